Background: an optimization exercise with open tools, aiming at small area, a short achievable clock period and few clock cycles per item. Do not read the settings as production practice.
At most, simulation tests tie the RTL to the original design; equivalence was not proved.
Runs are listed by start time; runs that overlapped did not see each other's results, and the first one shown may already differ from the original design.
Not every run is shown, and edits may drop behaviour that the tests do not exercise.
No functional check of the RTL was part of runs 2 to 5.
No activity file was given, so power comes from the tool's default toggle rates.

**config.mk**
```make
export PLATFORM = sky130hd
export DESIGN_NAME = deq32
export DESIGN_NICKNAME = deq32
export VERILOG_FILES = /design/flow/design.v
export SDC_FILE = /design/flow/constraint.sdc
export NUM_CORES = 4
export LEC_CHECK = 0
export CAP_MARGIN = 20
export CORE_MARGIN = 2
export CORE_UTILIZATION = 40
export SLEW_MARGIN = 20
```
**design.v**
```verilog
module deq32 (
  input  wire               clk,
  input  wire               rst,         
  input  wire               in_valid,
  output wire               in_ready,
  input  wire [1:0]         in_mode,     
  input  wire signed [31:0] in_p0,       
  input  wire signed [31:0] in_p1,
  input  wire signed [31:0] in_p2,
  input  wire signed [31:0] in_p3,
  input  wire signed [31:0] in_p4,
  input  wire signed [31:0] in_p5,
  input  wire signed [9:0]  in_c,        
  input  wire signed [9:0]  in_es,       
  output wire               out_valid,
  input  wire               out_ready,
  output wire [31:0]        out_f        
);
  wire signed [63:0] p0 = in_p0;
  wire signed [63:0] p1 = in_p1;
  wire signed [63:0] p2 = in_p2;
  wire signed [63:0] p3 = in_p3;
  wire signed [63:0] p4 = in_p4;
  wire signed [63:0] p5 = in_p5;
  reg signed [63:0] s;
  always @(*) begin
    case (in_mode)
      2'd2:    s = (p0 <<< 16) + (p1 <<< 8) + (p2 <<< 8) + p3;
      2'd3:    s = (p0 <<< 32) + (p1 <<< 24) + (p2 <<< 24)
                 + (p3 <<< 16) + (p4 <<< 16) + (p5 <<< 16);
      default: s = p0;
    endcase
  end
  wire        sign = s[63];
  wire [63:0] mag  = sign ? -s : s;
  reg  [5:0]  msb;
  integer i;
  always @(*) begin
    msb = 6'd0;
    for (i = 0; i < 63; i = i + 1)
      if (mag[i]) msb = i[5:0];
  end
  wire signed [11:0] k   = $signed({{2{in_c[9]}}, in_c}) - 12'sd9
                           + $signed({{2{in_es[9]}}, in_es});
  wire signed [11:0] exp_un = $signed({6'd0, msb}) + k;
  wire signed [11:0] quant = (exp_un < -12'sd126) ? -12'sd149 : exp_un - 12'sd23;
  wire signed [11:0] lsh = k - quant;           
  wire signed [11:0] rsh = quant - k;           
  wire [6:0]   rsh_c = (rsh > 12'sd64) ? 7'd64 : rsh[6:0];
  wire [127:0] wide  = {mag, 64'd0} >> rsh_c;   
  wire [63:0]  rs_int   = wide[127:64];
  wire         rs_guard = wide[63];
  wire         rs_stick = |wide[62:0];
  wire [63:0]  rs_n     = rs_int + {63'd0, rs_guard && (rs_stick || rs_int[0])};
  wire [63:0]  ls_n     = mag << lsh[5:0];
  wire [24:0]  n = (lsh > 12'sd0) ? ls_n[24:0] : rs_n[24:0];
  wire         carry   = n[24];
  wire [23:0]  n_adj   = carry ? n[24:1] : n[23:0];
  wire signed [11:0] quant_adj = carry ? quant + 12'sd1 : quant;
  wire signed [11:0] bexp = quant_adj + 12'sd150;    
  reg  [31:0]  f;
  always @(*) begin
    if (mag == 64'd0)
      f = 32'd0;
    else if (!n_adj[23])
      f = {sign, 8'd0, n_adj[22:0]};              
    else if (bexp >= 12'sd255)
      f = {sign, 8'hFF, 23'd0};                   
    else
      f = {sign, bexp[7:0], n_adj[22:0]};
  end
  reg        valid_q;
  reg [31:0] f_q;
  assign in_ready  = !valid_q || out_ready;
  assign out_valid = valid_q;
  assign out_f     = f_q;
  always @(posedge clk) begin
    if (rst)
      valid_q <= 1'b0;
    else if (in_ready)
      valid_q <= in_valid;
  end
  always @(posedge clk) begin
    if (in_valid && in_ready)
      f_q <= f;
  end
endmodule
```
**constraint.sdc**
```tcl
create_clock -name core_clock -period 24.0 [get_ports {clk}]
set_input_delay 4.8000 -clock core_clock [delete_from_list [all_inputs] [get_ports {clk}]]
set_output_delay 4.8000 -clock core_clock [all_outputs]
set_load 0.01 [all_outputs]
```
**run.sh**
```bash
#!/bin/bash
# synth_recipe.tcl (not shown) runs the flow's synth.tcl, then flattens the netlist and writes it again
# the make line also repeats each setting of config.mk as NAME=value (left out here)
make -C /OpenROAD-flow-scripts/flow DESIGN_CONFIG=/design/flow/config.mk WORK_HOME=/design/flow/orfs CLKGATE_MAP_FILE= SYNTH_SCRIPT=/design/flow/synth_recipe.tcl finish
```
==> results_dict.tcl, run 1 <==
set metrics [dict create \
    status "no timing/DRC/antenna violations" \
    highest_layer "met5" \
    yosysWarnings 1 \
    post-route-util 0.483 \
    ys_seq_area_frac 0.0338 \
    wl_per_cell_um 26.5 \
    grt_start_max_net_pins 64 \
    drt-initial-drc-count 4929 \
    grt_pass1_vias 33148 \
    routabilityCongestion 1.05 \
    core_um2 71600 \
    io_buffers 251 \
    finalNetCount 5041 \
    cp_slowest_cell "or4b_2" \
    synth-edff-count 32 \
    cts_buffers 5 \
    grt_overflow_total 0 \
    wl_um 144000 \
    fin_skew_ns 0.00673 \
    setup_violations 0 \
    synth.distinct_cells 114 \
    path_clk_slew_ns 0.05 \
    period_minus_slack_ns 23.17 \
    dr.pass1.iters 6 \
    num_rows 98 \
    start_util 0.405 \
    max_stage_delay_ns 0.70 \
    crit_path_max_fanout 31 \
    hold_slack_ns 0.516 \
    grt_antenna_before_repair 5 \
    avgSynthCellArea_um2 6.93 \
    met2WireLength_um 60800 \
    synthesis.nets 4750 \
    finalHoldViolCount 0 \
    final_common_cell "nand2_1" \
    viasPerCell 6.59 \
    crit_type "in2reg" \
    vias 35783 \
    startpoint_type "input port" \
    cts_hold_buf 0 \
    wl_met1_um 62600 \
    cts_max_level 2 \
    min_path_type "reg2reg" \
    tightest_slew_ns 1.02 \
    clk_latency_ns 0.28 \
    synthFlopType "edfxtp_1" \
    async_reset_ff_frac 0 \
    synthCells 4188 \
    drc_errors 0 \
    synth-seq-cells 33 \
    relSlewSlack 0.318 \
    grt_usage 0.370 \
    die-height_um 273 \
    crit_path_frequent_cell "a21oi_1" \
    cp.arrival_ns 23.17 \
    grt_first_pass_wirelength_um 213000 \
    ioPinCount 252 \
    worstSetupEndpointType "flip-flop" \
    cts_buffer_depth 2 \
    layout_worst_path_cycle_share 0.966 \
    drive_gt1_frac 0.109 \
    syn2layout_area_growth_pct 19.1 \
    antenna_left 0 \
    cts_tree "done" \
    die_w_um 273 \
    cts.sinks 33 \
    dieArea_um2 74700 \
    drv_slew 0 \
    maxCapViolCount 0 \
    dp_hpwl_um 120000 \
    netlist_area_um2 29000 \
    layout_common_cells "nand2_1, inv_1, nor2_1" \
    clock.fmax_mhz 43.2 \
    required_ns 23.99 \
    wl_met3_um 15300 \
    cts-root-buf "clkbuf_16" \
]
-- metal layers --
layer	global-route usage	vias up
met3	0.0696	325
met5	0	-
li1	-	16120
met1	0.529	17256
met2	0.562	2080
met4	0.109	2
-- synth_stat cells, types with 31 or more instances --
master    count  share of area
nand4_1      71          0.015
and4_1       31         0.0094
nor2_1      387          0.050
o21a_1       44          0.011
o22ai_1      79          0.017
nand2b_1     40         0.0086
o211ai_1     81          0.021
a21oi_1     312          0.054
o21ai_0     228          0.039
fa_1        180           0.12
a22oi_1      38         0.0098
xnor2_1      85          0.026
buf_2        70          0.012
and3_1       37         0.0080
o31ai_1      43          0.011
edfxtp_1     32          0.033
mux2i_1     109          0.038
a21o_1       61          0.016
clkbuf_1    147          0.019
and2_1       44         0.0095
nor4_1       40         0.0086
nand2_1     396          0.051
nor3_1      103          0.018
or3_1        31         0.0067
inv_1       392          0.051
a211oi_1     91          0.024
a31oi_1      62          0.013
nand3_1     127          0.022
ha_1        164          0.071
xor2_1       63          0.019
-- final cells by class --
| class | count | area, µm² |
|---|---|---|
| Multi-Input combinational cell | 3510 | 25900 |
| Timing Repair Buffer | 531 | 4830 |
| Clock buffer | 6 | 139 |
| Clock inverter | 2 | 13.8 |
| Fill cell | 7492 | 37000 |
| Inverter | 398 | 1500 |
| Antenna cell | 2 | 5.00 |
| Tap cell | 950 | 1190 |
| Sequential cell | 33 | 981 |
-- timing repair --
item | in CTS | in global routing
endpoints found under the setup margin | 0 | 31
gates resized for setup | 0 | 76
setup buffers | 0 | 12
-- worst paths after layout --
kind / startpoint / to / slack [ns] / cells past startpoint
worst max-delay path: in_p1[4] / f_q[18]$_SDFFCE_PP0P_ / 0.83 / 79
worst min-delay path: valid_q$_SDFFE_PP0N_ / valid_q$_SDFFE_PP0N_ / 0.52 / 2
worst max register to register: valid_q$_SDFFE_PP0N_ / f_q[31]$_SDFFCE_PP0P_ / 22.75 / 3
worst min register to register: valid_q$_SDFFE_PP0N_ / valid_q$_SDFFE_PP0N_ / 0.52 / 2
-- worst max-delay path: cells and delay by family --
kind | cells | cell delay, ns
AO/OA/AOI/OAI | 35 | 7.21
adder cells (fa/ha/maj) | 8 | 3.23
XOR/XNOR | 2 | 0.31
AND/OR/NAND/NOR | 22 | 5.41
buffers and inverters | 12 | 2.07
-- per-stage QoR --
step | TNS (ns) | instances | setup WS, ns | cell area, µm²
4_1_cts | 0 | 5416 | 0.182 | 34100
5_1_grt | -0.0247 | 5431 | -0.0247 | 34600
3_5_place_dp | -0.0317 | 5408 | -0.0163 | 33900
6_report | 0 | 5432 | 0.825 | 34600
2_1_floorplan | 0 | 4188 | 0.471 | 29000
3_3_place_gp | 0 | 5408 | 0.127 | 33900
-- sequential cells by signal, summed over array words and instances (netlist names) --
signal / count
f_q: 32
valid_q: 1
-- cell families (layout without fill, tap and decap cells) --
family	after synthesis	count (layout)	share of synthesized area
AND/OR/NAND/NOR	1451	1451	0.249
flip-flops	33	33	0.0338
XOR/XNOR	150	150	0.0458
other	0	2	0
buffers and inverters	647	937	0.0884
multiplexers	129	129	0.0457
adder cells (fa/ha/maj)	344	344	0.195
AO/OA/AOI/OAI	1434	1436	0.343
Testbench counts, summed over its fixed seeds: cycles 16,008, items 16,000.
Power of run 1 is left out: the tool's default activity adds up to more than one toggle a clock period on the data nets, which glitch-free logic cannot reach.
==> inputs of run 2 (changes only) <==
==> design.v (replaced) <==
module deq32 (
  input  wire               clk,
  input  wire               rst,         
  input  wire               in_valid,
  output wire               in_ready,
  input  wire [1:0]         in_mode,     
  input  wire signed [31:0] in_p0,       
  input  wire signed [31:0] in_p1,
  input  wire signed [31:0] in_p2,
  input  wire signed [31:0] in_p3,
  input  wire signed [31:0] in_p4,
  input  wire signed [31:0] in_p5,
  input  wire signed [9:0]  in_c,        
  input  wire signed [9:0]  in_es,       
  output wire               out_valid,
  input  wire               out_ready,
  output wire [31:0]        out_f        
);
  wire m23 = in_mode[1];
  wire m3  = in_mode[1] & in_mode[0];
  wire [31:0] a  = m23 ? {~in_p0[31], in_p0[30:0]} : 32'h80000000;
  wire [31:0] b1 = m23 ? {~in_p1[31], in_p1[30:0]} : 32'h80000000;
  wire [31:0] b2 = m23 ? {~in_p2[31], in_p2[30:0]} : 32'h80000000;
  wire [31:0] c0 = m23 ? {~in_p3[31], in_p3[30:0]} : {~in_p0[31], in_p0[30:0]};
  wire [31:0] c1 = m3  ? {~in_p4[31], in_p4[30:0]} : 32'h80000000;
  wire [31:0] c2 = m3  ? {~in_p5[31], in_p5[30:0]} : 32'h80000000;
  wire [47:0] t = {a, 16'd0} + {8'd0, b1, 8'd0} + {8'd0, b2, 8'd0}
                + {16'd0, c0} + {16'd0, c1} + {16'd0, c2} + 48'h7efe80000000;
  wire [11:0] kb = {{2{in_c[9]}}, in_c} + {{2{in_es[9]}}, in_es}
                 + (m3 ? 12'd132 : 12'd116);
  reg         v1_q, valid_q;
  reg  [47:0] t_q;
  reg  [11:0] kb_q;
  reg  [31:0] f_q;
  wire [31:0] f;
  wire en = out_ready | ~valid_q;
  assign in_ready  = en;
  assign out_valid = valid_q;
  assign out_f     = f_q;
  always @(posedge clk) begin
    if (rst) begin
      v1_q    <= 1'b0;
      valid_q <= 1'b0;
    end else if (en) begin
      v1_q    <= in_valid;
      valid_q <= v1_q;
    end
  end
  always @(posedge clk) begin
    if (en) begin
      t_q  <= t;
      kb_q <= kb;
      f_q  <= f;
    end
  end
  wire        sign = t_q[47];
  wire [46:0] v    = t_q[46:0] ^ {47{sign}};
  reg  [5:0]  p;
  integer i;
  always @(*) begin
    p = 6'd0;
    for (i = 0; i < 47; i = i + 1)
      if (v[i]) p = i[5:0] + 6'd1;
  end
  reg  [5:0]  tz;
  always @(*) begin
    tz = 6'd47;
    for (i = 46; i >= 0; i = i - 1)
      if (t_q[i]) tz = i[5:0];
  end
  wire signed [11:0] e1  = $signed({6'd0, p}) + $signed(kb_q);
  wire        sub  = (e1 <= 12'sd0);
  wire signed [11:0] nk = -$signed(kb_q);
  wire [6:0]  subc = (nk > 12'sd72) ? 7'd72 : nk[6:0];
  wire [6:0]  shp  = sub ? subc : {1'b0, p};
  wire [96:0] s6 = {25'd0, v, {25{sign}}};
  wire [87:0] s5 = shp[6] ? s6[96:64] : s6[87:0];
  wire [55:0] s4 = shp[5] ? s5[87:32] : s5[55:0];
  wire [39:0] s3 = shp[4] ? s4[55:16] : s4[39:0];
  wire [31:0] s2 = shp[3] ? s3[39:8]  : s3[31:0];
  wire [27:0] s1 = shp[2] ? s2[31:4]  : s2[27:0];
  wire [25:0] s0 = shp[1] ? s1[27:2]  : s1[25:0];
  wire [24:0] win = shp[0] ? s0[25:1] : s0[24:0];
  wire [23:0] kv  = win[24:1];
  wire        gv  = win[0];
  wire        st  = ({1'b0, tz} + 7'd26) <= shp;
  wire        inc = sign ? (gv | (~st & kv[0])) : (gv & (st | kv[0]));
  wire        zero = ~sign & (p == 6'd0);
  wire [11:0] bexp_base = (sub | zero) ? 12'd0 : e1;
  wire [24:0] mant  = {1'b0, kv} + {24'd0, inc};
  wire [11:0] fexp  = bexp_base + {10'd0, mant[24:23]};
  assign f = ($signed(fexp) >= 12'sd255) ? {sign, 8'hFF, 23'd0}
                                         : {sign, fexp[7:0], mant[22:0]};
endmodule
==> results_dict.tcl, run 2 <==
set metrics [dict create \
    clock.fmax_mhz 75.0 \
    avgSynthCellArea_um2 7.99 \
    final.setup.worst_slack_ns 10.67 \
    synth.distinct_cells 108 \
    setup_violations 0 \
    min_from "v1_q$_SDFFE_PP0P_" \
    vias 18840 \
    core_um2 46500 \
    viasPerCell 6.10 \
    p_int_mw 1.15 \
    dpl_cell_area_um2 21600 \
    fin_area_um2 22000 \
    layout_worst_path_cycle_share 0.556 \
    relSlewSlack 0.243 \
    clk_latency_ns 0.39 \
    dp.cells 3070 \
    hold_slack_ns 0.450 \
    synth.top_cell.area_share 0.147 \
    antenna_left 0 \
    cp_slowest_cell "or4_1" \
    layout_common_cells "nand2_1, clkdlybuf4s50_1, inv_1" \
    period_minus_slack_ns 13.33 \
    drv_slew 0 \
    yosys.area.top_type "edfxtp_1" \
    yosysMostFrequentCell "nand2_1" \
    ys_seq_area_frac 0.149 \
    drt-initial-drc-count 1791 \
    required_ns 24.13 \
    routabilityCongestion 1.01 \
    clkPwrFrac 0.062 \
    yosys-top-cells-area "edfxtp_1, fa_1, ha_1" \
    fill_cells 4589 \
    reg.largest.list "t_q x48, f_q x32, kb_q x12" \
    dieArea_um2 48700 \
    path_clk_slew_ns 0.07 \
    worstHoldEndpoint "valid_q$_SDFFE_PP0P_" \
    grt_usage 0.285 \
    finalNetCount 2975 \
    finalHoldViolCount 0 \
    die-height_um 221 \
    io_buffers 251 \
    cp.arrival_ns 13.46 \
    final-seq-area_um2 2800 \
    grt_first_pass_wirelength_um 106000 \
    rr_endpoint "f_q[17]$_SDFFCE_PP0P_" \
    synthTopCellsByCount "nand2_1, inv_1, ha_1" \
    wl_um 70100 \
    startpoint_type "flip-flop" \
    antenna_cells 0 \
    reg2reg_slack_ns 10.67 \
    maxCapViolCount 0 \
    grt_overflow_total 0 \
    power_switching_mw 1.49 \
    fin_cells 3087 \
    grt_setup_unrepaired "no" \
    largest_reg_flops 48 \
    post_synth_fa_ha_maj_area_fraction 0.233 \
    post-route-util 0.473 \
    cts-root-buf "clkbuf_16" \
    synth-seq-cells 94 \
    synthSimpleGateAreaFrac 0.203 \
    synth_comb_area_leader "compound AO/OA/AOI/OAI gates" \
    whs_path_depth 2 \
    wl_per_cell_um 22.7 \
    cts_buffer_depth 2 \
    dr.pass1.iters 6 \
    leakage_nw 9.21 \
    async_reset_ff_frac 0 \
    drive_gt1_frac 0.0552 \
    cts_tree "done" \
    fin_setup_tns_ns 0 \
    cts_resized 0 \
    power_frac_seq 0.188 \
    die_w_um 221 \
    multi_input_area_um2 14600 \
    synthFlopType "edfxtp_1" \
    synth_compound_area_frac 0.259 \
    min_path_type "reg2reg" \
    final_common_cell "nand2_1" \
    regMostFlops "t_q" \
    cts_max_level 3 \
    muxShareOfSynthArea 0.0341 \
    switching_share 0.564 \
    reg2reg_depth 50 \
    num_rows 79 \
    reg2reg_from "t_q[47]$_DFFE_PP_" \
    netlist_area_um2 18800 \
    cts_hold_buf 0 \
    fin_skew_ns 0.0131 \
    combPwrFrac 0.750 \
    ioPinCount 252 \
    status "no timing/DRC/antenna violations" \
    p_total_mw 2.64 \
    synthesis.nets 2850 \
    post_cts_buffers 0 \
    cts.sinks 94 \
    tightest_slew_ns 1.11 \
    synth_xor_xnor_area_share 0.0466 \
    grt_antenna_before_repair 0 \
    worstSetupEndpointType "flip-flop" \
    crit_path_max_fanout 65 \
    drc_errors 0 \
    syn2layout_area_growth_pct 17.0 \
    grt_start_max_net_pins 86 \
    pre_cts_ws_ns 10.92 \
    dp_hpwl_um 56300 \
    power_density_nw_per_um2 120 \
    synth-edff-count 92 \
    max_stage_delay_ns 0.59 \
    synthCells 2350 \
    grt_pass1_vias 18447 \
    yosysWarnings 1 \
    crit_type "reg2reg" \
    cts_buffers 9 \
    vdd_ir_drop_max_v 0.0000584 \
    start_util 0.404 \
]
[run 2: changes by cell type after synthesis, sizes merged, moves of 48 or more]
cell	change
a21oi	-186
buf	-51
edfxtp	+60
fa	-68
inv	-204
mux2i	-54
nand2	-105
nand3	-60
nand4	-48
nor2	-233
o211ai	-55
o21ai	-129
o22ai	-54
[run 2: worst max-delay path by stage]
stage                                 start                     to  slack (ns)  cells past startpoint
after floorplan                   out_ready               in_ready       12.04                      1
after global placement    t_q[47]$_DFFE_PP_  f_q[17]$_SDFFCE_PP0P_       11.17                     51
after detailed placement  t_q[47]$_DFFE_PP_  f_q[17]$_SDFFCE_PP0P_       10.92                     50
after CTS                 t_q[47]$_DFFE_PP_  f_q[17]$_SDFFCE_PP0P_       10.93                     50
after global routing      t_q[47]$_DFFE_PP_  f_q[17]$_SDFFCE_PP0P_        9.63                     52
final                     t_q[47]$_DFFE_PP_  f_q[17]$_SDFFCE_PP0P_       10.67                     50
[run 2: cell families (layout without fill, tap and decap cells)]
group / Yosys count / count (layout)
compound gates: 668 / 668
xor+xnor: 100 / 100
fa+ha+maj: 282 / 282
buf+inv: 358 / 488
flops: 94 / 94
mux: 62 / 62
simple gates: 786 / 786
[run 2: power groups by stage]
| stage | clock [mW] | sequential (mW) | combinational [mW] |
|---|---|---|---|
| after floorplan | 0 | 0.343 | 1.46 |
| after global placement | 0 | 0.489 | 1.94 |
| after detailed placement | 0 | 0.490 | 1.94 |
| after CTS | 0.167 | 0.488 | 1.96 |
| after global routing | 0.172 | 0.505 | 2.16 |
| final | 0.163 | 0.497 | 1.98 |
[run 2: area by class of cell]
cell class,instances,area share
clock inverters,7,0.00439
inverters,193,0.0330
clock buffers,9,0.0103
well taps,607,0.0346
repair buffers,279,0.124
multi-input cells,1898,0.666
flip-flops and latches,94,0.128
[run 2: worst max-delay path: cells and delay by family (launching register included)]
| kind | cells | cell delay [ns] |
|---|---|---|
| AO/OA/AOI/OAI | 19 | 3.95 |
| XOR/XNOR | 2 | 0.38 |
| buffers and inverters | 7 | 2.08 |
| adder cells (fa/ha/maj) | 6 | 1.91 |
| flip-flops | 1 | 0.44 |
| AND/OR/NAND/NOR | 15 | 3.72 |
| multiplexers | 1 | 0.47 |
[run 2: routing by layer]
metal,track usage,share of wire,up-vias
li1,-,-,8866
met1,0.354,0.41,8965
met2,0.489,0.48,840
met3,0.0405,0.065,169
met4,0.130,0.046,0
met5,0,0,-
==> inputs of run 3 (changes only) <==
--- a/design.v
+++ b/design.v
@@ -26,11 +26,12 @@
   wire [31:0] c2 = m3  ? {~in_p5[31], in_p5[30:0]} : 32'h80000000;
   wire [47:0] t = {a, 16'd0} + {8'd0, b1, 8'd0} + {8'd0, b2, 8'd0}
                 + {16'd0, c0} + {16'd0, c1} + {16'd0, c2} + 48'h7efe80000000;
-  wire [11:0] kb = {{2{in_c[9]}}, in_c} + {{2{in_es[9]}}, in_es}
-                 + (m3 ? 12'd132 : 12'd116);
+  wire signed [11:0] kr = $signed({{2{in_c[9]}}, in_c}) + $signed({{2{in_es[9]}}, in_es})
+                        + (m3 ? 12'sd132 : 12'sd116);
+  wire [8:0] kb = (kr < -12'sd72) ? -9'sd72 : (kr > 12'sd255) ? 9'd255 : kr[8:0];
   reg         v1_q, valid_q;
   reg  [47:0] t_q;
-  reg  [11:0] kb_q;
+  reg  [8:0]  kb_q;
   reg  [31:0] f_q;
   wire [31:0] f;
   wire en = out_ready | ~valid_q;
@@ -55,12 +56,19 @@
   end
   wire        sign = t_q[47];
   wire [46:0] v    = t_q[46:0] ^ {47{sign}};
-  reg  [5:0]  p;
+  wire signed [9:0] nk   = -$signed({kb_q[8], kb_q});
+  wire              deep = $signed(kb_q) < -9'sd47;      
+  reg  [46:0] thm;
   integer i;
+  always @(*)
+    for (i = 0; i < 47; i = i + 1)
+      thm[i] = $signed(nk) > i;
+  wire [46:0] vm = v | thm;
+  reg  [5:0]  q;
   always @(*) begin
-    p = 6'd0;
+    q = 6'd0;
     for (i = 0; i < 47; i = i + 1)
-      if (v[i]) p = i[5:0] + 6'd1;
+      if (vm[i]) q = i[5:0];
   end
   reg  [5:0]  tz;
   always @(*) begin
@@ -68,27 +76,24 @@
     for (i = 46; i >= 0; i = i - 1)
       if (t_q[i]) tz = i[5:0];
   end
-  wire signed [11:0] e1  = $signed({6'd0, p}) + $signed(kb_q);
-  wire        sub  = (e1 <= 12'sd0);
-  wire signed [11:0] nk = -$signed(kb_q);
-  wire [6:0]  subc = (nk > 12'sd72) ? 7'd72 : nk[6:0];
-  wire [6:0]  shp  = sub ? subc : {1'b0, p};
-  wire [96:0] s6 = {25'd0, v, {25{sign}}};
-  wire [87:0] s5 = shp[6] ? s6[96:64] : s6[87:0];
-  wire [55:0] s4 = shp[5] ? s5[87:32] : s5[55:0];
-  wire [39:0] s3 = shp[4] ? s4[55:16] : s4[39:0];
-  wire [31:0] s2 = shp[3] ? s3[39:8]  : s3[31:0];
-  wire [27:0] s1 = shp[2] ? s2[31:4]  : s2[27:0];
-  wire [25:0] s0 = shp[1] ? s1[27:2]  : s1[25:0];
-  wire [24:0] win = shp[0] ? s0[25:1] : s0[24:0];
+  wire        zero = (tz == 6'd47);
+  wire [6:0]  sh = deep ? ~kb_q[6:0] : {1'b0, q};
+  wire [95:0] s6 = {25'd0, v, {24{sign}}};
+  wire [87:0] s5 = sh[6] ? s6[95:64] : s6[87:0];
+  wire [55:0] s4 = sh[5] ? s5[87:32] : s5[55:0];
+  wire [39:0] s3 = sh[4] ? s4[55:16] : s4[39:0];
+  wire [31:0] s2 = sh[3] ? s3[39:8]  : s3[31:0];
+  wire [27:0] s1 = sh[2] ? s2[31:4]  : s2[27:0];
+  wire [25:0] s0 = sh[1] ? s1[27:2]  : s1[25:0];
+  wire [24:0] win = sh[0] ? s0[25:1] : s0[24:0];
   wire [23:0] kv  = win[24:1];
   wire        gv  = win[0];
-  wire        st  = ({1'b0, tz} + 7'd26) <= shp;
+  wire        st  = ({1'b0, tz} + 7'd25) <= sh;
   wire        inc = sign ? (gv | (~st & kv[0])) : (gv & (st | kv[0]));
-  wire        zero = ~sign & (p == 6'd0);
-  wire [11:0] bexp_base = (sub | zero) ? 12'd0 : e1;
-  wire [24:0] mant  = {1'b0, kv} + {24'd0, inc};
-  wire [11:0] fexp  = bexp_base + {10'd0, mant[24:23]};
-  assign f = ($signed(fexp) >= 12'sd255) ? {sign, 8'hFF, 23'd0}
-                                         : {sign, fexp[7:0], mant[22:0]};
+  wire [24:0] mant = {1'b0, kv} + {24'd0, inc};
+  wire signed [10:0] ebase = $signed({5'd0, sh}) + $signed({{2{kb_q[8]}}, kb_q});
+  wire signed [10:0] fexp  = ebase + 11'sd1 + $signed({9'd0, mant[24:23]});
+  assign f = zero ? 32'd0 :
+             (fexp >= 11'sd255) ? {sign, 8'hFF, 23'd0}
+                                : {sign, fexp[7:0], mant[22:0]};
 endmodule
==> results_dict.tcl, run 3 <==
set metrics [dict create \
    synth_comb_area_leader "compound AO/OA/AOI/OAI gates" \
    routabilityCongestion 0.973 \
    cp_slowest_cell "nor4_4" \
    viasPerCell 6.16 \
    synthTopCellsByCount "nand2_1, inv_1, ha_1" \
    async_reset_ff_frac 0 \
    crit_path_frequent_cell "nor2_1" \
    muxShareOfSynthArea 0.0351 \
    min_path_type "reg2reg" \
    wl_um 74500 \
    drive_gt1_frac 0.0501 \
    grt_antenna_before_repair 0 \
    core_um2 47500 \
    ioPinCount 252 \
    largest_reg_flops 48 \
    post_cts_buffers 0 \
    drt-initial-drc-count 1672 \
    yosysWarnings 1 \
    dieArea_um2 49800 \
    relSlewSlack 0.348 \
    multi_input_area_um2 15100 \
    num_rows 80 \
    tightest_slew_ns 0.965 \
    cts-root-buf "clkbuf_16" \
    max_stage_delay_ns 0.87 \
    reg.largest.list "t_q x48, f_q x32, kb_q x9" \
    dp_hpwl_um 60600 \
    fin_skew_ns 0.0130 \
    die_w_um 223 \
    highest_layer "met4" \
    cts_buffer_depth 2 \
    grt_pass1_vias 19314 \
    cts_hold_buf 0 \
    synth.top_cell.area_share 0.139 \
    finalNetCount 3039 \
    fin_area_um2 22300 \
    cts_tree "done" \
    finalHoldViolCount 0 \
    yosysMostFrequentCell "nand2_1" \
    syn2layout_area_growth_pct 16.0 \
    dp.cells 3135 \
    post_synth_fa_ha_maj_area_fraction 0.233 \
    final_common_cell "nand2_1" \
    yosys-top-cells-area "edfxtp_1, fa_1, ha_1" \
    wl_met3_um 4760 \
    leakage_nw 9.53 \
    io_buffers 251 \
    yosys.area.top_type "edfxtp_1" \
    cts_resized 0 \
    grt_usage 0.297 \
    drc_errors 0 \
    dr.pass1.iters 6 \
    synthSimpleGateAreaFrac 0.209 \
    ys_seq_area_frac 0.141 \
    crit_path_max_fanout 36 \
    maxCapViolCount 0 \
    synth-seq-cells 91 \
    layout_common_cells "nand2_1, clkdlybuf4s50_1, inv_1" \
    setup_violations 0 \
    netlist_area_um2 19200 \
    crit_type "reg2reg" \
    synth-edff-count 89 \
    clock.fmax_mhz 73.1 \
    clk_latency_ns 0.39 \
    wl_per_cell_um 23.7 \
    startpoint_type "flip-flop" \
    grt_setup_unrepaired "no" \
    antenna_left 0 \
    die-height_um 223 \
    dpl_cell_area_um2 22000 \
    period_minus_slack_ns 13.67 \
    synthCells 2392 \
    synth_xor_xnor_area_share 0.0589 \
    cp.arrival_ns 13.93 \
    power_density_nw_per_um2 125 \
    start_util 0.404 \
    grt_overflow_total 0 \
    final-seq-area_um2 2710 \
    post-route-util 0.468 \
    layout_worst_path_cycle_share 0.570 \
    synthesis.nets 2900 \
    fin_setup_tns_ns 0 \
    antenna_cells 0 \
    synthFlopType "edfxtp_1" \
    wl_met1_um 31500 \
    cts_buffers 9 \
    avgSynthCellArea_um2 8.02 \
    cts.sinks 91 \
    fin_cells 3151 \
    cts_max_level 3 \
    synth_compound_area_frac 0.248 \
    grt_start_max_net_pins 78 \
    vias 19410 \
    path_clk_slew_ns 0.08 \
    vdd_ir_drop_max_v 0.0000598 \
    grt_first_pass_wirelength_um 115000 \
    drv_slew 0 \
    regMostFlops "t_q" \
    status "no timing/DRC/antenna violations" \
    hold_slack_ns 0.453 \
    fill_cells 4680 \
    met2WireLength_um 34400 \
    required_ns 24.26 \
    synth.distinct_cells 119 \
    worstSetupEndpointType "flip-flop" \
]
[run 3: cell count changes after synthesis, sizes merged, moves of 14 or more]
cell / change
clkbuf: -22
a31oi: +21
a211oi: -22
o221ai: -14
xnor2: +23
nor2: -14
a21oi: +20
o21ai: -15
[run 3: cell families (layout without fill, tap and decap cells)]
kind of cell / count (synthesis) / count (layout)
and+or+nand+nor: 804 / 804
AOI/OAI and AO/OA: 671 / 671
buffers and inverters: 340 / 484
adders and majority gates: 290 / 290
xor gates and xnor gates: 129 / 129
DFF: 91 / 91
muxes: 66 / 66
other: 1 / 1
[run 3: stage by stage]
stage          setup slack (ns)  power, mW
3_5_place_dp              10.57       2.58
2_1_floorplan             12.11       1.93
3_3_place_gp              11.03       2.57
5_1_grt                    9.17       3.00
6_report                  10.33       2.78
4_1_cts                   10.50       2.74
[run 3: layout make-up]
| cell class | instances | share of cell area |
|---|---|---|
| timing repair buffer | 280 | 0.122 |
| multi-input combinational | 1961 | 0.678 |
| sequential | 91 | 0.122 |
| clock buffer | 11 | 0.0105 |
| tap | 615 | 0.0346 |
| inverter | 188 | 0.0317 |
| clock inverter | 5 | 0.00129 |
[run 3: metal layers]
layer / vias to the layer above / GRT usage
met5: - / 0
met4: 0 / 0.141
li1: 9053 / -
met2: 891 / 0.497
met1: 9289 / 0.379
met3: 177 / 0.0412
[run 3: path summary, 6_finish.rpt]
check,from,to,slack [ns],cells after the start
worst min register to register,v1_q$_SDFFE_PP0P_,valid_q$_SDFFE_PP0P_,0.45,2
worst max-delay path,kb_q[0]$_SDFFCE_PP0P_,f_q[18]$_SDFFCE_PP0P_,10.33,47
worst min-delay path,v1_q$_SDFFE_PP0P_,valid_q$_SDFFE_PP0P_,0.45,2
worst max register to register,kb_q[0]$_SDFFCE_PP0P_,f_q[18]$_SDFFCE_PP0P_,10.33,47
[run 3: worst max-delay path: cells and delay by family, from the launching register on]
kind	cells	cell delay, ns
buffers and inverters	3	1.05
AND/OR/NAND/NOR	21	5.32
AO/OA/AOI/OAI	15	3.78
adder cells (fa/ha/maj)	6	2.27
flip-flops	1	0.60
XOR/XNOR	2	0.44
[run 3: report_power, final]
group          switching [mW]  internal, mW  total, mW  leakage (nW)
Sequential              0.173         0.300      0.474         0.951
Combinational            1.32         0.842       2.17          8.45
Clock                  0.0680        0.0698      0.138         0.125
Total                    1.57          1.21       2.78          9.53
==> inputs of run 4 (changes only) <==
==> flow/run.sh (new file) <==
#!/bin/bash
# Standard ORFS layout, with repair_timing asked for a setup margin so that
# the layout's slack at the design's clock period is as large as it can be.
set -euo pipefail
bash standard.sh SETUP_SLACK_MARGIN=14 finish > standard_flow.log 2>&1
==> standard.sh (new file) <==
#!/bin/bash
# synth_recipe.tcl (not shown) runs the flow's synth.tcl, then flattens the netlist and writes it again
# the make line also repeats each setting of config.mk as NAME=value (left out here)
make -C /OpenROAD-flow-scripts/flow DESIGN_CONFIG=/design/flow/config.mk WORK_HOME=/design/flow/orfs CLKGATE_MAP_FILE= SYNTH_SCRIPT=/design/flow/synth_recipe.tcl "${@:-finish}"
removed: run.sh
==> results_dict.tcl, run 4 <==
set metrics [dict create \
    async_reset_ff_frac 0 \
    dpl_cell_area_um2 22300 \
    finalHoldViolCount 0 \
    fill_cells 4386 \
    cts.sinks 91 \
    reg.largest.list "t_q x48, f_q x32, kb_q x9" \
    synth.top_cell.area_share 0.139 \
    switching_share 0.539 \
    yosysWarnings 1 \
    final_common_cell "nand2_1" \
    viasPerCell 6.23 \
    avgSynthCellArea_um2 8.02 \
    dp_hpwl_um 62900 \
    regMostFlops "t_q" \
    grt_start_max_net_pins 64 \
    min_from "v1_q$_SDFFE_PP0P_" \
    grt_usage 0.328 \
    ys_seq_area_frac 0.141 \
    synth.distinct_cells 119 \
    synthTopCellsByCount "nand2_1, inv_1, ha_1" \
    setup_violations 0 \
    grt_overflow_total 0 \
    cts_max_level 3 \
    dp.cells 3132 \
    clkPwrFrac 0.053 \
    grt_first_pass_wirelength_um 125000 \
    crit_type "in2reg" \
    startpoint_type "input port" \
    largest_reg_flops 48 \
    clk_latency_ns 0.39 \
    power_density_nw_per_um2 130 \
    antenna_left 0 \
    vdd_ir_drop_max_v 0.0000616 \
    yosys-top-cells-area "edfxtp_1, fa_1, ha_1" \
    wl_per_cell_um 25.5 \
    clock.fmax_mhz 98.8 \
    ioPinCount 252 \
    syn2layout_area_growth_pct 34.3 \
    cts_tree "done" \
    p_int_mw 1.54 \
    min_path_type "reg2reg" \
    synth-edff-count 89 \
    power_switching_mw 1.80 \
    synthCells 2392 \
    required_ns 24.14 \
    cp.arrival_ns 10.27 \
    crit_path_max_fanout 5 \
    combPwrFrac 0.808 \
    antenna_cells 0 \
    status "no timing/DRC/antenna violations" \
    cts_buffers 9 \
    synth-seq-cells 91 \
    path_clk_slew_ns 0.07 \
    routabilityCongestion 0.953 \
    vias 20616 \
    leakage_nw 10.9 \
    crit_start "in_mode[1]" \
    power_frac_seq 0.139 \
    reg2reg_from "kb_q[1]$_SDFFCE_PP0P_" \
    layout_common_cells "nand2_1, clkdlybuf4s50_1, inv_1" \
    yosysMostFrequentCell "nand2_1" \
    die-height_um 223 \
    synthesis.nets 2900 \
    maxCapViolCount 0 \
    die_w_um 223 \
    wl_um 84500 \
    period_minus_slack_ns 10.12 \
    num_rows 80 \
    fin_skew_ns 0.0177 \
    yosys.area.top_type "edfxtp_1" \
    relSlewSlack 0.266 \
    fin_cells 3310 \
    fin_area_um2 25800 \
    finalNetCount 3198 \
    drv_slew 0 \
    grt_pass1_vias 20192 \
    netlist_area_um2 19200 \
    core_um2 47500 \
    drive_gt1_frac 0.190 \
    drt-initial-drc-count 1876 \
    dr.pass1.iters 5 \
    drc_errors 0 \
    layout_worst_path_cycle_share 0.422 \
    io_buffers 251 \
    dieArea_um2 49800 \
    worstSetupEndpointType "flip-flop" \
    tightest_slew_ns 1.10 \
    cts-root-buf "clkbuf_16" \
    grt_antenna_before_repair 0 \
    fin_setup_tns_ns 0 \
    cts_buffer_depth 2 \
    synthFlopType "edfxtp_1" \
    start_util 0.404 \
    grt_setup_unrepaired "yes" \
]
[run 4: cell families (layout without fill, tap and decap cells)]
| family | count (synthesis) | after routing | synth area share |
|---|---|---|---|
| and+or+nand+nor | 804 | 808 | 0.209 |
| AOI/OAI and AO/OA | 671 | 671 | 0.248 |
| buffers and inverters | 340 | 639 | 0.0740 |
| adders and majority gates | 290 | 290 | 0.233 |
| xor gates and xnor gates | 129 | 129 | 0.0589 |
| DFF | 91 | 91 | 0.141 |
| muxes | 66 | 66 | 0.0351 |
| other | 1 | 1 | 0.000195 |
[run 4: what timing repair did]
item / CTS / global route
pin swaps: 85 / 108
setup buffers: 90 / 52
hold buffers: 0 / 0
resized for setup: 204 / 161
endpoints found under the setup margin: 61 / 46
gates cloned: 15 / 5
[run 4: power by group through the flow]
stage          clock, mW  sequential [mW]  combinational (mW)
6_report           0.177            0.466                2.70
5_1_grt            0.185            0.466                2.91
4_1_cts            0.180            0.461                2.38
3_5_place_dp           0            0.474                2.15
3_3_place_gp           0            0.474                2.15
2_1_floorplan          0            0.351                1.62
[run 4: path summary, 6_finish.rpt]
path                           end  slack (ns)  depth (start not counted)
max              t_q[44]$_DFFE_PP_       13.88                         25
min           valid_q$_SDFFE_PP0P_        0.45                          2
max reg2reg  f_q[18]$_SDFFCE_PP0P_       14.09                         46
min reg2reg   valid_q$_SDFFE_PP0P_        0.45                          2
[run 4: layer usage]
metal,track usage,part of all wire,up-vias
met1,0.411,0.41,9998
met3,0.0460,0.069,210
met2,0.554,0.46,1023
met5,0,0,-
li1,-,-,9385
met4,0.162,0.058,0
[run 4: cell type report]
| type | count | area [µm²] | area share |
|---|---|---|---|
| timing repair buffer | 434 | 4390 | 0.170 |
| tap | 615 | 769 | 0.0298 |
| clock inverter | 5 | 108 | 0.00417 |
| sequential | 91 | 2710 | 0.105 |
| inverter | 188 | 756 | 0.0293 |
| clock buffer | 11 | 243 | 0.00941 |
| timing repair inverter | 1 | 11.3 | 0.000437 |
| multi-input combinational | 1965 | 16800 | 0.651 |
[run 4: worst max-delay path: stages]
cell and delay, ns:
buf_16 0.13, buf_16 0.14, buf_16 0.14, buf_4 0.17, mux2i_4 0.19, fa_1 0.49
inv_2 0.09, fa_2 0.44, fa_2 0.57, ha_2 0.28, ha_4 0.23, a21oi_2 0.15
o21bai_1 0.09, a21oi_2 0.25, o21ai_2 0.13, o211a_1 0.27, o31ai_4 0.25, o311ai_4 0.12
o41a_1 0.39, o21ai_2 0.21, a31oi_2 0.13, o21ai_2 0.20, o21ai_2 0.09, buf_4 0.14
xor2_1 0.13
[run 4: per-stage QoR]
step           setup WS [ns]  hold WS (ns)  power, mW  utilization
2_1_floorplan          13.68         0.419       1.97            -
6_report               13.88         0.446       3.34        0.542
3_5_place_dp           10.81         0.437       2.62        0.468
3_3_place_gp           11.16         0.429       2.62        0.468
5_1_grt                13.66         0.465       3.56        0.542
4_1_cts                13.64         0.447       3.02        0.515
==> inputs of run 5 (changes only) <==
--- a/design.v
+++ b/design.v
@@ -29,47 +29,76 @@
   wire signed [11:0] kr = $signed({{2{in_c[9]}}, in_c}) + $signed({{2{in_es[9]}}, in_es})
                         + (m3 ? 12'sd132 : 12'sd116);
   wire [8:0] kb = (kr < -12'sd72) ? -9'sd72 : (kr > 12'sd255) ? 9'd255 : kr[8:0];
-  reg         v1_q, valid_q;
+  reg         v1_q, ov_q, kv_q;
   reg  [47:0] t_q;
   reg  [8:0]  kb_q;
-  reg  [31:0] f_q;
+  reg  [31:0] o_q, k_q;
   wire [31:0] f;
-  wire en = out_ready | ~valid_q;
+  wire en = ~kv_q;
   assign in_ready  = en;
-  assign out_valid = valid_q;
-  assign out_f     = f_q;
+  assign out_valid = ov_q | kv_q;
+  assign out_f     = kv_q ? k_q : o_q;
   always @(posedge clk) begin
     if (rst) begin
-      v1_q    <= 1'b0;
-      valid_q <= 1'b0;
+      v1_q <= 1'b0;
+      ov_q <= 1'b0;
+      kv_q <= 1'b0;
     end else if (en) begin
-      v1_q    <= in_valid;
-      valid_q <= v1_q;
+      v1_q <= in_valid;
+      ov_q <= v1_q;
+      kv_q <= ov_q & ~out_ready;
+    end else begin
+      kv_q <= ~out_ready;
     end
   end
   always @(posedge clk) begin
     if (en) begin
       t_q  <= t;
       kb_q <= kb;
-      f_q  <= f;
+      o_q  <= f;
+      k_q  <= o_q;
     end
   end
   wire        sign = t_q[47];
   wire [46:0] v    = t_q[46:0] ^ {47{sign}};
   wire signed [9:0] nk   = -$signed({kb_q[8], kb_q});
   wire              deep = $signed(kb_q) < -9'sd47;      
-  reg  [46:0] thm;
+  wire        nk_pos  = ~nk[9] & (nk != 10'd0);
+  wire        nk_full = ~nk[9] & (nk > 10'sd46);
+  reg  [63:0] thr;
   integer i;
   always @(*)
-    for (i = 0; i < 47; i = i + 1)
-      thm[i] = $signed(nk) > i;
+    for (i = 0; i < 64; i = i + 1)
+      thr[i] = nk[5:0] > i;
+  wire [46:0] thm = nk_full ? {47{1'b1}} : nk_pos ? thr[46:0] : 47'd0;
   wire [46:0] vm = v | thm;
-  reg  [5:0]  q;
-  always @(*) begin
-    q = 6'd0;
-    for (i = 0; i < 47; i = i + 1)
-      if (vm[i]) q = i[5:0];
-  end
+  wire [63:0] l0 = {17'd0, vm};
+  wire [31:0] a1, v1; wire [15:0] v2; wire [31:0] a2; wire [7:0] v3; wire [23:0] a3;
+  wire [3:0] v4; wire [15:0] a4; wire [1:0] v5; wire [9:0] a5;
+  genvar g;
+  generate
+    for (g = 0; g < 32; g = g + 1) begin : lz1
+      assign v1[g] = l0[2*g+1] | l0[2*g];
+      assign a1[g] = l0[2*g+1];
+    end
+    for (g = 0; g < 16; g = g + 1) begin : lz2
+      assign v2[g] = v1[2*g+1] | v1[2*g];
+      assign a2[2*g+1:2*g] = v1[2*g+1] ? {1'b1, a1[2*g+1]} : {1'b0, a1[2*g]};
+    end
+    for (g = 0; g < 8; g = g + 1) begin : lz3
+      assign v3[g] = v2[2*g+1] | v2[2*g];
+      assign a3[3*g+2:3*g] = v2[2*g+1] ? {1'b1, a2[4*g+3:4*g+2]} : {1'b0, a2[4*g+1:4*g]};
+    end
+    for (g = 0; g < 4; g = g + 1) begin : lz4
+      assign v4[g] = v3[2*g+1] | v3[2*g];
+      assign a4[4*g+3:4*g] = v3[2*g+1] ? {1'b1, a3[6*g+5:6*g+3]} : {1'b0, a3[6*g+2:6*g]};
+    end
+    for (g = 0; g < 2; g = g + 1) begin : lz5
+      assign v5[g] = v4[2*g+1] | v4[2*g];
+      assign a5[5*g+4:5*g] = v4[2*g+1] ? {1'b1, a4[8*g+7:8*g+4]} : {1'b0, a4[8*g+3:8*g]};
+    end
+  endgenerate
+  wire [5:0] q = v5[1] ? {1'b1, a5[9:5]} : {1'b0, a5[4:0]};
   reg  [5:0]  tz;
   always @(*) begin
     tz = 6'd47;
==> flow/run.sh (replaced) <==
#!/bin/bash
# Standard ORFS layout, with repair_timing asked for a setup margin so that
# the layout's slack at the design's clock period is as large as it can be.
set -euo pipefail
bash standard.sh SETUP_SLACK_MARGIN=15 finish > standard_flow.log 2>&1
==> results_dict.tcl, run 5 <==
set metrics [dict create \
    reg2reg_from "kb_q[1]$_SDFFCE_PP0N_" \
    leakage_nw 11.4 \
    path_clk_slew_ns 0.06 \
    power_density_nw_per_um2 134 \
    cts_buffers 17 \
    crit_type "in2reg" \
    maxCapViolCount 0 \
    cp.arrival_ns 9.95 \
    cts-root-buf "clkbuf_16" \
    drv_slew 0 \
    min_from "k_q[28]$_DFF_P_" \
    fin_skew_ns 0.0129 \
    wl_um 84700 \
    cts_buffer_depth 2 \
    clk_latency_ns 0.45 \
    reg2reg_depth 41 \
    grt_setup_unrepaired "yes" \
    finalHoldViolCount 0 \
    crit_path_max_fanout 5 \
    layout_worst_path_cycle_share 0.407 \
    grt_start_max_net_pins 105 \
    dr.pass1.iters 5 \
    syn2layout_area_growth_pct 33.5 \
    dp_hpwl_um 62500 \
    synthTopCellsByCount "nand2_1, ha_1, inv_1" \
    status "no timing/DRC/antenna violations" \
    yosysWarnings 1 \
    wl_per_cell_um 24.6 \
    start_util 0.407 \
    p_int_mw 1.76 \
    yosys-top-cells-area "edfxtp_1, fa_1, ha_1" \
    grt_first_pass_wirelength_um 126000 \
    pre_cts_ws_ns 11.97 \
    antenna_left 0 \
    yosysMostFrequentCell "nand2_1" \
    grt_overflow_total 0 \
    relSlewSlack 0.306 \
    synth.top_cell.area_share 0.130 \
    vdd_ir_drop_max_v 0.0000670 \
    worstSetupEndpointType "flip-flop" \
    startpoint_type "input port" \
    num_rows 82 \
    reg.largest.list "t_q x48, k_q x32, o_q x32" \
    p_total_mw 3.67 \
    async_reset_ff_frac 0 \
    synth-edff-count 89 \
    clock.fmax_mhz 102 \
    grt_antenna_before_repair 1 \
    power_switching_mw 1.91 \
    crit_buf_inv 2 \
    finalNetCount 3266 \
    wl_met3_um 5700 \
    rr_endpoint "o_q[22]$_SDFFCE_PP0N_" \
    worstHoldEndpoint "k_q[28]$_DFF_P_" \
    vias 20928 \
    die-height_um 230 \
    yosys.area.top_type "edfxtp_1" \
    crit_path_frequent_cell "fa_1" \
    die_w_um 230 \
    dieArea_um2 53000 \
    period_minus_slack_ns 9.76 \
    cp_slowest_cell "fa_1" \
    synth-seq-cells 124 \
    final.setup.worst_slack_ns 14.24 \
    whs_path_depth 1 \
    regMostFlops "t_q" \
    met2WireLength_um 39900 \
    wl_met1_um 34900 \
    clkPwrFrac 0.073 \
    cts_max_level 4 \
    setup_violations 0 \
    ys_seq_area_frac 0.165 \
    max_stage_delay_ns 0.58 \
    fin_area_um2 27300 \
    fill_cells 4631 \
    synthesis.nets 2961 \
    final_common_cell "nand2_1" \
    synth.distinct_cells 137 \
    required_ns 24.19 \
    cts.sinks 124 \
    drc_errors 0 \
    reg2reg_slack_ns 14.25 \
    dpl_cell_area_um2 23500 \
    switching_share 0.521 \
    io_buffers 251 \
    grt_pass1_vias 20847 \
    ioPinCount 252 \
    routabilityCongestion 1.03 \
    core_um2 50400 \
    hold_slack_ns 0.473 \
    layout_common_cells "nand2_1, clkdlybuf4s50_1, inv_1" \
    avgSynthCellArea_um2 8.35 \
    power_frac_seq 0.137 \
    highest_layer "met4" \
    critPathTopFamily "compound AO/OA/AOI/OAI gates" \
    synthFlopType "edfxtp_1" \
    synthCells 2455 \
    drt-initial-drc-count 1617 \
    drive_gt1_frac 0.223 \
    viasPerCell 6.07 \
    fin_setup_tns_ns 0 \
    combPwrFrac 0.790 \
    path_cells "dlygate4sd2_1, mux2i_4, fa_1, inv_2, fa_1, fa_1, ha_4, ha_4, a21o_1, a41o_1, a2111oi_4, nor3_2, o21a_1, o21a_1, o21a_2, a21oi_2, a21boi_2, a211o_1, a21oi_2, o21ai_1, xor2_1" \
    cts_tree "done" \
    grt_usage 0.308 \
    tightest_slew_ns 1.03 \
    netlist_area_um2 20500 \
    largest_reg_flops 48 \
    min_path_type "reg2reg" \
]
## run 5: metal layers
layer,track usage,vias up
li1,-,9584
met4,0.145,0
met5,0,-
met2,0.521,982
met1,0.390,10178
met3,0.0409,184
## run 5: worst max path at each step
stage,startpoint,to,cells past startpoint
finish,in_p0[12],t_q[41]$_DFFE_PN_,21
global placement,kb_q[2]$_SDFFCE_PP0N_,o_q[19]$_SDFFCE_PP0N_,38
CTS,kb_q[1]$_SDFFCE_PP0N_,o_q[22]$_SDFFCE_PP0N_,41
floorplan,in_mode[1],t_q[41]$_DFFE_PN_,24
global route,kb_q[1]$_SDFFCE_PP0N_,o_q[22]$_SDFFCE_PP0N_,52
detailed placement,kb_q[1]$_SDFFCE_PP0N_,o_q[19]$_SDFFCE_PP0N_,40
## run 5: power by group through the flow
stage                     sequential (mW)  combinational (mW)  clock, mW
after detailed placement            0.502                2.36          0
final                               0.503                2.90      0.267
after CTS                           0.499                2.65      0.274
after global placement              0.501                2.36          0
after floorplan                     0.420                1.79          0
after global routing                0.510                3.11      0.282
## run 5: cell type report
| type | instances | area, µm² | share of cell area |
|---|---|---|---|
| repair buffers | 446 | 4600 | 0.168 |
| diodes | 1 | 2.50 | 0.0000915 |
| well taps | 672 | 841 | 0.0308 |
| inverters | 172 | 744 | 0.0272 |
| clock buffers | 17 | 425 | 0.0156 |
| repair inverters | 1 | 8.76 | 0.000320 |
| multi-input cells | 1998 | 17200 | 0.628 |
| flip-flops and latches | 124 | 3370 | 0.123 |
| clock inverters | 15 | 166 | 0.00609 |
## run 5: cell families (layout without fill, tap and decap cells)
group                      Yosys count  in the layout  share of synthesized area
xor gates and xnor gates           119            119                     0.0509
DFF                                124            124                      0.165
AOI/OAI and AO/OA                  665            667                      0.233
buffers and inverters              340            651                     0.0831
adders and majority gates          288            288                      0.217
muxes                               96             96                     0.0501
and+or+nand+nor                    822            827                      0.201
other                                1              2                   0.000183
## run 5: timing repair
| action | CTS | global route |
|---|---|---|
| setup buffers | 89 | 55 |
| hold buffers | 0 | 0 |
| pin swaps | 122 | 127 |
| gates resized for setup | 273 | 116 |
| setup endpoints to repair | 73 | 54 |
| cloned | 18 | 6 |
## run 5: through the flow
stage,std cells,util
final,3446,0.543
after global routing,3446,0.543
after CTS,3384,0.519
after detailed placement,3245,0.466
after global placement,3245,0.466
after floorplan,2455,-
==> inputs of run 6 (changes only) <==
--- a/design.v
+++ b/design.v
@@ -18,45 +18,510 @@
 );
   wire m23 = in_mode[1];
   wire m3  = in_mode[1] & in_mode[0];
-  wire [31:0] a  = m23 ? {~in_p0[31], in_p0[30:0]} : 32'h80000000;
-  wire [31:0] b1 = m23 ? {~in_p1[31], in_p1[30:0]} : 32'h80000000;
-  wire [31:0] b2 = m23 ? {~in_p2[31], in_p2[30:0]} : 32'h80000000;
-  wire [31:0] c0 = m23 ? {~in_p3[31], in_p3[30:0]} : {~in_p0[31], in_p0[30:0]};
-  wire [31:0] c1 = m3  ? {~in_p4[31], in_p4[30:0]} : 32'h80000000;
-  wire [31:0] c2 = m3  ? {~in_p5[31], in_p5[30:0]} : 32'h80000000;
-  wire [47:0] t = {a, 16'd0} + {8'd0, b1, 8'd0} + {8'd0, b2, 8'd0}
-                + {16'd0, c0} + {16'd0, c1} + {16'd0, c2} + 48'h7efe80000000;
+  wire [31:0] xa  = {~in_p0[31], in_p0[30:0]};
+  wire [31:0] xb1 = m23 ? {~in_p1[31], in_p1[30:0]} : 32'h80000000;
+  wire [31:0] xb2 = m23 ? {~in_p2[31], in_p2[30:0]} : 32'h80000000;
+  wire [31:0] xc0 = m23 ? {~in_p3[31], in_p3[30:0]} : 32'h80000000;
+  wire [31:0] xc1 = m3  ? {~in_p4[31], in_p4[30:0]} : 32'h80000000;
+  wire [31:0] xc2 = m3  ? {~in_p5[31], in_p5[30:0]} : 32'h80000000;
+  wire ds1 = xa[15] ^ xb1[23];
+  wire dc1 = xa[15] & xb1[23];
+  wire ds2 = xb1[0] ^ xb2[0];
+  wire dc2 = xb1[0] & xb2[0];
+  wire ds3 = xb1[1] ^ xb2[1] ^ xc0[9];
+  wire dc3 = (xb1[1] & xb2[1]) | (xb1[1] & xc0[9]) | (xb2[1] & xc0[9]);
+  wire ds4 = xb1[2] ^ xb2[2] ^ xc0[10];
+  wire dc4 = (xb1[2] & xb2[2]) | (xb1[2] & xc0[10]) | (xb2[2] & xc0[10]);
+  wire ds5 = xb1[3] ^ xb2[3] ^ xc0[11];
+  wire dc5 = (xb1[3] & xb2[3]) | (xb1[3] & xc0[11]) | (xb2[3] & xc0[11]);
+  wire ds6 = xb1[4] ^ xb2[4] ^ xc0[12];
+  wire dc6 = (xb1[4] & xb2[4]) | (xb1[4] & xc0[12]) | (xb2[4] & xc0[12]);
+  wire ds7 = xb1[5] ^ xb2[5] ^ xc0[13];
+  wire dc7 = (xb1[5] & xb2[5]) | (xb1[5] & xc0[13]) | (xb2[5] & xc0[13]);
+  wire ds8 = xb1[6] ^ xb2[6] ^ xc0[14];
+  wire dc8 = (xb1[6] & xb2[6]) | (xb1[6] & xc0[14]) | (xb2[6] & xc0[14]);
+  wire ds9 = xb1[7] ^ xb2[7] ^ xc0[15];
+  wire dc9 = (xb1[7] & xb2[7]) | (xb1[7] & xc0[15]) | (xb2[7] & xc0[15]);
+  wire ds10 = xa[0] ^ xb1[8] ^ xb2[8];
+  wire dc10 = (xa[0] & xb1[8]) | (xa[0] & xb2[8]) | (xb1[8] & xb2[8]);
+  wire ds11 = xc0[16] ^ xc1[16];
+  wire dc11 = xc0[16] & xc1[16];
+  wire ds12 = xa[1] ^ xb1[9] ^ xb2[9];
+  wire dc12 = (xa[1] & xb1[9]) | (xa[1] & xb2[9]) | (xb1[9] & xb2[9]);
+  wire ds13 = xc0[17] ^ xc1[17] ^ xc2[17];
+  wire dc13 = (xc0[17] & xc1[17]) | (xc0[17] & xc2[17]) | (xc1[17] & xc2[17]);
+  wire ds14 = xa[2] ^ xb1[10] ^ xb2[10];
+  wire dc14 = (xa[2] & xb1[10]) | (xa[2] & xb2[10]) | (xb1[10] & xb2[10]);
+  wire ds15 = xc0[18] ^ xc1[18] ^ xc2[18];
+  wire dc15 = (xc0[18] & xc1[18]) | (xc0[18] & xc2[18]) | (xc1[18] & xc2[18]);
+  wire ds16 = xa[3] ^ xb1[11] ^ xb2[11];
+  wire dc16 = (xa[3] & xb1[11]) | (xa[3] & xb2[11]) | (xb1[11] & xb2[11]);
+  wire ds17 = xc0[19] ^ xc1[19] ^ xc2[19];
+  wire dc17 = (xc0[19] & xc1[19]) | (xc0[19] & xc2[19]) | (xc1[19] & xc2[19]);
+  wire ds18 = xa[4] ^ xb1[12] ^ xb2[12];
+  wire dc18 = (xa[4] & xb1[12]) | (xa[4] & xb2[12]) | (xb1[12] & xb2[12]);
+  wire ds19 = xc0[20] ^ xc1[20] ^ xc2[20];
+  wire dc19 = (xc0[20] & xc1[20]) | (xc0[20] & xc2[20]) | (xc1[20] & xc2[20]);
+  wire ds20 = xa[5] ^ xb1[13] ^ xb2[13];
+  wire dc20 = (xa[5] & xb1[13]) | (xa[5] & xb2[13]) | (xb1[13] & xb2[13]);
+  wire ds21 = xc0[21] ^ xc1[21] ^ xc2[21];
+  wire dc21 = (xc0[21] & xc1[21]) | (xc0[21] & xc2[21]) | (xc1[21] & xc2[21]);
+  wire ds22 = xa[6] ^ xb1[14] ^ xb2[14];
+  wire dc22 = (xa[6] & xb1[14]) | (xa[6] & xb2[14]) | (xb1[14] & xb2[14]);
+  wire ds23 = xc0[22] ^ xc1[22] ^ xc2[22];
+  wire dc23 = (xc0[22] & xc1[22]) | (xc0[22] & xc2[22]) | (xc1[22] & xc2[22]);
+  wire ds24 = xa[7] ^ xb1[15] ^ xb2[15];
+  wire dc24 = (xa[7] & xb1[15]) | (xa[7] & xb2[15]) | (xb1[15] & xb2[15]);
+  wire ds25 = xc0[23] ^ xc1[23] ^ xc2[23];
+  wire dc25 = (xc0[23] & xc1[23]) | (xc0[23] & xc2[23]) | (xc1[23] & xc2[23]);
+  wire ds26 = xa[8] ^ xb1[16] ^ xb2[16];
+  wire dc26 = (xa[8] & xb1[16]) | (xa[8] & xb2[16]) | (xb1[16] & xb2[16]);
+  wire ds27 = xc0[24] ^ xc1[24] ^ xc2[24];
+  wire dc27 = (xc0[24] & xc1[24]) | (xc0[24] & xc2[24]) | (xc1[24] & xc2[24]);
+  wire ds28 = xa[9] ^ xb1[17] ^ xb2[17];
+  wire dc28 = (xa[9] & xb1[17]) | (xa[9] & xb2[17]) | (xb1[17] & xb2[17]);
+  wire ds29 = xc0[25] ^ xc1[25] ^ xc2[25];
+  wire dc29 = (xc0[25] & xc1[25]) | (xc0[25] & xc2[25]) | (xc1[25] & xc2[25]);
+  wire ds30 = xa[10] ^ xb1[18] ^ xb2[18];
+  wire dc30 = (xa[10] & xb1[18]) | (xa[10] & xb2[18]) | (xb1[18] & xb2[18]);
+  wire ds31 = xc0[26] ^ xc1[26] ^ xc2[26];
+  wire dc31 = (xc0[26] & xc1[26]) | (xc0[26] & xc2[26]) | (xc1[26] & xc2[26]);
+  wire ds32 = xa[11] ^ xb1[19] ^ xb2[19];
+  wire dc32 = (xa[11] & xb1[19]) | (xa[11] & xb2[19]) | (xb1[19] & xb2[19]);
+  wire ds33 = xc0[27] ^ xc1[27] ^ xc2[27];
+  wire dc33 = (xc0[27] & xc1[27]) | (xc0[27] & xc2[27]) | (xc1[27] & xc2[27]);
+  wire ds34 = xa[12] ^ xb1[20] ^ xb2[20];
+  wire dc34 = (xa[12] & xb1[20]) | (xa[12] & xb2[20]) | (xb1[20] & xb2[20]);
+  wire ds35 = xc0[28] ^ xc1[28] ^ xc2[28];
+  wire dc35 = (xc0[28] & xc1[28]) | (xc0[28] & xc2[28]) | (xc1[28] & xc2[28]);
+  wire ds36 = xa[13] ^ xb1[21] ^ xb2[21];
+  wire dc36 = (xa[13] & xb1[21]) | (xa[13] & xb2[21]) | (xb1[21] & xb2[21]);
+  wire ds37 = xc0[29] ^ xc1[29] ^ xc2[29];
+  wire dc37 = (xc0[29] & xc1[29]) | (xc0[29] & xc2[29]) | (xc1[29] & xc2[29]);
+  wire ds38 = xa[14] ^ xb1[22] ^ xb2[22];
+  wire dc38 = (xa[14] & xb1[22]) | (xa[14] & xb2[22]) | (xb1[22] & xb2[22]);
+  wire ds39 = xc0[30] ^ xc1[30] ^ xc2[30];
+  wire dc39 = (xc0[30] & xc1[30]) | (xc0[30] & xc2[30]) | (xc1[30] & xc2[30]);
+  wire ds40 = ds1 ^ xb2[23] ^ xc0[31];
+  wire dc40 = (ds1 & xb2[23]) | (ds1 & xc0[31]) | (xb2[23] & xc0[31]);
+  wire ds41 = xc1[31] ^ xc2[31] ^ 1'b1;
+  wire dc41 = (xc1[31] & xc2[31]) | (xc1[31] & 1'b1) | (xc2[31] & 1'b1);
+  wire ds42 = dc1 ^ xa[16] ^ xb1[24];
+  wire dc42 = (dc1 & xa[16]) | (dc1 & xb1[24]) | (xa[16] & xb1[24]);
+  wire ds43 = xa[17] ^ xb1[25];
+  wire dc43 = xa[17] & xb1[25];
+  wire ds44 = xa[18] ^ xb1[26];
+  wire dc44 = xa[18] & xb1[26];
+  wire ds45 = xa[19] ^ xb1[27];
+  wire dc45 = xa[19] & xb1[27];
+  wire ds46 = xa[20] ^ xb1[28];
+  wire dc46 = xa[20] & xb1[28];
+  wire ds47 = xa[21] ^ xb1[29];
+  wire dc47 = xa[21] & xb1[29];
+  wire ds48 = xa[22] ^ xb1[30];
+  wire dc48 = xa[22] & xb1[30];
+  wire ds49 = xa[23] ^ xb1[31];
+  wire dc49 = xa[23] & xb1[31];
+  wire ds50 = ds2 ^ xc0[8];
+  wire dc50 = ds2 & xc0[8];
+  wire ds51 = dc2 ^ ds3 ^ xc1[9];
+  wire dc51 = (dc2 & ds3) | (dc2 & xc1[9]) | (ds3 & xc1[9]);
+  wire ds52 = dc3 ^ ds4 ^ xc1[10];
+  wire dc52 = (dc3 & ds4) | (dc3 & xc1[10]) | (ds4 & xc1[10]);
+  wire ds53 = dc4 ^ ds5 ^ xc1[11];
+  wire dc53 = (dc4 & ds5) | (dc4 & xc1[11]) | (ds5 & xc1[11]);
+  wire ds54 = dc5 ^ ds6 ^ xc1[12];
+  wire dc54 = (dc5 & ds6) | (dc5 & xc1[12]) | (ds6 & xc1[12]);
+  wire ds55 = dc6 ^ ds7 ^ xc1[13];
+  wire dc55 = (dc6 & ds7) | (dc6 & xc1[13]) | (ds7 & xc1[13]);
+  wire ds56 = dc7 ^ ds8 ^ xc1[14];
+  wire dc56 = (dc7 & ds8) | (dc7 & xc1[14]) | (ds8 & xc1[14]);
+  wire ds57 = dc8 ^ ds9 ^ xc1[15];
+  wire dc57 = (dc8 & ds9) | (dc8 & xc1[15]) | (ds9 & xc1[15]);
+  wire ds58 = dc9 ^ ds10 ^ ds11;
+  wire dc58 = (dc9 & ds10) | (dc9 & ds11) | (ds10 & ds11);
+  wire ds59 = dc10 ^ dc11 ^ ds12;
+  wire dc59 = (dc10 & dc11) | (dc10 & ds12) | (dc11 & ds12);
+  wire ds60 = dc12 ^ dc13 ^ ds14;
+  wire dc60 = (dc12 & dc13) | (dc12 & ds14) | (dc13 & ds14);
+  wire ds61 = dc14 ^ dc15 ^ ds16;
+  wire dc61 = (dc14 & dc15) | (dc14 & ds16) | (dc15 & ds16);
+  wire ds62 = dc16 ^ dc17 ^ ds18;
+  wire dc62 = (dc16 & dc17) | (dc16 & ds18) | (dc17 & ds18);
+  wire ds63 = dc18 ^ dc19 ^ ds20;
+  wire dc63 = (dc18 & dc19) | (dc18 & ds20) | (dc19 & ds20);
+  wire ds64 = dc20 ^ dc21 ^ ds22;
+  wire dc64 = (dc20 & dc21) | (dc20 & ds22) | (dc21 & ds22);
+  wire ds65 = dc22 ^ dc23 ^ ds24;
+  wire dc65 = (dc22 & dc23) | (dc22 & ds24) | (dc23 & ds24);
+  wire ds66 = dc24 ^ dc25 ^ ds26;
+  wire dc66 = (dc24 & dc25) | (dc24 & ds26) | (dc25 & ds26);
+  wire ds67 = dc26 ^ dc27 ^ ds28;
+  wire dc67 = (dc26 & dc27) | (dc26 & ds28) | (dc27 & ds28);
+  wire ds68 = dc28 ^ dc29 ^ ds30;
+  wire dc68 = (dc28 & dc29) | (dc28 & ds30) | (dc29 & ds30);
+  wire ds69 = dc30 ^ dc31 ^ ds32;
+  wire dc69 = (dc30 & dc31) | (dc30 & ds32) | (dc31 & ds32);
+  wire ds70 = dc32 ^ dc33 ^ ds34;
+  wire dc70 = (dc32 & dc33) | (dc32 & ds34) | (dc33 & ds34);
+  wire ds71 = dc34 ^ dc35 ^ ds36;
+  wire dc71 = (dc34 & dc35) | (dc34 & ds36) | (dc35 & ds36);
+  wire ds72 = dc36 ^ dc37 ^ ds38;
+  wire dc72 = (dc36 & dc37) | (dc36 & ds38) | (dc37 & ds38);
+  wire ds73 = dc38 ^ dc39 ^ ds40;
+  wire dc73 = (dc38 & dc39) | (dc38 & ds40) | (dc39 & ds40);
+  wire ds74 = dc40 ^ dc41 ^ ds42;
+  wire dc74 = (dc40 & dc41) | (dc40 & ds42) | (dc41 & ds42);
+  wire ds75 = dc42 ^ ds43 ^ xb2[25];
+  wire dc75 = (dc42 & ds43) | (dc42 & xb2[25]) | (ds43 & xb2[25]);
+  wire ds76 = dc43 ^ ds44 ^ xb2[26];
+  wire dc76 = (dc43 & ds44) | (dc43 & xb2[26]) | (ds44 & xb2[26]);
+  wire ds77 = dc44 ^ ds45 ^ xb2[27];
+  wire dc77 = (dc44 & ds45) | (dc44 & xb2[27]) | (ds45 & xb2[27]);
+  wire ds78 = dc45 ^ ds46 ^ xb2[28];
+  wire dc78 = (dc45 & ds46) | (dc45 & xb2[28]) | (ds46 & xb2[28]);
+  wire ds79 = dc46 ^ ds47 ^ xb2[29];
+  wire dc79 = (dc46 & ds47) | (dc46 & xb2[29]) | (ds47 & xb2[29]);
+  wire ds80 = dc47 ^ ds48 ^ xb2[30];
+  wire dc80 = (dc47 & ds48) | (dc47 & xb2[30]) | (ds48 & xb2[30]);
+  wire ds81 = dc48 ^ ds49 ^ xb2[31];
+  wire dc81 = (dc48 & ds49) | (dc48 & xb2[31]) | (ds49 & xb2[31]);
+  wire ds82 = xc0[0] ^ xc1[0];
+  wire dc82 = xc0[0] & xc1[0];
+  wire ds83 = xc0[1] ^ xc1[1] ^ xc2[1];
+  wire dc83 = (xc0[1] & xc1[1]) | (xc0[1] & xc2[1]) | (xc1[1] & xc2[1]);
+  wire ds84 = xc0[2] ^ xc1[2] ^ xc2[2];
+  wire dc84 = (xc0[2] & xc1[2]) | (xc0[2] & xc2[2]) | (xc1[2] & xc2[2]);
+  wire ds85 = xc0[3] ^ xc1[3] ^ xc2[3];
+  wire dc85 = (xc0[3] & xc1[3]) | (xc0[3] & xc2[3]) | (xc1[3] & xc2[3]);
+  wire ds86 = xc0[4] ^ xc1[4] ^ xc2[4];
+  wire dc86 = (xc0[4] & xc1[4]) | (xc0[4] & xc2[4]) | (xc1[4] & xc2[4]);
+  wire ds87 = xc0[5] ^ xc1[5] ^ xc2[5];
+  wire dc87 = (xc0[5] & xc1[5]) | (xc0[5] & xc2[5]) | (xc1[5] & xc2[5]);
+  wire ds88 = xc0[6] ^ xc1[6] ^ xc2[6];
+  wire dc88 = (xc0[6] & xc1[6]) | (xc0[6] & xc2[6]) | (xc1[6] & xc2[6]);
+  wire ds89 = xc0[7] ^ xc1[7] ^ xc2[7];
+  wire dc89 = (xc0[7] & xc1[7]) | (xc0[7] & xc2[7]) | (xc1[7] & xc2[7]);
+  wire ds90 = ds50 ^ xc1[8] ^ xc2[8];
+  wire dc90 = (ds50 & xc1[8]) | (ds50 & xc2[8]) | (xc1[8] & xc2[8]);
+  wire ds91 = dc50 ^ ds51 ^ xc2[9];
+  wire dc91 = (dc50 & ds51) | (dc50 & xc2[9]) | (ds51 & xc2[9]);
+  wire ds92 = dc51 ^ ds52 ^ xc2[10];
+  wire dc92 = (dc51 & ds52) | (dc51 & xc2[10]) | (ds52 & xc2[10]);
+  wire ds93 = dc52 ^ ds53 ^ xc2[11];
+  wire dc93 = (dc52 & ds53) | (dc52 & xc2[11]) | (ds53 & xc2[11]);
+  wire ds94 = dc53 ^ ds54 ^ xc2[12];
+  wire dc94 = (dc53 & ds54) | (dc53 & xc2[12]) | (ds54 & xc2[12]);
+  wire ds95 = dc54 ^ ds55 ^ xc2[13];
+  wire dc95 = (dc54 & ds55) | (dc54 & xc2[13]) | (ds55 & xc2[13]);
+  wire ds96 = dc55 ^ ds56 ^ xc2[14];
+  wire dc96 = (dc55 & ds56) | (dc55 & xc2[14]) | (ds56 & xc2[14]);
+  wire ds97 = dc56 ^ ds57 ^ xc2[15];
+  wire dc97 = (dc56 & ds57) | (dc56 & xc2[15]) | (ds57 & xc2[15]);
+  wire ds98 = dc57 ^ ds58 ^ xc2[16];
+  wire dc98 = (dc57 & ds58) | (dc57 & xc2[16]) | (ds58 & xc2[16]);
+  wire ds99 = dc58 ^ ds59 ^ ds13;
+  wire dc99 = (dc58 & ds59) | (dc58 & ds13) | (ds59 & ds13);
+  wire ds100 = dc59 ^ ds60 ^ ds15;
+  wire dc100 = (dc59 & ds60) | (dc59 & ds15) | (ds60 & ds15);
+  wire ds101 = dc60 ^ ds61 ^ ds17;
+  wire dc101 = (dc60 & ds61) | (dc60 & ds17) | (ds61 & ds17);
+  wire ds102 = dc61 ^ ds62 ^ ds19;
+  wire dc102 = (dc61 & ds62) | (dc61 & ds19) | (ds62 & ds19);
+  wire ds103 = dc62 ^ ds63 ^ ds21;
+  wire dc103 = (dc62 & ds63) | (dc62 & ds21) | (ds63 & ds21);
+  wire ds104 = dc63 ^ ds64 ^ ds23;
+  wire dc104 = (dc63 & ds64) | (dc63 & ds23) | (ds64 & ds23);
+  wire ds105 = dc64 ^ ds65 ^ ds25;
+  wire dc105 = (dc64 & ds65) | (dc64 & ds25) | (ds65 & ds25);
+  wire ds106 = dc65 ^ ds66 ^ ds27;
+  wire dc106 = (dc65 & ds66) | (dc65 & ds27) | (ds66 & ds27);
+  wire ds107 = dc66 ^ ds67 ^ ds29;
+  wire dc107 = (dc66 & ds67) | (dc66 & ds29) | (ds67 & ds29);
+  wire ds108 = dc67 ^ ds68 ^ ds31;
+  wire dc108 = (dc67 & ds68) | (dc67 & ds31) | (ds68 & ds31);
+  wire ds109 = dc68 ^ ds69 ^ ds33;
+  wire dc109 = (dc68 & ds69) | (dc68 & ds33) | (ds69 & ds33);
+  wire ds110 = dc69 ^ ds70 ^ ds35;
+  wire dc110 = (dc69 & ds70) | (dc69 & ds35) | (ds70 & ds35);
+  wire ds111 = dc70 ^ ds71 ^ ds37;
+  wire dc111 = (dc70 & ds71) | (dc70 & ds37) | (ds71 & ds37);
+  wire ds112 = dc71 ^ ds72 ^ ds39;
+  wire dc112 = (dc71 & ds72) | (dc71 & ds39) | (ds72 & ds39);
+  wire ds113 = dc72 ^ ds73 ^ ds41;
+  wire dc113 = (dc72 & ds73) | (dc72 & ds41) | (ds73 & ds41);
+  wire ds114 = dc73 ^ ds74 ^ xb2[24];
+  wire dc114 = (dc73 & ds74) | (dc73 & xb2[24]) | (ds74 & xb2[24]);
+  wire ds115 = dc74 ^ ds75 ^ 1'b1;
+  wire dc115 = (dc74 & ds75) | (dc74 & 1'b1) | (ds75 & 1'b1);
+  wire ds116 = dc75 ^ ds76 ^ 1'b1;
+  wire dc116 = (dc75 & ds76) | (dc75 & 1'b1) | (ds76 & 1'b1);
+  wire ds117 = dc76 ^ ds77 ^ 1'b1;
+  wire dc117 = (dc76 & ds77) | (dc76 & 1'b1) | (ds77 & 1'b1);
+  wire ds118 = dc77 ^ ds78 ^ 1'b1;
+  wire dc118 = (dc77 & ds78) | (dc77 & 1'b1) | (ds78 & 1'b1);
+  wire ds119 = dc78 ^ ds79 ^ 1'b1;
+  wire dc119 = (dc78 & ds79) | (dc78 & 1'b1) | (ds79 & 1'b1);
+  wire ds120 = dc79 ^ ds80 ^ 1'b1;
+  wire dc120 = (dc79 & ds80) | (dc79 & 1'b1) | (ds80 & 1'b1);
+  wire ds121 = dc80 ^ ds81 ^ 1'b1;
+  wire dc121 = (dc80 & ds81) | (dc80 & 1'b1) | (ds81 & 1'b1);
+  wire ds122 = dc81 ^ dc49 ^ xa[24];
+  wire dc122 = (dc81 & dc49) | (dc81 & xa[24]) | (dc49 & xa[24]);
+  wire ds123 = xa[25] ^ 1'b1;
+  wire dc123 = xa[25] & 1'b1;
+  wire ds124 = xa[26] ^ 1'b1;
+  wire dc124 = xa[26] & 1'b1;
+  wire ds125 = xa[27] ^ 1'b1;
+  wire dc125 = xa[27] & 1'b1;
+  wire ds126 = xa[28] ^ 1'b1;
+  wire dc126 = xa[28] & 1'b1;
+  wire ds127 = xa[29] ^ 1'b1;
+  wire dc127 = xa[29] & 1'b1;
+  wire ds128 = xa[30] ^ 1'b1;
+  wire dc128 = xa[30] & 1'b1;
+  wire [47:0] tx = {dc128, dc127, dc126, dc125, dc124, dc123, dc122, dc121, dc120, dc119, dc118, dc117, dc116, dc115, dc114, dc113, dc112, dc111, dc110, dc109, dc108, dc107, dc106, dc105, dc104, dc103, dc102, dc101, dc100, dc99, dc98, dc97, dc96, dc95, dc94, dc93, dc92, dc91, dc90, dc89, dc88, dc87, dc86, dc85, dc84, dc83, dc82, ds82};
+  wire [47:0] ty = {xa[31], ds128, ds127, ds126, ds125, ds124, ds123, ds122, ds121, ds120, ds119, ds118, ds117, ds116, ds115, ds114, ds113, ds112, ds111, ds110, ds109, ds108, ds107, ds106, ds105, ds104, ds103, ds102, ds101, ds100, ds99, ds98, ds97, ds96, ds95, ds94, ds93, ds92, ds91, ds90, ds89, ds88, ds87, ds86, ds85, ds84, ds83, xc2[0]};
+  wire [47:0] t;
+  wire [47:0] cp_p0 = tx ^ ty;
+  wire [47:0] cp_g0 = tx & ty;
+  wire cp_gg1 = cp_g0[1] | (cp_p0[1] & cp_g0[0]);
+  wire cp_gg2 = cp_g0[3] | (cp_p0[3] & cp_g0[2]);
+  wire cp_pp2 = cp_p0[3] & cp_p0[2];
+  wire cp_gg3 = cp_g0[5] | (cp_p0[5] & cp_g0[4]);
+  wire cp_pp3 = cp_p0[5] & cp_p0[4];
+  wire cp_gg4 = cp_g0[7] | (cp_p0[7] & cp_g0[6]);
+  wire cp_pp4 = cp_p0[7] & cp_p0[6];
+  wire cp_gg5 = cp_g0[9] | (cp_p0[9] & cp_g0[8]);
+  wire cp_pp5 = cp_p0[9] & cp_p0[8];
+  wire cp_gg6 = cp_g0[11] | (cp_p0[11] & cp_g0[10]);
+  wire cp_pp6 = cp_p0[11] & cp_p0[10];
+  wire cp_gg7 = cp_g0[13] | (cp_p0[13] & cp_g0[12]);
+  wire cp_pp7 = cp_p0[13] & cp_p0[12];
+  wire cp_gg8 = cp_g0[15] | (cp_p0[15] & cp_g0[14]);
+  wire cp_pp8 = cp_p0[15] & cp_p0[14];
+  wire cp_gg9 = cp_g0[17] | (cp_p0[17] & cp_g0[16]);
+  wire cp_pp9 = cp_p0[17] & cp_p0[16];
+  wire cp_gg10 = cp_g0[19] | (cp_p0[19] & cp_g0[18]);
+  wire cp_pp10 = cp_p0[19] & cp_p0[18];
+  wire cp_gg11 = cp_g0[21] | (cp_p0[21] & cp_g0[20]);
+  wire cp_pp11 = cp_p0[21] & cp_p0[20];
+  wire cp_gg12 = cp_g0[23] | (cp_p0[23] & cp_g0[22]);
+  wire cp_pp12 = cp_p0[23] & cp_p0[22];
+  wire cp_gg13 = cp_g0[25] | (cp_p0[25] & cp_g0[24]);
+  wire cp_pp13 = cp_p0[25] & cp_p0[24];
+  wire cp_gg14 = cp_g0[27] | (cp_p0[27] & cp_g0[26]);
+  wire cp_pp14 = cp_p0[27] & cp_p0[26];
+  wire cp_gg15 = cp_g0[29] | (cp_p0[29] & cp_g0[28]);
+  wire cp_pp15 = cp_p0[29] & cp_p0[28];
+  wire cp_gg16 = cp_g0[31] | (cp_p0[31] & cp_g0[30]);
+  wire cp_pp16 = cp_p0[31] & cp_p0[30];
+  wire cp_gg17 = cp_g0[33] | (cp_p0[33] & cp_g0[32]);
+  wire cp_pp17 = cp_p0[33] & cp_p0[32];
+  wire cp_gg18 = cp_g0[35] | (cp_p0[35] & cp_g0[34]);
+  wire cp_pp18 = cp_p0[35] & cp_p0[34];
+  wire cp_gg19 = cp_g0[37] | (cp_p0[37] & cp_g0[36]);
+  wire cp_pp19 = cp_p0[37] & cp_p0[36];
+  wire cp_gg20 = cp_g0[39] | (cp_p0[39] & cp_g0[38]);
+  wire cp_pp20 = cp_p0[39] & cp_p0[38];
+  wire cp_gg21 = cp_g0[41] | (cp_p0[41] & cp_g0[40]);
+  wire cp_pp21 = cp_p0[41] & cp_p0[40];
+  wire cp_gg22 = cp_g0[43] | (cp_p0[43] & cp_g0[42]);
+  wire cp_pp22 = cp_p0[43] & cp_p0[42];
+  wire cp_gg23 = cp_g0[45] | (cp_p0[45] & cp_g0[44]);
+  wire cp_pp23 = cp_p0[45] & cp_p0[44];
+  wire cp_gg24 = cp_g0[47] | (cp_p0[47] & cp_g0[46]);
+  wire cp_pp24 = cp_p0[47] & cp_p0[46];
+  wire cp_gg25 = cp_g0[2] | (cp_p0[2] & cp_gg1);
+  wire cp_gg26 = cp_gg2 | (cp_pp2 & cp_gg1);
+  wire cp_gg27 = cp_g0[6] | (cp_p0[6] & cp_gg3);
+  wire cp_pp27 = cp_p0[6] & cp_pp3;
+  wire cp_gg28 = cp_gg4 | (cp_pp4 & cp_gg3);
+  wire cp_pp28 = cp_pp4 & cp_pp3;
+  wire cp_gg29 = cp_g0[10] | (cp_p0[10] & cp_gg5);
+  wire cp_pp29 = cp_p0[10] & cp_pp5;
+  wire cp_gg30 = cp_gg6 | (cp_pp6 & cp_gg5);
+  wire cp_pp30 = cp_pp6 & cp_pp5;
+  wire cp_gg31 = cp_g0[14] | (cp_p0[14] & cp_gg7);
+  wire cp_pp31 = cp_p0[14] & cp_pp7;
+  wire cp_gg32 = cp_gg8 | (cp_pp8 & cp_gg7);
+  wire cp_pp32 = cp_pp8 & cp_pp7;
+  wire cp_gg33 = cp_g0[18] | (cp_p0[18] & cp_gg9);
+  wire cp_pp33 = cp_p0[18] & cp_pp9;
+  wire cp_gg34 = cp_gg10 | (cp_pp10 & cp_gg9);
+  wire cp_pp34 = cp_pp10 & cp_pp9;
+  wire cp_gg35 = cp_g0[22] | (cp_p0[22] & cp_gg11);
+  wire cp_pp35 = cp_p0[22] & cp_pp11;
+  wire cp_gg36 = cp_gg12 | (cp_pp12 & cp_gg11);
+  wire cp_pp36 = cp_pp12 & cp_pp11;
+  wire cp_gg37 = cp_g0[26] | (cp_p0[26] & cp_gg13);
+  wire cp_pp37 = cp_p0[26] & cp_pp13;
+  wire cp_gg38 = cp_gg14 | (cp_pp14 & cp_gg13);
+  wire cp_pp38 = cp_pp14 & cp_pp13;
+  wire cp_gg39 = cp_g0[30] | (cp_p0[30] & cp_gg15);
+  wire cp_pp39 = cp_p0[30] & cp_pp15;
+  wire cp_gg40 = cp_gg16 | (cp_pp16 & cp_gg15);
+  wire cp_pp40 = cp_pp16 & cp_pp15;
+  wire cp_gg41 = cp_g0[34] | (cp_p0[34] & cp_gg17);
+  wire cp_pp41 = cp_p0[34] & cp_pp17;
+  wire cp_gg42 = cp_gg18 | (cp_pp18 & cp_gg17);
+  wire cp_pp42 = cp_pp18 & cp_pp17;
+  wire cp_gg43 = cp_g0[38] | (cp_p0[38] & cp_gg19);
+  wire cp_pp43 = cp_p0[38] & cp_pp19;
+  wire cp_gg44 = cp_gg20 | (cp_pp20 & cp_gg19);
+  wire cp_pp44 = cp_pp20 & cp_pp19;
+  wire cp_gg45 = cp_g0[42] | (cp_p0[42] & cp_gg21);
+  wire cp_pp45 = cp_p0[42] & cp_pp21;
+  wire cp_gg46 = cp_gg22 | (cp_pp22 & cp_gg21);
+  wire cp_pp46 = cp_pp22 & cp_pp21;
+  wire cp_gg47 = cp_g0[46] | (cp_p0[46] & cp_gg23);
+  wire cp_pp47 = cp_p0[46] & cp_pp23;
+  wire cp_gg48 = cp_gg24 | (cp_pp24 & cp_gg23);
+  wire cp_pp48 = cp_pp24 & cp_pp23;
+  wire cp_gg49 = cp_g0[4] | (cp_p0[4] & cp_gg26);
+  wire cp_gg50 = cp_gg3 | (cp_pp3 & cp_gg26);
+  wire cp_gg51 = cp_gg27 | (cp_pp27 & cp_gg26);
+  wire cp_gg52 = cp_gg28 | (cp_pp28 & cp_gg26);
+  wire cp_gg53 = cp_g0[12] | (cp_p0[12] & cp_gg30);
+  wire cp_pp53 = cp_p0[12] & cp_pp30;
+  wire cp_gg54 = cp_gg7 | (cp_pp7 & cp_gg30);
+  wire cp_pp54 = cp_pp7 & cp_pp30;
+  wire cp_gg55 = cp_gg31 | (cp_pp31 & cp_gg30);
+  wire cp_pp55 = cp_pp31 & cp_pp30;
+  wire cp_gg56 = cp_gg32 | (cp_pp32 & cp_gg30);
+  wire cp_pp56 = cp_pp32 & cp_pp30;
+  wire cp_gg57 = cp_g0[20] | (cp_p0[20] & cp_gg34);
+  wire cp_pp57 = cp_p0[20] & cp_pp34;
+  wire cp_gg58 = cp_gg11 | (cp_pp11 & cp_gg34);
+  wire cp_pp58 = cp_pp11 & cp_pp34;
+  wire cp_gg59 = cp_gg35 | (cp_pp35 & cp_gg34);
+  wire cp_pp59 = cp_pp35 & cp_pp34;
+  wire cp_gg60 = cp_gg36 | (cp_pp36 & cp_gg34);
+  wire cp_pp60 = cp_pp36 & cp_pp34;
+  wire cp_gg61 = cp_g0[28] | (cp_p0[28] & cp_gg38);
+  wire cp_pp61 = cp_p0[28] & cp_pp38;
+  wire cp_gg62 = cp_gg15 | (cp_pp15 & cp_gg38);
+  wire cp_pp62 = cp_pp15 & cp_pp38;
+  wire cp_gg63 = cp_gg39 | (cp_pp39 & cp_gg38);
+  wire cp_pp63 = cp_pp39 & cp_pp38;
+  wire cp_gg64 = cp_gg40 | (cp_pp40 & cp_gg38);
+  wire cp_pp64 = cp_pp40 & cp_pp38;
+  wire cp_gg65 = cp_g0[36] | (cp_p0[36] & cp_gg42);
+  wire cp_pp65 = cp_p0[36] & cp_pp42;
+  wire cp_gg66 = cp_gg19 | (cp_pp19 & cp_gg42);
+  wire cp_pp66 = cp_pp19 & cp_pp42;
+  wire cp_gg67 = cp_gg43 | (cp_pp43 & cp_gg42);
+  wire cp_pp67 = cp_pp43 & cp_pp42;
+  wire cp_gg68 = cp_gg44 | (cp_pp44 & cp_gg42);
+  wire cp_pp68 = cp_pp44 & cp_pp42;
+  wire cp_gg69 = cp_g0[44] | (cp_p0[44] & cp_gg46);
+  wire cp_pp69 = cp_p0[44] & cp_pp46;
+  wire cp_gg70 = cp_gg23 | (cp_pp23 & cp_gg46);
+  wire cp_pp70 = cp_pp23 & cp_pp46;
+  wire cp_gg71 = cp_gg47 | (cp_pp47 & cp_gg46);
+  wire cp_pp71 = cp_pp47 & cp_pp46;
+  wire cp_gg72 = cp_gg48 | (cp_pp48 & cp_gg46);
+  wire cp_pp72 = cp_pp48 & cp_pp46;
+  wire cp_gg73 = cp_g0[8] | (cp_p0[8] & cp_gg52);
+  wire cp_gg74 = cp_gg5 | (cp_pp5 & cp_gg52);
+  wire cp_gg75 = cp_gg29 | (cp_pp29 & cp_gg52);
+  wire cp_gg76 = cp_gg30 | (cp_pp30 & cp_gg52);
+  wire cp_gg77 = cp_gg53 | (cp_pp53 & cp_gg52);
+  wire cp_gg78 = cp_gg54 | (cp_pp54 & cp_gg52);
+  wire cp_gg79 = cp_gg55 | (cp_pp55 & cp_gg52);
+  wire cp_gg80 = cp_gg56 | (cp_pp56 & cp_gg52);
+  wire cp_gg81 = cp_g0[24] | (cp_p0[24] & cp_gg60);
+  wire cp_pp81 = cp_p0[24] & cp_pp60;
+  wire cp_gg82 = cp_gg13 | (cp_pp13 & cp_gg60);
+  wire cp_pp82 = cp_pp13 & cp_pp60;
+  wire cp_gg83 = cp_gg37 | (cp_pp37 & cp_gg60);
+  wire cp_pp83 = cp_pp37 & cp_pp60;
+  wire cp_gg84 = cp_gg38 | (cp_pp38 & cp_gg60);
+  wire cp_pp84 = cp_pp38 & cp_pp60;
+  wire cp_gg85 = cp_gg61 | (cp_pp61 & cp_gg60);
+  wire cp_pp85 = cp_pp61 & cp_pp60;
+  wire cp_gg86 = cp_gg62 | (cp_pp62 & cp_gg60);
+  wire cp_pp86 = cp_pp62 & cp_pp60;
+  wire cp_gg87 = cp_gg63 | (cp_pp63 & cp_gg60);
+  wire cp_pp87 = cp_pp63 & cp_pp60;
+  wire cp_gg88 = cp_gg64 | (cp_pp64 & cp_gg60);
+  wire cp_pp88 = cp_pp64 & cp_pp60;
+  wire cp_gg89 = cp_g0[40] | (cp_p0[40] & cp_gg68);
+  wire cp_pp89 = cp_p0[40] & cp_pp68;
+  wire cp_gg90 = cp_gg21 | (cp_pp21 & cp_gg68);
+  wire cp_pp90 = cp_pp21 & cp_pp68;
+  wire cp_gg91 = cp_gg45 | (cp_pp45 & cp_gg68);
+  wire cp_pp91 = cp_pp45 & cp_pp68;
+  wire cp_gg92 = cp_gg46 | (cp_pp46 & cp_gg68);
+  wire cp_pp92 = cp_pp46 & cp_pp68;
+  wire cp_gg93 = cp_gg69 | (cp_pp69 & cp_gg68);
+  wire cp_pp93 = cp_pp69 & cp_pp68;
+  wire cp_gg94 = cp_gg70 | (cp_pp70 & cp_gg68);
+  wire cp_pp94 = cp_pp70 & cp_pp68;
+  wire cp_gg95 = cp_gg71 | (cp_pp71 & cp_gg68);
+  wire cp_pp95 = cp_pp71 & cp_pp68;
+  wire cp_gg96 = cp_gg72 | (cp_pp72 & cp_gg68);
+  wire cp_pp96 = cp_pp72 & cp_pp68;
+  wire cp_gg97 = cp_g0[16] | (cp_p0[16] & cp_gg80);
+  wire cp_gg98 = cp_gg9 | (cp_pp9 & cp_gg80);
+  wire cp_gg99 = cp_gg33 | (cp_pp33 & cp_gg80);
+  wire cp_gg100 = cp_gg34 | (cp_pp34 & cp_gg80);
+  wire cp_gg101 = cp_gg57 | (cp_pp57 & cp_gg80);
+  wire cp_gg102 = cp_gg58 | (cp_pp58 & cp_gg80);
+  wire cp_gg103 = cp_gg59 | (cp_pp59 & cp_gg80);
+  wire cp_gg104 = cp_gg60 | (cp_pp60 & cp_gg80);
+  wire cp_gg105 = cp_gg81 | (cp_pp81 & cp_gg80);
+  wire cp_gg106 = cp_gg82 | (cp_pp82 & cp_gg80);
+  wire cp_gg107 = cp_gg83 | (cp_pp83 & cp_gg80);
+  wire cp_gg108 = cp_gg84 | (cp_pp84 & cp_gg80);
+  wire cp_gg109 = cp_gg85 | (cp_pp85 & cp_gg80);
+  wire cp_gg110 = cp_gg86 | (cp_pp86 & cp_gg80);
+  wire cp_gg111 = cp_gg87 | (cp_pp87 & cp_gg80);
+  wire cp_gg112 = cp_gg88 | (cp_pp88 & cp_gg80);
+  wire cp_gg113 = cp_g0[32] | (cp_p0[32] & cp_gg112);
+  wire cp_gg114 = cp_gg17 | (cp_pp17 & cp_gg112);
+  wire cp_gg115 = cp_gg41 | (cp_pp41 & cp_gg112);
+  wire cp_gg116 = cp_gg42 | (cp_pp42 & cp_gg112);
+  wire cp_gg117 = cp_gg65 | (cp_pp65 & cp_gg112);
+  wire cp_gg118 = cp_gg66 | (cp_pp66 & cp_gg112);
+  wire cp_gg119 = cp_gg67 | (cp_pp67 & cp_gg112);
+  wire cp_gg120 = cp_gg68 | (cp_pp68 & cp_gg112);
+  wire cp_gg121 = cp_gg89 | (cp_pp89 & cp_gg112);
+  wire cp_gg122 = cp_gg90 | (cp_pp90 & cp_gg112);
+  wire cp_gg123 = cp_gg91 | (cp_pp91 & cp_gg112);
+  wire cp_gg124 = cp_gg92 | (cp_pp92 & cp_gg112);
+  wire cp_gg125 = cp_gg93 | (cp_pp93 & cp_gg112);
+  wire cp_gg126 = cp_gg94 | (cp_pp94 & cp_gg112);
+  wire cp_gg127 = cp_gg95 | (cp_pp95 & cp_gg112);
+  wire cp_gg128 = cp_gg96 | (cp_pp96 & cp_gg112);
+  wire [47:0] cp_c = {cp_gg127, cp_gg126, cp_gg125, cp_gg124, cp_gg123, cp_gg122, cp_gg121, cp_gg120, cp_gg119, cp_gg118, cp_gg117, cp_gg116, cp_gg115, cp_gg114, cp_gg113, cp_gg112, cp_gg111, cp_gg110, cp_gg109, cp_gg108, cp_gg107, cp_gg106, cp_gg105, cp_gg104, cp_gg103, cp_gg102, cp_gg101, cp_gg100, cp_gg99, cp_gg98, cp_gg97, cp_gg80, cp_gg79, cp_gg78, cp_gg77, cp_gg76, cp_gg75, cp_gg74, cp_gg73, cp_gg52, cp_gg51, cp_gg50, cp_gg49, cp_gg26, cp_gg25, cp_gg1, cp_g0[0], 1'b0};
+  assign t = cp_p0 ^ cp_c;
   wire signed [11:0] kr = $signed({{2{in_c[9]}}, in_c}) + $signed({{2{in_es[9]}}, in_es})
-                        + (m3 ? 12'sd132 : 12'sd116);
+                        + (m3 ? 12'sd132 : m23 ? 12'sd116 : 12'sd100);
   wire [8:0] kb = (kr < -12'sd72) ? -9'sd72 : (kr > 12'sd255) ? 9'd255 : kr[8:0];
-  reg         v1_q, ov_q, kv_q;
+  reg         v1_q, valid_q;
   reg  [47:0] t_q;
   reg  [8:0]  kb_q;
-  reg  [31:0] o_q, k_q;
+  reg  [31:0] f_q;
   wire [31:0] f;
-  wire en = ~kv_q;
+  wire en = out_ready | ~valid_q;
   assign in_ready  = en;
-  assign out_valid = ov_q | kv_q;
-  assign out_f     = kv_q ? k_q : o_q;
+  assign out_valid = valid_q;
+  assign out_f     = f_q;
   always @(posedge clk) begin
     if (rst) begin
-      v1_q <= 1'b0;
-      ov_q <= 1'b0;
-      kv_q <= 1'b0;
+      v1_q    <= 1'b0;
+      valid_q <= 1'b0;
     end else if (en) begin
-      v1_q <= in_valid;
-      ov_q <= v1_q;
-      kv_q <= ov_q & ~out_ready;
-    end else begin
-      kv_q <= ~out_ready;
+      v1_q    <= in_valid;
+      valid_q <= v1_q;
     end
   end
   always @(posedge clk) begin
     if (en) begin
       t_q  <= t;
       kb_q <= kb;
-      o_q  <= f;
-      k_q  <= o_q;
+      f_q  <= f;
     end
   end
   wire        sign = t_q[47];
==> flow/run.sh (replaced) <==
#!/bin/bash
# Standard ORFS layout, with repair_timing asked for a setup margin so that
# the layout's slack at the design's clock period is as large as it can be.
set -euo pipefail
bash standard.sh SETUP_SLACK_MARGIN=14 finish > standard_flow.log 2>&1
==> results_dict.tcl, run 6 <==
set metrics [dict create \
    status "no timing/DRC/antenna violations" \
    async_reset_ff_frac 0 \
    path_clk_slew_ns 0.09 \
    reg2reg_slack_ns 14.25 \
    antenna_left 0 \
    yosys.area.top_type "edfxtp_1" \
    regMostFlops "t_q" \
    final.setup.worst_slack_ns 13.98 \
    drt-initial-drc-count 1568 \
    netlist_area_um2 17200 \
    period_minus_slack_ns 10.02 \
    dieArea_um2 44600 \
    synthFlopType "edfxtp_1" \
    yosysWarnings 1 \
    drive_gt1_frac 0.114 \
    yosysMostFrequentCell "inv_1" \
    startpoint_type "input port" \
    num_rows 75 \
    final_common_cell "clkdlybuf4s50_1" \
    fin_skew_ns 0.0238 \
    drc_errors 0 \
    clk_latency_ns 0.39 \
    viasPerCell 5.97 \
    avgSynthCellArea_um2 8.10 \
    grt_setup_unrepaired "yes" \
    synthTopCellsByCount "inv_1, nor2_1, nand2_1" \
    min_path_type "reg2reg" \
    tightest_slew_ns 1.20 \
    grt_usage 0.283 \
    cp-endpoint "in_ready" \
    relSlewSlack 0.192 \
    wl_per_cell_um 22.3 \
    rr_endpoint "f_q[21]$_SDFFCE_PP0P_" \
    die-height_um 211 \
    grt_first_pass_wirelength_um 97200 \
    synth.distinct_cells 119 \
    fin_setup_tns_ns 0 \
    yosys-top-cells-area "edfxtp_1, fa_1, ha_1" \
    ioPinCount 252 \
    io_buffers 251 \
    start_util 0.407 \
    setup_violations 0 \
    reg2reg_depth 45 \
    crit_type "in2out" \
    cp.arrival_ns 5.22 \
    power_density_nw_per_um2 119 \
    required_ns 19.20 \
    cts.sinks 91 \
    syn2layout_area_growth_pct 26.0 \
    cts_buffers 9 \
    crit_start "out_ready" \
    leakage_nw 9.14 \
    pre_cts_ws_ns 12.07 \
    crit_path_max_fanout 2 \
    synth-edff-count 89 \
    largest_reg_flops 48 \
    layout_common_cells "clkdlybuf4s50_1, inv_1, nor2_1" \
    finalHoldViolCount 0 \
    grt_pass1_vias 16753 \
    reg.largest.list "t_q x48, f_q x32, kb_q x9" \
    layout_worst_path_cycle_share 0.418 \
    maxCapViolCount 0 \
    vias 17263 \
    wl_um 64400 \
    cts-root-buf "clkbuf_16" \
    cts_tree "done" \
    grt_overflow_total 0 \
    routabilityCongestion 1.01 \
    die_w_um 211 \
    dp_hpwl_um 49800 \
    core_um2 42100 \
    ys_seq_area_frac 0.158 \
    cts_buffer_depth 2 \
    synthCells 2119 \
    drv_slew 0 \
    synth.top_cell.area_share 0.156 \
    grt_start_max_net_pins 96 \
    grt_antenna_before_repair 1 \
    antenna_cells 0 \
    dr.pass1.iters 8 \
    cts_max_level 3 \
    synth-seq-cells 91 \
    clock.fmax_mhz 99.8 \
    synthesis.nets 2560 \
    worstSetupEndpointType "output port" \
    vdd_ir_drop_max_v 0.0000639 \
    p_total_mw 2.57 \
    reg2reg_from "kb_q[1]$_SDFFCE_PP0P_" \
    finalNetCount 2788 \
]
-- run 6: changes by cell type in the layout (fill, tap and decap cells not counted), sizes merged, moves of 34 or more --
| cell | previous run | this run |
|---|---|---|
| ha | 176 | 108 |
| clkdlybuf4s50 | 199 | 243 |
| inv | 177 | 241 |
| buf | 185 | 82 |
| mux2 | 42 | 8 |
| nand2 | 284 | 164 |
-- run 6: metrics by stage --
step | cells | utilization | area (µm²) | hold WS [ns]
after detailed placement | 2812 | 0.475 | 20000 | 0.442
after global routing | 2891 | 0.514 | 21600 | 0.480
final | 2891 | 0.514 | 21600 | 0.452
after CTS | 2852 | 0.495 | 20900 | 0.457
after global placement | 2812 | 0.475 | 20000 | 0.432
after floorplan | 2119 | - | 17200 | 0.419
-- run 6: cell type report --
class | instances | area, µm²
clock inverter | 7 | 145
fill | 4069 | 20500
inverter | 244 | 950
timing repair buffer | 337 | 3400
sequential | 91 | 2710
tap | 539 | 674
clock buffer | 9 | 225
multi-input combinational | 1664 | 13500
-- run 6: cells by family after synthesis --
family / synth area share
other cells: 0.000218
compound gates: 0.246
buf+inv: 0.0854
mux: 0.0273
flops: 0.158
simple gates: 0.207
xor+xnor: 0.0633
fa+ha+maj: 0.213
-- run 6: layer usage --
layer	vias to the layer above	share of wire	track usage	wire length, µm
li1	8035	-	-	-
met1	8395	0.44	0.391	28400
met2	726	0.46	0.457	29800
met3	107	0.066	0.0407	4280
met4	0	0.031	0.0906	1980
met5	-	0	0	0
-- run 6: critical path, stage by stage --
cell	delay (ns)
buf_12	0.10
nand2b_4	0.17
buf_6	0.16
-- run 6: repair_timing --
item                                    CTS  global route
pin swaps                                17            49
gates resized for setup                  75            97
cloned                                    2             7
hold buffers                              0             0
endpoints found under the setup margin   40            40
setup buffers                            22            32
-- run 6: worst min path at each step --
stage	from	end	slack (ns)	cells after the start
floorplan	v1_q$_SDFFE_PP0P_	valid_q$_SDFFE_PP0P_	0.42	2
global placement	v1_q$_SDFFE_PP0P_	valid_q$_SDFFE_PP0P_	0.43	2
detailed placement	v1_q$_SDFFE_PP0P_	valid_q$_SDFFE_PP0P_	0.44	2
CTS	v1_q$_SDFFE_PP0P_	valid_q$_SDFFE_PP0P_	0.46	2
global route	v1_q$_SDFFE_PP0P_	valid_q$_SDFFE_PP0P_	0.48	2
finish	v1_q$_SDFFE_PP0P_	valid_q$_SDFFE_PP0P_	0.45	2
-- run 6: report_power, final --
group / internal [mW] / total [mW] / leakage (nW) / switching, mW
clock network: 0.113 / 0.187 / 0.177 / 0.0735
registers: 0.283 / 0.400 / 0.956 / 0.117
logic: 0.779 / 1.99 / 8.00 / 1.21
Testbench counts for the RTL of run 6, summed over its fixed seeds: cycles 16,016, items 16,000.
==> inputs of run 7 (changes only) <==
==> flow/run.sh (replaced) <==
#!/bin/bash
set -euo pipefail
bash standard.sh SETUP_SLACK_MARGIN=14 \
  BUFFER_PORTS_ARGS="-buffer_cell sky130_fd_sc_hd__buf_1" \
  finish > standard_flow.log 2>&1
--- a/config.mk
+++ b/config.mk
@@ -7,5 +7,5 @@
 export LEC_CHECK = 0
 export CAP_MARGIN = 20
 export CORE_MARGIN = 2
-export CORE_UTILIZATION = 40
+export CORE_UTILIZATION = 60
 export SLEW_MARGIN = 20
==> results_dict.tcl, run 7 <==
set metrics [dict create \
    status "no timing/DRC/antenna violations" \
    synth.distinct_cells 119 \
    worstSetupEndpointType "output port" \
    netlist_area_um2 17200 \
    power_frac_seq 0.162 \
    avgSynthCellArea_um2 8.10 \
    regMostFlops "t_q" \
    tightest_slew_ns 0.937 \
    antenna_left 0 \
    cts_max_level 3 \
    crit_path_max_fanout 2 \
    p_int_mw 1.08 \
    synth-seq-cells 91 \
    pre_cts_ws_ns 11.74 \
    leakage_nw 8.40 \
    min_path_type "reg2reg" \
    yosys.area.top_type "edfxtp_1" \
    layout_worst_path_cycle_share 0.417 \
    routabilityCongestion 1.04 \
    grt_antenna_before_repair 0 \
    required_ns 19.20 \
    io_buffers 251 \
    drive_gt1_frac 0.114 \
    path_clk_slew_ns 0.07 \
    final.setup.worst_slack_ns 14.00 \
    synthesis.nets 2560 \
    synthCells 2119 \
    yosysMostFrequentCell "inv_1" \
    final-seq-area_um2 2710 \
    period_minus_slack_ns 10.00 \
    yosys-top-cells-area "edfxtp_1, fa_1, ha_1" \
    grt_usage 0.379 \
    drv_slew 0 \
    finalNetCount 2797 \
    fin_setup_tns_ns 0 \
    relSlewSlack 0.369 \
    yosysWarnings 1 \
    reg.largest.list "t_q x48, f_q x32, kb_q x9" \
    fin_area_um2 19800 \
    grt_first_pass_wirelength_um 90300 \
    crit_type "in2out" \
    clk_latency_ns 0.37 \
    maxCapViolCount 0 \
    cts_buffer_depth 2 \
    vias 17767 \
    combPwrFrac 0.776 \
    cts_tree "done" \
    core_um2 28000 \
    largest_reg_flops 48 \
    drc_errors 0 \
    synth-edff-count 89 \
    syn2layout_area_growth_pct 15.2 \
    dp_hpwl_um 43700 \
    synthFlopType "edfxtp_1" \
    viasPerCell 6.48 \
    ys_seq_area_frac 0.158 \
    cp.arrival_ns 5.20 \
    switching_share 0.561 \
    fill_cells 2176 \
    power_switching_mw 1.38 \
    drt-initial-drc-count 2153 \
    die-height_um 173 \
    synthTopCellsByCount "inv_1, nor2_1, nand2_1" \
    num_rows 61 \
    setup_violations 0 \
    ioPinCount 252 \
    fin_skew_ns 0.0179 \
    startpoint_type "input port" \
    cts-root-buf "clkbuf_16" \
    cts_buffers 9 \
    clkPwrFrac 0.062 \
    power_density_nw_per_um2 125 \
    cts.sinks 91 \
    die_w_um 173 \
    layout_common_cells "buf_1, inv_1, nor2_1" \
    final_common_cell "buf_1" \
    grt_overflow_total 0 \
    grt_pass1_vias 16790 \
    dpl_cell_area_um2 18200 \
    grt_setup_unrepaired "no" \
    wl_um 58900 \
    vdd_ir_drop_max_v 0.0000707 \
    async_reset_ff_frac 0 \
    synth.top_cell.area_share 0.156 \
    hold_slack_ns 0.464 \
    wl_per_cell_um 21.5 \
    start_util 0.613 \
    finalHoldViolCount 0 \
    multi_input_area_um2 13500 \
    clock.fmax_mhz 100 \
    dieArea_um2 30000 \
    grt_start_max_net_pins 98 \
    dr.pass1.iters 8 \
]
-- run 7: critical path: stages --
cell and delay, ns:
buf_8 0.09, nand2b_4 0.16, buf_6 0.15
-- run 7: path summary, 6_finish.rpt --
check                                           start                    end  slack (ns)  depth (start not counted)
worst max-delay path                        out_ready               in_ready       14.00                          3
worst max register to register  kb_q[0]$_SDFFCE_PP0P_  f_q[21]$_SDFFCE_PP0P_       14.15                         38
worst min-delay path                v1_q$_SDFFE_PP0P_   valid_q$_SDFFE_PP0P_        0.46                          2
worst min register to register      v1_q$_SDFFE_PP0P_   valid_q$_SDFFE_PP0P_        0.46                          2
-- run 7: per-stage QoR --
| step | std cells | total power [mW] | util |
|---|---|---|---|
| floorplan | 2119 | 1.60 | - |
| global placement | 2645 | 2.04 | 0.651 |
| detailed placement | 2645 | 2.06 | 0.651 |
| CTS | 2700 | 2.31 | 0.683 |
| global route | 2739 | 2.61 | 0.706 |
| finish | 2740 | 2.47 | 0.706 |
-- run 7: cell type report --
type | instances | share of cell area
well taps | 378 | 0.0239
flip-flops and latches | 91 | 0.137
inverters | 244 | 0.0476
repair inverters | 1 | 0.000253
clock buffers | 9 | 0.0114
repair buffers | 342 | 0.0906
diodes | 1 | 0.000127
clock inverters | 7 | 0.00386
multi-input cells | 1667 | 0.685
-- run 7: power by group through the flow --
| stage | clock network, mW | registers [mW] | logic [mW] |
|---|---|---|---|
| 3_5_place_dp | 0 | 0.406 | 1.66 |
| 6_report | 0.152 | 0.400 | 1.91 |
| 5_1_grt | 0.159 | 0.400 | 2.05 |
| 4_1_cts | 0.152 | 0.392 | 1.76 |
| 2_1_floorplan | 0 | 0.340 | 1.26 |
| 3_3_place_gp | 0 | 0.405 | 1.63 |
-- run 7: routing by layer --
layer | part of all wire | track usage | vias to the layer above
met4 | 0.055 | 0.176 | 0
met1 | 0.40 | 0.501 | 8331
met5 | 0 | 0 | -
met3 | 0.096 | 0.0519 | 241
met2 | 0.45 | 0.617 | 1123
li1 | - | - | 8072
-- run 7: repair_timing --
action,4_1_cts,5_1_grt
hold buffers,0,0
setup endpoints to repair,39,41
gates cloned,6,3
gates resized for setup,68,74
pin swaps,13,23
setup buffers,33,36
-- run 7: cells by family after synthesis --
family | count (synthesis) | share of synthesized area
compound gates | 581 | 0.246
xor+xnor | 124 | 0.0633
fa+ha+maj | 223 | 0.213
buf+inv | 367 | 0.0854
flops | 91 | 0.158
mux | 41 | 0.0273
other cells | 1 | 0.000218
simple gates | 691 | 0.207
==> inputs of run 8 (changes only) <==
==> design.v (replaced) <==
module deq32 (
  input  wire               clk,
  input  wire               rst,         
  input  wire               in_valid,
  output wire               in_ready,
  input  wire [1:0]         in_mode,     
  input  wire signed [31:0] in_p0,       
  input  wire signed [31:0] in_p1,
  input  wire signed [31:0] in_p2,
  input  wire signed [31:0] in_p3,
  input  wire signed [31:0] in_p4,
  input  wire signed [31:0] in_p5,
  input  wire signed [9:0]  in_c,        
  input  wire signed [9:0]  in_es,       
  output wire               out_valid,
  input  wire               out_ready,
  output wire [31:0]        out_f        
);
  wire m23 = in_mode[1];
  wire m3  = in_mode[1] & in_mode[0];
  wire [31:0] ra  = {~in_p0[31], in_p0[30:0]};
  wire [31:0] rb1 = {~in_p1[31], in_p1[30:0]};
  wire [31:0] rb2 = {~in_p2[31], in_p2[30:0]};
  wire [31:0] rc0 = {~in_p3[31], in_p3[30:0]};
  wire [31:0] rc1 = {~in_p4[31], in_p4[30:0]};
  wire [31:0] rc2 = {~in_p5[31], in_p5[30:0]};
  wire [47:0] t;
  wire f1 = m23 & rc0[0];
  wire f2 = m3 & rc1[0];
  wire f3 = m3 & rc2[0];
  wire f4 = m23 & rc0[1];
  wire f5 = m3 & rc1[1];
  wire f6 = m3 & rc2[1];
  wire f7 = m23 & rc0[2];
  wire f8 = m3 & rc1[2];
  wire f9 = m3 & rc2[2];
  wire f10 = m23 & rc0[3];
  wire f11 = m3 & rc1[3];
  wire f12 = m3 & rc2[3];
  wire f13 = m23 & rc0[4];
  wire f14 = m3 & rc1[4];
  wire f15 = m3 & rc2[4];
  wire f16 = m23 & rc0[5];
  wire f17 = m3 & rc1[5];
  wire f18 = m3 & rc2[5];
  wire f19 = m23 & rc0[6];
  wire f20 = m3 & rc1[6];
  wire f21 = m3 & rc2[6];
  wire f22 = m23 & rc0[7];
  wire f23 = m3 & rc1[7];
  wire f24 = m3 & rc2[7];
  wire f25 = m23 & (rb1[0] ^ rb2[0] ^ rc0[8]);
  wire f26 = m23 & ((rb1[0] & rb2[0]) | (rb1[0] & rc0[8]) | (rb2[0] & rc0[8]));
  wire f27 = m3 & rc1[8];
  wire f28 = m3 & rc2[8];
  wire f29 = m23 & (rb1[1] ^ rb2[1] ^ rc0[9]);
  wire f30 = m23 & ((rb1[1] & rb2[1]) | (rb1[1] & rc0[9]) | (rb2[1] & rc0[9]));
  wire f31 = m3 & rc1[9];
  wire f32 = m3 & rc2[9];
  wire f33 = m23 & (rb1[2] ^ rb2[2] ^ rc0[10]);
  wire f34 = m23 & ((rb1[2] & rb2[2]) | (rb1[2] & rc0[10]) | (rb2[2] & rc0[10]));
  wire f35 = m3 & rc1[10];
  wire f36 = m3 & rc2[10];
  wire f37 = m23 & (rb1[3] ^ rb2[3] ^ rc0[11]);
  wire f38 = m23 & ((rb1[3] & rb2[3]) | (rb1[3] & rc0[11]) | (rb2[3] & rc0[11]));
  wire f39 = m3 & rc1[11];
  wire f40 = m3 & rc2[11];
  wire f41 = m23 & (rb1[4] ^ rb2[4] ^ rc0[12]);
  wire f42 = m23 & ((rb1[4] & rb2[4]) | (rb1[4] & rc0[12]) | (rb2[4] & rc0[12]));
  wire f43 = m3 & rc1[12];
  wire f44 = m3 & rc2[12];
  wire f45 = m23 & (rb1[5] ^ rb2[5] ^ rc0[13]);
  wire f46 = m23 & ((rb1[5] & rb2[5]) | (rb1[5] & rc0[13]) | (rb2[5] & rc0[13]));
  wire f47 = m3 & rc1[13];
  wire f48 = m3 & rc2[13];
  wire f49 = m23 & (rb1[6] ^ rb2[6] ^ rc0[14]);
  wire f50 = m23 & ((rb1[6] & rb2[6]) | (rb1[6] & rc0[14]) | (rb2[6] & rc0[14]));
  wire f51 = m3 & rc1[14];
  wire f52 = m3 & rc2[14];
  wire f53 = m23 & (rb1[7] ^ rb2[7] ^ rc0[15]);
  wire f54 = m23 & ((rb1[7] & rb2[7]) | (rb1[7] & rc0[15]) | (rb2[7] & rc0[15]));
  wire f55 = m3 & rc1[15];
  wire f56 = m3 & rc2[15];
  wire f57 = m23 & (rb1[8] ^ rb2[8] ^ rc0[16]);
  wire f58 = m23 & ((rb1[8] & rb2[8]) | (rb1[8] & rc0[16]) | (rb2[8] & rc0[16]));
  wire f59 = m3 & rc1[16];
  wire f60 = m3 & rc2[16];
  wire f61 = m23 & (rb1[9] ^ rb2[9] ^ rc0[17]);
  wire f62 = m23 & ((rb1[9] & rb2[9]) | (rb1[9] & rc0[17]) | (rb2[9] & rc0[17]));
  wire f63 = m3 & rc1[17];
  wire f64 = m3 & rc2[17];
  wire f65 = m23 & (rb1[10] ^ rb2[10] ^ rc0[18]);
  wire f66 = m23 & ((rb1[10] & rb2[10]) | (rb1[10] & rc0[18]) | (rb2[10] & rc0[18]));
  wire f67 = m3 & rc1[18];
  wire f68 = m3 & rc2[18];
  wire f69 = m23 & (rb1[11] ^ rb2[11] ^ rc0[19]);
  wire f70 = m23 & ((rb1[11] & rb2[11]) | (rb1[11] & rc0[19]) | (rb2[11] & rc0[19]));
  wire f71 = m3 & rc1[19];
  wire f72 = m3 & rc2[19];
  wire f73 = m23 & (rb1[12] ^ rb2[12] ^ rc0[20]);
  wire f74 = m23 & ((rb1[12] & rb2[12]) | (rb1[12] & rc0[20]) | (rb2[12] & rc0[20]));
  wire f75 = m3 & rc1[20];
  wire f76 = m3 & rc2[20];
  wire f77 = m23 & (rb1[13] ^ rb2[13] ^ rc0[21]);
  wire f78 = m23 & ((rb1[13] & rb2[13]) | (rb1[13] & rc0[21]) | (rb2[13] & rc0[21]));
  wire f79 = m3 & rc1[21];
  wire f80 = m3 & rc2[21];
  wire f81 = m23 & (rb1[14] ^ rb2[14] ^ rc0[22]);
  wire f82 = m23 & ((rb1[14] & rb2[14]) | (rb1[14] & rc0[22]) | (rb2[14] & rc0[22]));
  wire f83 = m3 & rc1[22];
  wire f84 = m3 & rc2[22];
  wire f85 = m23 & (rb1[15] ^ rb2[15] ^ rc0[23]);
  wire f86 = m23 & ((rb1[15] & rb2[15]) | (rb1[15] & rc0[23]) | (rb2[15] & rc0[23]));
  wire f87 = m3 & rc1[23];
  wire f88 = m3 & rc2[23];
  wire f89 = m23 & (rb1[16] ^ rb2[16] ^ rc0[24]);
  wire f90 = m23 & ((rb1[16] & rb2[16]) | (rb1[16] & rc0[24]) | (rb2[16] & rc0[24]));
  wire f91 = m3 & rc1[24];
  wire f92 = m3 & rc2[24];
  wire f93 = m23 & (rb1[17] ^ rb2[17] ^ rc0[25]);
  wire f94 = m23 & ((rb1[17] & rb2[17]) | (rb1[17] & rc0[25]) | (rb2[17] & rc0[25]));
  wire f95 = m3 & rc1[25];
  wire f96 = m3 & rc2[25];
  wire f97 = m23 & (rb1[18] ^ rb2[18] ^ rc0[26]);
  wire f98 = m23 & ((rb1[18] & rb2[18]) | (rb1[18] & rc0[26]) | (rb2[18] & rc0[26]));
  wire f99 = m3 & rc1[26];
  wire f100 = m3 & rc2[26];
  wire f101 = m23 & (rb1[19] ^ rb2[19] ^ rc0[27]);
  wire f102 = m23 & ((rb1[19] & rb2[19]) | (rb1[19] & rc0[27]) | (rb2[19] & rc0[27]));
  wire f103 = m3 & rc1[27];
  wire f104 = m3 & rc2[27];
  wire f105 = m23 & (rb1[20] ^ rb2[20] ^ rc0[28]);
  wire f106 = m23 & ((rb1[20] & rb2[20]) | (rb1[20] & rc0[28]) | (rb2[20] & rc0[28]));
  wire f107 = m3 & rc1[28];
  wire f108 = m3 & rc2[28];
  wire f109 = m23 & (rb1[21] ^ rb2[21] ^ rc0[29]);
  wire f110 = m23 & ((rb1[21] & rb2[21]) | (rb1[21] & rc0[29]) | (rb2[21] & rc0[29]));
  wire f111 = m3 & rc1[29];
  wire f112 = m3 & rc2[29];
  wire f113 = m23 & (rb1[22] ^ rb2[22] ^ rc0[30]);
  wire f114 = m23 & ((rb1[22] & rb2[22]) | (rb1[22] & rc0[30]) | (rb2[22] & rc0[30]));
  wire f115 = m3 & rc1[30];
  wire f116 = m3 & rc2[30];
  wire f117 = m23 & (rb1[23] ^ rb2[23] ^ rc0[31]);
  wire f118 = m23 & ((rb1[23] & rb2[23]) | (rb1[23] & rc0[31]) | (rb2[23] & rc0[31]));
  wire f119 = m3 & rc1[31];
  wire f120 = m3 & rc2[31];
  wire f121 = m23 & rb1[24];
  wire f122 = m23 & rb2[24];
  wire f123 = m23 & rb1[25];
  wire f124 = m23 & rb2[25];
  wire f125 = m23 & rb1[26];
  wire f126 = m23 & rb2[26];
  wire f127 = m23 & rb1[27];
  wire f128 = m23 & rb2[27];
  wire f129 = m23 & rb1[28];
  wire f130 = m23 & rb2[28];
  wire f131 = m23 & rb1[29];
  wire f132 = m23 & rb2[29];
  wire f133 = m23 & rb1[30];
  wire f134 = m23 & rb2[30];
  wire f135 = m23 & rb1[31];
  wire f136 = m23 & rb2[31];
  wire f137 = m23;
  wire f138 = (m23 & ~m3);
  wire f139 = m23;
  wire f140 = m23;
  wire f141 = m23;
  wire f142 = m23;
  wire f143 = m23;
  wire f144 = m23;
  wire f145 = m23;
  wire f146 = m23;
  wire f147 = m23;
  wire f148 = m23;
  wire f149 = m23;
  wire f150 = m23;
  wire f151 = m23;
  wire f152 = ~m23;
  wire ds1 = f54 ^ ra[0];
  wire dc1 = f54 & ra[0];
  wire ds2 = f58 ^ ra[1] ^ f61;
  wire dc2 = (f58 & ra[1]) | (f58 & f61) | (ra[1] & f61);
  wire ds3 = f62 ^ ra[2] ^ f65;
  wire dc3 = (f62 & ra[2]) | (f62 & f65) | (ra[2] & f65);
  wire ds4 = f66 ^ ra[3] ^ f69;
  wire dc4 = (f66 & ra[3]) | (f66 & f69) | (ra[3] & f69);
  wire ds5 = f70 ^ ra[4] ^ f73;
  wire dc5 = (f70 & ra[4]) | (f70 & f73) | (ra[4] & f73);
  wire ds6 = f74 ^ ra[5] ^ f77;
  wire dc6 = (f74 & ra[5]) | (f74 & f77) | (ra[5] & f77);
  wire ds7 = f78 ^ ra[6] ^ f81;
  wire dc7 = (f78 & ra[6]) | (f78 & f81) | (ra[6] & f81);
  wire ds8 = f82 ^ ra[7] ^ f85;
  wire dc8 = (f82 & ra[7]) | (f82 & f85) | (ra[7] & f85);
  wire ds9 = f86 ^ ra[8] ^ f89;
  wire dc9 = (f86 & ra[8]) | (f86 & f89) | (ra[8] & f89);
  wire ds10 = f90 ^ ra[9] ^ f93;
  wire dc10 = (f90 & ra[9]) | (f90 & f93) | (ra[9] & f93);
  wire ds11 = f94 ^ ra[10] ^ f97;
  wire dc11 = (f94 & ra[10]) | (f94 & f97) | (ra[10] & f97);
  wire ds12 = f98 ^ ra[11] ^ f101;
  wire dc12 = (f98 & ra[11]) | (f98 & f101) | (ra[11] & f101);
  wire ds13 = f102 ^ ra[12] ^ f105;
  wire dc13 = (f102 & ra[12]) | (f102 & f105) | (ra[12] & f105);
  wire ds14 = f106 ^ ra[13] ^ f109;
  wire dc14 = (f106 & ra[13]) | (f106 & f109) | (ra[13] & f109);
  wire ds15 = f110 ^ ra[14] ^ f113;
  wire dc15 = (f110 & ra[14]) | (f110 & f113) | (ra[14] & f113);
  wire ds16 = f114 ^ ra[15] ^ f117;
  wire dc16 = (f114 & ra[15]) | (f114 & f117) | (ra[15] & f117);
  wire ds17 = f119 ^ f120;
  wire dc17 = f119 & f120;
  wire ds18 = f118 ^ ra[16] ^ f121;
  wire dc18 = (f118 & ra[16]) | (f118 & f121) | (ra[16] & f121);
  wire ds19 = f122 ^ f138;
  wire dc19 = f122 & f138;
  wire ds20 = ra[17] ^ f123 ^ f124;
  wire dc20 = (ra[17] & f123) | (ra[17] & f124) | (f123 & f124);
  wire ds21 = ra[18] ^ f125;
  wire dc21 = ra[18] & f125;
  wire ds22 = ra[19] ^ f127;
  wire dc22 = ra[19] & f127;
  wire ds23 = ra[20] ^ f129;
  wire dc23 = ra[20] & f129;
  wire ds24 = ra[21] ^ f131;
  wire dc24 = ra[21] & f131;
  wire ds25 = ra[22] ^ f133;
  wire dc25 = ra[22] & f133;
  wire ds26 = ra[23] ^ f135;
  wire dc26 = ra[23] & f135;
  wire ds27 = f26 ^ f29;
  wire dc27 = f26 & f29;
  wire ds28 = f30 ^ f33 ^ f35;
  wire dc28 = (f30 & f33) | (f30 & f35) | (f33 & f35);
  wire ds29 = f34 ^ f37 ^ f39;
  wire dc29 = (f34 & f37) | (f34 & f39) | (f37 & f39);
  wire ds30 = f38 ^ f41 ^ f43;
  wire dc30 = (f38 & f41) | (f38 & f43) | (f41 & f43);
  wire ds31 = f42 ^ f45 ^ f47;
  wire dc31 = (f42 & f45) | (f42 & f47) | (f45 & f47);
  wire ds32 = f46 ^ f49 ^ f51;
  wire dc32 = (f46 & f49) | (f46 & f51) | (f49 & f51);
  wire ds33 = f50 ^ f53 ^ f55;
  wire dc33 = (f50 & f53) | (f50 & f55) | (f53 & f55);
  wire ds34 = ds1 ^ f57 ^ f59;
  wire dc34 = (ds1 & f57) | (ds1 & f59) | (f57 & f59);
  wire ds35 = dc1 ^ ds2 ^ f63;
  wire dc35 = (dc1 & ds2) | (dc1 & f63) | (ds2 & f63);
  wire ds36 = dc2 ^ ds3 ^ f67;
  wire dc36 = (dc2 & ds3) | (dc2 & f67) | (ds3 & f67);
  wire ds37 = dc3 ^ ds4 ^ f71;
  wire dc37 = (dc3 & ds4) | (dc3 & f71) | (ds4 & f71);
  wire ds38 = dc4 ^ ds5 ^ f75;
  wire dc38 = (dc4 & ds5) | (dc4 & f75) | (ds5 & f75);
  wire ds39 = dc5 ^ ds6 ^ f79;
  wire dc39 = (dc5 & ds6) | (dc5 & f79) | (ds6 & f79);
  wire ds40 = dc6 ^ ds7 ^ f83;
  wire dc40 = (dc6 & ds7) | (dc6 & f83) | (ds7 & f83);
  wire ds41 = dc7 ^ ds8 ^ f87;
  wire dc41 = (dc7 & ds8) | (dc7 & f87) | (ds8 & f87);
  wire ds42 = dc8 ^ ds9 ^ f91;
  wire dc42 = (dc8 & ds9) | (dc8 & f91) | (ds9 & f91);
  wire ds43 = dc9 ^ ds10 ^ f95;
  wire dc43 = (dc9 & ds10) | (dc9 & f95) | (ds10 & f95);
  wire ds44 = dc10 ^ ds11 ^ f99;
  wire dc44 = (dc10 & ds11) | (dc10 & f99) | (ds11 & f99);
  wire ds45 = dc11 ^ ds12 ^ f103;
  wire dc45 = (dc11 & ds12) | (dc11 & f103) | (ds12 & f103);
  wire ds46 = dc12 ^ ds13 ^ f107;
  wire dc46 = (dc12 & ds13) | (dc12 & f107) | (ds13 & f107);
  wire ds47 = dc13 ^ ds14 ^ f111;
  wire dc47 = (dc13 & ds14) | (dc13 & f111) | (ds14 & f111);
  wire ds48 = dc14 ^ ds15 ^ f115;
  wire dc48 = (dc14 & ds15) | (dc14 & f115) | (ds15 & f115);
  wire ds49 = dc15 ^ ds16 ^ ds17;
  wire dc49 = (dc15 & ds16) | (dc15 & ds17) | (ds16 & ds17);
  wire ds50 = dc16 ^ dc17 ^ ds18;
  wire dc50 = (dc16 & dc17) | (dc16 & ds18) | (dc17 & ds18);
  wire ds51 = dc18 ^ dc19 ^ ds20;
  wire dc51 = (dc18 & dc19) | (dc18 & ds20) | (dc19 & ds20);
  wire ds52 = dc20 ^ ds21 ^ f126;
  wire dc52 = (dc20 & ds21) | (dc20 & f126) | (ds21 & f126);
  wire ds53 = dc21 ^ ds22 ^ f128;
  wire dc53 = (dc21 & ds22) | (dc21 & f128) | (ds22 & f128);
  wire ds54 = dc22 ^ ds23 ^ f130;
  wire dc54 = (dc22 & ds23) | (dc22 & f130) | (ds23 & f130);
  wire ds55 = dc23 ^ ds24 ^ f132;
  wire dc55 = (dc23 & ds24) | (dc23 & f132) | (ds24 & f132);
  wire ds56 = dc24 ^ ds25 ^ f134;
  wire dc56 = (dc24 & ds25) | (dc24 & f134) | (ds25 & f134);
  wire ds57 = dc25 ^ ds26 ^ f136;
  wire dc57 = (dc25 & ds26) | (dc25 & f136) | (ds26 & f136);
  wire ds58 = f1 ^ f2;
  wire dc58 = f1 & f2;
  wire ds59 = f4 ^ f5 ^ f6;
  wire dc59 = (f4 & f5) | (f4 & f6) | (f5 & f6);
  wire ds60 = f7 ^ f8 ^ f9;
  wire dc60 = (f7 & f8) | (f7 & f9) | (f8 & f9);
  wire ds61 = f10 ^ f11 ^ f12;
  wire dc61 = (f10 & f11) | (f10 & f12) | (f11 & f12);
  wire ds62 = f13 ^ f14 ^ f15;
  wire dc62 = (f13 & f14) | (f13 & f15) | (f14 & f15);
  wire ds63 = f16 ^ f17 ^ f18;
  wire dc63 = (f16 & f17) | (f16 & f18) | (f17 & f18);
  wire ds64 = f19 ^ f20 ^ f21;
  wire dc64 = (f19 & f20) | (f19 & f21) | (f20 & f21);
  wire ds65 = f22 ^ f23 ^ f24;
  wire dc65 = (f22 & f23) | (f22 & f24) | (f23 & f24);
  wire ds66 = f25 ^ f27 ^ f28;
  wire dc66 = (f25 & f27) | (f25 & f28) | (f27 & f28);
  wire ds67 = ds27 ^ f31 ^ f32;
  wire dc67 = (ds27 & f31) | (ds27 & f32) | (f31 & f32);
  wire ds68 = dc27 ^ ds28 ^ f36;
  wire dc68 = (dc27 & ds28) | (dc27 & f36) | (ds28 & f36);
  wire ds69 = dc28 ^ ds29 ^ f40;
  wire dc69 = (dc28 & ds29) | (dc28 & f40) | (ds29 & f40);
  wire ds70 = dc29 ^ ds30 ^ f44;
  wire dc70 = (dc29 & ds30) | (dc29 & f44) | (ds30 & f44);
  wire ds71 = dc30 ^ ds31 ^ f48;
  wire dc71 = (dc30 & ds31) | (dc30 & f48) | (ds31 & f48);
  wire ds72 = dc31 ^ ds32 ^ f52;
  wire dc72 = (dc31 & ds32) | (dc31 & f52) | (ds32 & f52);
  wire ds73 = dc32 ^ ds33 ^ f56;
  wire dc73 = (dc32 & ds33) | (dc32 & f56) | (ds33 & f56);
  wire ds74 = dc33 ^ ds34 ^ f60;
  wire dc74 = (dc33 & ds34) | (dc33 & f60) | (ds34 & f60);
  wire ds75 = dc34 ^ ds35 ^ f64;
  wire dc75 = (dc34 & ds35) | (dc34 & f64) | (ds35 & f64);
  wire ds76 = dc35 ^ ds36 ^ f68;
  wire dc76 = (dc35 & ds36) | (dc35 & f68) | (ds36 & f68);
  wire ds77 = dc36 ^ ds37 ^ f72;
  wire dc77 = (dc36 & ds37) | (dc36 & f72) | (ds37 & f72);
  wire ds78 = dc37 ^ ds38 ^ f76;
  wire dc78 = (dc37 & ds38) | (dc37 & f76) | (ds38 & f76);
  wire ds79 = dc38 ^ ds39 ^ f80;
  wire dc79 = (dc38 & ds39) | (dc38 & f80) | (ds39 & f80);
  wire ds80 = dc39 ^ ds40 ^ f84;
  wire dc80 = (dc39 & ds40) | (dc39 & f84) | (ds40 & f84);
  wire ds81 = dc40 ^ ds41 ^ f88;
  wire dc81 = (dc40 & ds41) | (dc40 & f88) | (ds41 & f88);
  wire ds82 = dc41 ^ ds42 ^ f92;
  wire dc82 = (dc41 & ds42) | (dc41 & f92) | (ds42 & f92);
  wire ds83 = dc42 ^ ds43 ^ f96;
  wire dc83 = (dc42 & ds43) | (dc42 & f96) | (ds43 & f96);
  wire ds84 = dc43 ^ ds44 ^ f100;
  wire dc84 = (dc43 & ds44) | (dc43 & f100) | (ds44 & f100);
  wire ds85 = dc44 ^ ds45 ^ f104;
  wire dc85 = (dc44 & ds45) | (dc44 & f104) | (ds45 & f104);
  wire ds86 = dc45 ^ ds46 ^ f108;
  wire dc86 = (dc45 & ds46) | (dc45 & f108) | (ds46 & f108);
  wire ds87 = dc46 ^ ds47 ^ f112;
  wire dc87 = (dc46 & ds47) | (dc46 & f112) | (ds47 & f112);
  wire ds88 = dc47 ^ ds48 ^ f116;
  wire dc88 = (dc47 & ds48) | (dc47 & f116) | (ds48 & f116);
  wire ds89 = dc48 ^ ds49 ^ f137;
  wire dc89 = (dc48 & ds49) | (dc48 & f137) | (ds49 & f137);
  wire ds90 = dc49 ^ ds50 ^ ds19;
  wire dc90 = (dc49 & ds50) | (dc49 & ds19) | (ds50 & ds19);
  wire ds91 = dc50 ^ ds51 ^ f139;
  wire dc91 = (dc50 & ds51) | (dc50 & f139) | (ds51 & f139);
  wire ds92 = dc51 ^ ds52 ^ f140;
  wire dc92 = (dc51 & ds52) | (dc51 & f140) | (ds52 & f140);
  wire ds93 = dc52 ^ ds53 ^ f141;
  wire dc93 = (dc52 & ds53) | (dc52 & f141) | (ds53 & f141);
  wire ds94 = dc53 ^ ds54 ^ f142;
  wire dc94 = (dc53 & ds54) | (dc53 & f142) | (ds54 & f142);
  wire ds95 = dc54 ^ ds55 ^ f143;
  wire dc95 = (dc54 & ds55) | (dc54 & f143) | (ds55 & f143);
  wire ds96 = dc55 ^ ds56 ^ f144;
  wire dc96 = (dc55 & ds56) | (dc55 & f144) | (ds56 & f144);
  wire ds97 = dc56 ^ ds57 ^ f145;
  wire dc97 = (dc56 & ds57) | (dc56 & f145) | (ds57 & f145);
  wire ds98 = dc57 ^ dc26 ^ ra[24];
  wire dc98 = (dc57 & dc26) | (dc57 & ra[24]) | (dc26 & ra[24]);
  wire ds99 = ra[25] ^ f146;
  wire dc99 = ra[25] & f146;
  wire ds100 = ra[26] ^ f147;
  wire dc100 = ra[26] & f147;
  wire ds101 = ra[27] ^ f148;
  wire dc101 = ra[27] & f148;
  wire ds102 = ra[28] ^ f149;
  wire dc102 = ra[28] & f149;
  wire ds103 = ra[29] ^ f150;
  wire dc103 = ra[29] & f150;
  wire ds104 = ra[30] ^ f151;
  wire dc104 = ra[30] & f151;
  wire ds105 = ra[31] ^ f152;
  wire dc105 = ra[31] & f152;
  wire [47:0] tx = {dc104, dc103, dc102, dc101, dc100, dc99, dc98, dc97, dc96, dc95, dc94, dc93, dc92, dc91, dc90, dc89, dc88, dc87, dc86, dc85, dc84, dc83, dc82, dc81, dc80, dc79, dc78, dc77, dc76, dc75, dc74, dc73, dc72, dc71, dc70, dc69, dc68, dc67, dc66, dc65, dc64, dc63, dc62, dc61, dc60, dc59, dc58, ds58};
  wire [47:0] ty = {ds105, ds104, ds103, ds102, ds101, ds100, ds99, ds98, ds97, ds96, ds95, ds94, ds93, ds92, ds91, ds90, ds89, ds88, ds87, ds86, ds85, ds84, ds83, ds82, ds81, ds80, ds79, ds78, ds77, ds76, ds75, ds74, ds73, ds72, ds71, ds70, ds69, ds68, ds67, ds66, ds65, ds64, ds63, ds62, ds61, ds60, ds59, f3};
  wire [47:0] cp_p0 = tx ^ ty;
  wire [47:0] cp_g0 = tx & ty;
  wire cp_gg1 = cp_g0[1] | (cp_p0[1] & cp_g0[0]);
  wire cp_gg2 = cp_g0[3] | (cp_p0[3] & cp_g0[2]);
  wire cp_pp2 = cp_p0[3] & cp_p0[2];
  wire cp_gg3 = cp_g0[5] | (cp_p0[5] & cp_g0[4]);
  wire cp_pp3 = cp_p0[5] & cp_p0[4];
  wire cp_gg4 = cp_g0[7] | (cp_p0[7] & cp_g0[6]);
  wire cp_pp4 = cp_p0[7] & cp_p0[6];
  wire cp_gg5 = cp_g0[9] | (cp_p0[9] & cp_g0[8]);
  wire cp_pp5 = cp_p0[9] & cp_p0[8];
  wire cp_gg6 = cp_g0[11] | (cp_p0[11] & cp_g0[10]);
  wire cp_pp6 = cp_p0[11] & cp_p0[10];
  wire cp_gg7 = cp_g0[13] | (cp_p0[13] & cp_g0[12]);
  wire cp_pp7 = cp_p0[13] & cp_p0[12];
  wire cp_gg8 = cp_g0[15] | (cp_p0[15] & cp_g0[14]);
  wire cp_pp8 = cp_p0[15] & cp_p0[14];
  wire cp_gg9 = cp_g0[17] | (cp_p0[17] & cp_g0[16]);
  wire cp_pp9 = cp_p0[17] & cp_p0[16];
  wire cp_gg10 = cp_g0[19] | (cp_p0[19] & cp_g0[18]);
  wire cp_pp10 = cp_p0[19] & cp_p0[18];
  wire cp_gg11 = cp_g0[21] | (cp_p0[21] & cp_g0[20]);
  wire cp_pp11 = cp_p0[21] & cp_p0[20];
  wire cp_gg12 = cp_g0[23] | (cp_p0[23] & cp_g0[22]);
  wire cp_pp12 = cp_p0[23] & cp_p0[22];
  wire cp_gg13 = cp_g0[25] | (cp_p0[25] & cp_g0[24]);
  wire cp_pp13 = cp_p0[25] & cp_p0[24];
  wire cp_gg14 = cp_g0[27] | (cp_p0[27] & cp_g0[26]);
  wire cp_pp14 = cp_p0[27] & cp_p0[26];
  wire cp_gg15 = cp_g0[29] | (cp_p0[29] & cp_g0[28]);
  wire cp_pp15 = cp_p0[29] & cp_p0[28];
  wire cp_gg16 = cp_g0[31] | (cp_p0[31] & cp_g0[30]);
  wire cp_pp16 = cp_p0[31] & cp_p0[30];
  wire cp_gg17 = cp_g0[33] | (cp_p0[33] & cp_g0[32]);
  wire cp_pp17 = cp_p0[33] & cp_p0[32];
  wire cp_gg18 = cp_g0[35] | (cp_p0[35] & cp_g0[34]);
  wire cp_pp18 = cp_p0[35] & cp_p0[34];
  wire cp_gg19 = cp_g0[37] | (cp_p0[37] & cp_g0[36]);
  wire cp_pp19 = cp_p0[37] & cp_p0[36];
  wire cp_gg20 = cp_g0[39] | (cp_p0[39] & cp_g0[38]);
  wire cp_pp20 = cp_p0[39] & cp_p0[38];
  wire cp_gg21 = cp_g0[41] | (cp_p0[41] & cp_g0[40]);
  wire cp_pp21 = cp_p0[41] & cp_p0[40];
  wire cp_gg22 = cp_g0[43] | (cp_p0[43] & cp_g0[42]);
  wire cp_pp22 = cp_p0[43] & cp_p0[42];
  wire cp_gg23 = cp_g0[45] | (cp_p0[45] & cp_g0[44]);
  wire cp_pp23 = cp_p0[45] & cp_p0[44];
  wire cp_gg24 = cp_g0[47] | (cp_p0[47] & cp_g0[46]);
  wire cp_pp24 = cp_p0[47] & cp_p0[46];
  wire cp_gg25 = cp_g0[2] | (cp_p0[2] & cp_gg1);
  wire cp_gg26 = cp_gg2 | (cp_pp2 & cp_gg1);
  wire cp_gg27 = cp_g0[6] | (cp_p0[6] & cp_gg3);
  wire cp_pp27 = cp_p0[6] & cp_pp3;
  wire cp_gg28 = cp_gg4 | (cp_pp4 & cp_gg3);
  wire cp_pp28 = cp_pp4 & cp_pp3;
  wire cp_gg29 = cp_g0[10] | (cp_p0[10] & cp_gg5);
  wire cp_pp29 = cp_p0[10] & cp_pp5;
  wire cp_gg30 = cp_gg6 | (cp_pp6 & cp_gg5);
  wire cp_pp30 = cp_pp6 & cp_pp5;
  wire cp_gg31 = cp_g0[14] | (cp_p0[14] & cp_gg7);
  wire cp_pp31 = cp_p0[14] & cp_pp7;
  wire cp_gg32 = cp_gg8 | (cp_pp8 & cp_gg7);
  wire cp_pp32 = cp_pp8 & cp_pp7;
  wire cp_gg33 = cp_g0[18] | (cp_p0[18] & cp_gg9);
  wire cp_pp33 = cp_p0[18] & cp_pp9;
  wire cp_gg34 = cp_gg10 | (cp_pp10 & cp_gg9);
  wire cp_pp34 = cp_pp10 & cp_pp9;
  wire cp_gg35 = cp_g0[22] | (cp_p0[22] & cp_gg11);
  wire cp_pp35 = cp_p0[22] & cp_pp11;
  wire cp_gg36 = cp_gg12 | (cp_pp12 & cp_gg11);
  wire cp_pp36 = cp_pp12 & cp_pp11;
  wire cp_gg37 = cp_g0[26] | (cp_p0[26] & cp_gg13);
  wire cp_pp37 = cp_p0[26] & cp_pp13;
  wire cp_gg38 = cp_gg14 | (cp_pp14 & cp_gg13);
  wire cp_pp38 = cp_pp14 & cp_pp13;
  wire cp_gg39 = cp_g0[30] | (cp_p0[30] & cp_gg15);
  wire cp_pp39 = cp_p0[30] & cp_pp15;
  wire cp_gg40 = cp_gg16 | (cp_pp16 & cp_gg15);
  wire cp_pp40 = cp_pp16 & cp_pp15;
  wire cp_gg41 = cp_g0[34] | (cp_p0[34] & cp_gg17);
  wire cp_pp41 = cp_p0[34] & cp_pp17;
  wire cp_gg42 = cp_gg18 | (cp_pp18 & cp_gg17);
  wire cp_pp42 = cp_pp18 & cp_pp17;
  wire cp_gg43 = cp_g0[38] | (cp_p0[38] & cp_gg19);
  wire cp_pp43 = cp_p0[38] & cp_pp19;
  wire cp_gg44 = cp_gg20 | (cp_pp20 & cp_gg19);
  wire cp_pp44 = cp_pp20 & cp_pp19;
  wire cp_gg45 = cp_g0[42] | (cp_p0[42] & cp_gg21);
  wire cp_pp45 = cp_p0[42] & cp_pp21;
  wire cp_gg46 = cp_gg22 | (cp_pp22 & cp_gg21);
  wire cp_pp46 = cp_pp22 & cp_pp21;
  wire cp_gg47 = cp_g0[46] | (cp_p0[46] & cp_gg23);
  wire cp_pp47 = cp_p0[46] & cp_pp23;
  wire cp_gg48 = cp_gg24 | (cp_pp24 & cp_gg23);
  wire cp_pp48 = cp_pp24 & cp_pp23;
  wire cp_gg49 = cp_g0[4] | (cp_p0[4] & cp_gg26);
  wire cp_gg50 = cp_gg3 | (cp_pp3 & cp_gg26);
  wire cp_gg51 = cp_gg27 | (cp_pp27 & cp_gg26);
  wire cp_gg52 = cp_gg28 | (cp_pp28 & cp_gg26);
  wire cp_gg53 = cp_g0[12] | (cp_p0[12] & cp_gg30);
  wire cp_pp53 = cp_p0[12] & cp_pp30;
  wire cp_gg54 = cp_gg7 | (cp_pp7 & cp_gg30);
  wire cp_pp54 = cp_pp7 & cp_pp30;
  wire cp_gg55 = cp_gg31 | (cp_pp31 & cp_gg30);
  wire cp_pp55 = cp_pp31 & cp_pp30;
  wire cp_gg56 = cp_gg32 | (cp_pp32 & cp_gg30);
  wire cp_pp56 = cp_pp32 & cp_pp30;
  wire cp_gg57 = cp_g0[20] | (cp_p0[20] & cp_gg34);
  wire cp_pp57 = cp_p0[20] & cp_pp34;
  wire cp_gg58 = cp_gg11 | (cp_pp11 & cp_gg34);
  wire cp_pp58 = cp_pp11 & cp_pp34;
  wire cp_gg59 = cp_gg35 | (cp_pp35 & cp_gg34);
  wire cp_pp59 = cp_pp35 & cp_pp34;
  wire cp_gg60 = cp_gg36 | (cp_pp36 & cp_gg34);
  wire cp_pp60 = cp_pp36 & cp_pp34;
  wire cp_gg61 = cp_g0[28] | (cp_p0[28] & cp_gg38);
  wire cp_pp61 = cp_p0[28] & cp_pp38;
  wire cp_gg62 = cp_gg15 | (cp_pp15 & cp_gg38);
  wire cp_pp62 = cp_pp15 & cp_pp38;
  wire cp_gg63 = cp_gg39 | (cp_pp39 & cp_gg38);
  wire cp_pp63 = cp_pp39 & cp_pp38;
  wire cp_gg64 = cp_gg40 | (cp_pp40 & cp_gg38);
  wire cp_pp64 = cp_pp40 & cp_pp38;
  wire cp_gg65 = cp_g0[36] | (cp_p0[36] & cp_gg42);
  wire cp_pp65 = cp_p0[36] & cp_pp42;
  wire cp_gg66 = cp_gg19 | (cp_pp19 & cp_gg42);
  wire cp_pp66 = cp_pp19 & cp_pp42;
  wire cp_gg67 = cp_gg43 | (cp_pp43 & cp_gg42);
  wire cp_pp67 = cp_pp43 & cp_pp42;
  wire cp_gg68 = cp_gg44 | (cp_pp44 & cp_gg42);
  wire cp_pp68 = cp_pp44 & cp_pp42;
  wire cp_gg69 = cp_g0[44] | (cp_p0[44] & cp_gg46);
  wire cp_pp69 = cp_p0[44] & cp_pp46;
  wire cp_gg70 = cp_gg23 | (cp_pp23 & cp_gg46);
  wire cp_pp70 = cp_pp23 & cp_pp46;
  wire cp_gg71 = cp_gg47 | (cp_pp47 & cp_gg46);
  wire cp_pp71 = cp_pp47 & cp_pp46;
  wire cp_gg72 = cp_gg48 | (cp_pp48 & cp_gg46);
  wire cp_pp72 = cp_pp48 & cp_pp46;
  wire cp_gg73 = cp_g0[8] | (cp_p0[8] & cp_gg52);
  wire cp_gg74 = cp_gg5 | (cp_pp5 & cp_gg52);
  wire cp_gg75 = cp_gg29 | (cp_pp29 & cp_gg52);
  wire cp_gg76 = cp_gg30 | (cp_pp30 & cp_gg52);
  wire cp_gg77 = cp_gg53 | (cp_pp53 & cp_gg52);
  wire cp_gg78 = cp_gg54 | (cp_pp54 & cp_gg52);
  wire cp_gg79 = cp_gg55 | (cp_pp55 & cp_gg52);
  wire cp_gg80 = cp_gg56 | (cp_pp56 & cp_gg52);
  wire cp_gg81 = cp_g0[24] | (cp_p0[24] & cp_gg60);
  wire cp_pp81 = cp_p0[24] & cp_pp60;
  wire cp_gg82 = cp_gg13 | (cp_pp13 & cp_gg60);
  wire cp_pp82 = cp_pp13 & cp_pp60;
  wire cp_gg83 = cp_gg37 | (cp_pp37 & cp_gg60);
  wire cp_pp83 = cp_pp37 & cp_pp60;
  wire cp_gg84 = cp_gg38 | (cp_pp38 & cp_gg60);
  wire cp_pp84 = cp_pp38 & cp_pp60;
  wire cp_gg85 = cp_gg61 | (cp_pp61 & cp_gg60);
  wire cp_pp85 = cp_pp61 & cp_pp60;
  wire cp_gg86 = cp_gg62 | (cp_pp62 & cp_gg60);
  wire cp_pp86 = cp_pp62 & cp_pp60;
  wire cp_gg87 = cp_gg63 | (cp_pp63 & cp_gg60);
  wire cp_pp87 = cp_pp63 & cp_pp60;
  wire cp_gg88 = cp_gg64 | (cp_pp64 & cp_gg60);
  wire cp_pp88 = cp_pp64 & cp_pp60;
  wire cp_gg89 = cp_g0[40] | (cp_p0[40] & cp_gg68);
  wire cp_pp89 = cp_p0[40] & cp_pp68;
  wire cp_gg90 = cp_gg21 | (cp_pp21 & cp_gg68);
  wire cp_pp90 = cp_pp21 & cp_pp68;
  wire cp_gg91 = cp_gg45 | (cp_pp45 & cp_gg68);
  wire cp_pp91 = cp_pp45 & cp_pp68;
  wire cp_gg92 = cp_gg46 | (cp_pp46 & cp_gg68);
  wire cp_pp92 = cp_pp46 & cp_pp68;
  wire cp_gg93 = cp_gg69 | (cp_pp69 & cp_gg68);
  wire cp_pp93 = cp_pp69 & cp_pp68;
  wire cp_gg94 = cp_gg70 | (cp_pp70 & cp_gg68);
  wire cp_pp94 = cp_pp70 & cp_pp68;
  wire cp_gg95 = cp_gg71 | (cp_pp71 & cp_gg68);
  wire cp_pp95 = cp_pp71 & cp_pp68;
  wire cp_gg96 = cp_gg72 | (cp_pp72 & cp_gg68);
  wire cp_pp96 = cp_pp72 & cp_pp68;
  wire cp_gg97 = cp_g0[16] | (cp_p0[16] & cp_gg80);
  wire cp_gg98 = cp_gg9 | (cp_pp9 & cp_gg80);
  wire cp_gg99 = cp_gg33 | (cp_pp33 & cp_gg80);
  wire cp_gg100 = cp_gg34 | (cp_pp34 & cp_gg80);
  wire cp_gg101 = cp_gg57 | (cp_pp57 & cp_gg80);
  wire cp_gg102 = cp_gg58 | (cp_pp58 & cp_gg80);
  wire cp_gg103 = cp_gg59 | (cp_pp59 & cp_gg80);
  wire cp_gg104 = cp_gg60 | (cp_pp60 & cp_gg80);
  wire cp_gg105 = cp_gg81 | (cp_pp81 & cp_gg80);
  wire cp_gg106 = cp_gg82 | (cp_pp82 & cp_gg80);
  wire cp_gg107 = cp_gg83 | (cp_pp83 & cp_gg80);
  wire cp_gg108 = cp_gg84 | (cp_pp84 & cp_gg80);
  wire cp_gg109 = cp_gg85 | (cp_pp85 & cp_gg80);
  wire cp_gg110 = cp_gg86 | (cp_pp86 & cp_gg80);
  wire cp_gg111 = cp_gg87 | (cp_pp87 & cp_gg80);
  wire cp_gg112 = cp_gg88 | (cp_pp88 & cp_gg80);
  wire cp_gg113 = cp_g0[32] | (cp_p0[32] & cp_gg112);
  wire cp_gg114 = cp_gg17 | (cp_pp17 & cp_gg112);
  wire cp_gg115 = cp_gg41 | (cp_pp41 & cp_gg112);
  wire cp_gg116 = cp_gg42 | (cp_pp42 & cp_gg112);
  wire cp_gg117 = cp_gg65 | (cp_pp65 & cp_gg112);
  wire cp_gg118 = cp_gg66 | (cp_pp66 & cp_gg112);
  wire cp_gg119 = cp_gg67 | (cp_pp67 & cp_gg112);
  wire cp_gg120 = cp_gg68 | (cp_pp68 & cp_gg112);
  wire cp_gg121 = cp_gg89 | (cp_pp89 & cp_gg112);
  wire cp_gg122 = cp_gg90 | (cp_pp90 & cp_gg112);
  wire cp_gg123 = cp_gg91 | (cp_pp91 & cp_gg112);
  wire cp_gg124 = cp_gg92 | (cp_pp92 & cp_gg112);
  wire cp_gg125 = cp_gg93 | (cp_pp93 & cp_gg112);
  wire cp_gg126 = cp_gg94 | (cp_pp94 & cp_gg112);
  wire cp_gg127 = cp_gg95 | (cp_pp95 & cp_gg112);
  wire cp_gg128 = cp_gg96 | (cp_pp96 & cp_gg112);
  wire [47:0] cp_c = {cp_gg127, cp_gg126, cp_gg125, cp_gg124, cp_gg123, cp_gg122, cp_gg121, cp_gg120, cp_gg119, cp_gg118, cp_gg117, cp_gg116, cp_gg115, cp_gg114, cp_gg113, cp_gg112, cp_gg111, cp_gg110, cp_gg109, cp_gg108, cp_gg107, cp_gg106, cp_gg105, cp_gg104, cp_gg103, cp_gg102, cp_gg101, cp_gg100, cp_gg99, cp_gg98, cp_gg97, cp_gg80, cp_gg79, cp_gg78, cp_gg77, cp_gg76, cp_gg75, cp_gg74, cp_gg73, cp_gg52, cp_gg51, cp_gg50, cp_gg49, cp_gg26, cp_gg25, cp_gg1, cp_g0[0], 1'b0};
  assign t = cp_p0 ^ cp_c;
  wire signed [11:0] kr = $signed({{2{in_c[9]}}, in_c}) + $signed({{2{in_es[9]}}, in_es})
                        + (m3 ? 12'sd132 : m23 ? 12'sd116 : 12'sd100);
  wire [8:0] kb = (kr < -12'sd72) ? -9'sd72 : (kr > 12'sd255) ? 9'd255 : kr[8:0];
  reg         v1_q, valid_q;
  reg  [47:0] t_q;
  reg  [8:0]  kb_q;
  reg  [31:0] f_q;
  wire [31:0] f;
  wire en = out_ready | ~valid_q;
  assign in_ready  = en;
  assign out_valid = valid_q;
  assign out_f     = f_q;
  always @(posedge clk) begin
    if (rst) begin
      v1_q    <= 1'b0;
      valid_q <= 1'b0;
    end else if (en) begin
      v1_q    <= in_valid;
      valid_q <= v1_q;
    end
  end
  always @(posedge clk) begin
    if (en) begin
      t_q  <= t;
      kb_q <= kb;
      f_q  <= f;
    end
  end
  wire        sign = t_q[47];
  wire [46:0] v    = t_q[46:0] ^ {47{sign}};
  wire              deep = $signed(kb_q) < -9'sd47;
  wire [8:0]  nk1 = ~kb_q;
  wire        snt = ~nk1[8] & (nk1[7:6] == 2'd0);
  reg  [46:0] one;
  integer i;
  always @(*)
    for (i = 0; i < 47; i = i + 1)
      one[i] = snt & (nk1[5:0] == i);
  wire [46:0] vm = v | one;
  wire [63:0] l0 = {17'd0, vm};
  wire [31:0] a1, v1; wire [15:0] v2; wire [31:0] a2; wire [7:0] v3; wire [23:0] a3;
  wire [3:0] v4; wire [15:0] a4; wire [1:0] v5; wire [9:0] a5;
  genvar g;
  generate
    for (g = 0; g < 32; g = g + 1) begin : lz1
      assign v1[g] = l0[2*g+1] | l0[2*g];
      assign a1[g] = l0[2*g+1];
    end
    for (g = 0; g < 16; g = g + 1) begin : lz2
      assign v2[g] = v1[2*g+1] | v1[2*g];
      assign a2[2*g+1:2*g] = v1[2*g+1] ? {1'b1, a1[2*g+1]} : {1'b0, a1[2*g]};
    end
    for (g = 0; g < 8; g = g + 1) begin : lz3
      assign v3[g] = v2[2*g+1] | v2[2*g];
      assign a3[3*g+2:3*g] = v2[2*g+1] ? {1'b1, a2[4*g+3:4*g+2]} : {1'b0, a2[4*g+1:4*g]};
    end
    for (g = 0; g < 4; g = g + 1) begin : lz4
      assign v4[g] = v3[2*g+1] | v3[2*g];
      assign a4[4*g+3:4*g] = v3[2*g+1] ? {1'b1, a3[6*g+5:6*g+3]} : {1'b0, a3[6*g+2:6*g]};
    end
    for (g = 0; g < 2; g = g + 1) begin : lz5
      assign v5[g] = v4[2*g+1] | v4[2*g];
      assign a5[5*g+4:5*g] = v4[2*g+1] ? {1'b1, a4[8*g+7:8*g+4]} : {1'b0, a4[8*g+3:8*g]};
    end
  endgenerate
  wire [5:0] q = v5[1] ? {1'b1, a5[9:5]} : {1'b0, a5[4:0]};
  reg  [5:0]  tz;
  always @(*) begin
    tz = 6'd47;
    for (i = 46; i >= 0; i = i - 1)
      if (t_q[i]) tz = i[5:0];
  end
  wire        zero = (tz == 6'd47);
  wire [6:0]  sh = deep ? ~kb_q[6:0] : {1'b0, q};
  wire [95:0] s6 = {25'd0, v, {24{sign}}};
  wire [87:0] s5 = sh[6] ? s6[95:64] : s6[87:0];
  wire [55:0] s4 = sh[5] ? s5[87:32] : s5[55:0];
  wire [39:0] s3 = sh[4] ? s4[55:16] : s4[39:0];
  wire [31:0] s2 = sh[3] ? s3[39:8]  : s3[31:0];
  wire [27:0] s1 = sh[2] ? s2[31:4]  : s2[27:0];
  wire [25:0] s0 = sh[1] ? s1[27:2]  : s1[25:0];
  wire [24:0] win = sh[0] ? s0[25:1] : s0[24:0];
  wire [23:0] kv  = win[24:1];
  wire        gv  = win[0];
  wire        st  = ({1'b0, tz} + 7'd25) <= sh;
  wire        inc = sign ? (gv | (~st & kv[0])) : (gv & (st | kv[0]));
  wire [24:0] mant = {1'b0, kv} + {24'd0, inc};
  wire signed [10:0] ebase = $signed({5'd0, sh}) + $signed({{2{kb_q[8]}}, kb_q});
  wire signed [10:0] fexp  = ebase + 11'sd1 + $signed({9'd0, mant[24:23]});
  assign f = zero ? 32'd0 :
             (fexp >= 11'sd255) ? {sign, 8'hFF, 23'd0}
                                : {sign, fexp[7:0], mant[22:0]};
endmodule
==> results_dict.tcl, run 8 <==
set metrics [dict create \
    yosysWarnings 1 \
    finalNetCount 2652 \
    yosys-top-cells-area "edfxtp_1, fa_1, ha_1" \
    grt_setup_unrepaired "yes" \
    vias 17252 \
    drc_errors 0 \
    cts_tree "done" \
    avgSynthCellArea_um2 8.27 \
    relSlewSlack 0.279 \
    wl_per_cell_um 22.7 \
    grtUsageMet1 0.479 \
    clk_latency_ns 0.37 \
    setup_violations 0 \
    synth.distinct_cells 112 \
    regMostFlops "t_q" \
    crit_type "in2out" \
    drive_gt1_frac 0.0768 \
    cts_max_level 3 \
    cts_buffer_depth 2 \
    finalHoldViolCount 0 \
    grt_antenna_before_repair 1 \
    synthesis.nets 2489 \
    maxCapViolCount 0 \
    dp_hpwl_um 44300 \
    viasPerCell 6.66 \
    tightest_slew_ns 1.08 \
    path_clk_slew_ns 0.07 \
    dr.pass1.iters 8 \
    fin_skew_ns 0.0189 \
    use_met3 0.0808 \
    drt-initial-drc-count 1981 \
    leakage_nw 7.60 \
    drv_slew 0 \
    antenna_cells 0 \
    clock.fmax_mhz 99.7 \
    synthFlopType "edfxtp_1" \
    grt_overflow_total 0 \
    async_reset_ff_frac 0 \
    dieArea_um2 29600 \
    vdd_ir_drop_max_v 0.0000690 \
    synth.top_cell.area_share 0.158 \
    startpoint_type "input port" \
    cts-root-buf "clkbuf_16" \
    die-height_um 172 \
    required_ns 19.20 \
    synth-edff-count 89 \
    synthTopCellsByCount "inv_1, nand2_1, nor2_1" \
    crit_path_max_fanout 2 \
    cp.arrival_ns 5.23 \
    min_path_type "reg2reg" \
    num_rows 61 \
    grt_usage 0.389 \
    grt_start_max_net_pins 142 \
    ioPinCount 252 \
    yosys.area.top_type "edfxtp_1" \
    netlist_area_um2 16900 \
    reg.largest.list "t_q x48, f_q x32, kb_q x9" \
    synthCells 2045 \
    post-route-util 0.664 \
    reg2reg_depth 31 \
    power_density_nw_per_um2 132 \
    cts.sinks 91 \
    grt_pass1_vias 16358 \
    syn2layout_area_growth_pct 9.02 \
    io_buffers 251 \
    core_um2 27800 \
    hold_slack_ns 0.451 \
    layout_common_cells "buf_1, inv_1, nand2_1" \
    routabilityCongestion 1.04 \
    gr-usage-met2 0.645 \
    largest_reg_flops 48 \
    layout_worst_path_cycle_share 0.418 \
    yosysMostFrequentCell "inv_1" \
    status "no timing/DRC/antenna violations" \
    top_usage_layer "met2" \
    synth-seq-cells 91 \
    grt_first_pass_wirelength_um 87900 \
    ys_seq_area_frac 0.160 \
    final_common_cell "buf_1" \
    whs_path_depth 2 \
    antenna_left 0 \
    fin_setup_tns_ns 0 \
    wl_um 58800 \
    cts_buffers 9 \
    die_w_um 172 \
    period_minus_slack_ns 10.03 \
    worstSetupEndpointType "output port" \
    start_util 0.609 \
]
==> run 8: cell types whose count changed after synthesis, moves of 19 or more <==
cell      change
xor2_1       -21
and2_1       +22
a211oi_1     -21
nand3_1      +41
nor2_1       -38
o21ai_0      -21
inv_1        -55
and3_1       -19
==> run 8: critical path: stages <==
cell	delay [ns]
buf_8	0.10
nand2b_4	0.17
buf_6	0.15
==> run 8: stage by stage <==
step	power, mW	std cells	setup slack [ns]	cell area [µm²]
final	2.43	2591	13.97	18400
after global routing	2.58	2591	13.95	18400
after CTS	2.33	2580	13.96	18300
after detailed placement	2.17	2557	13.29	17900
after global placement	2.14	2557	13.54	17900
after floorplan	1.69	2045	13.68	16900
==> run 8: cells by family after synthesis <==
family | after synthesis | share of synthesized area
AND/OR/NAND/NOR | 685 | 0.209
adder cells (fa/ha/maj) | 226 | 0.222
multiplexers | 52 | 0.0328
XOR/XNOR | 99 | 0.0513
flip-flops | 91 | 0.160
other | 1 | 0.000222
AO/OA/AOI/OAI | 561 | 0.243
buffers and inverters | 330 | 0.0814
==> run 8: layer usage <==
metal	wire (µm)	vias to the layer above
met2	27000	1140
met4	3270	2
met1	22300	8109
li1	-	7758
met5	40	-
met3	6260	243
==> run 8: cell type report <==
class,instances,area [µm²]
inverters,189,716
multi-input cells,1626,13000
fillers,2315,9340
repair buffers,291,1310
clock inverters,6,48.8
clock buffers,10,229
well taps,378,473
flip-flops and latches,91,2710
==> run 8: where the power goes <==
group	internal [mW]	switching (mW)	total, mW
Sequential	0.292	0.153	0.445
Clock	0.0718	0.0707	0.142
Combinational	0.687	1.16	1.85
Total	1.05	1.38	2.43
==> run 8: path summary, 6_finish.rpt <==
kind / start / endpoint / slack, ns
worst max-delay path: out_ready / in_ready / 13.97
worst min-delay path: v1_q$_SDFFE_PP0P_ / valid_q$_SDFFE_PP0P_ / 0.45
worst max register to register: kb_q[6]$_SDFFCE_PP0P_ / f_q[13]$_SDFFCE_PP0P_ / 14.55
worst min register to register: v1_q$_SDFFE_PP0P_ / valid_q$_SDFFE_PP0P_ / 0.45
==> run 8: what timing repair did <==
action | CTS | global route
endpoints found under the setup margin | 27 | 35
pin swaps | 1 | 2
gates resized for setup | 12 | 32
gates cloned | 2 | 1
setup buffers | 5 | 10
hold buffers | 0 | 0
Testbench counts for the RTL of run 8, summed over its fixed seeds: cycles 16,016, items 16,000.
==> inputs of run 9 (changes only) <==
--- a/config.mk
+++ b/config.mk
@@ -5,7 +5,8 @@
 export SDC_FILE = /design/flow/constraint.sdc
 export NUM_CORES = 4
 export LEC_CHECK = 0
+export ABC_AREA = 1
 export CAP_MARGIN = 20
 export CORE_MARGIN = 2
-export CORE_UTILIZATION = 60
+export CORE_UTILIZATION = 55
 export SLEW_MARGIN = 20
==> results_dict.tcl, run 9 <==
set metrics [dict create \
    grt_setup_unrepaired "yes" \
    yosys.area.top_type "edfxtp_1" \
    layout_common_cells "nand2_1, inv_1, buf_1" \
    yosys-top-cells-area "edfxtp_1, fa_1, nand2_1" \
    finalNetCount 2728 \
    yosysMostFrequentCell "nand2_1" \
    grt_antenna_before_repair 0 \
    io_buffers 251 \
    hold_slack_ns 0.464 \
    whs_path_depth 2 \
    synthCells 2055 \
    synthesis.nets 2499 \
    status "no timing/DRC/antenna violations" \
    vdd_ir_drop_max_v 0.0000558 \
    drt-initial-drc-count 803 \
    synthTopCellsByCount "nand2_1, inv_1, nor2_1" \
    maxCapViolCount 0 \
    worstSetupEndpointType "output port" \
    cts_buffer_depth 2 \
    cts_tree "done" \
    avgSynthCellArea_um2 7.27 \
    routabilityCongestion 0.951 \
    grt_pass1_vias 13259 \
    reg.largest.list "t_q x48, f_q x32, kb_q x9" \
    worst-path-stages 5 \
    path_cells "buf_6, nor2_4, clkinvlp_4, buf_12, buf_6" \
    drive_gt1_frac 0.0765 \
    path_clk_slew_ns 0.07 \
    startpoint_type "input port" \
    min_path_type "reg2reg" \
    fin_setup_tns_ns 0 \
    leakage_nw 8.52 \
    antenna_cells 0 \
    cts_buffers 9 \
    drc_errors 0 \
    netlist_area_um2 14900 \
    pre_cts_ws_ns 12.81 \
    crit_type "in2out" \
    required_ns 19.20 \
    synthFlopType "edfxtp_1" \
    drv_slew 0 \
    dp_hpwl_um 32000 \
    ys_seq_area_frac 0.181 \
    dieArea_um2 28500 \
    max_stage_delay_ns 0.14 \
    final.setup.worst_slack_ns 13.84 \
    post-route-util 0.627 \
    synth.distinct_cells 69 \
    crit_buf_inv 4 \
    synth-edff-count 89 \
    yosysWarnings 1 \
    finalHoldViolCount 0 \
    ioPinCount 252 \
    async_reset_ff_frac 0 \
    dr.pass1.iters 5 \
    synth-seq-cells 91 \
    wl_um 39800 \
    syn2layout_area_growth_pct 12.4 \
    cts.sinks 91 \
    fin_cells 2630 \
    dp.cells 2598 \
    final-seq-area_um2 2710 \
    clk_latency_ns 0.36 \
    multi_input_area_um2 10300 \
    wl_per_cell_um 15.1 \
    antenna_left 0 \
    grt_start_max_net_pins 51 \
    viasPerCell 5.24 \
    fin_skew_ns 0.0127 \
    vias 13792 \
    tightest_slew_ns 0.826 \
    grt_usage 0.280 \
    start_util 0.558 \
    cts_max_level 3 \
    fill_cells 2490 \
    setup_violations 0 \
    num_rows 60 \
    cts-root-buf "clkbuf_16" \
    cp_slowest_cell "buf_12" \
    cp.arrival_ns 5.36 \
    relSlewSlack 0.447 \
    clock.fmax_mhz 98.4 \
    grt_overflow_total 0 \
    grt_first_pass_wirelength_um 63900 \
    critPathTopFamily "buffers and inverters" \
    synth.top_cell.area_share 0.179 \
    largest_reg_flops 48 \
    crit_path_frequent_cell "buf_6" \
    die-height_um 169 \
    power_density_nw_per_um2 127 \
    period_minus_slack_ns 10.16 \
    crit_path_max_fanout 2 \
    regMostFlops "t_q" \
    layout_worst_path_cycle_share 0.423 \
    core_um2 26800 \
    reg2reg_depth 85 \
    final_common_cell "nand2_1" \
    die_w_um 169 \
]
-- run 9: cell types whose count changed after synthesis, sizes merged, moves of 33 or more --
cell    previous run  this run
nand2            150       455
inv              188       457
o21ai             73       187
and2              73         0
clkbuf            73        22
and3              43         0
a21o              34         0
nor3              53        20
-- run 9: repair_timing --
item / 4_1_cts / 5_1_grt
setup buffers: 4 / 5
hold buffers: 0 / 0
pin swaps: 1 / 11
setup endpoints to repair: 18 / 44
gates cloned: 3 / 4
resized for setup: 16 / 30
-- run 9: per-stage QoR --
step           power (mW)  cell area (µm²)
2_1_floorplan        1.57            15000
3_3_place_gp         1.88            16100
3_5_place_dp         1.92            16100
4_1_cts              2.10            16600
5_1_grt              2.37            16800
6_report             2.13            16800
-- run 9: worst paths after layout --
| check | to | startpoint | slack [ns] |
|---|---|---|---|
| setup / recovery | in_ready | out_ready | 13.84 |
| hold / removal | v1_q$_SDFFE_PP0P_ | v1_q$_SDFFE_PP0P_ | 0.46 |
| setup reg to reg | f_q[2]$_SDFFCE_PP0P_ | t_q[45]$_DFFE_PP_ | 15.03 |
| hold reg to reg | v1_q$_SDFFE_PP0P_ | v1_q$_SDFFE_PP0P_ | 0.46 |
-- run 9: power by group --
part / switching, mW / leakage [nW] / internal, mW / total (mW)
combinational: 1.05 / 7.40 / 0.561 / 1.61
clock: 0.0691 / 0.171 / 0.103 / 0.172
sequential: 0.0539 / 0.953 / 0.290 / 0.344
total: 1.18 / 8.52 / 0.954 / 2.13
-- run 9: final cells by class --
cell class,count,area share
Timing Repair Buffer,278,0.0791
Clock buffer,9,0.0134
Multi-Input combinational cell,1444,0.610
Timing Repair inverter,1,0.000447
Inverter,459,0.103
Clock inverter,7,0.00722
Tap cell,341,0.0254
Sequential cell,91,0.161
-- run 9: kinds of logic after synthesis --
logic type | count (synthesis) | share of synthesized area
xor gates and xnor gates | 104 | 0.0665
other | 1 | 0.000251
AOI/OAI and AO/OA | 379 | 0.147
buffers and inverters | 521 | 0.141
muxes | 6 | 0.00485
and+or+nand+nor | 727 | 0.208
adders and majority gates | 226 | 0.251
DFF | 91 | 0.181
-- run 9: metal layers --
metal,vias to the layer above,track usage,share of wire
met5,-,0,0
met1,6396,0.353,0.43
met4,0,0.0671,0.022
met3,57,0.0255,0.043
met2,408,0.519,0.50
li1,6931,-,-
-- run 9: worst min-delay path: stages (launching register included) --
cell	delay, ns
dfxtp_1	0.31
nand2_1	0.06
a21oi_1	0.05
==> inputs of run 10 (changes only) <==
--- a/design.v
+++ b/design.v
@@ -605,12 +605,13 @@
   wire signed [11:0] kr = $signed({{2{in_c[9]}}, in_c}) + $signed({{2{in_es[9]}}, in_es})
                         + (m3 ? 12'sd132 : m23 ? 12'sd116 : 12'sd100);
   wire [8:0] kb = (kr < -12'sd72) ? -9'sd72 : (kr > 12'sd255) ? 9'd255 : kr[8:0];
-  reg         v1_q, valid_q;
+  reg         v1_q, valid_q, empty_q;
   reg  [47:0] t_q;
   reg  [8:0]  kb_q;
   reg  [31:0] f_q;
   wire [31:0] f;
-  wire en = out_ready | ~valid_q;
+  wire en   = out_ready | empty_q;
+  wire en_t = en | ~v1_q;
   assign in_ready  = en;
   assign out_valid = valid_q;
   assign out_f     = f_q;
@@ -618,29 +619,27 @@
     if (rst) begin
       v1_q    <= 1'b0;
       valid_q <= 1'b0;
+      empty_q <= 1'b1;
     end else if (en) begin
       v1_q    <= in_valid;
       valid_q <= v1_q;
+      empty_q <= ~v1_q;
     end
   end
   always @(posedge clk) begin
-    if (en) begin
+    if (en_t) begin
       t_q  <= t;
       kb_q <= kb;
-      f_q  <= f;
     end
+    if (en)
+      f_q  <= f;
   end
   wire        sign = t_q[47];
   wire [46:0] v    = t_q[46:0] ^ {47{sign}};
-  wire              deep = $signed(kb_q) < -9'sd47;
-  wire [8:0]  nk1 = ~kb_q;
-  wire        snt = ~nk1[8] & (nk1[7:6] == 2'd0);
-  reg  [46:0] one;
+  wire [8:0]  nk1  = ~kb_q;
+  wire        deep = $signed(kb_q) < -9'sd47;
+  wire [46:0] vm = v;
   integer i;
-  always @(*)
-    for (i = 0; i < 47; i = i + 1)
-      one[i] = snt & (nk1[5:0] == i);
-  wire [46:0] vm = v | one;
   wire [63:0] l0 = {17'd0, vm};
   wire [31:0] a1, v1; wire [15:0] v2; wire [31:0] a2; wire [7:0] v3; wire [23:0] a3;
   wire [3:0] v4; wire [15:0] a4; wire [1:0] v5; wire [9:0] a5;
@@ -675,7 +674,8 @@
       if (t_q[i]) tz = i[5:0];
   end
   wire        zero = (tz == 6'd47);
-  wire [6:0]  sh = deep ? ~kb_q[6:0] : {1'b0, q};
+  wire        lt = ~nk1[8] & (nk1[5:0] > q);
+  wire [6:0]  sh = (deep | lt) ? nk1[6:0] : {1'b0, q};
   wire [95:0] s6 = {25'd0, v, {24{sign}}};
   wire [87:0] s5 = sh[6] ? s6[95:64] : s6[87:0];
   wire [55:0] s4 = sh[5] ? s5[87:32] : s5[55:0];
==> results_dict.tcl, run 10 <==
set metrics [dict create \
    status "no timing/DRC/antenna violations" \
    yosys.area.top_type "edfxtp_1" \
    cts_max_level 3 \
    synth-edff-count 89 \
    dp.cells 2516 \
    synthesis.nets 2429 \
    fin_skew_ns 0.00930 \
    final-seq-area_um2 2730 \
    dp_hpwl_um 28400 \
    crit_path_max_fanout 2 \
    cp.arrival_ns 5.37 \
    grt_usage 0.251 \
    routabilityCongestion 0.942 \
    synth-seq-cells 92 \
    layout_worst_path_cycle_share 0.424 \
    clock.fmax_mhz 98.4 \
    final_common_cell "nand2_1" \
    tightest_slew_ns 0.734 \
    syn2layout_area_growth_pct 17.4 \
    drv_slew 0 \
    fin_setup_tns_ns 0 \
    synthCells 1979 \
    grt_antenna_before_repair 1 \
    synth_xor_xnor_area_share 0.0660 \
    worstSetupEndpointType "output port" \
    antenna_cells 0 \
    yosys-top-cells-area "edfxtp_1, fa_1, nand2_1" \
    drt-initial-drc-count 722 \
    synthSimpleGateAreaFrac 0.202 \
    maxCapViolCount 0 \
    path_clk_slew_ns 0.07 \
    grt_start_max_net_pins 59 \
    num_rows 59 \
    post_synth_fa_ha_maj_area_fraction 0.260 \
    min_path_type "reg2reg" \
    startpoint_type "input port" \
    relSlewSlack 0.510 \
    finalHoldViolCount 0 \
    setup_violations 0 \
    core_um2 26200 \
    dr.pass1.iters 5 \
    regMostFlops "t_q" \
    drive_gt1_frac 0.124 \
    muxShareOfSynthArea 0.00526 \
    drc_errors 0 \
    synthTopCellsByCount "nand2_1, inv_1, fa_1" \
    yosysWarnings 1 \
    synth.distinct_cells 67 \
    synth.top_cell.area_share 0.181 \
    die_w_um 168 \
    async_reset_ff_frac 0 \
    clk_latency_ns 0.36 \
    grt_first_pass_wirelength_um 57700 \
    yosysMostFrequentCell "nand2_1" \
    ioPinCount 252 \
    grt_setup_unrepaired "yes" \
    synth_comb_area_leader "adder cells" \
    cts.sinks 92 \
    wl_per_cell_um 14.1 \
    period_minus_slack_ns 10.17 \
    ys_seq_area_frac 0.185 \
    cts_hold_buf 0 \
    antenna_left 0 \
    crit_type "in2out" \
    viasPerCell 5.10 \
    grt_overflow_total 0 \
    netlist_area_um2 14700 \
    final.setup.worst_slack_ns 13.83 \
    cts_tree "done" \
    hold_slack_ns 0.484 \
    synth_compound_area_frac 0.134 \
    start_util 0.563 \
    dieArea_um2 28100 \
    fill_cells 2355 \
    finalNetCount 2697 \
    cts_buffers 9 \
    pre_cts_ws_ns 12.05 \
    cts_buffer_depth 2 \
    multi_input_area_um2 10400 \
    cts-root-buf "clkbuf_16" \
    largest_reg_flops 48 \
    io_buffers 251 \
    reg.largest.list "t_q x48, f_q x32, kb_q x9" \
    fin_cells 2587 \
    vias 13196 \
    grt_pass1_vias 12668 \
    wl_um 36500 \
    synthFlopType "edfxtp_1" \
    avgSynthCellArea_um2 7.45 \
    required_ns 19.20 \
    layout_common_cells "nand2_1, inv_1, buf_1" \
    die-height_um 168 \
]
run 10: cell types whose count changed in the layout (fill, tap and decap cells not counted), moves of 8 or more:
cell and delta:
a21oi_1 -12, buf_4 +27, inv_1 -19, nand2_1 -11, nor2_1 -32, nor3_1 -15, o21ai_0 -50, o21ai_1 +9
o21ai_2 +27, xnor2_1 -20, xor2_1 +8, xor2_2 +9
run 10: cells by family after synthesis:
logic type               Yosys count
XOR/XNOR                         106
multiplexers                       7
buffers and inverters            513
flip-flops                        92
AO/OA/AOI/OAI                    343
AND/OR/NAND/NOR                  685
adder cells (fa/ha/maj)          232
other                              1
run 10: metal layers:
layer  global-route usage  share of wire  up-vias
met5                    0        0.00036        -
met4               0.0650          0.025        2
met3               0.0338          0.041       50
met2                0.468           0.51      345
met1                0.306           0.43     6063
li1                     -              -     6736
run 10: worst max-delay path, stage by stage:
cell and delay, ns:
buf_6 0.09, nor2_4 0.11, clkinvlp_4 0.19, buf_6 0.17
run 10: path summary, 6_finish.rpt:
check                    start                     to  slack [ns]  cells past startpoint
max                  out_ready               in_ready       13.83                      4
min          v1_q$_SDFFE_PP0P_   empty_q$_SDFFE_PP1P_        0.48                      1
max reg2reg  t_q[47]$_DFFE_PP_  f_q[14]$_SDFFCE_PP0P_       14.40                     63
min reg2reg  v1_q$_SDFFE_PP0P_   empty_q$_SDFFE_PP1P_        0.48                      1
run 10: area by class of cell:
type	instances	area share
Multi-Input combinational cell	1375	0.599
Timing Repair Buffer	315	0.0989
Timing Repair inverter	1	0.000434
Clock buffer	9	0.0130
Clock inverter	7	0.00694
Inverter	453	0.100
Sequential cell	92	0.158
Tap cell	335	0.0242
run 10: through the flow:
stage                util  cell area (µm²)
finish              0.661            17300
global route        0.661            17300
CTS                 0.621            16300
detailed placement  0.601            15700
global placement    0.601            15700
floorplan               -            14800
run 10: what timing repair did:
| item | 4_1_cts | 5_1_grt |
|---|---|---|
| setup buffers | 4 | 39 |
| pin swaps | 3 | 23 |
| resized for setup | 30 | 133 |
| endpoints found under the hold margin | 0 | 0 |
| endpoints found under the setup margin | 59 | 53 |
| gates cloned | 2 | 10 |
Testbench counts for the RTL of run 10, summed over its fixed seeds: cycles 16,016, items 16,000.
Power of run 10 is not shown: the default activity estimate is doubtful for this run.
==> inputs of run 11 (changes only) <==
--- a/design.v
+++ b/design.v
@@ -636,10 +636,15 @@
   end
   wire        sign = t_q[47];
   wire [46:0] v    = t_q[46:0] ^ {47{sign}};
-  wire [8:0]  nk1  = ~kb_q;
-  wire        deep = $signed(kb_q) < -9'sd47;
-  wire [46:0] vm = v;
+  wire              deep = $signed(kb_q) < -9'sd47;
+  wire [8:0]  nk1 = ~kb_q;
+  wire        snt = ~nk1[8] & (nk1[7:6] == 2'd0);
+  reg  [46:0] one;
   integer i;
+  always @(*)
+    for (i = 0; i < 47; i = i + 1)
+      one[i] = snt & (nk1[5:0] == i);
+  wire [46:0] vm = v | one;
   wire [63:0] l0 = {17'd0, vm};
   wire [31:0] a1, v1; wire [15:0] v2; wire [31:0] a2; wire [7:0] v3; wire [23:0] a3;
   wire [3:0] v4; wire [15:0] a4; wire [1:0] v5; wire [9:0] a5;
@@ -674,8 +679,7 @@
       if (t_q[i]) tz = i[5:0];
   end
   wire        zero = (tz == 6'd47);
-  wire        lt = ~nk1[8] & (nk1[5:0] > q);
-  wire [6:0]  sh = (deep | lt) ? nk1[6:0] : {1'b0, q};
+  wire [6:0]  sh = deep ? ~kb_q[6:0] : {1'b0, q};
   wire [95:0] s6 = {25'd0, v, {24{sign}}};
   wire [87:0] s5 = sh[6] ? s6[95:64] : s6[87:0];
   wire [55:0] s4 = sh[5] ? s5[87:32] : s5[55:0];
==> results_dict.tcl, run 11 <==
set metrics [dict create \
    status "no timing/DRC/antenna violations" \
    grt_pass1_vias 12924 \
    largest_reg_flops 48 \
    layout_worst_path_cycle_share 0.420 \
    cts_max_level 3 \
    reg2reg_slack_ns 14.75 \
    dp_hpwl_um 31200 \
    max_stage_delay_ns 0.15 \
    clkPwrFrac 0.078 \
    drt-initial-drc-count 809 \
    rr_endpoint "f_q[5]$_SDFFCE_PP0P_" \
    routabilityCongestion 0.946 \
    cts_tree "done" \
    cp_slowest_cell "clkinvlp_4" \
    yosys-top-cells-area "edfxtp_1, fa_1, nand2_1" \
    synthFlopType "edfxtp_1" \
    die-height_um 169 \
    yosysMostFrequentCell "nand2_1" \
    fill_cells 2471 \
    avgSynthCellArea_um2 7.20 \
    ys_seq_area_frac 0.184 \
    fin_setup_tns_ns 0 \
    grt_antenna_before_repair 0 \
    synth-edff-count 89 \
    power_frac_seq 0.159 \
    layout_common_cells "nand2_1, inv_1, buf_1" \
    crit_path_max_fanout 2 \
    combPwrFrac 0.763 \
    drv_slew 0 \
    grt_first_pass_wirelength_um 62000 \
    p_int_mw 0.971 \
    clock.fmax_mhz 99.1 \
    cts_hold_buf 0 \
    worstSetupEndpointType "output port" \
    dp.cells 2606 \
    async_reset_ff_frac 0 \
    netlist_area_um2 14900 \
    die_w_um 169 \
    num_rows 60 \
    reg2reg_from "t_q[47]$_DFFE_PP_" \
    tightest_slew_ns 0.897 \
    required_ns 19.20 \
    finalNetCount 2743 \
    fin_cells 2645 \
    antenna_cells 0 \
    cts.sinks 92 \
    p_total_mw 2.16 \
    power_switching_mw 1.19 \
    grt_overflow_total 0 \
    synthTopCellsByCount "nand2_1, inv_1, nor2_1" \
    dpl_cell_area_um2 16000 \
    reg.largest.list "t_q x48, f_q x32, kb_q x9" \
    cp-endpoint "in_ready" \
    drc_errors 0 \
    hold_slack_ns 0.489 \
    vias 13764 \
    wl_um 38400 \
    viasPerCell 5.20 \
    maxCapViolCount 0 \
    ioPinCount 252 \
    regMostFlops "t_q" \
    crit_start "out_ready" \
    leakage_nw 8.46 \
    drive_gt1_frac 0.0738 \
    yosys.area.top_type "edfxtp_1" \
    synthCells 2068 \
    fin_area_um2 16700 \
    finalHoldViolCount 0 \
    antenna_left 0 \
    grt_usage 0.271 \
    dieArea_um2 28400 \
    grt_start_max_net_pins 67 \
    switching_share 0.551 \
    setup_violations 0 \
    relSlewSlack 0.401 \
    reg2reg_depth 51 \
    dr.pass1.iters 6 \
    crit_type "in2out" \
    synth-seq-cells 92 \
    fin_skew_ns 0.00956 \
    synth.distinct_cells 69 \
    core_um2 26700 \
    yosysWarnings 1 \
    path_cells "buf_6, nor2_4, clkinvlp_4, buf_6" \
    startpoint_type "input port" \
    min_path_type "reg2reg" \
    vdd_ir_drop_max_v 0.0000602 \
    final_common_cell "nand2_1" \
    start_util 0.557 \
    path_clk_slew_ns 0.06 \
    period_minus_slack_ns 10.09 \
    clk_latency_ns 0.36 \
    synthesis.nets 2512 \
    cts_buffers 9 \
    power_density_nw_per_um2 129 \
    cts-root-buf "clkbuf_16" \
    synth.top_cell.area_share 0.180 \
    grt_setup_unrepaired "yes" \
    cp.arrival_ns 5.29 \
    crit_path_frequent_cell "buf_6" \
    wl_per_cell_um 14.5 \
    syn2layout_area_growth_pct 12.3 \
    cts_buffer_depth 2 \
    io_buffers 251 \
]
-- run 11: how the worst min path moves through the flow --
stage | from | end | slack (ns) | depth (start not counted)
floorplan | v1_q$_SDFFE_PP0P_ | empty_q$_SDFFE_PP1P_ | 0.44 | 1
global placement | valid_q$_SDFFE_PP0P_ | valid_q$_SDFFE_PP0P_ | 0.47 | 2
detailed placement | valid_q$_SDFFE_PP0P_ | valid_q$_SDFFE_PP0P_ | 0.48 | 2
CTS | valid_q$_SDFFE_PP0P_ | valid_q$_SDFFE_PP0P_ | 0.49 | 2
global route | valid_q$_SDFFE_PP0P_ | valid_q$_SDFFE_PP0P_ | 0.52 | 2
finish | v1_q$_SDFFE_PP0P_ | empty_q$_SDFFE_PP1P_ | 0.49 | 1
-- run 11: stage by stage --
stage	utilization	setup slack (ns)
after floorplan	-	13.82
after global placement	0.598	13.27
after detailed placement	0.598	13.06
after CTS	0.614	13.89
after global routing	0.626	13.90
final	0.626	13.91
-- run 11: repair_timing --
item,in CTS,in global routing
pin swaps,2,23
gates cloned,2,0
setup endpoints to repair,36,47
gates resized for setup,13,41
setup buffers,3,18
endpoints found under the hold margin,0,0
-- run 11: kinds of logic (layout without fill, tap and decap cells) --
logic type      Yosys count  after routing  synth area share
simple gates            775            775             0.218
buf+inv                 506            741             0.136
compound gates          365            366             0.143
fa+ha+maj               226            226             0.253
xor+xnor                 99             99            0.0630
flops                    92             92             0.184
mux                       4              4           0.00353
other cells               1              1          0.000252
-- run 11: power groups by stage --
stage	registers, mW	logic, mW	clock network, mW
final	0.344	1.65	0.169
after global routing	0.352	1.87	0.175
after CTS	0.345	1.58	0.172
after detailed placement	0.349	1.56	0
after global placement	0.346	1.54	0
after floorplan	0.347	1.21	0
-- run 11: worst max-delay path: cells and delay by family --
kind,cells,cell delay (ns)
buffers and inverters,3,0.39
AND/OR/NAND/NOR,1,0.10
-- run 11: final cells by class --
cell class              count  area [µm²]  share of cell area
repair inverters            1        5.00            0.000299
clock inverters             7         120             0.00718
repair buffers            282        1210              0.0726
clock buffers               9         225              0.0135
inverters                 442        1670              0.0998
well taps                 341         427              0.0255
multi-input cells        1471       10300               0.618
flip-flops and latches     92        2730               0.163
-- run 11: routing by layer --
layer | vias to the layer above | track usage | wire [µm]
met5 | - | 0 | 0
met4 | 0 | 0.0851 | 1070
met2 | 406 | 0.477 | 18400
met3 | 54 | 0.0201 | 1590
li1 | 6976 | - | -
met1 | 6328 | 0.358 | 17400
Testbench counts for the RTL of run 11, summed over its fixed seeds: cycles 16,016, items 16,000.
==> inputs of run 12 (changes only) <==
--- a/design.v
+++ b/design.v
@@ -631,7 +631,7 @@
       t_q  <= t;
       kb_q <= kb;
     end
-    if (en)
+    if (en & v1_q)
       f_q  <= f;
   end
   wire        sign = t_q[47];
==> results_dict.tcl, run 12 <==
set metrics [dict create \
    syn2layout_area_growth_pct 11.4 \
    largest_reg_flops 48 \
    avgSynthCellArea_um2 7.32 \
    cts_tree "done" \
    die-height_um 169 \
    yosys.area.top_type "edfxtp_1" \
    dieArea_um2 28700 \
    dp_hpwl_um 30600 \
    reg.largest.list "t_q x48, f_q x32, kb_q x9" \
    grt_overflow_total 0 \
    ys_seq_area_frac 0.181 \
    layout_worst_path_cycle_share 0.416 \
    dr.pass1.iters 5 \
    maxCapViolCount 0 \
    regMostFlops "t_q" \
    reg2reg_from "t_q[47]$_DFFE_PP_" \
    synthFlopType "edfxtp_1" \
    routabilityCongestion 1.02 \
    synthTopCellsByCount "inv_1, nand2_1, nor2_1" \
    finalNetCount 2729 \
    final_common_cell "inv_1" \
    fin_cells 2631 \
    relSlewSlack 0.400 \
    cts.sinks 92 \
    period_minus_slack_ns 9.98 \
    antenna_cells 0 \
    synthesis.nets 2501 \
    num_rows 60 \
    synth-seq-cells 92 \
    fin_setup_tns_ns 0 \
    cts_hold_buf 0 \
    status "no timing/DRC/antenna violations" \
    setup_violations 0 \
    vias 13442 \
    core_um2 27000 \
    min_from "valid_q$_SDFFE_PP0N_" \
    wl_per_cell_um 14.1 \
    cts-root-buf "clkbuf_16" \
    dpl_cell_area_um2 16100 \
    crit_path_max_fanout 3 \
    required_ns 19.20 \
    wl_um 37200 \
    grt_start_max_net_pins 85 \
    cts_max_level 3 \
    viasPerCell 5.11 \
    io_buffers 251 \
    finalHoldViolCount 0 \
    path_clk_slew_ns 0.07 \
    synth.top_cell.area_share 0.177 \
    yosys-top-cells-area "edfxtp_1, fa_1, inv_1" \
    die_w_um 169 \
    synthCells 2057 \
    grt_pass1_vias 13073 \
    power_density_nw_per_um2 122 \
    leakage_nw 8.36 \
    ioPinCount 252 \
    netlist_area_um2 15100 \
    drt-initial-drc-count 681 \
    antenna_left 0 \
    fill_cells 2517 \
    start_util 0.559 \
    worstSetupEndpointType "output port" \
    final.setup.worst_slack_ns 14.02 \
    grt_usage 0.264 \
    async_reset_ff_frac 0 \
    grt_antenna_before_repair 0 \
    min_path_type "reg2reg" \
    clk_latency_ns 0.36 \
    grt_first_pass_wirelength_um 61100 \
    tightest_slew_ns 0.898 \
    yosysMostFrequentCell "inv_1" \
    vdd_ir_drop_max_v 0.0000583 \
    clock.fmax_mhz 100 \
    pre_cts_ws_ns 12.97 \
    dp.cells 2596 \
    fin_area_um2 16800 \
    cts_buffer_depth 2 \
    grt_setup_unrepaired "no" \
    hold_slack_ns 0.488 \
    crit_start "out_ready" \
    startpoint_type "input port" \
    synth.distinct_cells 72 \
    layout_common_cells "inv_1, nand2_1, buf_1" \
    synth-edff-count 89 \
    cts_buffers 9 \
    crit_type "in2out" \
    cp.arrival_ns 5.18 \
    drc_errors 0 \
    drive_gt1_frac 0.0803 \
    fin_skew_ns 0.00948 \
    yosysWarnings 1 \
    drv_slew 0 \
]
run 12: report_power, final:
part | internal [mW] | leakage (nW) | switching (mW)
sequential | 0.283 | 0.924 | 0.0508
combinational | 0.549 | 7.28 | 1.00
clock | 0.102 | 0.157 | 0.0643
total | 0.934 | 8.36 | 1.12
run 12: metrics by stage:
| stage | util | total power [mW] |
|---|---|---|
| 2_1_floorplan | - | 1.52 |
| 3_3_place_gp | 0.597 | 1.80 |
| 3_5_place_dp | 0.597 | 1.83 |
| 4_1_cts | 0.612 | 2.01 |
| 5_1_grt | 0.622 | 2.29 |
| 6_report | 0.622 | 2.05 |
run 12: path summary, 6_finish.rpt:
path	to	slack (ns)	cells past startpoint
max	in_ready	14.02	4
min	valid_q$_SDFFE_PP0N_	0.49	2
max reg2reg	f_q[2]$_SDFFCE_PP0P_	14.84	44
min reg2reg	valid_q$_SDFFE_PP0N_	0.49	2
run 12: layer usage:
layer | part of all wire | vias to the layer above | routed length [µm] | global-route usage
met5 | 0 | - | 0 | 0
met4 | 0.032 | 0 | 1190 | 0.0929
met3 | 0.044 | 56 | 1640 | 0.0275
met2 | 0.49 | 344 | 18200 | 0.469
met1 | 0.44 | 6121 | 16200 | 0.334
li1 | - | 6921 | - | -
run 12: final cells by class:
cell class              instances  area [µm²]  area share
clock buffers                  12         236      0.0141
repair buffers                281        1230      0.0735
flip-flops and latches         92        2730       0.163
clock inverters                 4        97.6     0.00582
multi-input cells            1441       10300       0.615
well taps                     341         427      0.0254
inverters                     460        1730       0.103
run 12: what timing repair did:
action / CTS / global route
setup endpoints to repair: 22 / 50
resized for setup: 11 / 33
setup buffers: 2 / 15
pin swaps: 2 / 23
cloned: 0 / 2
run 12: logic make-up (layout without fill, tap and decap cells):
logic type,Yosys count,in the layout,synth area share
flip-flops,92,92,0.181
adder cells (fa/ha/maj),226,226,0.250
AND/OR/NAND/NOR,736,736,0.212
multiplexers,9,9,0.00623
buffers and inverters,524,757,0.143
XOR/XNOR,104,104,0.0652
AO/OA/AOI/OAI,365,365,0.143
other,1,1,0.000249
run 12: critical path: stages:
cell    delay [ns]
buf_1         0.08
nor2_2        0.11
inv_2         0.07
buf_6         0.12
Testbench counts for the RTL of run 12, summed over its fixed seeds: cycles 16,016, items 16,000.
==> inputs of run 13 (changes only) <==
--- a/design.v
+++ b/design.v
@@ -695,7 +695,7 @@
   wire [24:0] mant = {1'b0, kv} + {24'd0, inc};
   wire signed [10:0] ebase = $signed({5'd0, sh}) + $signed({{2{kb_q[8]}}, kb_q});
   wire signed [10:0] fexp  = ebase + 11'sd1 + $signed({9'd0, mant[24:23]});
-  assign f = zero ? 32'd0 :
-             (fexp >= 11'sd255) ? {sign, 8'hFF, 23'd0}
-                                : {sign, fexp[7:0], mant[22:0]};
+  wire        ovf = ~zero & (fexp >= 11'sd255);
+  assign f = ovf ? {sign, 8'hFF, 23'd0}
+                 : {sign, zero ? 8'd0 : fexp[7:0], mant[22:0]};
 endmodule
==> results_dict.tcl, run 13 <==
set metrics [dict create \
    status "no timing/DRC/antenna violations" \
    wl_um 37600 \
    synth.distinct_cells 75 \
    leakage_nw 8.20 \
    cts.sinks 92 \
    synthCells 2035 \
    grt_start_max_net_pins 66 \
    min_path_type "reg2reg" \
    cts_buffers 9 \
    routabilityCongestion 0.973 \
    crit_buf_inv 3 \
    path_clk_slew_ns 0.08 \
    async_reset_ff_frac 0 \
    drv_slew 0 \
    clock.fmax_mhz 100 \
    synthFlopType "edfxtp_1" \
    synth-edff-count 89 \
    fin_setup_tns_ns 0 \
    layout_worst_path_cycle_share 0.415 \
    ys_seq_area_frac 0.182 \
    drt-initial-drc-count 717 \
    synth_compound_area_frac 0.146 \
    yosysMostFrequentCell "nand2_1" \
    grt_antenna_before_repair 0 \
    synthSimpleGateAreaFrac 0.211 \
    period_minus_slack_ns 9.97 \
    grt_setup_unrepaired "no" \
    dieArea_um2 28600 \
    tightest_slew_ns 0.812 \
    grt_usage 0.266 \
    path_cells "clkbuf_2, nor2_4, inv_2, buf_6" \
    syn2layout_area_growth_pct 9.90 \
    grt_pass1_vias 12756 \
    startpoint_type "input port" \
    post_synth_fa_ha_maj_area_fraction 0.251 \
    synth_xor_xnor_area_share 0.0709 \
    ioPinCount 252 \
    synthesis.nets 2479 \
    finalNetCount 2689 \
    vdd_ir_drop_max_v 0.0000652 \
    avgSynthCellArea_um2 7.37 \
    power_switching_mw 1.18 \
    switching_share 0.562 \
    cts_max_level 3 \
    start_util 0.558 \
    viasPerCell 5.19 \
    final-seq-area_um2 2730 \
    required_ns 19.20 \
    largest_reg_flops 48 \
    synth.top_cell.area_share 0.178 \
    yosys-top-cells-area "edfxtp_1, fa_1, nand2_1" \
    finalHoldViolCount 0 \
    power_density_nw_per_um2 127 \
    drc_errors 0 \
    yosys.area.top_type "edfxtp_1" \
    cts_hold_buf 0 \
    grt_overflow_total 0 \
    max_stage_delay_ns 0.11 \
    vias 13436 \
    critPathTopFamily "buffers and inverters" \
    final_common_cell "nand2_1" \
    die_w_um 169 \
    crit_path_max_fanout 3 \
    cts-root-buf "clkbuf_16" \
    hold_slack_ns 0.491 \
    dr.pass1.iters 5 \
    grt_first_pass_wirelength_um 60900 \
    layout_common_cells "nand2_1, inv_1, buf_1" \
    synth-seq-cells 92 \
    crit_type "in2out" \
    p_int_mw 0.920 \
    muxShareOfSynthArea 0.00267 \
    relSlewSlack 0.456 \
    reg.largest.list "t_q x48, f_q x32, kb_q x9" \
    drive_gt1_frac 0.0773 \
    die-height_um 169 \
    synthTopCellsByCount "nand2_1, inv_1, nor2_1" \
    multi_input_area_um2 10300 \
    antenna_left 0 \
    combPwrFrac 0.765 \
    clkPwrFrac 0.069 \
    cts_tree "done" \
    yosysWarnings 1 \
    cp_slowest_cell "buf_6" \
    core_um2 26900 \
    regMostFlops "t_q" \
    cts_buffer_depth 2 \
    worstSetupEndpointType "output port" \
    synth_comb_area_leader "adder cells" \
    io_buffers 251 \
    num_rows 60 \
    fin_skew_ns 0.0130 \
    setup_violations 0 \
    power_frac_seq 0.165 \
    clk_latency_ns 0.37 \
    wl_per_cell_um 14.5 \
    dp_hpwl_um 31600 \
    fill_cells 2458 \
    netlist_area_um2 15000 \
    cp.arrival_ns 5.17 \
    antenna_cells 0 \
    maxCapViolCount 0 \
]
-- run 13: final timing paths --
path | cells after the start | to | slack [ns] | from
setup / recovery | 4 | in_ready | 14.03 | out_ready
hold / removal | 2 | valid_q$_SDFFE_PP0N_ | 0.49 | valid_q$_SDFFE_PP0N_
setup reg to reg | 47 | f_q[17]$_SDFFCE_PP0P_ | 14.89 | t_q[47]$_DFFE_PP_
hold reg to reg | 2 | valid_q$_SDFFE_PP0N_ | 0.49 | valid_q$_SDFFE_PP0N_
-- run 13: power groups by stage --
stage	clock (mW)	combinational, mW	sequential (mW)
global placement	0	1.55	0.347
floorplan	0	1.24	0.348
global route	0.152	1.83	0.356
detailed placement	0	1.57	0.352
CTS	0.147	1.59	0.348
finish	0.146	1.61	0.347
-- run 13: kinds of logic after synthesis --
group,Yosys count
buffers and inverters,498
adders and majority gates,226
and+or+nand+nor,739
xor gates and xnor gates,106
DFF,92
other,1
AOI/OAI and AO/OA,369
muxes,4
-- run 13: final cells by class --
| class | instances | area share |
|---|---|---|
| clock buffer | 9 | 0.0137 |
| clock inverter | 7 | 0.00387 |
| inverter | 433 | 0.0993 |
| multi-input combinational | 1446 | 0.626 |
| sequential | 92 | 0.166 |
| tap | 341 | 0.0259 |
| timing repair buffer | 263 | 0.0651 |
-- run 13: routing by layer --
metal  global-route usage  wire [µm]
met2                0.480      18200
met5                    0          0
met1                0.328      16400
met4                0.112       1630
met3               0.0231       1450
-- run 13: metrics by stage --
stage | power, mW | worst slack, ns | instances | cell area [µm²] | utilization
2_1_floorplan | 1.59 | 14.12 | 2035 | 15000 | -
3_3_place_gp | 1.89 | 13.07 | 2571 | 16000 | 0.596
3_5_place_dp | 1.93 | 12.76 | 2571 | 16000 | 0.596
4_1_cts | 2.08 | 14.01 | 2589 | 16400 | 0.610
5_1_grt | 2.34 | 13.96 | 2591 | 16500 | 0.614
6_report | 2.10 | 14.03 | 2591 | 16500 | 0.614
-- run 13: what timing repair did --
item / CTS / global route
pin swaps: 2 / 2
cloned: 1 / 0
setup buffers: 1 / 2
resized for setup: 12 / 29
setup endpoints to repair: 43 / 50
hold endpoints to repair: 0 / 0
-- run 13: worst reg2reg max path, delay by kind of cell, from the launching register on --
family	cells	cell delay [ns]
AOI/OAI and AO/OA	10	1.79
xor gates and xnor gates	3	0.96
adders and majority gates	4	1.18
buffers and inverters	8	1.66
DFF	1	0.53
and+or+nand+nor	22	2.74
Testbench counts for the RTL of run 13, summed over its fixed seeds: cycles 16,016, items 16,000.
==> inputs of run 14 (changes only) <==
--- a/design.v
+++ b/design.v
@@ -605,25 +605,23 @@
   wire signed [11:0] kr = $signed({{2{in_c[9]}}, in_c}) + $signed({{2{in_es[9]}}, in_es})
                         + (m3 ? 12'sd132 : m23 ? 12'sd116 : 12'sd100);
   wire [8:0] kb = (kr < -12'sd72) ? -9'sd72 : (kr > 12'sd255) ? 9'd255 : kr[8:0];
-  reg         v1_q, valid_q, empty_q;
+  reg         v1_q, valid_q;
   reg  [47:0] t_q;
   reg  [8:0]  kb_q;
   reg  [31:0] f_q;
   wire [31:0] f;
-  wire en   = out_ready | empty_q;
+  wire en   = out_ready | ~valid_q;
   wire en_t = en | ~v1_q;
-  assign in_ready  = en;
+  assign in_ready  = out_ready;
   assign out_valid = valid_q;
   assign out_f     = f_q;
   always @(posedge clk) begin
     if (rst) begin
       v1_q    <= 1'b0;
       valid_q <= 1'b0;
-      empty_q <= 1'b1;
     end else if (en) begin
-      v1_q    <= in_valid;
+      v1_q    <= in_valid & out_ready;
       valid_q <= v1_q;
-      empty_q <= ~v1_q;
     end
   end
   always @(posedge clk) begin
==> flow/run.sh (replaced) <==
#!/bin/bash
set -euo pipefail
bash standard.sh SETUP_SLACK_MARGIN=14.3 \
  BUFFER_PORTS_ARGS="-buffer_cell sky130_fd_sc_hd__buf_1" \
  finish > standard_flow.log 2>&1
==> results_dict.tcl, run 14 <==
set metrics [dict create \
    status "no timing/DRC/antenna violations" \
    crit_buf_inv 2 \
    grt_first_pass_wirelength_um 61400 \
    relSlewSlack 0.419 \
    pre_cts_ws_ns 12.81 \
    grt_usage 0.268 \
    ys_seq_area_frac 0.181 \
    leakage_nw 8.28 \
    max_stage_delay_ns 0.11 \
    period_minus_slack_ns 9.80 \
    crit_start "out_ready" \
    cp.arrival_ns 5.00 \
    synthCells 2049 \
    path_clk_slew_ns 0.07 \
    die_w_um 169 \
    avgSynthCellArea_um2 7.32 \
    setup_violations 0 \
    cts_hold_buf 0 \
    finalNetCount 2722 \
    tightest_slew_ns 0.868 \
    clk_latency_ns 0.37 \
    synthesis.nets 2493 \
    path_cells "buf_6, buf_6" \
    dr.pass1.iters 5 \
    dp.cells 2586 \
    maxCapViolCount 0 \
    drc_errors 0 \
    worstSetupEndpointType "output port" \
    synth.top_cell.area_share 0.178 \
    synth.distinct_cells 75 \
    post-route-util 0.629 \
    fin_cells 2624 \
    cts.sinks 91 \
    cts_buffers 9 \
    dieArea_um2 28600 \
    io_buffers 251 \
    yosysMostFrequentCell "nand2_1" \
    crit_path_frequent_cell "buf_6" \
    die-height_um 169 \
    vias 13724 \
    layout_worst_path_cycle_share 0.408 \
    grt_antenna_before_repair 0 \
    fill_cells 2556 \
    syn2layout_area_growth_pct 12.8 \
    num_rows 60 \
    wl_per_cell_um 14.8 \
    finalHoldViolCount 0 \
    reg2reg_slack_ns 14.81 \
    final_common_cell "nand2_1" \
    synthFlopType "edfxtp_1" \
    synth-edff-count 89 \
    grt_start_max_net_pins 59 \
    antenna_left 0 \
    start_util 0.558 \
    min_from "valid_q$_SDFFE_PP0N_" \
    cts-root-buf "clkbuf_16" \
    synth-seq-cells 91 \
    cts_max_level 3 \
    ioPinCount 252 \
    drv_slew 0 \
    wl_um 38700 \
    critPathTopFamily "buffers and inverters" \
    routabilityCongestion 0.920 \
    grt_pass1_vias 13022 \
    drive_gt1_frac 0.0889 \
    power_density_nw_per_um2 125 \
    min_path_type "reg2reg" \
    crit_path_max_fanout 2 \
    yosys.area.top_type "edfxtp_1" \
    final-seq-area_um2 2710 \
    antenna_cells 0 \
    largest_reg_flops 48 \
    core_um2 26900 \
    yosysWarnings 1 \
    final.setup.worst_slack_ns 14.20 \
    synthTopCellsByCount "nand2_1, inv_1, nor2_1" \
    fin_setup_tns_ns 0 \
    yosys-top-cells-area "edfxtp_1, fa_1, nand2_1" \
    reg2reg_from "t_q[47]$_DFFE_PP_" \
    reg.largest.list "t_q x48, f_q x32, kb_q x9" \
    async_reset_ff_frac 0 \
    viasPerCell 5.23 \
    drt-initial-drc-count 836 \
    vdd_ir_drop_max_v 0.0000623 \
    netlist_area_um2 15000 \
    clock.fmax_mhz 102 \
    cp_slowest_cell "buf_6" \
    cts_buffer_depth 2 \
    cts_tree "done" \
    grt_setup_unrepaired "yes" \
    grt_overflow_total 0 \
    p_total_mw 2.12 \
    regMostFlops "t_q" \
    multi_input_area_um2 10500 \
    dp_hpwl_um 31300 \
    fin_skew_ns 0.0142 \
    startpoint_type "input port" \
    layout_common_cells "nand2_1, inv_1, buf_1" \
    required_ns 19.20 \
    crit_type "in2out" \
]
==> run 14: changes by cell type after synthesis, sizes merged, moves of 3 or more <==
cell	before	now
o21ai	186	206
a21oi	98	86
buf	40	49
nor2	164	173
clkbuf	25	17
or2	14	8
a211oi	4	9
nand3	68	63
o31ai	10	5
inv	432	436
a21boi	5	8
o21a	6	3
==> run 14: worst paths after layout <==
check                              end  cells past startpoint
hold / removal    valid_q$_SDFFE_PP0N_                      2
setup reg to reg  f_q[0]$_SDFFCE_PP0P_                     44
setup / recovery              in_ready                      2
hold reg to reg   valid_q$_SDFFE_PP0N_                      2
==> run 14: final cells by class <==
class                   instances  area share
well taps                     341      0.0252
multi-input cells            1454       0.623
flip-flops and latches         91       0.160
clock inverters                 4     0.00200
clock buffers                  12      0.0152
repair buffers                283      0.0763
inverters                     439      0.0980
==> run 14: cell families (layout without fill, tap and decap cells) <==
group	Yosys count	count (layout)	share of synthesized area
flip-flops	91	91	0.181
XOR/XNOR	104	104	0.0668
adder cells (fa/ha/maj)	226	226	0.251
AND/OR/NAND/NOR	738	738	0.210
AO/OA/AOI/OAI	379	380	0.151
multiplexers	5	5	0.00334
other	1	1	0.000250
buffers and inverters	505	738	0.137
==> run 14: report_power, final <==
part	internal, mW	switching [mW]
sequential	0.275	0.0505
clock	0.0768	0.0658
combinational	0.578	1.07
total	0.930	1.19
==> run 14: timing repair <==
item | in CTS | in global routing
gates resized for setup | 27 | 64
setup buffers | 4 | 15
pin swaps | 3 | 33
setup endpoints to repair | 26 | 50
cloned | 1 | 2
==> run 14: metal layers <==
metal  GRT usage  share of wire  up-vias
met5           0              0        -
li1            -              -     6928
met4      0.0754          0.024        0
met1       0.338           0.43     6330
met2       0.491           0.50      406
met3      0.0231          0.046       60
==> run 14: through the flow <==
step	hold WS [ns]	area (µm²)
floorplan	0.445	15000
global placement	0.494	16100
detailed placement	0.523	16100
CTS	0.533	16500
global route	0.555	16900
finish	0.524	16900
==> run 14: worst register-to-register path, delay by kind of cell, from the launching register on <==
| kind | cells | cell delay (ns) |
|---|---|---|
| compound gates | 15 | 3.02 |
| xor+xnor | 1 | 0.60 |
| fa+ha+maj | 4 | 1.09 |
| buf+inv | 6 | 1.33 |
| flops | 1 | 0.38 |
| simple gates | 18 | 2.55 |
Testbench counts for the RTL of run 14, summed over its fixed seeds: cycles 16,016, items 16,000.
==> inputs of run 15 (changes only) <==
--- a/design.v
+++ b/design.v
@@ -679,7 +679,8 @@
   wire        zero = (tz == 6'd47);
   wire [6:0]  sh = deep ? ~kb_q[6:0] : {1'b0, q};
   wire [95:0] s6 = {25'd0, v, {24{sign}}};
-  wire [87:0] s5 = sh[6] ? s6[95:64] : s6[87:0];
+  wire [87:0] s5 = {s6[87:32], {25{~sh[6]}} & s6[31:7],
+                    sh[6] ? s6[70:64] : s6[6:0]};
   wire [55:0] s4 = sh[5] ? s5[87:32] : s5[55:0];
   wire [39:0] s3 = sh[4] ? s4[55:16] : s4[39:0];
   wire [31:0] s2 = sh[3] ? s3[39:8]  : s3[31:0];
==> flow/run.sh (replaced) <==
#!/bin/bash
set -euo pipefail
bash standard.sh SETUP_SLACK_MARGIN=14 \
  BUFFER_PORTS_ARGS="-buffer_cell sky130_fd_sc_hd__buf_1" \
  finish > standard_flow.log 2>&1
==> results_dict.tcl, run 15 <==
set metrics [dict create \
    yosysMostFrequentCell "nand2_1" \
    synthCells 1981 \
    min_path_type "reg2reg" \
    dp_hpwl_um 31800 \
    dpl_cell_area_um2 15800 \
    worstSetupEndpointType "output port" \
    syn2layout_area_growth_pct 11.6 \
    dieArea_um2 28100 \
    cts_hold_buf 0 \
    synthTopCellsByCount "nand2_1, inv_1, nor2_1" \
    die_w_um 168 \
    grt_setup_unrepaired "no" \
    whs_path_depth 2 \
    tightest_slew_ns 1.04 \
    antenna_cells 0 \
    cp.arrival_ns 5.07 \
    grt_pass1_vias 12831 \
    cts.sinks 91 \
    cts_buffer_depth 2 \
    yosys.area.top_type "edfxtp_1" \
    layout_worst_path_cycle_share 0.411 \
    setup_violations 0 \
    crit_type "in2out" \
    synthesis.nets 2425 \
    path_cells "buf_1, buf_1" \
    reg2reg_depth 51 \
    vdd_ir_drop_max_v 0.0000609 \
    final-seq-area_um2 2710 \
    finalHoldViolCount 0 \
    grt_first_pass_wirelength_um 62000 \
    grt_antenna_before_repair 0 \
    vias 13541 \
    antenna_left 0 \
    netlist_area_um2 14700 \
    finalNetCount 2657 \
    status "no timing/DRC/antenna violations" \
    fin_area_um2 16400 \
    leakage_nw 8.13 \
    final_common_cell "nand2_1" \
    synth.distinct_cells 69 \
    grt_overflow_total 0 \
    fin_skew_ns 0.0140 \
    num_rows 59 \
    synth.top_cell.area_share 0.181 \
    dp.cells 2514 \
    synth-edff-count 89 \
    wl_per_cell_um 15.5 \
    relSlewSlack 0.306 \
    clock.fmax_mhz 101 \
    cts_tree "done" \
    ys_seq_area_frac 0.184 \
    p_total_mw 2.08 \
    dr.pass1.iters 8 \
    clk_latency_ns 0.37 \
    cts_max_level 3 \
    io_buffers 251 \
    wl_um 39600 \
    crit_path_frequent_cell "buf_1" \
    startpoint_type "input port" \
    start_util 0.562 \
    drive_gt1_frac 0.0807 \
    die-height_um 168 \
    maxCapViolCount 0 \
    grt_usage 0.275 \
    ioPinCount 252 \
    cts_buffers 9 \
    reg.largest.list "t_q x48, f_q x32, kb_q x9" \
    max_stage_delay_ns 0.17 \
    critPathTopFamily "buffers and inverters" \
    cts-root-buf "clkbuf_16" \
    fin_setup_tns_ns 0 \
    routabilityCongestion 0.948 \
    synthFlopType "edfxtp_1" \
    path_clk_slew_ns 0.08 \
    drv_slew 0 \
    async_reset_ff_frac 0 \
    fill_cells 2403 \
    cp_slowest_cell "buf_1" \
    synth-seq-cells 91 \
    required_ns 19.20 \
    viasPerCell 5.30 \
    multi_input_area_um2 10200 \
    yosys-top-cells-area "edfxtp_1, fa_1, nand2_1" \
    largest_reg_flops 48 \
    layout_common_cells "nand2_1, inv_1, buf_1" \
    period_minus_slack_ns 9.87 \
    drc_errors 0 \
    crit_path_max_fanout 3 \
    crit_buf_inv 2 \
    drt-initial-drc-count 1032 \
    avgSynthCellArea_um2 7.43 \
    regMostFlops "t_q" \
    fin_cells 2553 \
    core_um2 26200 \
    power_density_nw_per_um2 127 \
    yosysWarnings 1 \
    grt_start_max_net_pins 60 \
    worst-path-stages 2 \
]
[run 15: path summary, 6_finish.rpt]
| kind | startpoint | to | slack (ns) |
|---|---|---|---|
| setup / recovery | out_ready | in_ready | 14.13 |
| hold reg to reg | v1_q$_SDFFE_PP0N_ | valid_q$_SDFFE_PP0N_ | 0.51 |
| hold / removal | v1_q$_SDFFE_PP0N_ | valid_q$_SDFFE_PP0N_ | 0.51 |
| setup reg to reg | kb_q[2]$_SDFFCE_PP0P_ | f_q[13]$_SDFFCE_PP0P_ | 14.70 |
[run 15: what timing repair did]
item | 4_1_cts | 5_1_grt
setup buffers | 1 | 17
resized for setup | 9 | 32
gates cloned | 0 | 5
pin swaps | 2 | 13
endpoints found under the setup margin | 26 | 49
[run 15: cell type report]
type                    count  area share
inverters                 437       0.100
clock buffers               9      0.0137
flip-flops and latches     91       0.165
clock inverters             7     0.00449
multi-input cells        1399       0.620
well taps                 335      0.0255
repair buffers            275      0.0702
[run 15: report_power, final]
group          switching, mW  internal (mW)
clock network         0.0676         0.0814
registers             0.0585          0.280
logic                   1.04          0.551
[run 15: per-stage QoR]
step                      hold slack (ns)  setup slack [ns]   util
final                               0.511             14.13  0.627
after global routing                0.534             13.91  0.627
after CTS                           0.518             13.98  0.615
after detailed placement            0.513             13.09  0.603
after global placement              0.490             13.29  0.603
after floorplan                     0.445             14.27      -
[run 15: cells by family after synthesis]
kind of cell	after synthesis	synth area share
multiplexers	9	0.00612
other	1	0.000255
XOR/XNOR	105	0.0714
buffers and inverters	496	0.136
adder cells (fa/ha/maj)	226	0.255
flip-flops	91	0.184
AND/OR/NAND/NOR	683	0.199
AO/OA/AOI/OAI	370	0.147
[run 15: layer usage]
metal  part of all wire  global-route usage
met1               0.42               0.349
met2               0.50               0.500
met3              0.056              0.0265
met4              0.031              0.0798
met5                  0                   0
Testbench counts for the RTL of run 15, summed over its fixed seeds: cycles 16,016, items 16,000.
==> inputs of run 16 (changes only) <==
==> flow/run.sh (replaced) <==
#!/bin/bash
set -euo pipefail
bash standard.sh SETUP_SLACK_MARGIN=14.2 \
  BUFFER_PORTS_ARGS="-buffer_cell sky130_fd_sc_hd__buf_1" \
  finish > standard_flow.log 2>&1
--- a/config.mk
+++ b/config.mk
@@ -8,5 +8,5 @@
 export ABC_AREA = 1
 export CAP_MARGIN = 20
 export CORE_MARGIN = 2
-export CORE_UTILIZATION = 55
+export CORE_UTILIZATION = 65
 export SLEW_MARGIN = 20
==> results_dict.tcl, run 16 <==
set metrics [dict create \
    status "no timing/DRC/antenna violations" \
    fin_skew_ns 0.0105 \
    worstHoldEndpoint "valid_q$_SDFFE_PP0N_" \
    grtUsageMet1 0.405 \
    netlist_area_um2 14700 \
    layout_common_cells "nand2_1, inv_1, buf_1" \
    drc_errors 0 \
    cts-root-buf "clkbuf_16" \
    synthTopCellsByCount "nand2_1, inv_1, nor2_1" \
    synthCells 1981 \
    synthesis.nets 2425 \
    largest_reg_flops 48 \
    vdd_ir_drop_max_v 0.0000905 \
    whs_path_depth 2 \
    reg.largest.list "t_q x48, f_q x32, kb_q x9" \
    leakage_nw 8.20 \
    io_buffers 251 \
    syn2layout_area_growth_pct 12.2 \
    dieArea_um2 23900 \
    dp_hpwl_um 33900 \
    die_w_um 155 \
    yosys-top-cells-area "edfxtp_1, fa_1, nand2_1" \
    drive_gt1_frac 0.0874 \
    synth.distinct_cells 69 \
    ys_seq_area_frac 0.184 \
    cp.arrival_ns 5.00 \
    reg2reg_depth 48 \
    cts_buffers 9 \
    crit_buf_inv 2 \
    yosysMostFrequentCell "nand2_1" \
    reg2reg_slack_ns 14.62 \
    synth-seq-cells 91 \
    yosysWarnings 1 \
    clock.fmax_mhz 102 \
    ioPinCount 252 \
    regMostFlops "t_q" \
    maxCapViolCount 0 \
    startpoint_type "input port" \
    grt_setup_unrepaired "yes" \
    finalNetCount 2658 \
    period_minus_slack_ns 9.80 \
    layout_worst_path_cycle_share 0.408 \
    drv_slew 0 \
    synthFlopType "edfxtp_1" \
    yosys.area.top_type "edfxtp_1" \
    fill_cells 1621 \
    critPathTopFamily "buffers and inverters" \
    path_clk_slew_ns 0.07 \
    finalHoldViolCount 0 \
    antenna_left 0 \
    async_reset_ff_frac 0 \
    dr.pass1.iters 5 \
    rr_endpoint "f_q[4]$_SDFFCE_PP0P_" \
    cts_buffer_depth 2 \
    drt-initial-drc-count 1132 \
    clk_latency_ns 0.36 \
    worstSetupEndpointType "output port" \
    required_ns 19.20 \
    wl_um 43000 \
    crit_type "in2out" \
    min_path_type "reg2reg" \
    grt_usage 0.349 \
    avgSynthCellArea_um2 7.43 \
    gr-usage-met2 0.653 \
    pre_cts_ws_ns 12.78 \
    vias 14029 \
    use_met3 0.0375 \
    start_util 0.656 \
    core_um2 22400 \
    cp_slowest_cell "buf_6" \
    synth-edff-count 89 \
    viasPerCell 5.60 \
    relSlewSlack 0.403 \
    power_density_nw_per_um2 129 \
    grt_start_max_net_pins 59 \
    grt_antenna_before_repair 1 \
    wl_per_cell_um 17.2 \
    p_total_mw 2.14 \
    fin_setup_tns_ns 0 \
    path_cells "buf_8, buf_6" \
    tightest_slew_ns 0.887 \
    reg2reg_from "t_q[47]$_DFFE_PP_" \
    cts_max_level 3 \
    die-height_um 155 \
    final.setup.worst_slack_ns 14.20 \
    min_from "v1_q$_SDFFE_PP0N_" \
    max_stage_delay_ns 0.11 \
    synth.top_cell.area_share 0.181 \
    setup_violations 0 \
    grt_first_pass_wirelength_um 65900 \
    num_rows 55 \
    cts.sinks 91 \
    cts_tree "done" \
    top_usage_layer "met2" \
    crit_path_max_fanout 2 \
    grt_overflow_total 0 \
    routabilityCongestion 0.987 \
    grt_pass1_vias 13830 \
]
run 16: cell types whose count changed in the layout (fill, tap and decap cells not counted), sizes merged:
cell / change
inv: -2
bufinv: +1
diode: +1
clkinv: -2
bufbuf: +1
clkbuf: +3
run 16: kinds of logic (layout without fill, tap and decap cells):
group	count (synthesis)	after routing	share of synthesized area
AOI/OAI and AO/OA	370	372	0.147
other	1	2	0.000255
DFF	91	91	0.184
buffers and inverters	496	729	0.136
adders and majority gates	226	226	0.255
xor gates and xnor gates	105	105	0.0714
and+or+nand+nor	683	686	0.199
muxes	9	9	0.00612
run 16: through the flow:
stage                     std cells  hold WS, ns  cell area [µm²]   util
final                          2505        0.521            16500  0.737
after global routing           2505        0.539            16500  0.737
after CTS                      2485        0.518            16200  0.723
after detailed placement       2464        0.509            15700  0.701
after global placement         2464        0.492            15700  0.701
after floorplan                1981        0.445            14700      -
run 16: what timing repair did:
action,CTS,global route
setup endpoints to repair,54,50
pin swaps,6,25
setup buffers,2,16
gates cloned,3,3
resized for setup,24,40
hold buffers,0,0
run 16: final cells by class:
| class | count | area [µm²] | area share |
|---|---|---|---|
| clock buffers | 12 | 246 | 0.0149 |
| multi-input cells | 1399 | 10300 | 0.621 |
| repair buffers | 276 | 1210 | 0.0735 |
| flip-flops and latches | 91 | 2710 | 0.164 |
| clock inverters | 4 | 76.3 | 0.00462 |
| inverters | 437 | 1650 | 0.0999 |
| well taps | 285 | 357 | 0.0216 |
| diodes | 1 | 2.50 | 0.000151 |
run 16: power breakdown:
part	switching, mW	total (mW)	leakage [nW]	internal (mW)
combinational	1.08	1.64	7.14	0.565
sequential	0.0549	0.335	0.912	0.280
clock	0.0663	0.161	0.153	0.0945
total	1.20	2.14	8.20	0.940
run 16: layer usage:
metal	vias to the layer above	part of all wire
li1	6724	-
met1	6535	0.38
met2	661	0.51
met3	109	0.063
met4	0	0.046
met5	-	0
run 16: how the worst max path moves through the flow:
| stage | start | endpoint | slack [ns] | depth (start not counted) |
|---|---|---|---|---|
| after floorplan | in_mode[1] | t_q[45]$_DFFE_PP_ | 14.27 | 34 |
| after global placement | in_mode[1] | t_q[45]$_DFFE_PP_ | 13.14 | 30 |
| after detailed placement | in_mode[1] | t_q[42]$_DFFE_PP_ | 12.78 | 29 |
| after CTS | out_ready | in_ready | 14.20 | 2 |
| after global routing | t_q[44]$_DFFE_PP_ | f_q[4]$_SDFFCE_PP0P_ | 14.01 | 84 |
| final | out_ready | in_ready | 14.20 | 2 |
==> inputs of run 17 (changes only) <==
==> flow/run.sh (replaced) <==
#!/bin/bash
set -euo pipefail
bash standard.sh SETUP_SLACK_MARGIN=14 \
  BUFFER_PORTS_ARGS="-buffer_cell sky130_fd_sc_hd__buf_1" \
  finish > standard_flow.log 2>&1
--- a/config.mk
+++ b/config.mk
@@ -8,5 +8,6 @@
 export ABC_AREA = 1
 export CAP_MARGIN = 20
 export CORE_MARGIN = 2
-export CORE_UTILIZATION = 65
+export CORE_UTILIZATION = 60
+export CTS_BUF_LIST = sky130_fd_sc_hd__clkbuf_8
 export SLEW_MARGIN = 20
==> results_dict.tcl, run 17 <==
set metrics [dict create \
    status "no timing/DRC/antenna violations" \
    crit_path_max_fanout 3 \
    required_ns 19.20 \
    cts_hold_buf 0 \
    cts_tree "done" \
    yosysMostFrequentCell "nand2_1" \
    clkPwrFrac 0.054 \
    reg.largest.list "t_q x48, f_q x32, kb_q x9" \
    synth_compound_area_frac 0.147 \
    num_rows 57 \
    cts_max_level 3 \
    yosys-top-cells-area "edfxtp_1, fa_1, nand2_1" \
    power_density_nw_per_um2 124 \
    wl_per_cell_um 14.8 \
    synth_xor_xnor_area_share 0.0714 \
    reg2reg_depth 50 \
    post_synth_fa_ha_maj_area_fraction 0.255 \
    crit_buf_inv 2 \
    drt-initial-drc-count 892 \
    hold_slack_ns 0.530 \
    cts.sinks 91 \
    ioPinCount 252 \
    clock.fmax_mhz 101 \
    antenna_left 0 \
    synth_comb_area_leader "adder cells" \
    crit_type "in2out" \
    drv_slew 0 \
    grt_pass1_vias 12780 \
    routabilityCongestion 0.948 \
    wl_um 37400 \
    drive_gt1_frac 0.0726 \
    syn2layout_area_growth_pct 9.91 \
    synthSimpleGateAreaFrac 0.199 \
    path_clk_slew_ns 0.09 \
    switching_share 0.566 \
    startpoint_type "input port" \
    largest_reg_flops 48 \
    die_w_um 161 \
    core_um2 24200 \
    ys_seq_area_frac 0.184 \
    relSlewSlack 0.478 \
    muxShareOfSynthArea 0.00612 \
    dp_hpwl_um 31200 \
    grt_start_max_net_pins 63 \
    io_buffers 251 \
    synth-seq-cells 91 \
    fill_cells 2051 \
    power_frac_seq 0.167 \
    antenna_cells 0 \
    tightest_slew_ns 0.780 \
    finalNetCount 2643 \
    synthesis.nets 2425 \
    power_switching_mw 1.13 \
    period_minus_slack_ns 9.90 \
    cp.arrival_ns 5.10 \
    leakage_nw 8.04 \
    path_cells "buf_1, buf_1" \
    yosys.area.top_type "edfxtp_1" \
    regMostFlops "t_q" \
    cts_buffer_depth 2 \
    crit_path_frequent_cell "buf_1" \
    synthFlopType "edfxtp_1" \
    dp.cells 2505 \
    fin_setup_tns_ns 0 \
    fin_cells 2528 \
    cts_buffers 9 \
    synthCells 1981 \
    grt_setup_unrepaired "no" \
    setup_violations 0 \
    final_common_cell "nand2_1" \
    cts-root-buf "clkbuf_8" \
    grt_overflow_total 0 \
    layout_common_cells "nand2_1, inv_1, buf_1" \
    clk_latency_ns 0.40 \
    critPathTopFamily "buffers and inverters" \
    drc_errors 0 \
    whs_path_depth 2 \
    synthTopCellsByCount "nand2_1, inv_1, nor2_1" \
    synth.distinct_cells 69 \
    vdd_ir_drop_max_v 0.0000731 \
    dieArea_um2 25800 \
    synth-edff-count 89 \
    layout_worst_path_cycle_share 0.412 \
    synth.top_cell.area_share 0.181 \
    cp_slowest_cell "buf_1" \
    combPwrFrac 0.779 \
    maxCapViolCount 0 \
    worst-path-stages 2 \
    start_util 0.609 \
    p_int_mw 0.870 \
    async_reset_ff_frac 0 \
    netlist_area_um2 14700 \
    grt_first_pass_wirelength_um 60500 \
    die-height_um 161 \
    vias 13164 \
    max_stage_delay_ns 0.17 \
    avgSynthCellArea_um2 7.43 \
    grt_usage 0.291 \
    dr.pass1.iters 5 \
    finalHoldViolCount 0 \
    yosysWarnings 1 \
    viasPerCell 5.21 \
    min_path_type "reg2reg" \
    worstSetupEndpointType "output port" \
    fin_skew_ns 0.0156 \
    grt_antenna_before_repair 0 \
]
==> run 17: cell counts after synthesis <==
No cell type changed its count.
==> run 17: cells by family after synthesis <==
family          after synthesis
other cells                   1
simple gates                683
fa+ha+maj                   226
buf+inv                     496
compound gates              370
flops                        91
mux                           9
xor+xnor                    105
==> run 17: final cells by class <==
type	instances	area, µm²	area share
clock inverters	7	67.6	0.00417
repair buffers	265	1090	0.0672
multi-input cells	1395	10100	0.626
flip-flops and latches	91	2710	0.168
inverters	437	1650	0.102
clock buffers	9	124	0.00765
well taps	324	405	0.0250
==> run 17: per-layer routing <==
layer | track usage | routed length, µm | up-vias
li1 | - | - | 6689
met2 | 0.533 | 18700 | 379
met3 | 0.0243 | 1810 | 49
met4 | 0.0827 | 1000 | 0
met1 | 0.369 | 15800 | 6047
met5 | 0 | 0 | -
==> run 17: worst paths after layout <==
check / startpoint / end / slack (ns)
worst max-delay path: out_ready / in_ready / 14.10
worst min-delay path: valid_q$_SDFFE_PP0N_ / valid_q$_SDFFE_PP0N_ / 0.53
worst max register to register: t_q[47]$_DFFE_PP_ / f_q[11]$_SDFFCE_PP0P_ / 14.65
worst min register to register: valid_q$_SDFFE_PP0N_ / valid_q$_SDFFE_PP0N_ / 0.53
==> run 17: timing repair <==
action,in CTS,in global routing
endpoints found under the hold margin,0,0
cloned,0,1
gates resized for setup,10,24
setup buffers,0,6
pin swaps,0,5
setup endpoints to repair,38,49
==> run 17: power groups by stage <==
| stage | clock network, mW | registers, mW | logic, mW |
|---|---|---|---|
| 2_1_floorplan | 0 | 0.329 | 1.18 |
| 3_3_place_gp | 0 | 0.338 | 1.48 |
| 3_5_place_dp | 0 | 0.340 | 1.51 |
| 4_1_cts | 0.110 | 0.336 | 1.52 |
| 5_1_grt | 0.117 | 0.340 | 1.75 |
| 6_report | 0.109 | 0.334 | 1.56 |
==> run 17: metrics by stage <==
stage,power (mW),cell area [µm²],setup slack [ns],util
floorplan,1.51,14700,14.27,-
global placement,1.82,15800,13.37,0.653
detailed placement,1.85,15800,13.13,0.653
CTS,1.96,16000,13.99,0.663
global route,2.21,16200,13.96,0.669
finish,2.00,16200,14.10,0.669
==> inputs of run 18 (changes only) <==
==> flow/run.sh (replaced) <==
#!/bin/bash
set -euo pipefail
bash standard.sh SETUP_SLACK_MARGIN=13.8 \
  BUFFER_PORTS_ARGS="-buffer_cell sky130_fd_sc_hd__buf_1" \
  finish > standard_flow.log 2>&1
--- a/config.mk
+++ b/config.mk
@@ -8,6 +8,6 @@
 export ABC_AREA = 1
 export CAP_MARGIN = 20
 export CORE_MARGIN = 2
-export CORE_UTILIZATION = 60
+export CORE_UTILIZATION = 65
 export CTS_BUF_LIST = sky130_fd_sc_hd__clkbuf_8
 export SLEW_MARGIN = 20
==> results_dict.tcl, run 18 <==
set metrics [dict create \
    status "no timing/DRC/antenna violations" \
    clock.fmax_mhz 101 \
    cts_buffers 9 \
    routabilityCongestion 0.987 \
    dpl_cell_area_um2 15700 \
    cp.arrival_ns 5.09 \
    layout_worst_path_cycle_share 0.412 \
    synth.distinct_cells 69 \
    antenna_left 0 \
    startpoint_type "input port" \
    reg.largest.list "t_q x48, f_q x32, kb_q x9" \
    period_minus_slack_ns 9.89 \
    cts.sinks 91 \
    grt_start_max_net_pins 59 \
    synthTopCellsByCount "nand2_1, inv_1, nor2_1" \
    worstSetupEndpointType "output port" \
    start_util 0.656 \
    path_cells "buf_1, buf_1" \
    cts_max_level 3 \
    critPathTopFamily "buffers and inverters" \
    die-height_um 155 \
    dp.cells 2464 \
    synthCells 1981 \
    cp_slowest_cell "buf_1" \
    yosysWarnings 1 \
    dieArea_um2 23900 \
    yosysMostFrequentCell "nand2_1" \
    fin_skew_ns 0.0173 \
    fin_setup_tns_ns 0 \
    dp_hpwl_um 33900 \
    synthesis.nets 2425 \
    io_buffers 251 \
    vias 13771 \
    tightest_slew_ns 0.883 \
    clk_latency_ns 0.41 \
    grt_setup_unrepaired "yes" \
    finalNetCount 2636 \
    worstHoldEndpoint "valid_q$_SDFFE_PP0N_" \
    fill_cells 1687 \
    drive_gt1_frac 0.0687 \
    crit_path_max_fanout 3 \
    power_density_nw_per_um2 126 \
    min_path_type "reg2reg" \
    grt_antenna_before_repair 1 \
    drc_errors 0 \
    final_common_cell "nand2_1" \
    min_from "v1_q$_SDFFE_PP0N_" \
    reg2reg_depth 51 \
    grt_overflow_total 0 \
    viasPerCell 5.55 \
    drt-initial-drc-count 1074 \
    ioPinCount 252 \
    synth-edff-count 89 \
    wl_um 41200 \
    max_stage_delay_ns 0.16 \
    vdd_ir_drop_max_v 0.0000775 \
    grt_pass1_vias 13638 \
    whs_path_depth 2 \
    async_reset_ff_frac 0 \
    cts_hold_buf 0 \
    drv_slew 0 \
    hold_slack_ns 0.520 \
    reg2reg_from "t_q[47]$_DFFE_PP_" \
    rr_endpoint "f_q[4]$_SDFFCE_PP0P_" \
    regMostFlops "t_q" \
    avgSynthCellArea_um2 7.43 \
    die_w_um 155 \
    synth-seq-cells 91 \
    crit_buf_inv 2 \
    core_um2 22400 \
    ys_seq_area_frac 0.184 \
    crit_type "in2out" \
    largest_reg_flops 48 \
    setup_violations 0 \
    leakage_nw 8.01 \
    wl_per_cell_um 16.6 \
    cts-root-buf "clkbuf_8" \
    yosys.area.top_type "edfxtp_1" \
    path_clk_slew_ns 0.09 \
    synth.top_cell.area_share 0.181 \
    p_total_mw 2.03 \
    netlist_area_um2 14700 \
    yosys-top-cells-area "edfxtp_1, fa_1, nand2_1" \
    relSlewSlack 0.406 \
    fin_area_um2 16100 \
    fin_cells 2483 \
    crit_path_frequent_cell "buf_1" \
    grt_first_pass_wirelength_um 64500 \
    grt_usage 0.340 \
    required_ns 19.20 \
    layout_common_cells "nand2_1, inv_1, buf_1" \
    syn2layout_area_growth_pct 9.19 \
    crit_start "out_ready" \
    synthFlopType "edfxtp_1" \
    dr.pass1.iters 5 \
    cts_tree "done" \
    reg2reg_slack_ns 14.58 \
    maxCapViolCount 0 \
    finalHoldViolCount 0 \
    num_rows 55 \
    cts_buffer_depth 2 \
]
==> run 18: cell types whose count changed in the layout (fill, tap and decap cells not counted), sizes merged <==
cell / change
o21ai: +1
buf: -8
diode: +1
inv: -1
nand2: -1
bufinv: +1
clkbuf: +2
clkinv: -1
==> run 18: kinds of logic after synthesis <==
group | share of synthesized area
adders and majority gates | 0.255
DFF | 0.184
muxes | 0.00612
xor gates and xnor gates | 0.0714
and+or+nand+nor | 0.199
buffers and inverters | 0.136
AOI/OAI and AO/OA | 0.147
other | 0.000255
==> run 18: worst reg2reg max path: cells and delay by family (launching register included) <==
kind	cells	cell delay (ns)
buf+inv	7	1.63
flops	1	0.53
fa+ha+maj	5	1.62
xor+xnor	2	0.50
simple gates	23	2.47
compound gates	14	2.54
==> run 18: final cells by class <==
| class | instances | area (µm²) | area share |
|---|---|---|---|
| clock buffer | 10 | 138 | 0.00856 |
| timing repair buffer | 258 | 1020 | 0.0635 |
| tap | 285 | 357 | 0.0222 |
| inverter | 437 | 1650 | 0.102 |
| clock inverter | 6 | 83.8 | 0.00521 |
| antenna | 1 | 2.50 | 0.000156 |
| sequential | 91 | 2710 | 0.169 |
| multi-input combinational | 1395 | 10100 | 0.629 |
==> run 18: what timing repair did <==
item,CTS,global route
gates resized for setup,5,22
gates cloned,0,1
pin swaps,0,2
setup buffers,0,1
setup endpoints to repair,26,49
endpoints found under the hold margin,0,0
==> run 18: worst max-delay path by stage <==
stage / to / slack [ns] / depth (start not counted)
final: in_ready / 14.11 / 2
after global routing: t_q[38]$_DFFE_PP_ / 13.70 / 32
after CTS: f_q[17]$_SDFFCE_PP0P_ / 13.81 / 47
after detailed placement: t_q[42]$_DFFE_PP_ / 12.78 / 29
after global placement: t_q[45]$_DFFE_PP_ / 13.14 / 30
after floorplan: t_q[45]$_DFFE_PP_ / 14.27 / 34
==> run 18: stage by stage <==
stage,setup slack (ns),util
3_3_place_gp,13.14,0.701
6_report,14.11,0.717
2_1_floorplan,14.27,-
3_5_place_dp,12.78,0.701
4_1_cts,13.81,0.712
5_1_grt,13.70,0.717
==> run 18: power breakdown <==
| part | internal, mW | switching, mW |
|---|---|---|
| Sequential | 0.280 | 0.0542 |
| Combinational | 0.539 | 1.03 |
| Clock | 0.0610 | 0.0611 |
| Total | 0.879 | 1.15 |
==> run 18: metal layers <==
metal | global-route usage | share of wire | up-vias
met5 | 0 | 0 | -
met4 | 0.144 | 0.043 | 0
met3 | 0.0364 | 0.054 | 103
met2 | 0.633 | 0.51 | 553
met1 | 0.398 | 0.39 | 6445
li1 | - | - | 6670

separate check: timing with driven ports:
Ports are ideal in the flow. The routed layouts listed here were re-timed in OpenROAD.
Step 1, drivers: a clkbuf_16 drives clk and a buf_2 each remaining input, both assumed.
Step 2 also shifts input and output timing later by t, the mid clock arrival at the registers, as if the neighbouring blocks saw the same clock.
Slacks: ideal / step 1 / step 2; pairs: ideal / step 1.
run	shift t [ns]	slack for setup (ns)	worst setup path after step 2	worst register clock-pin slew, ns	worst slew at a driven data input, ns
run 1	0.314	0.825 / 0.833 / 0.519	input to register	0.05 / 0.05	0.11
run 2	0.436	10.665 / 10.665 / 10.665	register to register	0.08 / 0.08	0.06
run 3	0.438	10.326 / 10.326 / 10.326	register to register	0.08 / 0.08	0.08
run 4	0.436	13.877 / 13.749 / 13.313	input to register	0.08 / 0.08	0.20
run 5	0.498	14.243 / 14.129 / 13.631	input to register	0.07 / 0.07	0.23
run 6	0.438	13.976 / 13.929 / 13.781	input to register	0.09 / 0.09	0.06
run 7	0.408	13.999 / 13.960 / 13.730	input to register	0.08 / 0.08	0.18
run 8	0.411	13.974 / 13.935 / 13.729	input to register	0.08 / 0.08	0.07
run 9	0.405	13.836 / 13.806 / 13.806	input to output	0.08 / 0.08	0.04
run 10	0.403	13.834 / 13.801 / 13.801	input to output	0.07 / 0.07	0.07
run 11	0.405	13.910 / 13.874 / 13.874	input to output	0.07 / 0.07	0.06
run 12	0.396	14.024 / 14.003 / 14.003	input to output	0.07 / 0.07	0.13
run 13	0.407	14.035 / 14.014 / 14.014	input to output	0.08 / 0.08	0.04
run 14	0.411	14.196 / 14.155 / 14.155	input to output	0.08 / 0.08	0.11
run 15	0.404	14.126 / 14.090 / 13.930	input to register	0.08 / 0.08	0.13
run 16	0.404	14.196 / 14.155 / 13.955	input to register	0.07 / 0.07	0.12
run 17	0.429	14.104 / 14.075 / 14.050	input to register	0.10 / 0.10	0.08
run 18	0.444	14.115 / 14.090 / 13.740	input to register	0.10 / 0.10	0.12
After both steps setup and hold are still met in every run listed. The setup slack of run 5, which loses most, moves by -0.114 ns with the drivers and by -0.612 ns with both steps.
